What follows belongs to an exercise in optimizing a design on an open flow for small area and a short achievable clock period; a production flow would make more cautious choices. RTL that was checked went through simulation tests only; none was proved equivalent to the original. The runs stand in the order in which they began. Some may have run side by side, so a run need not build on the results above it, and the first need not be the original design. Some runs may be left out. An edit can pass the tests and still lose a function that they never use. The RTL of runs 3 to 11, 18 and 21 to 23 was laid out without a check of its function. No activity file was given, so power comes from the tool's default toggle rates.

## flow/run.sh

```bash
#!/bin/bash
# synth_recipe.tcl (not shown) runs the flow's synth.tcl, then flattens the netlist and writes it again
# the make line also repeats each setting of config.mk as NAME=value (left out here)
make -C /OpenROAD-flow-scripts/flow DESIGN_CONFIG=/design/flow/config.mk WORK_HOME=/design/flow/orfs CLKGATE_MAP_FILE= SYNTH_SCRIPT=/design/flow/synth_recipe.tcl finish
```

## flow/design.v

```verilog
module capu (
    input  wire        clk,
    input  wire [31:0] cur,           
    input  wire [31:0] w1,            
    input  wire [31:0] disp,          
    input  wire [1:0]  size,          
    output reg  [33:0] base,          
    output reg  [33:0] top,
    output reg  [33:0] rep_lo,
    output reg  [33:0] rep_hi,
    output reg  [33:0] addr,          
    output reg         in_bounds,     
    output reg         rep_ok,        
    input  wire [32:0] b0,            
    input  wire [32:0] t0,
    output reg  [4:0]  enc_e,
    output reg  [9:0]  enc_b,
    output reg  [9:0]  enc_t,
    output reg  [32:0] enc_base,
    output reg  [32:0] enc_top
);
    localparam signed [33:0] TWO32 = 34'sh1_0000_0000;
    wire [4:0] e      = w1[31:27];
    wire       sealed = w1[6];
    wire [9:0] bm     = sealed ? {w1[26:20], 3'b000} : w1[26:17];
    wire [9:0] tm     = sealed ? {w1[19:13], 3'b000} : w1[16:7];
    reg signed [33:0] d_base, d_top, d_rlo, d_rhi, blk, bblk, lim;
    reg        [31:0] cblk;
    reg        [9:0]  cpos;
    reg        [9:0]  len;
    always @(*) begin
        len  = tm - bm;                                   
        lim  = 34'sd0;
        cblk = cur >> (e + 5'd10);
        cpos = cur >> e;
        blk  = 34'sd1 <<< (e + 5'd10);
        bblk = (cpos >= bm) ? $signed({2'b00, cblk}) : $signed({2'b00, cblk}) - 34'sd1;
        if (e == 5'd22) begin
            d_base = $signed({24'd0, bm}) <<< 22;
            d_top  = (tm == 10'd0) ? TWO32 : ($signed({24'd0, tm}) <<< 22);
            d_rlo  = 34'sd0;
            d_rhi  = TWO32;
        end else begin
            d_base = (bblk <<< (e + 5'd10)) + ($signed({24'd0, bm}) <<< e);
            d_top  = d_base + ($signed({24'd0, len}) <<< e);
            d_rlo  = d_base;
            lim    = d_base + blk;
            d_rhi  = (lim < TWO32) ? lim : TWO32;
        end
    end
    wire signed [33:0] a    = $signed({2'b00, cur}) + $signed({{2{disp[31]}}, disp});
    wire signed [33:0] a_hi = a + (34'sd1 <<< size);
    always @(posedge clk) begin
        base      <= d_base;
        top       <= d_top;
        rep_lo    <= d_rlo;
        rep_hi    <= d_rhi;
        addr      <= a;
        in_bounds <= (d_base <= a) && (a_hi <= d_top);
        rep_ok    <= (d_rlo <= a) && (a < d_rhi);
    end
    reg [4:0]  x_e;
    reg [32:0] x_lo, x_hi;
    reg [32:0] lo_k, hi_k;
    reg        found;
    integer    k;
    always @(*) begin
        found = 1'b0;
        x_e   = 5'd22;
        x_lo  = b0 >> 22;
        x_hi  = ({1'b0, t0} + 34'h3F_FFFF) >> 22;
        for (k = 0; k < 22; k = k + 1) begin
            lo_k = b0 >> k;
            hi_k = ({1'b0, t0} + ((34'd1 << k) - 34'd1)) >> k;
            if (!found && (hi_k - lo_k <= 33'd960)) begin
                found = 1'b1;
                x_e   = k[4:0];
                x_lo  = lo_k;
                x_hi  = hi_k;
            end
        end
    end
    always @(posedge clk) begin
        enc_e    <= x_e;
        enc_b    <= x_lo[9:0];
        enc_t    <= x_hi[9:0];
        enc_base <= x_lo << x_e;
        enc_top  <= x_hi << x_e;
    end
endmodule
```

## flow/constraint.sdc

```tcl
create_clock -name core_clock -period 18.0 [get_ports {clk}]
set_input_delay 3.6000 -clock core_clock [delete_from_list [all_inputs] [get_ports {clk}]]
set_output_delay 3.6000 -clock core_clock [all_outputs]
set_load 0.01 [all_outputs]
```

## flow/config.mk

```make
export PLATFORM = sky130hd
export DESIGN_NAME = capu
export DESIGN_NICKNAME = capu
export VERILOG_FILES = /design/flow/design.v
export SDC_FILE = /design/flow/constraint.sdc
export NUM_CORES = 4
export LEC_CHECK = 0
export CAP_MARGIN = 30
export CORE_MARGIN = 2
export CORE_UTILIZATION = 40
export SLEW_MARGIN = 30
```

==> results of run 1 <==
power groups by stage:
stage / clock (uW) / sequential [uW] / combinational, uW
after detailed placement: 0 / 762 / 3740
after global placement: 0 / 760 / 3700
final: 567 / 753 / 3910
after CTS: 565 / 752 / 3760
after floorplan: 0 / 811 / 2140
after global routing: 588 / 762 / 4120
per-layer routing:
layer,part of all wire (%),track usage (%)
met5,0.084,0.6783
met1,37,58.31
met3,13,18.29
met2,40,71.68
met4,11,42.60
worst paths after layout:
kind	startpoint	end	slack, ns	cells after the start
worst max-delay path	cur[30]	rep_ok	1.37	60
worst min-delay path	b0[27]	enc_base[27]	3.52	2
kinds of logic after synthesis:
group                      share of synthesized area [%]
AOI/OAI and AO/OA                                  28.48
xor gates and xnor gates                           10.70
adders and majority gates                          14.75
buffers and inverters                              5.389
DFF                                                7.136
muxes                                              5.951
and+or+nand+nor                                    27.60
per-stage QoR:
step                hold slack, ns  worst slack [ns]
floorplan                    3.733             1.981
global placement             4.097             1.055
detailed placement           4.096             1.127
CTS                          3.469             1.692
global route                 3.497            0.5893
finish                       3.521             1.373
cell usage after synthesis (69+ instances only):
master    count  share of area [%]
a221oi_1     75               0.98
a211oi_1    111                1.2
o21ai_0     576                4.3
ha_1        764                 14
clkbuf_1    355                2.0
xnor2_1     469                6.1
nor4_1       82               0.77
or3_1        80               0.75
nand4_1     145                1.4
mux2i_1     210                3.1
and2_1      120                1.1
o22ai_1     101               0.94
a21oi_1     672                5.0
and3_1      104               0.97
nand3_1     305                2.3
dfxtp_1     239                7.1
inv_1       366                2.0
o211ai_1    125                1.4
xor2_1      348                4.5
a31oi_1      84               0.78
buf_1        69               0.39
nor2_1     1042                5.8
a21o_1      217                2.4
nor2b_1     124                1.2
nand2b_1    179                1.7
nand2_1     978                5.5
o21a_1      108                1.2
nor3_1      306                2.3
layout make-up:
cell class                 count  area (um^2)  area share [%]
sequential                   239         4785           6.038
clock buffer                  30        641.9          0.8100
tap                         2204         2758           3.480
multi-input combinational   8552        59090           74.57
clock inverter                12        190.2          0.2400
inverter                     385         1445           1.824
antenna                       46        115.1          0.1453
timing repair buffer        1216        10220           12.90
registers in the layout (all words and copies together) (netlist names):
register,count
base,11
enc_top,33
addr,34
rep_hi,34
rep_ok,1
enc_e,5
enc_b,10
in_bounds,1
rep_lo,33
enc_t,10
top,34
enc_base,33
==> results.json, run 1 <==
{
  "p_int_uw": 2489,
  "placed_cells": 12600,
  "end_kind": "register",
  "p_per_area_nw_per_um2": 66.00,
  "nets": 11360,
  "clk_path_buf_depth": 3,
  "clock_tree.root_cell": "clkbuf_16",
  "finalWirelength_um": 449600,
  "hold_class": "primary input to register",
  "htreeDepth": 1,
  "final_design_area_no_fill_um2": 79240,
  "clock-sinks": 239,
  "grt_util_all_layers_pct": 49.88,
  "crit_top_cell": "a21oi_1",
  "grt_setup_unrepaired": "no",
  "status": "no timing/DRC/antenna violations",
  "synth-main-ff-cell": "dfxtp_1",
  "ys_ff_latch": 239,
  "worst_path_max_delay_cell": "clkdlybuf4s50_1",
  "die_x_um": 413.4,
  "worst_pin_slew_ns": 1.229,
  "power_leakage_uw": 0.03408,
  "vdd_drop_max_v": 0.00007942,
  "drive_gt1_share_pct": 11.63,
  "wl_per_cell_um": 35.44,
  "yosysWarningCount": 1,
  "period_share_pct": 92.37,
  "dp_hpwl_um": 358400,
  "fin_crit_ns": 16.63,
  "max_clock_freq_mhz": 60.14,
  "timing.max_cap.violations": 0,
  "grt_pass1_vias": 80670,
  "synth_edf_count": 0,
  "coreArea_um2": 166800,
  "overflow": 0,
  "placed_area_um2": 78220,
  "die-area_um2": 170900,
  "power_uw": 5230,
  "ant_nets": 0,
  "grt_antenna_before_repair": 55,
  "worstPathRequired_ns": 18.56,
  "synthCells": 9696,
  "grt_max_degree": 82,
  "syn_area_um2": 67050,
  "area_growth_pct": 18.19,
  "dieHeight_um": 413.4,
  "portBuffers": 421,
  "maxSlewViolCount": 0,
  "final_cell_mix": "1,029 x nor2_1, 977 x nand2_1, 783 x buf_4",
  "avgViaCountPerCell": 6.980,
  "setup_viol": 0,
  "numCtsBuffers": 23,
  "yosysUniqueCellTypes": 116,
  "cp_num_buf_inv": 2,
  "first_pass_iters": 9,
  "pwr-share-comb_pct": 74.8,
  "path_delay_family": "compound AO/OA/AOI/OAI gates",
  "nFillCells": 17140,
  "cts_setup_buffers": 0,
  "clk_pin_slew_ns": 0.07,
  "hold_viol_final": 0,
  "avgSynthCellArea_um2": 6.915,
  "initial_core_util_pct": 40.19,
  "drc": 0,
  "cts_tree": "built",
  "worst_ep_arrival_time_ns": 17.19,
  "synth_fp_nets": 10640,
  "post_cts_resized": 0,
  "ys_async_sr_fraction_pct": 0,
  "final-instance-count-excl-fill": 12680,
  "ios": 428,
  "rows": 150,
  "pwr-share-seq_pct": 14.4,
  "dr_total_vias": 88540,
  "synth_seq_area_share_pct": 7.136,
  "cts_hold_buf": 0,
  "fin_setup_tns_ns": 0,
  "switchingPower_uw": 2740,
  "clkPwrFrac_pct": 10.8,
  "fin_util_pct": 47.49,
  "grt_pass1_wl_um": 610400,
  "switching_share_pct": 52.40,
  "drtIter0Drc": 13160,
  "critPathKind": "primary input to register",
  "gp_congestion": 1.189,
  "slew_headroom_pct": 17.46,
  "crit_path_start_kind": "primary input",
  "cpPeakStageDelay_ns": 0.85,
  "layout_commonest_cell": "nor2_1",
  "cp_max_fo": 25
}
==> run 2, diff against run 1 <==
==> flow/design.v (replaced) <==
module capu (
    input  wire        clk,
    input  wire [31:0] cur,           
    input  wire [31:0] w1,            
    input  wire [31:0] disp,          
    input  wire [1:0]  size,          
    output wire [33:0] base,          
    output wire [33:0] top,
    output wire [33:0] rep_lo,
    output wire [33:0] rep_hi,
    output wire [33:0] addr,          
    output wire        in_bounds,     
    output wire        rep_ok,        
    input  wire [32:0] b0,            
    input  wire [32:0] t0,
    output wire [4:0]  enc_e,
    output wire [9:0]  enc_b,
    output wire [9:0]  enc_t,
    output wire [32:0] enc_base,
    output wire [32:0] enc_top
);
    integer i;
    wire [4:0] e      = w1[31:27];
    wire       sealed = w1[6];
    wire [9:0] bm     = sealed ? {w1[26:20], 3'b000} : w1[26:17];
    wire [9:0] tm     = sealed ? {w1[19:13], 3'b000} : w1[16:7];
    wire       is22   = (e == 5'd22);
    reg [31:0] lm;                        
    always @(*)
        for (i = 0; i < 32; i = i + 1)
            lm[i] = (i < e + 10);
    wire [31:0] bmg    = {22'd0, bm} << e;
    wire [31:0] tmg    = {22'd0, tm} << e;
    wire [31:0] cur_lo = cur & lm;
    wire [31:0] dsp_lo = disp & lm;
    wire        kb  = ~is22 & (cur_lo < bmg);           
    wire        tlt = (tm < bm);                        
    wire        ktp = is22 ? (tm == 10'd0) : (tlt & ~kb);
    wire        ktn = ~is22 & ~tlt & kb;
    wire [2:0]  sm1 = (3'd1 << size) - 3'd1;
    wire [34:0] r   = {3'd0, cur_lo} + {3'd0, dsp_lo} - {3'd0, bmg};
    wire [34:0] r3  = {3'd0, cur_lo} + {3'd0, dsp_lo} + {32'd0, sm1} - {3'd0, tmg};
    wire [34:0] dx = {{3{disp[31]}}, disp};
    reg  [34:0] su, sa;                   
    always @(*) begin
        su[34] = dx[34];
        sa[34] = dx[34];
        for (i = 33; i >= 0; i = i - 1) begin
            su[i] = su[i+1] | dx[i];
            sa[i] = sa[i+1] & dx[i];
        end
    end
    reg r_j, r3_j, r3_j1, u_j, a_j, u_j1, a_j1, a_j2, d_j, d_j1;
    always @(*) begin
        r_j = 1'b0; r3_j = 1'b0; r3_j1 = 1'b0;
        u_j = 1'b0; a_j = 1'b0; u_j1 = 1'b0; a_j1 = 1'b0; a_j2 = 1'b0;
        d_j = 1'b0; d_j1 = 1'b0;
        for (i = 0; i <= 22; i = i + 1)
            if (e == i) begin
                r_j   = r[i+10];
                r3_j  = r3[i+10];
                r3_j1 = r3[i+11];
                u_j   = su[i+10];
                a_j   = sa[i+10];
                u_j1  = su[i+11];
                a_j1  = sa[i+11];
                a_j2  = sa[i+12];
                d_j   = dx[i+10];
                d_j1  = dx[i+11];
            end
    end
    wire neg = disp[31];
    wire dz  = ~u_j;                      
    wire dp1 = d_j & ~u_j1;               
    wire dm1 = a_j;                       
    wire dm2 = a_j1 & ~d_j;               
    wire dm3 = a_j2 & ~d_j1 & d_j;        
    wire       rneg = r[34];
    reg        base_ok, q0;
    always @(*) begin
        case ({rneg, kb, r_j & ~rneg})
            3'b100: begin base_ok = ~neg & ~dz;        q0 = dp1; end   
            3'b000,
            3'b110: begin base_ok = ~neg;              q0 = dz;  end   
            3'b001,
            3'b010: begin base_ok = ~neg | dm1;        q0 = dm1; end   
            default: begin base_ok = ~neg | dm1 | dm2; q0 = dm2; end   
        endcase
    end
    wire       r3neg = r3[34];
    wire [1:0] f3    = r3neg ? 2'd0 : {r3_j1, r3_j};
    reg        top_ok;
    always @(*) begin
        case ({ktp, ktn, r3neg, f3})
            5'b00_1_00: top_ok = neg | dz;                     
            5'b00_0_00: top_ok = neg;                          
            5'b00_0_01: top_ok = neg & ~dm1;                   
            5'b00_0_10: top_ok = neg & ~dm1 & ~dm2;            
            5'b10_1_00: top_ok = neg | dz | dp1;               
            5'b10_0_00: top_ok = neg | dz;                     
            5'b10_0_01: top_ok = neg;                          
            5'b10_0_10: top_ok = neg & ~dm1;                   
            5'b01_1_00: top_ok = neg;                          
            5'b01_0_00: top_ok = neg & ~dm1;                   
            5'b01_0_01: top_ok = neg & ~dm1 & ~dm2;            
            default:    top_ok = neg & ~dm1 & ~dm2 & ~dm3;     
        endcase
    end
    wire [33:0] a     = {2'b00, cur} + {{2{disp[31]}}, disp};
    wire        a_lt  = a[33] | ~a[32];                         
    wire        inb_d = base_ok & top_ok;
    wire        rep_d = is22 ? (a[33:32] == 2'b00) : (a_lt & q0);
    reg  [31:0] p_r, tmg_r;
    reg  [4:0]  e_r;
    reg         kb_r, ktp_r, ktn_r;
    reg  [33:0] a_r;
    reg         inb_r, rep_r;
    always @(posedge clk) begin
        p_r   <= (cur & ~lm) | bmg;       
        tmg_r <= tmg;
        e_r   <= e;
        kb_r  <= kb;
        ktp_r <= ktp;
        ktn_r <= ktn;
        a_r   <= a;
        inb_r <= inb_d;
        rep_r <= rep_d;
    end
    reg [31:0] lm_r;
    always @(*)
        for (i = 0; i < 32; i = i + 1)
            lm_r[i] = (i < e_r + 10);
    wire        is22_r = (e_r == 5'd22);
    wire [32:0] inc   = {1'b0, p_r | lm_r} + 33'd1;
    wire [33:0] dec   = {2'b00, p_r & ~lm_r} - 34'd1;
    wire [33:0] p_inc = {1'b0, inc} | {2'b00, p_r & lm_r};             
    wire [33:0] p_dec = (dec & ~{2'b00, lm_r}) | {2'b00, p_r & lm_r};  
    wire [33:0] p_0   = {2'b00, p_r};
    wire [33:0] b_v   = kb_r ? p_dec : p_0;
    wire [33:0] t_hi  = ktp_r ? p_inc : ktn_r ? p_dec : p_0;
    wire [33:0] rh_v  = kb_r ? p_0 : p_inc;
    assign base      = b_v;
    assign rep_lo    = is22_r ? 34'd0 : b_v;
    assign top       = (t_hi & ~{2'b00, lm_r}) | {2'b00, tmg_r};
    assign rep_hi    = rh_v[32] ? 34'h1_0000_0000 : rh_v;
    assign addr      = a_r;
    assign in_bounds = inb_r;
    assign rep_ok    = rep_r;
    wire [32:0] l   = t0 - b0;
    wire [32:0] bw  = l ^ t0 ^ b0;        
    reg  [32:0] st;                       
    reg  [33:0] lor;                      
    always @(*) begin
        st[0] = 1'b0;
        for (i = 1; i < 33; i = i + 1)
            st[i] = st[i-1] | t0[i-1];
        lor[33] = 1'b0;
        for (i = 32; i >= 0; i = i - 1)
            lor[i] = lor[i+1] | l[i];
    end
    reg [4:0] xe;
    reg [9:0] w;
    reg       fit;
    always @(*) begin
        xe = 5'd0;
        for (i = 9; i <= 30; i = i + 1) begin
            w   = l[i -: 10];
            fit = (w <= 10'd958) |
                  ((w == 10'd959) & ~(bw[i-9] & st[i-9])) |
                  ((w == 10'd960) & ~bw[i-9] & ~st[i-9]);
            xe  = xe | ({5{l[i] & ~lor[i+1]}} & (fit ? i - 9 : i - 8));
        end
        xe = xe | {5{lor[31]}} & 5'd22;
    end
    reg [32:0] b0_r, t0_r;
    reg [4:0]  xe_r;
    always @(posedge clk) begin
        b0_r <= b0;
        t0_r <= t0;
        xe_r <= xe;
    end
    reg [32:0] em;                        
    always @(*)
        for (i = 0; i < 33; i = i + 1)
            em[i] = (i < xe_r);
    wire        est  = |(t0_r & em);
    wire [32:0] tinc = (t0_r | em) + 33'd1;
    wire [32:0] b_sh = b0_r >> xe_r;
    wire [32:0] t_sh = t0_r >> xe_r;
    assign enc_e    = xe_r;
    assign enc_base = b0_r & ~em;
    assign enc_top  = est ? tinc : t0_r;
    assign enc_b    = b_sh[9:0];
    assign enc_t    = t_sh[9:0] + {9'd0, est};
endmodule
==> run 2 against run 1 <==
Net effect: hold slack better by 0.010 ns; fmax grew 25%; synthesized cell count is 61% lower; power fell by 47%; via count shrank 65%; first-iteration DRC count shrank 73%; clock-buffer cell count fell by 13; largest cell class unchanged.
==> results.json, run 2 <==
{
  "layout_commonest_cell": "clkdlybuf4s50_1",
  "worst_ep_arrival_time_ns": 13.63,
  "critPathKind": "primary input to register",
  "cpPeakStageDelay_ns": 0.65,
  "status": "no timing/DRC/antenna violations",
  "drive_gt1_share_pct": 5.421,
  "die-area_um2": 69470,
  "final_cell_mix": "417 x clkdlybuf4s50_1, 383 x nor2_1, 369 x nand2_1",
  "grt_pass1_wl_um": 175800,
  "nFillCells": 6848,
  "post_cts_resized": 0,
  "wl_per_cell_um": 23.77,
  "maxSlewViolCount": 0,
  "dieHeight_um": 263.6,
  "ant_nets": 0,
  "hold_class": "primary input to register",
  "htreeDepth": 4,
  "ys_async_sr_fraction_pct": 0,
  "dr_total_vias": 30870,
  "slew_headroom_pct": 26.41,
  "grt_util_all_layers_pct": 32.78,
  "worst_path_max_delay_cell": "ha_1",
  "clk_pin_slew_ns": 0.08,
  "cts_tree": "built",
  "numCtsBuffers": 17,
  "clock-sinks": 179,
  "largest_register": "a_r",
  "portBuffers": 420,
  "p_per_area_nw_per_um2": 85.87,
  "end_kind": "register",
  "overflow": 0,
  "avgViaCountPerCell": 6.186,
  "grt_pass1_vias": 28040,
  "timing.max_cap.violations": 0,
  "cts_setup_buffers": 0,
  "max_clock_freq_mhz": 75.45,
  "syn_area_um2": 26950,
  "worst_pin_slew_ns": 1.092,
  "avgSynthCellArea_um2": 7.066,
  "ios": 428,
  "fin_util_pct": 48.42,
  "clock_tree.root_cell": "clkbuf_16",
  "nets": 4509,
  "yosysUniqueCellTypes": 109,
  "largest_register_ffs": 34,
  "synth_top_area_share_pct": 13.30,
  "dp_hpwl_um": 95970,
  "yosys.area.top_type": "dfxtp_1",
  "grt_antenna_before_repair": 8,
  "synth_fp_nets": 4222,
  "setup_viol": 0,
  "hold_viol_final": 0,
  "synth_seq_area_share_pct": 13.30,
  "rows": 95,
  "coreArea_um2": 66920,
  "area_growth_pct": 20.23,
  "power_leakage_uw": 0.01354,
  "clk_path_buf_depth": 2,
  "finalWirelength_um": 118600,
  "drtIter0Drc": 3504,
  "initial_core_util_pct": 40.27,
  "vdd_drop_max_v": 0.00007526,
  "yosysWarningCount": 1,
  "grt_setup_unrepaired": "no",
  "cts_hold_buf": 0,
  "synth_commonest_cells": "383 x nor2_1, 369 x nand2_1, 310 x a21oi_1, 262 x o21ai_0, 238 x ha_1",
  "cp_max_fo": 34,
  "largest_registers": "a_r: 34 flops, b0_r: 33 flops, t0_r: 33 flops",
  "fin_setup_tns_ns": 0,
  "worstPathRequired_ns": 18.38,
  "grt_max_degree": 73,
  "gp_congestion": 0.9955,
  "synth_edf_count": 0,
  "ys_ff_latch": 179,
  "drc": 0,
  "synthCells": 3814,
  "crit_path_start_kind": "primary input",
  "synth_area_leaders": "dfxtp_1 13%, ha_1 11%, a21oi_1 5.8%",
  "period_share_pct": 73.64,
  "fin_crit_ns": 13.25,
  "synth.most_common_cell": "nor2_1",
  "synth-main-ff-cell": "dfxtp_1",
  "die_x_um": 263.6,
  "first_pass_iters": 8
}
-- run 2: where the power goes --
| group | leakage [uW] | total [uW] | internal, uW | switching, uW |
|---|---|---|---|---|
| Combinational | 0.0118 | 1890 | 811 | 1080 |
| Sequential | 0.00150 | 501 | 439 | 62.1 |
| Clock | 0.000280 | 387 | 185 | 202 |
-- run 2: worst max-delay path: cells and delay by family --
family,cells,cell delay (ns)
simple gates,9,1.65
compound gates,20,5.74
fa+ha+maj,4,1.70
buf+inv,4,0.69
xor+xnor,1,0.25
-- run 2: area by class of cell --
type                            instances  area, um^2  area share [%]
Tap cell                              873        1092           3.371
Antenna cell                            4       10.01         0.03089
Timing Repair Buffer                  465        4527           13.97
Clock buffer                           17       425.4           1.313
Multi-Input combinational cell       3233       21830           67.37
Sequential cell                       179        3593           11.09
Clock inverter                         15       155.1          0.4788
Inverter                              205       769.5           2.375
-- run 2: stage by stage --
step           power [uW]  worst slack (ns)  hold slack (ns)  instance area, um^2  instances
3_5_place_dp         2356             4.610            4.030                31810       4955
5_1_grt              2964             4.246            3.524                32400       4989
2_1_floorplan        1720             5.484            3.628                26950       3814
3_3_place_gp         2356             4.645            4.027                31800       4955
4_1_cts              2754             5.104            3.501                32390       4987
6_report             2783             4.745            3.531                32400       4991
-- run 2: path summary, 6_finish.rpt --
kind	from	to	slack, ns	cells after the start
worst min-delay path	w1[29]	e_r[2]	3.53	2
worst max-delay path	w1[28]	rep_r	4.75	38
-- run 2: routing by layer --
metal | GRT usage (%) | share of wire, % | up-vias
met5 | 0 | 0.034 | -
met2 | 51.58 | 44 | 1612
met4 | 12.25 | 3.8 | 4
li1 | - | - | 14490
met3 | 5.247 | 9.2 | 252
met1 | 44.87 | 43 | 14520
-- run 2: cells by family (layout without fill, tap and decap cells) --
family | after synthesis | after routing | share of synthesized area (%)
fa+ha+maj | 245 | 245 | 11.49
xor+xnor | 249 | 249 | 8.092
mux | 139 | 139 | 6.472
other cells | 1 | 5 | 0.01391
flops | 179 | 179 | 13.30
buf+inv | 402 | 702 | 5.747
compound gates | 1221 | 1221 | 29.76
simple gates | 1378 | 1378 | 25.12
==> run 3, diff against run 2 <==
==> flow/design.v (replaced) <==
module capu (
    input  wire        clk,
    input  wire [31:0] cur,           
    input  wire [31:0] w1,            
    input  wire [31:0] disp,          
    input  wire [1:0]  size,          
    output wire [33:0] base,          
    output wire [33:0] top,
    output wire [33:0] rep_lo,
    output wire [33:0] rep_hi,
    output wire [33:0] addr,          
    output wire        in_bounds,     
    output wire        rep_ok,        
    input  wire [32:0] b0,            
    input  wire [32:0] t0,
    output wire [4:0]  enc_e,
    output wire [9:0]  enc_b,
    output wire [9:0]  enc_t,
    output wire [32:0] enc_base,
    output wire [32:0] enc_top
);
    integer i;
    wire [4:0] e      = w1[31:27];
    wire       sealed = w1[6];
    wire [9:0] bm     = sealed ? {w1[26:20], 3'b000} : w1[26:17];
    wire [9:0] tm     = sealed ? {w1[19:13], 3'b000} : w1[16:7];
    wire       is22   = (e == 5'd22);
    reg [31:0] lm;                        
    always @(*)
        for (i = 0; i < 32; i = i + 1)
            lm[i] = (i < e + 10);
    wire [31:0] bmg = {22'd0, bm} << e;
    wire [31:0] tmg = {22'd0, tm} << e;
    wire kb  = ~is22 & ((cur & lm) < bmg);
    wire tlt = (tm < bm);
    wire ktp = is22 ? (tm == 10'd0) : (tlt & ~kb);    
    wire ktn = ~is22 & ~tlt & kb;                     
    wire [33:0] a;                        
    capu_add #(34) u_a (.x({2'b00, cur}), .y({{2{disp[31]}}, disp}), .ci(1'b0), .s(a));
    reg [31:0] p_r, tmg_r;
    reg [4:0]  e_r;
    reg        kb_r, ktp_r, ktn_r;
    reg [33:0] a_r;
    reg [1:0]  sz_r;
    always @(posedge clk) begin
        p_r   <= (cur & ~lm) | bmg;       
        tmg_r <= tmg;
        e_r   <= e;
        kb_r  <= kb;
        ktp_r <= ktp;
        ktn_r <= ktn;
        a_r   <= a;
        sz_r  <= size;
    end
    reg [31:0] lm_r;
    always @(*)
        for (i = 0; i < 32; i = i + 1)
            lm_r[i] = (i < e_r + 10);
    wire is22_r = (e_r == 5'd22);
    wire [31:0] hu = p_r | lm_r;          
    wire [31:0] hv = p_r & ~lm_r;         
    wire [31:0] pa, po;                   
    capu_pfx #(32) u_pa (.g({31'd0, hu[0]}), .p(hu), .o(pa));
    capu_pfx #(32) u_po (.g(hv), .p({32{1'b1}}), .o(po));
    wire [31:0] pl    = p_r & lm_r;       
    wire [33:0] p_0   = {2'b00, p_r};
    wire [33:0] p_inc = {1'b0, pa[31], (hu ^ {pa[30:0], 1'b1}) & ~lm_r | pl};
    wire [33:0] p_dec = {~po[31], ~po[31], (hv ^ ~{po[30:0], 1'b0}) & ~lm_r | pl};
    wire [33:0] b_v  = kb_r ? p_dec : p_0;
    wire [33:0] t_hi = ktp_r ? p_inc : ktn_r ? p_dec : p_0;
    wire [33:0] t_v  = (t_hi & ~{2'b00, lm_r}) | {2'b00, tmg_r};
    wire [33:0] rh_v = kb_r ? p_0 : p_inc;
    wire [2:0]  sm1 = (3'd1 << sz_r) - 3'd1;
    wire [34:0] a3  = {a_r[33], a_r} + {32'd0, sm1};
    wire ge_b = $signed(a_r) >= $signed(b_v);
    wire lt_t = $signed(a3) < $signed({t_v[33], t_v});
    wire lt_r = $signed(a_r) < $signed(rh_v);
    wire lt_4 = a_r[33] | ~a_r[32];       
    assign base      = b_v;
    assign rep_lo    = is22_r ? 34'd0 : b_v;
    assign top       = t_v;
    assign rep_hi    = rh_v[32] ? 34'h1_0000_0000 : rh_v;
    assign addr      = a_r;
    assign in_bounds = ge_b & lt_t;
    assign rep_ok    = (is22_r ? ~a_r[33] : ge_b) & lt_r & lt_4;
    wire [32:0] l;
    capu_add #(33) u_l (.x(t0), .y(~b0), .ci(1'b1), .s(l));
    wire [32:0] bw = l ^ t0 ^ b0;         
    wire [32:0] tor;                      
    capu_pfx #(33) u_st (.g(t0), .p({33{1'b1}}), .o(tor));
    wire [32:0] st = {tor[31:0], 1'b0};   
    reg  [32:0] lr;
    wire [32:0] lorr;
    always @(*)
        for (i = 0; i < 33; i = i + 1)
            lr[i] = l[32 - i];
    capu_pfx #(33) u_lo (.g(lr), .p({33{1'b1}}), .o(lorr));
    reg  [33:0] lor;                      
    always @(*) begin
        lor[33] = 1'b0;
        for (i = 0; i < 33; i = i + 1)
            lor[i] = lorr[32 - i];
    end
    reg [4:0] xe;
    reg [8:0] w;
    reg       nf;
    always @(*) begin
        xe = 5'd0;
        for (i = 9; i <= 30; i = i + 1) begin
            w  = l[i-1 -: 9];             
            nf = (&w[8:6] & (|w[5:0] | bw[i-9] | st[i-9])) |
                 (&w[8:7] & ~w[6] & &w[5:0] & bw[i-9] & st[i-9]);
            xe = xe | ({5{l[i] & ~lor[i+1]}} & (nf ? i - 8 : i - 9));
        end
        xe = xe | ({5{lor[31]}} & 5'd22);
    end
    reg [32:0] b0_r, tm1_r;
    reg [4:0]  xe_r;
    always @(posedge clk) begin
        b0_r  <= b0;
        tm1_r <= t0 ^ ~st;                
        xe_r  <= xe;
    end
    reg [32:0] em;                        
    always @(*)
        for (i = 0; i < 33; i = i + 1)
            em[i] = (i < xe_r);
    wire [32:0] ty = tm1_r | em;
    wire [32:0] ta;                       
    capu_pfx #(33) u_ta (.g({32'd0, ty[0]}), .p(ty), .o(ta));
    wire [9:0] wb, wt;
    capu_win u_wb (.x(b0_r), .e(xe_r), .y(wb));
    capu_win u_wt (.x(tm1_r), .e(xe_r), .y(wt));
    assign enc_e    = xe_r;
    assign enc_base = b0_r & ~em;
    assign enc_top  = ty ^ {ta[31:0], 1'b1};
    assign enc_b    = wb;
    assign enc_t    = wt + 10'd1;
endmodule
module capu_pfx #(parameter N = 32) (
    input  wire [N-1:0] g,
    input  wire [N-1:0] p,
    output wire [N-1:0] o
);
    localparam LG = $clog2(N);
    wire [N-1:0] gg [0:2*LG];
    wire [N-1:0] pp [0:2*LG];
    assign gg[0] = g;
    assign pp[0] = p;
    genvar l, i;
    generate
        for (l = 0; l < LG; l = l + 1) begin : up
            for (i = 0; i < N; i = i + 1) begin : b
                if ((i % (2 << l)) == (2 << l) - 1) begin : n
                    assign gg[l+1][i] = gg[l][i] | (pp[l][i] & gg[l][i-(1<<l)]);
                    assign pp[l+1][i] = pp[l][i] & pp[l][i-(1<<l)];
                end else begin : c
                    assign gg[l+1][i] = gg[l][i];
                    assign pp[l+1][i] = pp[l][i];
                end
            end
        end
        for (l = LG - 2; l >= 0; l = l - 1) begin : dn
            for (i = 0; i < N; i = i + 1) begin : b
                if ((i % (2 << l)) == (1 << l) - 1 && i >= (2 << l)) begin : n
                    assign gg[2*LG-1-l][i] = gg[2*LG-2-l][i] | (pp[2*LG-2-l][i] & gg[2*LG-2-l][i-(1<<l)]);
                    assign pp[2*LG-1-l][i] = pp[2*LG-2-l][i] & pp[2*LG-2-l][i-(1<<l)];
                end else begin : c
                    assign gg[2*LG-1-l][i] = gg[2*LG-2-l][i];
                    assign pp[2*LG-1-l][i] = pp[2*LG-2-l][i];
                end
            end
        end
    endgenerate
    assign o = gg[2*LG-1];
endmodule
module capu_add #(parameter N = 32) (
    input  wire [N-1:0] x,
    input  wire [N-1:0] y,
    input  wire         ci,
    output wire [N-1:0] s
);
    wire [N-1:0] p = x ^ y;
    wire [N-1:0] g = x & y;
    wire [N-1:0] c;
    capu_pfx #(N) u (.g({g[N-1:1], g[0] | (p[0] & ci)}), .p(p), .o(c));
    assign s = p ^ {c[N-2:0], ci};
endmodule
module capu_win (
    input  wire [32:0] x,
    input  wire [4:0]  e,
    output wire [9:0]  y
);
    wire [24:0] s16 = e[4] ? {8'd0, x[32:16]} : x[24:0];
    wire [16:0] s8  = e[3] ? s16[24:8] : s16[16:0];
    wire [12:0] s4  = e[2] ? s8[16:4]  : s8[12:0];
    wire [10:0] s2  = e[1] ? s4[12:2]  : s4[10:0];
    assign y = e[0] ? s2[10:1] : s2[9:0];
endmodule
--- a/flow/config.mk
+++ b/flow/config.mk
@@ -5,6 +5,7 @@
 export SDC_FILE = /design/flow/constraint.sdc
 export NUM_CORES = 4
 export LEC_CHECK = 0
+export ABC_AREA = 1
 export CAP_MARGIN = 30
 export CORE_MARGIN = 2
 export CORE_UTILIZATION = 40
==> run 3 against run 2 <==
Net effect: still clean; die area fell by 18%; critical path depth unchanged; sequential power barely moved; critical endpoint is now in_bounds.
==> results.json, run 3 <==
{
  "status": "no timing/DRC/antenna violations",
  "post_cts_resized": 0,
  "synth_edf_count": 0,
  "synthCells": 3559,
  "setup_ws_ns": 6.815,
  "critPathKind": "register to primary output",
  "power_leakage_uw": 0.01372,
  "syn_area_um2": 22140,
  "fin_crit_ns": 11.19,
  "grt_antenna_before_repair": 9,
  "numCtsBuffers": 17,
  "die_x_um": 239.3,
  "yosysUniqueCellTypes": 65,
  "p_per_area_nw_per_um2": 84.68,
  "placed_area_um2": 26950,
  "fin_setup_tns_ns": 0,
  "vdd_drop_max_v": 0.00007076,
  "switching_share_pct": 47.29,
  "cp_max_fo": 7,
  "ios": 428,
  "ys_ff_latch": 179,
  "clock_tree.root_cell": "clkbuf_16",
  "nets": 4397,
  "holdPathEnd": "sz_r[0]",
  "dp_hpwl_um": 77220,
  "hold_viol_final": 0,
  "portBuffers": 420,
  "hold_class": "primary input to register",
  "grt_max_degree": 43,
  "switchingPower_uw": 1105,
  "gp_congestion": 0.9845,
  "overflow": 0,
  "clk_path_buf_depth": 2,
  "drc": 0,
  "cp_num_buf_inv": 7,
  "drive_gt1_share_pct": 3.607,
  "slew_headroom_pct": 34.30,
  "yosys.area.top_type": "dfxtp_1",
  "grt_pass1_vias": 22670,
  "final_design_area_no_fill_um2": 27590,
  "hold_depth": 1,
  "clkPwrFrac_pct": 17.5,
  "cts_setup_buffers": 0,
  "dr_total_vias": 24460,
  "largest_register_ffs": 34,
  "htreeDepth": 4,
  "synth_commonest_cells": "846 x nand2_1, 642 x inv_1, 356 x nor2_1, 282 x o21ai_0, 275 x ha_1",
  "cpPeakStageDelay_ns": 0.83,
  "crit_top_cell": "nor2_1",
  "pre_cts_ws_ns": 7.420,
  "pwr-share-comb_pct": 61.0,
  "grt_pass1_wl_um": 134000,
  "crit_path_start_kind": "register",
  "max_clock_freq_mhz": 89.40,
  "coreArea_um2": 54880,
  "largest_register": "a_r",
  "power_uw": 2336,
  "ant_nets": 0,
  "clk_pin_slew_ns": 0.08,
  "avgSynthCellArea_um2": 6.221,
  "path_delay_family": "simple AND/OR/NAND/NOR gates",
  "worstPathRequired_ns": 14.40,
  "grt_util_all_layers_pct": 31.06,
  "largest_registers": "a_r: 34 flops, b0_r: 33 flops, tm1_r: 33 flops",
  "first_pass_iters": 6,
  "clock-sinks": 179,
  "synth.most_common_cell": "nand2_1",
  "end_kind": "primary output",
  "setup_viol": 0,
  "cts_tree": "built",
  "avgViaCountPerCell": 5.268,
  "wl_per_cell_um": 19.52,
  "synth_fp_nets": 4032,
  "worst_ep_arrival_time_ns": 7.59,
  "pwr-share-seq_pct": 21.5,
  "period_share_pct": 62.14,
  "yosysWarningCount": 4,
  "grt_setup_unrepaired": "no",
  "area_growth_pct": 24.62,
  "timing.max_cap.violations": 0,
  "rows": 86,
  "worst_path_max_delay_cell": "nor4b_1",
  "synth_top_area_share_pct": 16.19,
  "synth-main-ff-cell": "dfxtp_1",
  "hp-start": "size[0]",
  "dieHeight_um": 239.3,
  "cts_hold_buf": 0,
  "layout_commonest_cell": "nand2_1",
  "synth_seq_area_share_pct": 16.19,
  "ys_async_sr_fraction_pct": 0,
  "synth_area_leaders": "dfxtp_1 16%, ha_1 16%, nand2_1 14%",
  "finalWirelength_um": 90620,
  "die-area_um2": 57250,
  "drtIter0Drc": 2133,
  "initial_core_util_pct": 40.34,
  "worst_pin_slew_ns": 0.9718,
  "final_cell_mix": "846 x nand2_1, 642 x inv_1, 420 x clkdlybuf4s50_1",
  "maxSlewViolCount": 0,
  "p_int_uw": 1232
}
[run 3: cell count changes in the layout (fill, tap and decap cells not counted), moves of 41 or more]
cell,change
a21oi_1,-154
and3_1,-48
nor2b_1,-103
a21o_1,-88
xnor2_1,-131
nand2b_1,-41
a211oi_1,-53
and2_1,-70
nand2_1,+477
inv_1,+441
mux2i_1,-69
a31oi_1,-51
nand4_1,+44
[run 3: cell type report]
class	count	area, um^2
Antenna cell	2	5.005
Clock buffer	17	425.4
Clock inverter	15	192.7
Fill cell	5821	27290
Inverter	670	2515
Multi-Input combinational cell	2618	15640
Sequential cell	179	3583
Tap cell	704	880.8
Timing Repair Buffer	438	4347
[run 3: cell families after synthesis]
logic type | share of synthesized area, %
buf+inv | 13.18
xor+xnor | 6.098
compound gates | 16.38
simple gates | 29.03
other cells | 0.01694
mux | 0.5877
flops | 16.19
fa+ha+maj | 18.52
[run 3: metal layers]
metal	share of wire [%]	global-route usage, %	wire length (um)	vias up
li1	-	-	-	12230
met1	42	39.39	38190	11140
met2	47	52.78	42950	913
met3	6.7	4.933	6089	162
met4	3.7	11.78	3310	14
met5	0.084	0	76	-
[run 3: through the flow]
step	hold slack (ns)	cells	util (%)
detailed placement	4.053	4608	49.12
floorplan	3.628	3559	-
finish	3.528	4643	50.28
global route	3.512	4642	50.27
CTS	3.506	4640	50.24
global placement	4.053	4608	49.12
[run 3: worst max path at each step]
stage | from | end | slack, ns | depth (start not counted)
2_1_floorplan | e_r[1] | in_bounds | 9.63 | 37
3_3_place_gp | e_r[1] | in_bounds | 7.46 | 38
3_5_place_dp | e_r[1] | in_bounds | 7.42 | 38
4_1_cts | e_r[1] | in_bounds | 6.85 | 38
5_1_grt | e_r[1] | in_bounds | 6.37 | 38
6_report | e_r[1] | in_bounds | 6.81 | 38
[run 3: power groups by stage]
stage                     sequential [uW]  combinational [uW]  clock, uW
final                                 503                1430        408
after CTS                             501                1420        412
after global placement                510                1410          0
after floorplan                       489                 813          0
after detailed placement              511                1410          0
after global routing                  507                1580        426
==> run 4, diff against run 3 <==
--- a/flow/design.v
+++ b/flow/design.v
@@ -62,14 +62,16 @@
     wire [31:0] pa, po;                   
     capu_pfx #(32) u_pa (.g({31'd0, hu[0]}), .p(hu), .o(pa));
     capu_pfx #(32) u_po (.g(hv), .p({32{1'b1}}), .o(po));
-    wire [31:0] pl    = p_r & lm_r;       
-    wire [33:0] p_0   = {2'b00, p_r};
-    wire [33:0] p_inc = {1'b0, pa[31], (hu ^ {pa[30:0], 1'b1}) & ~lm_r | pl};
-    wire [33:0] p_dec = {~po[31], ~po[31], (hv ^ ~{po[30:0], 1'b0}) & ~lm_r | pl};
-    wire [33:0] b_v  = kb_r ? p_dec : p_0;
-    wire [33:0] t_hi = ktp_r ? p_inc : ktn_r ? p_dec : p_0;
-    wire [33:0] t_v  = (t_hi & ~{2'b00, lm_r}) | {2'b00, tmg_r};
-    wire [33:0] rh_v = kb_r ? p_0 : p_inc;
+    wire [32:0] ci  = {pa, 1'b1} & ~{1'b0, lm_r};
+    wire [32:0] bi  = ~{po, 1'b0} & ~{1'b0, lm_r};
+    wire [32:0] pp  = {1'b0, p_r};
+    wire [32:0] b33 = pp ^ ({33{kb_r}} & bi);
+    wire [32:0] r33 = pp ^ ({33{~kb_r}} & ci);
+    wire [32:0] t33 = ((pp & ~{1'b0, lm_r}) ^ (({33{ktp_r}} & ci) | ({33{ktn_r}} & bi))) |
+                      {1'b0, tmg_r};
+    wire [33:0] b_v  = {b33[32], b33};
+    wire [33:0] t_v  = {ktn_r & bi[32], t33};
+    wire [33:0] rh_v = {1'b0, r33};
     wire [2:0]  sm1 = (3'd1 << sz_r) - 3'd1;
     wire [34:0] a3  = {a_r[33], a_r} + {32'd0, sm1};
     wire ge_b = $signed(a_r) >= $signed(b_v);
==> flow/flow/run.sh (new file) <==
#!/bin/bash
# Standard layout, with the setup repair aiming for 9 ns of slack.
set -euo pipefail
bash standard.sh SETUP_SLACK_MARGIN=9 finish > layout.log 2>&1
==> flow/standard.sh (new file) <==
#!/bin/bash
# synth_recipe.tcl (not shown) runs the flow's synth.tcl, then flattens the netlist and writes it again
# the make line also repeats each setting of config.mk as NAME=value (left out here)
make -C /OpenROAD-flow-scripts/flow DESIGN_CONFIG=/design/flow/config.mk WORK_HOME=/design/flow/orfs CLKGATE_MAP_FILE= SYNTH_SCRIPT=/design/flow/synth_recipe.tcl "${@:-finish}"
removed: flow/run.sh
==> run 4 against run 3 <==
Net effect: hold slack worse by 0.041 ns; fmax up 27%; via count is 1.7% lower; critical path type unchanged; still clean; final area up 1.5%.
==> results.json, run 4 <==
{
  "ys_async_sr_fraction_pct": 0,
  "fin_crit_ns": 8.836,
  "cp.depth": 25,
  "die_x_um": 237.0,
  "hp-start": "w1[27]",
  "drive_gt1_share_pct": 8.042,
  "wl_per_cell_um": 19.65,
  "dr_total_vias": 24050,
  "finalWirelength_um": 89680,
  "synth_commonest_cells": "697 x nand2_1, 553 x inv_1, 427 x nor2_1, 241 x ha_1, 199 x o21ai_0",
  "clk_pin_slew_ns": 0.07,
  "overflow": 0,
  "largest_register": "a_r",
  "first_pass_iters": 7,
  "ant_nets": 0,
  "portBuffers": 420,
  "hold_depth": 1,
  "grt_pass1_wl_um": 135000,
  "dp_hpwl_um": 75180,
  "cp_max_fo": 8,
  "avgViaCountPerCell": 5.269,
  "path_delay_family": "simple AND/OR/NAND/NOR gates",
  "yosysWarningCount": 4,
  "grt_antenna_before_repair": 5,
  "grt_pass1_vias": 22870,
  "slew_headroom_pct": 37.52,
  "cp_num_buf_inv": 3,
  "hold_viol_final": 0,
  "cpPeakStageDelay_ns": 0.40,
  "area_growth_pct": 28.99,
  "grt_max_degree": 38,
  "layout_commonest_cell": "nand2_1",
  "crit_top_cell": "nor2_4",
  "synth_fp_nets": 3862,
  "htreeDepth": 4,
  "power_uw": 2132,
  "period_share_pct": 49.09,
  "yosysUniqueCellTypes": 72,
  "syn_area_um2": 21710,
  "hold_class": "primary input to register",
  "worstPathRequired_ns": 14.40,
  "drtIter0Drc": 1760,
  "final_cell_mix": "689 x nand2_1, 548 x inv_1, 417 x clkdlybuf4s50_1",
  "largest_register_ffs": 34,
  "status": "no timing/DRC/antenna violations",
  "synth_top_area_share_pct": 16.51,
  "critPathKind": "register to primary output",
  "end_kind": "primary output",
  "die-area_um2": 56150,
  "maxSlewViolCount": 0,
  "p_per_area_nw_per_um2": 76.13,
  "rows": 85,
  "grt_util_all_layers_pct": 31.50,
  "gp_congestion": 0.9484,
  "placed_area_um2": 26520,
  "setup_viol": 0,
  "clk_path_buf_depth": 2,
  "max_clock_freq_mhz": 113.2,
  "power_leakage_uw": 0.01357,
  "avgSynthCellArea_um2": 6.342,
  "dieHeight_um": 237.0,
  "worst_ep_arrival_time_ns": 5.24,
  "synth_seq_area_share_pct": 16.51,
  "drc": 0,
  "cts_tree": "built",
  "grt_setup_unrepaired": "yes",
  "numCtsBuffers": 17,
  "nets": 4294,
  "largest_registers": "a_r: 34 flops, b0_r: 33 flops, tm1_r: 33 flops",
  "synth-main-ff-cell": "dfxtp_1",
  "synthCells": 3423,
  "vdd_drop_max_v": 0.00006775,
  "timing.max_cap.violations": 0,
  "synth_edf_count": 0,
  "synth_area_leaders": "dfxtp_1 17%, ha_1 14%, nand2_1 12%",
  "ios": 428,
  "crit_path_start_kind": "register",
  "synth.most_common_cell": "nand2_1",
  "final_design_area_no_fill_um2": 28000,
  "clock_tree.root_cell": "clkbuf_16",
  "worst_pin_slew_ns": 0.9301,
  "worst_path_max_delay_cell": "nor4_4",
  "initial_core_util_pct": 40.42,
  "coreArea_um2": 53710,
  "fin_setup_tns_ns": 0,
  "yosys.area.top_type": "dfxtp_1",
  "ys_ff_latch": 179,
  "holdPathEnd": "e_r[0]",
  "cts_hold_buf": 0,
  "clock-sinks": 179
}
==> run 4: power breakdown <==
group	switching [uW]	internal (uW)	total (uW)
combinational	738	514	1250
sequential	69.6	438	507
clock	188	184	372
total	995	1140	2130
==> run 4: layer usage <==
| metal | vias to the layer above | GRT usage, % | routed length [um] |
|---|---|---|---|
| met1 | 11050 | 39.79 | 38150 |
| met4 | 4 | 12.81 | 3504 |
| met3 | 148 | 4.092 | 5282 |
| li1 | 12010 | - | - |
| met2 | 841 | 54.08 | 42720 |
| met5 | - | 0 | 24 |
==> run 4: layout make-up <==
class	instances	area [um^2]
sequential	179	3595
antenna	1	2.502
fill	5550	25710
clock buffer	21	460.4
multi-input combinational	2586	16050
timing repair buffer	496	4777
tap	696	870.8
clock inverter	10	76.32
inverter	575	2165
==> run 4: how the worst max path moves through the flow <==
stage | start | to | slack (ns)
CTS | e_r[2] | in_bounds | 9.00
detailed placement | e_r[1] | rep_ok | 8.17
global placement | e_r[1] | rep_ok | 8.16
floorplan | e_r[1] | in_bounds | 10.36
finish | e_r[1] | rep_ok | 9.16
global route | sz_r[1] | in_bounds | 8.97
==> run 4: cell families after synthesis <==
group	synth area share, %
buf+inv	11.70
mux	0.6917
fa+ha+maj	16.93
xor+xnor	7.021
other cells	0.01728
flops	16.51
simple gates	33.45
compound gates	13.68
==> run 4: metrics by stage <==
stage | utilization, % | cells | hold slack [ns] | setup WS (ns)
detailed placement | 49.38 | 4470 | 4.069 | 8.165
floorplan | - | 3423 | 3.628 | 10.36
global route | 52.13 | 4564 | 3.499 | 8.965
global placement | 49.38 | 4470 | 4.065 | 8.159
finish | 52.13 | 4564 | 3.487 | 9.164
CTS | 51.58 | 4545 | 3.537 | 9.003
==> run 4: what timing repair did <==
item | 4_1_cts | 5_1_grt
cloned | 0 | 1
resized for setup | 67 | 46
pin swaps | 22 | 31
setup endpoints to repair | 2 | 5
setup buffers | 44 | 17
==> run 5, diff against run 4 <==
==> flow/flow/run.sh (replaced) <==
#!/bin/bash
# Standard layout, with the setup repair aiming for 11 ns of slack.
set -euo pipefail
bash standard.sh SETUP_SLACK_MARGIN=11 finish > layout.log 2>&1
==> run 5 against run 4 <==
Net effect: critical path depth rose by 3; flip-flop and latch count did not move; largest power group unchanged; sequential share of layout area fell by 1.8 points.
==> results.json, run 5 <==
{
  "dieHeight_um": 237.0,
  "nets": 4545,
  "pwr-share-comb_pct": 61.6,
  "worstPathRequired_ns": 14.40,
  "multi_input_area_um2": 18540,
  "timing.max_cap.violations": 0,
  "ys_ff_latch": 179,
  "finalWirelength_um": 97710,
  "path_delay_family": "simple AND/OR/NAND/NOR gates",
  "placed_area_um2": 26620,
  "synth_commonest_cells": "697 x nand2_1, 553 x inv_1, 427 x nor2_1, 241 x ha_1, 199 x o21ai_0",
  "cp_max_fo": 5,
  "fin_setup_tns_ns": 0,
  "holdPathEnd": "b0_r[3]",
  "dr_total_vias": 26070,
  "pwr-share-seq_pct": 21.4,
  "placed_cells": 4469,
  "drc": 0,
  "yosysWarningCount": 4,
  "coreArea_um2": 53710,
  "grt_antenna_before_repair": 2,
  "worst_path_max_delay_cell": "o21ai_2",
  "setup_viol": 0,
  "largest_registers": "a_r: 34 flops, b0_r: 33 flops, tm1_r: 33 flops",
  "synth_edf_count": 0,
  "drtIter0Drc": 1996,
  "cpPeakStageDelay_ns": 0.39,
  "largest_register_ffs": 34,
  "maxSlewViolCount": 0,
  "ios": 428,
  "grt_max_degree": 38,
  "portBuffers": 420,
  "synth_fp_nets": 3862,
  "yosys.area.top_type": "dfxtp_1",
  "avgSynthCellArea_um2": 6.342,
  "vdd_drop_max_v": 0.00005688,
  "worst_ep_arrival_time_ns": 5.02,
  "grt_pass1_wl_um": 140300,
  "rows": 85,
  "period_share_pct": 47.91,
  "synthCells": 3423,
  "clock_tree.root_cell": "clkbuf_16",
  "cts_hold_buf": 0,
  "final_cell_mix": "600 x nand2_1, 494 x inv_1, 325 x nor2_1",
  "dp_hpwl_um": 74130,
  "overflow": 0,
  "fin_util_pct": 60.92,
  "clk_path_buf_depth": 2,
  "slew_headroom_pct": 35.33,
  "clock-sinks": 179,
  "nFillCells": 4976,
  "area_growth_pct": 50.73,
  "clkPwrFrac_pct": 17.0,
  "gp_congestion": 0.9640,
  "largest_register": "a_r",
  "hold_viol_final": 0,
  "synth_area_leaders": "dfxtp_1 17%, ha_1 14%, nand2_1 12%",
  "avgViaCountPerCell": 5.413,
  "fin_crit_ns": 8.624,
  "yosysUniqueCellTypes": 72,
  "grt_util_all_layers_pct": 32.64,
  "end_kind": "primary output",
  "syn_area_um2": 21710,
  "switching_share_pct": 47.17,
  "hold_class": "primary input to register",
  "wl_per_cell_um": 20.29,
  "die-area_um2": 56150,
  "grt_pass1_vias": 23840,
  "critPathKind": "register to primary output",
  "cts_tree": "built",
  "status": "no timing/DRC/antenna violations",
  "register_area_um2": 3620,
  "synth_seq_area_share_pct": 16.51,
  "cp_num_buf_inv": 8,
  "ant_nets": 0,
  "final-instance-count-excl-fill": 4817,
  "final_design_area_no_fill_um2": 32720,
  "switchingPower_uw": 1135,
  "numCtsBuffers": 17,
  "synth_top_area_share_pct": 16.51,
  "htreeDepth": 4,
  "p_int_uw": 1271,
  "ys_async_sr_fraction_pct": 0,
  "power_uw": 2406,
  "p_per_area_nw_per_um2": 73.55,
  "first_pass_iters": 8,
  "crit_top_cell": "inv_2",
  "die_x_um": 237.0,
  "layout_commonest_cell": "nand2_1",
  "hp-start": "b0[3]",
  "initial_core_util_pct": 40.42,
  "grt_setup_unrepaired": "yes",
  "synth-main-ff-cell": "dfxtp_1",
  "drive_gt1_share_pct": 27.63,
  "max_clock_freq_mhz": 116.0,
  "synth.most_common_cell": "nand2_1",
  "crit_path_start_kind": "register",
  "hold_depth": 1,
  "power_leakage_uw": 0.01591,
  "worst_pin_slew_ns": 0.9700,
  "clk_pin_slew_ns": 0.07
}
[run 5: timing repair]
action	4_1_cts	5_1_grt
endpoints found under the setup margin	187	176
setup buffers	201	103
pin swaps	143	188
gates cloned	10	0
resized for setup	901	584
[run 5: layer usage]
metal | vias to the layer above | track usage, % | wire [um]
met5 | - | 0 | 10
met3 | 270 | 4.150 | 6802
met1 | 12130 | 40.46 | 38920
met4 | 2 | 13.56 | 4855
met2 | 1177 | 56.93 | 47130
li1 | 12500 | - | -
[run 5: cell families after synthesis]
| family | share of synthesized area [%] |
|---|---|
| xor gates and xnor gates | 7.021 |
| muxes | 0.6917 |
| buffers and inverters | 11.70 |
| AOI/OAI and AO/OA | 13.68 |
| adders and majority gates | 16.93 |
| DFF | 16.51 |
| and+or+nand+nor | 33.45 |
| other | 0.01728 |
[run 5: power by group through the flow]
stage	Combinational [uW]	Sequential, uW	Clock (uW)
after floorplan	698	491	0
final	1480	515	410
after CTS	1320	507	411
after global routing	1600	518	425
after global placement	1190	511	0
after detailed placement	1200	511	0
[run 5: area by class of cell]
type,instances,area share [%]
antenna,2,0.01530
clock buffer,18,1.342
clock inverter,14,0.5086
inverter,575,6.921
multi-input combinational,2585,56.66
sequential,179,11.06
tap,696,2.661
timing repair buffer,743,20.58
timing repair inverter,5,0.2524
[run 5: worst max path at each step]
| stage | from | endpoint | slack [ns] | depth (start not counted) |
|---|---|---|---|---|
| 2_1_floorplan | sz_r[1] | in_bounds | 10.53 | 28 |
| 3_3_place_gp | e_r[2] | rep_ok | 8.65 | 26 |
| 3_5_place_dp | e_r[2] | rep_ok | 8.61 | 26 |
| 4_1_cts | sz_r[1] | in_bounds | 9.18 | 29 |
| 5_1_grt | e_r[1] | in_bounds | 9.19 | 33 |
| 6_report | e_r[1] | in_bounds | 9.38 | 28 |
[run 5: stage by stage]
| step | hold WS [ns] | worst slack (ns) |
|---|---|---|
| finish | 3.269 | 9.376 |
| CTS | 3.389 | 9.177 |
| floorplan | 3.628 | 10.53 |
| detailed placement | 4.081 | 8.610 |
| global placement | 4.082 | 8.653 |
| global route | 3.281 | 9.193 |
==> run 6, diff against run 5 <==
==> flow/run.sh (new file) <==
#!/bin/bash
# synth_recipe.tcl (not shown) runs the flow's synth.tcl, then flattens the netlist and writes it again
# the make line also repeats each setting of config.mk as NAME=value (left out here)
make -C /OpenROAD-flow-scripts/flow DESIGN_CONFIG=/design/flow/config.mk WORK_HOME=/design/flow/orfs CLKGATE_MAP_FILE= SYNTH_SCRIPT=/design/flow/synth_recipe.tcl finish
removed: flow/flow/run.sh
removed: flow/standard.sh
==> run 6 against run 5 <==
Net effect: die area stayed put; combinational power fell by 19%; critical path depth decreased by 2; critical path type unchanged; largest cell class unchanged.
==> results.json, run 6 <==
{
  "status": "no timing/DRC/antenna violations",
  "area_growth_pct": 24.64,
  "yosysWarningCount": 4,
  "synth_edf_count": 0,
  "ys_async_sr_fraction_pct": 0,
  "htreeDepth": 4,
  "dieHeight_um": 237.0,
  "gp_congestion": 0.9484,
  "path_delay_family": "simple AND/OR/NAND/NOR gates",
  "fin_crit_ns": 10.31,
  "finalWirelength_um": 88440,
  "synth_top_area_share_pct": 16.51,
  "worst_ep_arrival_time_ns": 6.71,
  "hold_viol_final": 0,
  "cp_max_fo": 12,
  "yosysUniqueCellTypes": 72,
  "largest_registers": "a_r: 34 flops, b0_r: 33 flops, tm1_r: 33 flops",
  "drc": 0,
  "synthCells": 3423,
  "rows": 85,
  "drtIter0Drc": 1622,
  "first_pass_iters": 6,
  "nets": 4232,
  "fin_setup_tns_ns": 0,
  "end_kind": "primary output",
  "grt_pass1_wl_um": 133400,
  "ant_nets": 0,
  "nFillCells": 5613,
  "die_x_um": 237.0,
  "post_cts_resized": 0,
  "grt_pass1_vias": 22500,
  "setup_viol": 0,
  "drive_gt1_share_pct": 4.599,
  "clock_tree.root_cell": "clkbuf_16",
  "hold_class": "primary input to register",
  "clk_pin_slew_ns": 0.07,
  "maxSlewViolCount": 0,
  "crit_path_start_kind": "register",
  "critPathKind": "register to primary output",
  "final_cell_mix": "697 x nand2_1, 553 x inv_1, 427 x nor2_1",
  "synth_area_leaders": "dfxtp_1 17%, ha_1 14%, nand2_1 12%",
  "grt_antenna_before_repair": 5,
  "wl_per_cell_um": 19.64,
  "fin_util_pct": 50.38,
  "max_clock_freq_mhz": 96.98,
  "power_leakage_uw": 0.01318,
  "grt_setup_unrepaired": "no",
  "coreArea_um2": 53710,
  "numCtsBuffers": 17,
  "worst_pin_slew_ns": 0.9094,
  "grt_util_all_layers_pct": 31.15,
  "initial_core_util_pct": 40.42,
  "vdd_drop_max_v": 0.00006746,
  "cts_tree": "built",
  "avgViaCountPerCell": 5.283,
  "synth_fp_nets": 3862,
  "p_per_area_nw_per_um2": 76.89,
  "clock-sinks": 179,
  "syn_area_um2": 21710,
  "largest_register": "a_r",
  "layout_commonest_cell": "nand2_1",
  "timing.max_cap.violations": 0,
  "overflow": 0,
  "cts_hold_buf": 0,
  "synth.most_common_cell": "nand2_1",
  "cpPeakStageDelay_ns": 0.61,
  "ios": 428,
  "synth_commonest_cells": "697 x nand2_1, 553 x inv_1, 427 x nor2_1, 241 x ha_1, 199 x o21ai_0",
  "portBuffers": 420,
  "slew_headroom_pct": 38.91,
  "dr_total_vias": 23780,
  "largest_register_ffs": 34,
  "period_share_pct": 57.29,
  "worstPathRequired_ns": 14.40,
  "dp_hpwl_um": 75180,
  "die-area_um2": 56150,
  "worst_path_max_delay_cell": "nor3_1",
  "ys_ff_latch": 179,
  "avgSynthCellArea_um2": 6.342,
  "synth-main-ff-cell": "dfxtp_1",
  "grt_max_degree": 38,
  "yosys.area.top_type": "dfxtp_1",
  "synth_seq_area_share_pct": 16.51,
  "cts_setup_buffers": 0,
  "clk_path_buf_depth": 2,
  "cp_num_buf_inv": 2,
  "crit_top_cell": "nand2_1"
}
-- run 6: final cells by class --
class	count	area [um^2]	area share, %
Clock inverter	10	76.32	0.2821
Antenna cell	1	2.502	0.009249
Clock buffer	21	460.4	1.702
Inverter	575	2161	7.987
Tap cell	696	870.8	3.219
Sequential cell	179	3583	13.24
Multi-Input combinational cell	2585	15590	57.62
Timing Repair Buffer	435	4312	15.94
-- run 6: kinds of logic after synthesis --
kind of cell	count (synthesis)	synth area share [%]
xor gates and xnor gates	174	7.021
other	1	0.01728
buffers and inverters	659	11.70
AOI/OAI and AO/OA	505	13.68
and+or+nand+nor	1616	33.45
adders and majority gates	274	16.93
muxes	15	0.6917
DFF	179	16.51
-- run 6: routing by layer --
layer  vias up  wire, um  GRT usage [%]
met3       133      5361          4.057
met5         -        23              0
met4         4      3240          12.22
li1      11900         -              -
met2       861     42110          53.34
met1     10890     37700          39.63
-- run 6: path summary, 6_finish.rpt --
check                 slack, ns     end  cells after the start    from
worst max-delay path       7.69  rep_ok                     26  e_r[1]
worst min-delay path       3.50  e_r[0]                      1  w1[27]
-- run 6: per-stage QoR --
stage               power (uW)  hold slack [ns]  area [um^2]  cells  setup slack (ns)
finish                    2080            3.495        27060   4502             7.688
global route              2229            3.508        27060   4502             7.173
CTS                       2080            3.537        27060   4501             7.614
detailed placement        1709            4.069        26520   4470             8.165
global placement          1704            4.065        26520   4470             8.159
floorplan                 1185            3.628        21710   3423             10.36
-- run 6: report_power, final --
group	total, uW	internal, uW	switching (uW)	leakage [uW]
clock	372	184	187	0.000268
combinational	1200	493	711	0.0114
sequential	505	437	67.7	0.00150
total	2080	1110	966	0.0132
==> run 7, diff against run 6 <==
--- a/flow/design.v
+++ b/flow/design.v
@@ -35,56 +35,50 @@
     wire tlt = (tm < bm);
     wire ktp = is22 ? (tm == 10'd0) : (tlt & ~kb);    
     wire ktn = ~is22 & ~tlt & kb;                     
-    wire [33:0] a;                        
-    capu_add #(34) u_a (.x({2'b00, cur}), .y({{2{disp[31]}}, disp}), .ci(1'b0), .s(a));
-    reg [31:0] p_r, tmg_r;
-    reg [4:0]  e_r;
-    reg        kb_r, ktp_r, ktn_r;
-    reg [33:0] a_r;
-    reg [1:0]  sz_r;
-    always @(posedge clk) begin
-        p_r   <= (cur & ~lm) | bmg;       
-        tmg_r <= tmg;
-        e_r   <= e;
-        kb_r  <= kb;
-        ktp_r <= ktp;
-        ktn_r <= ktn;
-        a_r   <= a;
-        sz_r  <= size;
-    end
-    reg [31:0] lm_r;
-    always @(*)
-        for (i = 0; i < 32; i = i + 1)
-            lm_r[i] = (i < e_r + 10);
-    wire is22_r = (e_r == 5'd22);
-    wire [31:0] hu = p_r | lm_r;          
-    wire [31:0] hv = p_r & ~lm_r;         
+    wire [31:0] hu = cur | lm;            
+    wire [31:0] hv = cur & ~lm;           
     wire [31:0] pa, po;                   
     capu_pfx #(32) u_pa (.g({31'd0, hu[0]}), .p(hu), .o(pa));
     capu_pfx #(32) u_po (.g(hv), .p({32{1'b1}}), .o(po));
-    wire [32:0] ci  = {pa, 1'b1} & ~{1'b0, lm_r};
-    wire [32:0] bi  = ~{po, 1'b0} & ~{1'b0, lm_r};
-    wire [32:0] pp  = {1'b0, p_r};
-    wire [32:0] b33 = pp ^ ({33{kb_r}} & bi);
-    wire [32:0] r33 = pp ^ ({33{~kb_r}} & ci);
-    wire [32:0] t33 = ((pp & ~{1'b0, lm_r}) ^ (({33{ktp_r}} & ci) | ({33{ktn_r}} & bi))) |
-                      {1'b0, tmg_r};
-    wire [33:0] b_v  = {b33[32], b33};
-    wire [33:0] t_v  = {ktn_r & bi[32], t33};
-    wire [33:0] rh_v = {1'b0, r33};
+    wire [32:0] ci  = {pa, 1'b1} & ~{1'b0, lm};
+    wire [32:0] bi  = ~{po, 1'b0} & ~{1'b0, lm};
+    wire [32:0] hh  = {1'b0, hv};
+    wire [32:0] b33 = (hh ^ ({33{kb}} & bi)) | {1'b0, bmg};
+    wire [32:0] r33 = (hh ^ ({33{~kb}} & ci)) | {1'b0, bmg};
+    wire [32:0] t33 = (hh ^ (({33{ktp}} & ci) | ({33{ktn}} & bi))) | {1'b0, tmg};
+    wire [33:0] a;                        
+    capu_add #(34) u_a (.x({2'b00, cur}), .y({{2{disp[31]}}, disp}), .ci(1'b0), .s(a));
+    reg [32:0] base_r, rh_r;
+    reg [33:0] top_r, a_r;
+    reg [1:0]  sz_r;
+    reg        is22_r;
+    always @(posedge clk) begin
+        base_r <= b33;
+        top_r  <= {ktn & bi[32], t33};
+        rh_r   <= {r33[32], r33[31:0] & ~{32{r33[32]}}};    
+        a_r    <= a;
+        sz_r   <= size;
+        is22_r <= is22;
+    end
+    wire [33:0] b_v = {base_r[32], base_r};
+    wire ge_b = $signed(a_r) >= $signed(b_v);
+    wire lt_r = $signed(a_r) < $signed({1'b0, rh_r});
     wire [2:0]  sm1 = (3'd1 << sz_r) - 3'd1;
-    wire [34:0] a3  = {a_r[33], a_r} + {32'd0, sm1};
-    wire ge_b = $signed(a_r) >= $signed(b_v);
-    wire lt_t = $signed(a3) < $signed({t_v[33], t_v});
-    wire lt_r = $signed(a_r) < $signed(rh_v);
-    wire lt_4 = a_r[33] | ~a_r[32];       
+    wire [34:0] xa  = {a_r[33], a_r};
+    wire [34:0] xt  = ~{top_r[33], top_r};
+    wire [34:0] xs  = {32'd0, sm1};
+    wire [34:0] cs  = xa ^ xt ^ xs;
+    wire [35:0] cc  = {(xa & xt) | (xa & xs) | (xt & xs), 1'b1};
+    wire [34:0] cy;
+    capu_pfx #(35) u_t (.g({cs[34:1] & cc[34:1], (cs[0] & cc[0])}), .p(cs ^ cc[34:0]), .o(cy));
+    wire lt_t = cs[34] ^ cc[34] ^ cy[33];
     assign base      = b_v;
     assign rep_lo    = is22_r ? 34'd0 : b_v;
-    assign top       = t_v;
-    assign rep_hi    = rh_v[32] ? 34'h1_0000_0000 : rh_v;
+    assign top       = top_r;
+    assign rep_hi    = {1'b0, rh_r};
     assign addr      = a_r;
     assign in_bounds = ge_b & lt_t;
-    assign rep_ok    = (is22_r ? ~a_r[33] : ge_b) & lt_r & lt_4;
+    assign rep_ok    = (is22_r ? ~a_r[33] : ge_b) & lt_r;
     wire [32:0] l;
     capu_add #(33) u_l (.x(t0), .y(~b0), .ci(1'b1), .s(l));
     wire [32:0] bw = l ^ t0 ^ b0;         
@@ -103,37 +97,40 @@
         for (i = 0; i < 33; i = i + 1)
             lor[i] = lorr[32 - i];
     end
-    reg [4:0] xe;
-    reg [8:0] w;
-    reg       nf;
-    always @(*) begin
-        xe = 5'd0;
-        for (i = 9; i <= 30; i = i + 1) begin
-            w  = l[i-1 -: 9];             
-            nf = (&w[8:6] & (|w[5:0] | bw[i-9] | st[i-9])) |
-                 (&w[8:7] & ~w[6] & &w[5:0] & bw[i-9] & st[i-9]);
-            xe = xe | ({5{l[i] & ~lor[i+1]}} & (nf ? i - 8 : i - 9));
+    reg [21:0] xm;
+    reg [8:0]  w;
+    always @(*)
+        for (i = 0; i < 22; i = i + 1) begin
+            w     = l[i+8 -: 9];          
+            xm[i] = lor[i+10] | (l[i+9] &
+                    ((&w[8:6] & (|w[5:0] | bw[i] | st[i])) |
+                     (&w[8:7] & ~w[6] & &w[5:0] & bw[i] & st[i])));
         end
-        xe = xe | ({5{lor[31]}} & 5'd22);
-    end
     reg [32:0] b0_r, tm1_r;
-    reg [4:0]  xe_r;
+    reg [21:0] em_r;
     always @(posedge clk) begin
         b0_r  <= b0;
         tm1_r <= t0 ^ ~st;                
-        xe_r  <= xe;
+        em_r  <= xm;
     end
-    reg [32:0] em;                        
-    always @(*)
-        for (i = 0; i < 33; i = i + 1)
-            em[i] = (i < xe_r);
+    wire [32:0] em = {11'd0, em_r};
+    wire [4:0]  xe;                       
+    assign xe[4] = em_r[15];
+    assign xe[3] = em_r[7] & ~em_r[15];
+    assign xe[2] = (em_r[3] & ~em_r[7]) | (em_r[11] & ~em_r[15]) | em_r[19];
+    assign xe[1] = (em_r[1] & ~em_r[3]) | (em_r[5] & ~em_r[7]) | (em_r[9] & ~em_r[11]) |
+                   (em_r[13] & ~em_r[15]) | (em_r[17] & ~em_r[19]) | em_r[21];
+    assign xe[0] = (em_r[0] & ~em_r[1]) | (em_r[2] & ~em_r[3]) | (em_r[4] & ~em_r[5]) |
+                   (em_r[6] & ~em_r[7]) | (em_r[8] & ~em_r[9]) | (em_r[10] & ~em_r[11]) |
+                   (em_r[12] & ~em_r[13]) | (em_r[14] & ~em_r[15]) | (em_r[16] & ~em_r[17]) |
+                   (em_r[18] & ~em_r[19]) | (em_r[20] & ~em_r[21]);
     wire [32:0] ty = tm1_r | em;
     wire [32:0] ta;                       
     capu_pfx #(33) u_ta (.g({32'd0, ty[0]}), .p(ty), .o(ta));
     wire [9:0] wb, wt;
-    capu_win u_wb (.x(b0_r), .e(xe_r), .y(wb));
-    capu_win u_wt (.x(tm1_r), .e(xe_r), .y(wt));
-    assign enc_e    = xe_r;
+    capu_win u_wb (.x(b0_r), .e(xe), .y(wb));
+    capu_win u_wt (.x(tm1_r), .e(xe), .y(wt));
+    assign enc_e    = xe;
     assign enc_base = b0_r & ~em;
     assign enc_top  = ty ^ {ta[31:0], 1'b1};
     assign enc_b    = wb;
==> flow/flow/run.sh (new file) <==
#!/bin/bash
# Standard layout, with the setup repair aiming for 9 ns of slack.
set -euo pipefail
bash standard.sh SETUP_SLACK_MARGIN=9 finish > layout.log 2>&1
==> flow/standard.sh (new file) <==
#!/bin/bash
# synth_recipe.tcl (not shown) runs the flow's synth.tcl, then flattens the netlist and writes it again
# the make line also repeats each setting of config.mk as NAME=value (left out here)
make -C /OpenROAD-flow-scripts/flow DESIGN_CONFIG=/design/flow/config.mk WORK_HOME=/design/flow/orfs CLKGATE_MAP_FILE= SYNTH_SCRIPT=/design/flow/synth_recipe.tcl "${@:-finish}"
removed: flow/run.sh
==> run 7 against run 6 <==
Net effect: non-clock buffer count is 3 higher; worst setup slack better by 1.6 ns; final cell count fell by 3.6%; critical path depth decreased by 6; critical endpoint is now top_r[0]; largest cell class unchanged; highest routed layer unchanged.
==> results.json, run 7 <==
{
  "clkPwrFrac_pct": 26.7,
  "hp-start": "size[0]",
  "ant_nets": 0,
  "dp_hpwl_um": 72660,
  "holdWs_ns": 3.463,
  "fin_setup_tns_ns": 0,
  "synth_edf_count": 0,
  "numCtsBuffers": 29,
  "status": "no timing/DRC/antenna violations",
  "worst_ep_arrival_time_ns": 9.16,
  "yosysWarningCount": 5,
  "dr_wl_met2_um": 40480,
  "timing.max_cap.violations": 0,
  "synth_area_leaders": "dfxtp_1 21%, ha_1 16%, nand2_1 13%",
  "finalWirelength_um": 86790,
  "max_clock_freq_mhz": 115.2,
  "critPathKind": "primary input to register",
  "maxSlewViolCount": 0,
  "drtIter0Drc": 1658,
  "ys_async_sr_fraction_pct": 0,
  "synthCells": 3248,
  "yosysUniqueCellTypes": 71,
  "power_leakage_uw": 0.01317,
  "nFillCells": 5477,
  "clock_tree.root_cell": "clkbuf_16",
  "grt_max_degree": 64,
  "register_area_um2": 4506,
  "grt_util_all_layers_pct": 30.35,
  "htreeDepth": 1,
  "holdPathEnd": "sz_r[0]",
  "syn_area_um2": 21540,
  "avgViaCountPerCell": 5.254,
  "synth_seq_area_share_pct": 20.91,
  "wl_met3_um": 5977,
  "cp_max_fo": 63,
  "first_pass_iters": 6,
  "pwr-share-comb_pct": 46.9,
  "hold_depth": 1,
  "cts_tree": "built",
  "ios": 428,
  "coreArea_um2": 53500,
  "hold_class": "primary input to register",
  "setup_viol": 0,
  "vdd_drop_max_v": 0.00008031,
  "synth_fp_nets": 3715,
  "synth_top_area_share_pct": 20.91,
  "p_per_area_nw_per_um2": 86.09,
  "nets": 4091,
  "hold_viol_final": 0,
  "layout_commonest_cell": "nand2_1",
  "switching_share_pct": 41.44,
  "clock-sinks": 225,
  "yosys.area.top_type": "dfxtp_1",
  "die-area_um2": 55720,
  "drc": 0,
  "drive_gt1_share_pct": 5.267,
  "cts_hold_buf": 0,
  "synth-main-ff-cell": "dfxtp_1",
  "avgSynthCellArea_um2": 6.632,
  "largest_registers": "a_r: 34 flops, top_r: 34 flops",
  "rows": 85,
  "ys_ff_latch": 225,
  "dieHeight_um": 236.1,
  "grt_setup_unrepaired": "no",
  "fin_crit_ns": 8.678,
  "overflow": 0,
  "top_layer": "met5",
  "slew_headroom_pct": 36.47,
  "portBuffers": 420,
  "area_growth_pct": 26.80,
  "grt_antenna_before_repair": 2,
  "worstPathRequired_ns": 18.48,
  "dr_total_vias": 22810,
  "grt_pass1_wl_um": 130000,
  "period_share_pct": 48.21,
  "initial_core_util_pct": 40.26,
  "p_int_uw": 1377,
  "switchingPower_uw": 974.5,
  "gp_congestion": 0.9584,
  "clk_path_buf_depth": 3,
  "synth_commonest_cells": "731 x nand2_1, 504 x inv_1, 341 x nor2_1, 268 x ha_1, 225 x dfxtp_1",
  "pwr-share-seq_pct": 26.4,
  "clk_pin_slew_ns": 0.07,
  "synth.most_common_cell": "nand2_1",
  "crit_path_start_kind": "primary input",
  "multi_input_area_um2": 14590,
  "final_cell_mix": "730 x nand2_1, 504 x inv_1, 419 x clkdlybuf4s50_1",
  "end_kind": "register",
  "drt-met1-wl_um": 37550,
  "wl_per_cell_um": 19.99,
  "worst_pin_slew_ns": 0.9457,
  "die_x_um": 236.1,
  "grt_pass1_vias": 21560
}
==> run 7: critical path: stages <==
cell and delay, ns:
dlygate4sd2_1 0.70, inv_2 0.32, o21ai_0 0.39, mux2i_1 0.15, o21ai_0 0.17, inv_1 0.07, o21ai_0 0.49, nand2_1 0.21
ha_1 0.35, nand3_1 0.11, or3_1 0.37, nor4_1 0.36, nand2_1 0.12, nand2_2 0.08, buf_6 0.45, nand2_1 0.18
nand2_4 0.46, inv_1 0.29, nand3_1 0.13, nand3_1 0.09
==> run 7: power by group through the flow <==
stage	sequential (uW)	combinational [uW]	clock, uW
floorplan	620	615	0
CTS	621	1100	637
global placement	632	1090	0
global route	626	1220	655
finish	620	1100	628
detailed placement	631	1090	0
==> run 7: per-layer routing <==
layer / global-route usage, % / up-vias
li1: - / 11380
met1: 39.36 / 10500
met2: 51.72 / 803
met3: 4.646 / 129
met4: 9.361 / 2
met5: 0 / -
==> run 7: per-stage QoR <==
step | instances | cell area, um^2 | power (uW) | setup slack [ns] | utilization, %
after floorplan | 3248 | 21540 | 1235 | 11.01 | -
after CTS | 4336 | 27260 | 2357 | 9.134 | 50.95
after global routing | 4342 | 27310 | 2497 | 9.017 | 51.06
after detailed placement | 4284 | 26240 | 1723 | 8.113 | 49.05
final | 4342 | 27310 | 2351 | 9.322 | 51.06
after global placement | 4284 | 26240 | 1722 | 8.137 | 49.04
==> run 7: cell type report <==
class / instances / share of cell area (%)
Timing Repair Buffer: 438 / 15.92
Sequential cell: 225 / 16.50
Inverter: 529 / 7.279
Tap cell: 696 / 3.188
Clock buffer: 39 / 2.941
Clock inverter: 13 / 0.7559
Multi-Input combinational cell: 2401 / 53.41
Antenna cell: 1 / 0.009162
==> run 7: what timing repair did <==
action                     4_1_cts  5_1_grt
resized for setup                3        4
setup buffers                    0        4
setup endpoints to repair       38       25
pin swaps                        0        1
hold endpoints to repair         0        0
==> run 7: cell families (layout without fill, tap and decap cells) <==
| family | Yosys count | after routing | synth area share, % |
|---|---|---|---|
| xor gates and xnor gates | 104 | 104 | 4.229 |
| DFF | 225 | 225 | 20.91 |
| AOI/OAI and AO/OA | 456 | 456 | 12.56 |
| buffers and inverters | 622 | 1019 | 11.48 |
| adders and majority gates | 302 | 302 | 18.73 |
| and+or+nand+nor | 1517 | 1517 | 31.09 |
| muxes | 21 | 21 | 0.9759 |
| other | 1 | 2 | 0.01741 |
==> run 7: worst max-delay path by stage <==
| stage | start | slack [ns] | to |
|---|---|---|---|
| finish | w1[27] | 9.32 | top_r[0] |
| global route | w1[27] | 9.02 | top_r[0] |
| CTS | w1[6] | 9.13 | rh_r[20] |
| detailed placement | w1[27] | 8.11 | top_r[0] |
| global placement | w1[27] | 8.14 | top_r[0] |
| floorplan | t0[0] | 11.01 | em_r[12] |
==> run 8, diff against run 7 <==
==> flow/flow/run.sh (replaced) <==
#!/bin/bash
# Standard layout, with the port buffers of cell buf_2 and the setup repair
# aiming for 9 ns of slack.
set -euo pipefail
bash standard.sh "BUFFER_PORTS_ARGS=-buffer_cell sky130_fd_sc_hd__buf_2" SETUP_SLACK_MARGIN=9 finish > layout.log 2>&1
==> run 8 against run 7 <==
Net effect: still clean on timing, DRC and antenna; synthesized cell count is the same; global-route usage shrank 0.79 points; non-clock buffer count shrank 7; sequential share of layout area grew 1.4 points; final area shrank 7.7%; critical path depth grew 2; first-iteration DRC count grew 8.9%; clock-buffer cell count is the same; flip-flop and latch count is the same; critical endpoint unchanged; largest cell class unchanged; highest routed layer is now met4.
==> results.json, run 8 <==
{
  "status": "no timing/DRC/antenna violations",
  "synth_compound_area_share_pct": 12.56,
  "power_leakage_uw": 0.01340,
  "critPathKind": "primary input to register",
  "slew_headroom_pct": 38.02,
  "pre_cts_ws_ns": 8.667,
  "synth_fp_nets": 3715,
  "avgSynthCellArea_um2": 6.632,
  "worst_path_max_delay_cell": "buf_2",
  "grt_pass1_vias": 21380,
  "htreeDepth": 1,
  "clk_pin_slew_ns": 0.07,
  "yosys.area_share.simple_pct": 31.09,
  "synth_top_area_share_pct": 20.91,
  "post_cts_resized": 0,
  "timing.max_cap.violations": 0,
  "synth.most_common_cell": "nand2_1",
  "worst_pin_slew_ns": 0.9284,
  "grt_max_degree": 63,
  "cts_hold_buf": 0,
  "first_pass_iters": 6,
  "grt_setup_unrepaired": "no",
  "largest_registers": "a_r: 34 flops, top_r: 34 flops",
  "area_growth_pct": 16.99,
  "register_area_um2": 4506,
  "nFillCells": 5678,
  "layout_commonest_cell": "nand2_1",
  "vdd_drop_max_v": 0.00006729,
  "yosysWarningCount": 5,
  "coreArea_um2": 53500,
  "synth-main-ff-cell": "dfxtp_1",
  "synth_comb_area_leader": "simple AND/OR/NAND/NOR gates",
  "crit_path_start_kind": "primary input",
  "dieHeight_um": 236.1,
  "worst_ep_arrival_time_ns": 9.17,
  "p_per_area_nw_per_um2": 89.52,
  "cts_setup_buffers": 0,
  "die_x_um": 236.1,
  "synth_commonest_cells": "731 x nand2_1, 504 x inv_1, 341 x nor2_1, 268 x ha_1, 225 x dfxtp_1",
  "clk_path_buf_depth": 3,
  "end_kind": "register",
  "multi_input_area_um2": 14570,
  "setup_ws_ns": 9.289,
  "yosys.area.top_type": "dfxtp_1",
  "syn_area_um2": 21540,
  "initial_core_util_pct": 40.26,
  "period_share_pct": 48.40,
  "rows": 85,
  "worstPathRequired_ns": 18.46,
  "cpPeakStageDelay_ns": 0.55,
  "ys_ff_latch": 225,
  "numCtsBuffers": 30,
  "finalWirelength_um": 84410,
  "path_delay_family": "simple AND/OR/NAND/NOR gates",
  "fin_util_pct": 47.11,
  "worstPathCellList": "buf_2 -> inv_2 -> nand3_1 -> nand2_4 -> nand2_4 -> inv_4 -> nor2_1 -> inv_1 -> nor2_1 -> ha_1 -> nand2_1 -> or3_1 -> nor4_1 -> nand2_1 -> nand2_2 -> buf_6 -> nand2_1 -> nand2_1 -> buf_4 -> inv_1 -> nand3_1 -> nand3_1",
  "setup_viol": 0,
  "grt_util_all_layers_pct": 29.57,
  "crit_top_cell": "nand2_1",
  "synth_edf_count": 0,
  "clock-sinks": 225,
  "hold_viol_final": 0,
  "synthCells": 3248,
  "ant_nets": 0,
  "ys_async_sr_fraction_pct": 0,
  "cts_tree": "built",
  "max_clock_freq_mhz": 114.8,
  "yosysUniqueCellTypes": 71,
  "drive_gt1_share_pct": 16.83,
  "nets": 4085,
  "cp_max_fo": 62,
  "fin_crit_ns": 8.711,
  "wl_per_cell_um": 19.45,
  "dr_total_vias": 22830,
  "hold_class": "primary input to register",
  "grt_antenna_before_repair": 1,
  "grt_pass1_wl_um": 127300,
  "cp_num_buf_inv": 7,
  "synthAdderAreaFrac_pct": 18.73,
  "final_cell_mix": "730 x nand2_1, 504 x inv_1, 420 x buf_2",
  "synth-xor-area-share_pct": 4.229,
  "muxShareOfSynthArea_pct": 0.9759,
  "die-area_um2": 55720,
  "clock_tree.root_cell": "clkbuf_16",
  "synth_area_leaders": "dfxtp_1 21%, ha_1 16%, nand2_1 13%",
  "overflow": 0,
  "portBuffers": 420,
  "drc": 0,
  "synth_seq_area_share_pct": 20.91,
  "gp_congestion": 0.9926,
  "dp_hpwl_um": 71160,
  "maxSlewViolCount": 0,
  "drtIter0Drc": 1806,
  "ios": 428,
  "fin_setup_tns_ns": 0,
  "avgViaCountPerCell": 5.263
}
==> run 8: where the power goes <==
part | leakage (uW) | internal, uW | switching [uW]
Clock | 0.000523 | 387 | 260
Combinational | 0.0110 | 345 | 645
Sequential | 0.00188 | 555 | 63.7
==> run 8: layout make-up <==
class,count,share of cell area [%]
Antenna cell,1,0.009930
Timing Repair Buffer,431,8.699
Inverter,529,7.905
Multi-Input combinational cell,2401,57.82
Tap cell,696,3.456
Clock inverter,17,0.7547
Clock buffer,39,3.476
Sequential cell,225,17.88
==> run 8: per-stage QoR <==
| stage | total power [uW] | cells | hold WS, ns | cell area, um^2 |
|---|---|---|---|---|
| floorplan | 1235 | 3248 | 3.628 | 21540 |
| global placement | 1608 | 4281 | 3.718 | 24110 |
| detailed placement | 1610 | 4281 | 3.719 | 24110 |
| CTS | 2263 | 4337 | 3.097 | 25180 |
| global route | 2406 | 4338 | 3.114 | 25200 |
| finish | 2256 | 4339 | 3.120 | 25200 |
==> run 8: cell families (layout without fill, tap and decap cells) <==
logic type / count (synthesis) / after routing
buffers and inverters: 622 / 1016
AND/OR/NAND/NOR: 1517 / 1517
multiplexers: 21 / 21
XOR/XNOR: 104 / 104
flip-flops: 225 / 225
other: 1 / 2
AO/OA/AOI/OAI: 456 / 456
adder cells (fa/ha/maj): 302 / 302
==> run 8: routing by layer <==
metal | vias to the layer above | wire length, um | GRT usage [%]
li1 | 11360 | - | -
met1 | 10490 | 36690 | 38.69
met2 | 853 | 39090 | 49.97
met3 | 134 | 5755 | 4.002
met4 | 0 | 2871 | 9.940
met5 | - | 0 | 0
==> run 8: worst paths after layout <==
| check | start | end | cells past startpoint |
|---|---|---|---|
| worst min-delay path | b0[29] | b0_r[29] | 1 |
| worst max-delay path | w1[31] | top_r[0] | 22 |
==> run 9, diff against run 8 <==
==> flow/flow/run.sh (replaced) <==
#!/bin/bash
# Standard layout, with the port buffers of cell buf_1 and the setup repair
# aiming for 9 ns of slack.
set -euo pipefail
bash standard.sh "BUFFER_PORTS_ARGS=-buffer_cell sky130_fd_sc_hd__buf_1" SETUP_SLACK_MARGIN=9 finish > layout.log 2>&1
==> run 9 against run 8 <==
Net effect: critical path depth rose by 2; final cell count rose by 0.14%; utilization decreased by 1.0 points; first-iteration DRC count is 0.39% lower; power decreased by 2.5%; clock power fell by 4.5%; synthesized area did not move; largest power group unchanged.
==> results.json, run 9 <==
{
  "status": "no timing/DRC/antenna violations",
  "p_int_uw": 1229,
  "layout_commonest_cell": "nand2_1",
  "ys_async_sr_fraction_pct": 0,
  "final_cell_mix": "730 x nand2_1, 504 x inv_1, 419 x buf_1",
  "clk_path_buf_depth": 3,
  "timing.max_cap.violations": 0,
  "pwr-share-comb_pct": 43.7,
  "switching_share_pct": 44.12,
  "area_growth_pct": 14.48,
  "end_kind": "register",
  "gp_congestion": 0.9847,
  "rows": 85,
  "yosys.area.top_type": "dfxtp_1",
  "syn_area_um2": 21540,
  "ys_ff_latch": 225,
  "clock-sinks": 225,
  "synth_edf_count": 0,
  "largest_registers": "a_r: 34 flops, top_r: 34 flops",
  "yosysWarningCount": 5,
  "fin_crit_ns": 8.561,
  "drc": 0,
  "grt_antenna_before_repair": 0,
  "grt_pass1_wl_um": 125400,
  "power_uw": 2199,
  "max_clock_freq_mhz": 116.8,
  "cp_max_fo": 39,
  "crit_top_cell": "nand2_1",
  "cpPeakStageDelay_ns": 0.52,
  "grt_pass1_vias": 21300,
  "first_pass_iters": 6,
  "worst_ep_arrival_time_ns": 9.04,
  "yosysUniqueCellTypes": 71,
  "pre_cts_ws_ns": 8.233,
  "switchingPower_uw": 970.4,
  "fin_setup_tns_ns": 0,
  "hold_class": "primary input to register",
  "synth_top_area_share_pct": 20.91,
  "placed_cells": 4286,
  "pwr-share-seq_pct": 28.2,
  "maxSlewViolCount": 0,
  "path_delay_family": "simple AND/OR/NAND/NOR gates",
  "synth_area_leaders": "dfxtp_1 21%, ha_1 16%, nand2_1 13%",
  "nets": 4091,
  "synth_seq_area_share_pct": 20.91,
  "initial_core_util_pct": 40.26,
  "worst_path_max_delay_cell": "buf_4",
  "slew_headroom_pct": 43.21,
  "final-instance-count-excl-fill": 4345,
  "cp_num_buf_inv": 6,
  "crit_path_start_kind": "primary input",
  "vdd_drop_max_v": 0.00006822,
  "worstPathRequired_ns": 18.48,
  "synth.most_common_cell": "nand2_1",
  "portBuffers": 420,
  "setup_ws_ns": 9.439,
  "synth_fp_nets": 3715,
  "die-area_um2": 55720,
  "drive_gt1_share_pct": 5.371,
  "power_leakage_uw": 0.01207,
  "n_antenna_cell": 0,
  "drtIter0Drc": 1799,
  "grt_util_all_layers_pct": 29.16,
  "period_share_pct": 47.56,
  "dieHeight_um": 236.1,
  "coreArea_um2": 53500,
  "die_x_um": 236.1,
  "cts_tree": "built",
  "p_per_area_nw_per_um2": 89.19,
  "hold_viol_final": 0,
  "numCtsBuffers": 31,
  "synth_commonest_cells": "731 x nand2_1, 504 x inv_1, 341 x nor2_1, 268 x ha_1, 225 x dfxtp_1",
  "worst_pin_slew_ns": 0.8453,
  "grt_setup_unrepaired": "no",
  "avgViaCountPerCell": 5.271,
  "critPathKind": "primary input to register",
  "final_design_area_no_fill_um2": 24660,
  "synthCells": 3248,
  "dr_total_vias": 22900,
  "clkPwrFrac_pct": 28.1,
  "dp_hpwl_um": 70460,
  "ios": 428,
  "clock_tree.root_cell": "clkbuf_16",
  "grt_max_degree": 62,
  "wl_per_cell_um": 19.32,
  "clk_pin_slew_ns": 0.06,
  "finalWirelength_um": 83940,
  "worstPathCellList": "clkbuf_2 -> inv_2 -> o21ai_0 -> nand2_1 -> nand2_1 -> nand2_1 -> o21ai_0 -> inv_1 -> o22ai_1 -> nand2_1 -> ha_1 -> nand2_1 -> inv_1 -> nand3_1 -> or3_1 -> nor4_1 -> nand2_1 -> nand2_2 -> buf_4 -> nand2_1 -> nand2_4 -> inv_1 -> nand3_1 -> nand3_1",
  "ant_nets": 0,
  "htreeDepth": 1,
  "overflow": 0,
  "avgSynthCellArea_um2": 6.632,
  "placed_area_um2": 23620,
  "setup_viol": 0,
  "synth-main-ff-cell": "dfxtp_1"
}
-- run 9: cell type report --
class	instances	area, um^2
Clock inverter	20	195.2
Clock buffer	38	822.0
Timing Repair Buffer	436	1702
Tap cell	696	870.8
Fill cell	5720	28840
Sequential cell	225	4506
Inverter	529	1988
Multi-Input combinational cell	2401	14580
-- run 9: per-stage QoR --
step / utilization, % / hold slack [ns]
4_1_cts: 46.07 / 3.101
5_1_grt: 46.10 / 3.112
2_1_floorplan: - / 3.628
6_report: 46.10 / 3.126
3_5_place_dp: 44.16 / 3.731
3_3_place_gp: 44.16 / 3.724
-- run 9: repair_timing --
action | CTS | global route
setup buffers | 0 | 0
resized for setup | 1 | 4
hold buffers | 0 | 0
setup endpoints to repair | 2 | 36
-- run 9: cells by family after synthesis --
kind of cell	Yosys count	share of synthesized area, %
xor gates and xnor gates	104	4.229
AOI/OAI and AO/OA	456	12.56
and+or+nand+nor	1517	31.09
DFF	225	20.91
muxes	21	0.9759
other	1	0.01741
adders and majority gates	302	18.73
buffers and inverters	622	11.48
-- run 9: path summary, 6_finish.rpt --
kind / from / endpoint / depth (start not counted)
max: w1[27] / top_r[0] / 24
min: b0[29] / b0_r[29] / 1
-- run 9: metal layers --
| layer | share of wire (%) | GRT usage (%) | vias up |
|---|---|---|---|
| met5 | 0 | 0 | - |
| met4 | 3.6 | 9.805 | 0 |
| met3 | 8.0 | 5.009 | 133 |
| met2 | 46 | 49.18 | 962 |
| met1 | 43 | 37.56 | 10440 |
| li1 | - | - | 11370 |
-- run 9: power groups by stage --
stage          sequential [uW]  clock, uW  combinational, uW
4_1_cts                    619        629                958
6_report                   619        618                962
2_1_floorplan              620          0                615
3_5_place_dp               630          0                952
3_3_place_gp               630          0                948
5_1_grt                    624        649               1080
==> run 10, diff against run 9 <==
==> flow/flow/run.sh (replaced) <==
#!/bin/bash
# Standard layout, with buf_1 port buffers and the setup repair aiming for
# 10 ns of slack.
set -euo pipefail
bash standard.sh "BUFFER_PORTS_ARGS=-buffer_cell sky130_fd_sc_hd__buf_1" SETUP_SLACK_MARGIN=10 finish > layout.log 2>&1
==> run 10 against run 9 <==
Net effect: critical path depth fell by 4; highest routed layer unchanged; still clean on timing, DRC and antenna; global-route usage barely moved; non-clock buffer count rose by 1; critical path type unchanged; hold slack barely moved.
==> results.json, run 10 <==
{
  "synth_seq_area_share_pct": 20.91,
  "fin_setup_tns_ns": 0,
  "grt_pass1_wl_um": 125500,
  "slew_headroom_pct": 39.57,
  "yosysUniqueCellTypes": 71,
  "hp-start": "b0[29]",
  "worst_path_max_delay_cell": "o21ai_0",
  "end_kind": "register",
  "cp_max_fo": 61,
  "pwr-share-comb_pct": 43.9,
  "initial_core_util_pct": 40.26,
  "die-area_um2": 55720,
  "clk_path_buf_depth": 3,
  "worst_ep_arrival_time_ns": 8.24,
  "dp_hpwl_um": 70460,
  "rows": 85,
  "dieHeight_um": 236.1,
  "power_leakage_uw": 0.01210,
  "switchingPower_uw": 972.1,
  "largest_registers": "a_r: 34 flops, top_r: 34 flops",
  "drc": 0,
  "yosys.area.top_type": "dfxtp_1",
  "synth_edf_count": 0,
  "numCtsBuffers": 31,
  "vdd_drop_max_v": 0.00006814,
  "nets": 4092,
  "period_share_pct": 43.00,
  "status": "no timing/DRC/antenna violations",
  "avgSynthCellArea_um2": 6.632,
  "max_clock_freq_mhz": 129.2,
  "maxSlewViolCount": 0,
  "synth_commonest_cells": "731 x nand2_1, 504 x inv_1, 341 x nor2_1, 268 x ha_1, 225 x dfxtp_1",
  "hold_depth": 1,
  "switching_share_pct": 44.10,
  "syn_area_um2": 21540,
  "die_x_um": 236.1,
  "power_uw": 2204,
  "coreArea_um2": 53500,
  "n_antenna_cell": 0,
  "grt_pass1_vias": 21320,
  "ys_ff_latch": 225,
  "synth_top_area_share_pct": 20.91,
  "htreeDepth": 1,
  "finalWirelength_um": 83820,
  "hold_viol_final": 0,
  "grt_util_all_layers_pct": 29.17,
  "layout_commonest_cell": "nand2_1",
  "clkPwrFrac_pct": 28.0,
  "portBuffers": 420,
  "ios": 428,
  "clock-sinks": 225,
  "worstPathCellList": "buf_1 -> clkinv_1 -> nand2_1 -> o21ai_2 -> nand2_1 -> nand2_1 -> nand2_1 -> o21ai_0 -> nand2_1 -> ha_1 -> a21oi_1 -> a21oi_1 -> a2111oi_0 -> nand2_1 -> nand2_1 -> nand2_8 -> inv_2 -> clkbuf_8 -> nand2_1 -> o22ai_1",
  "p_per_area_nw_per_um2": 89.10,
  "wl_per_cell_um": 19.29,
  "dr_total_vias": 22850,
  "pwr-share-seq_pct": 28.1,
  "crit_top_cell": "nand2_1",
  "holdPathEnd": "b0_r[29]",
  "synth_fp_nets": 3715,
  "worstPathRequired_ns": 18.50,
  "cp_num_buf_inv": 4,
  "clock_tree.root_cell": "clkbuf_16",
  "drive_gt1_share_pct": 5.644,
  "grt_antenna_before_repair": 0,
  "p_int_uw": 1232,
  "setup_viol": 0,
  "fin_crit_ns": 7.741,
  "path_delay_family": "compound AO/OA/AOI/OAI gates",
  "timing.max_cap.violations": 0,
  "synthCells": 3248,
  "critPathKind": "primary input to register",
  "yosysWarningCount": 5,
  "synth-main-ff-cell": "dfxtp_1",
  "first_pass_iters": 6,
  "ant_nets": 0,
  "synth_area_leaders": "dfxtp_1 21%, ha_1 16%, nand2_1 13%",
  "ys_async_sr_fraction_pct": 0,
  "grt_max_degree": 62,
  "drtIter0Drc": 1849,
  "crit_path_start_kind": "primary input",
  "grt_setup_unrepaired": "no",
  "clk_pin_slew_ns": 0.06,
  "overflow": 0,
  "synth.most_common_cell": "nand2_1",
  "final_cell_mix": "728 x nand2_1, 504 x inv_1, 419 x buf_1",
  "avgViaCountPerCell": 5.257,
  "worst_pin_slew_ns": 0.8995,
  "cpPeakStageDelay_ns": 0.49,
  "cts_tree": "built",
  "gp_congestion": 0.9847,
  "hold_class": "primary input to register",
  "area_growth_pct": 14.85
}
-- run 10: cell counts after synthesis --
Identical to the previous run, type by type.
-- run 10: worst max-delay path by stage --
stage	cells past startpoint	endpoint	start	slack (ns)
2_1_floorplan	27	em_r[12]	t0[0]	11.01
6_report	20	top_r[32]	w1[6]	10.26
3_3_place_gp	20	top_r[0]	w1[27]	8.30
3_5_place_dp	20	top_r[0]	w1[27]	8.23
4_1_cts	24	top_r[0]	w1[27]	9.99
5_1_grt	23	top_r[0]	w1[6]	10.01
-- run 10: layer usage --
| layer | up-vias | wire (um) | GRT usage (%) | part of all wire, % |
|---|---|---|---|---|
| met5 | - | 0 | 0 | 0 |
| met4 | 0 | 2995 | 9.766 | 3.6 |
| met1 | 10380 | 35660 | 37.53 | 43 |
| met3 | 130 | 6718 | 5.020 | 8.0 |
| met2 | 951 | 38440 | 49.29 | 46 |
| li1 | 11390 | - | - | - |
-- run 10: power by group through the flow --
stage / logic [uW] / clock network, uW / registers (uW)
after CTS: 961 / 629 / 619
after detailed placement: 952 / 0 / 630
after global routing: 1080 / 649 / 624
after floorplan: 615 / 0 / 620
after global placement: 948 / 0 / 630
final: 967 / 618 / 619
-- run 10: per-stage QoR --
step | std cells | hold slack (ns) | util (%) | setup WS, ns | area, um^2
2_1_floorplan | 3248 | 3.628 | - | 11.01 | 21540
3_3_place_gp | 4286 | 3.724 | 44.16 | 8.296 | 23620
3_5_place_dp | 4286 | 3.731 | 44.16 | 8.233 | 23620
4_1_cts | 4345 | 3.101 | 46.15 | 9.990 | 24690
5_1_grt | 4346 | 3.112 | 46.24 | 10.01 | 24740
6_report | 4346 | 3.127 | 46.24 | 10.26 | 24740
-- run 10: repair_timing --
item | CTS | global route
hold buffers | 0 | 0
endpoints found under the setup margin | 94 | 75
setup buffers | 1 | 0
pin swaps | 1 | 0
gates resized for setup | 11 | 20
-- run 10: cell type report --
cell class / instances / area (um^2)
fillers: 5709 / 28760
multi-input cells: 2401 / 14630
flip-flops and latches: 225 / 4506
inverters: 529 / 1992
repair buffers: 437 / 1725
well taps: 696 / 870.8
clock buffers: 38 / 822.0
clock inverters: 20 / 195.2
-- run 10: logic make-up after synthesis --
logic type | Yosys count | share of synthesized area (%)
AOI/OAI and AO/OA | 456 | 12.56
xor gates and xnor gates | 104 | 4.229
adders and majority gates | 302 | 18.73
buffers and inverters | 622 | 11.48
DFF | 225 | 20.91
muxes | 21 | 0.9759
other | 1 | 0.01741
and+or+nand+nor | 1517 | 31.09
==> run 11, diff against run 10 <==
--- a/flow/config.mk
+++ b/flow/config.mk
@@ -8,5 +8,5 @@
 export ABC_AREA = 1
 export CAP_MARGIN = 30
 export CORE_MARGIN = 2
-export CORE_UTILIZATION = 40
+export CORE_UTILIZATION = 60
 export SLEW_MARGIN = 30
==> run 11 against run 10 <==
Net effect: critical path depth unchanged; power decreased by 1.1%; sequential share of layout area increased by 0.29 points; synthesized area unchanged; still clean on timing, DRC and antenna; largest cell class unchanged; worst setup slack got worse by 0.035 ns; via count increased by 5.1%; flip-flop and latch count unchanged; synthesized cell count unchanged; die area decreased by 33%.
==> results.json, run 11 <==
{
  "status": "no timing/DRC/antenna violations",
  "initial_core_util_pct": 60.70,
  "layout_commonest_cell": "nand2_1",
  "worst_pin_slew_ns": 0.9173,
  "synth_edf_count": 0,
  "yosys.area.top_type": "dfxtp_1",
  "maxSlewViolCount": 0,
  "die_x_um": 193.5,
  "yosysUniqueCellTypes": 71,
  "critPathKind": "primary input to register",
  "grt_pass1_vias": 23160,
  "cp_num_buf_inv": 7,
  "synth_seq_area_share_pct": 20.91,
  "coreArea_um2": 35480,
  "slew_headroom_pct": 38.38,
  "synthCells": 3248,
  "drtIter0Drc": 2347,
  "grt_antenna_before_repair": 6,
  "dr_total_vias": 24010,
  "power_leakage_uw": 0.01206,
  "grt_util_all_layers_pct": 40.84,
  "clk_pin_slew_ns": 0.07,
  "syn_area_um2": 21540,
  "first_pass_iters": 8,
  "synth_comb_area_leader": "simple AND/OR/NAND/NOR gates",
  "yosys.area_share.simple_pct": 31.09,
  "setup_ws_ns": 10.22,
  "timing.max_cap.violations": 0,
  "synthAdderAreaFrac_pct": 18.73,
  "worstPathRequired_ns": 18.42,
  "synth_compound_area_share_pct": 12.56,
  "worst_ep_arrival_time_ns": 8.19,
  "synth_area_leaders": "dfxtp_1 21%, ha_1 16%, nand2_1 13%",
  "ios": 428,
  "gp_congestion": 1.006,
  "cts_tree": "built",
  "htreeDepth": 1,
  "overflow": 0,
  "avgSynthCellArea_um2": 6.632,
  "numCtsBuffers": 27,
  "largest_registers": "a_r: 34 flops, top_r: 34 flops",
  "synth-xor-area-share_pct": 4.229,
  "period_share_pct": 43.20,
  "crit_path_start_kind": "primary input",
  "dieHeight_um": 193.5,
  "portBuffers": 420,
  "yosysWarningCount": 5,
  "wl_per_cell_um": 19.33,
  "cts_hold_buf": 0,
  "vdd_drop_max_v": 0.00008672,
  "cp_max_fo": 62,
  "rows": 69,
  "path_delay_family": "buffers and inverters",
  "fin_setup_tns_ns": 0,
  "ys_ff_latch": 225,
  "ant_nets": 0,
  "hold_viol_final": 0,
  "finalWirelength_um": 79380,
  "drc": 0,
  "register_area_um2": 4504,
  "clock-sinks": 225,
  "die-area_um2": 37430,
  "clock_tree.root_cell": "clkbuf_16",
  "grt_pass1_wl_um": 122200,
  "end_kind": "register",
  "ys_async_sr_fraction_pct": 0,
  "cpPeakStageDelay_ns": 0.68,
  "synth_commonest_cells": "731 x nand2_1, 504 x inv_1, 341 x nor2_1, 268 x ha_1, 225 x dfxtp_1",
  "clk_path_buf_depth": 3,
  "worstPathCellList": "buf_1 -> buf_4 -> inv_1 -> mux2i_1 -> o21ai_0 -> o22ai_1 -> inv_1 -> ha_1 -> nand2_1 -> or3_1 -> a31oi_1 -> nor4_1 -> nand2_2 -> buf_8 -> nand2_1 -> nand2_1 -> buf_6 -> inv_1 -> nand3_1 -> nand3_1",
  "nets": 4086,
  "synth_fp_nets": 3715,
  "p_per_area_nw_per_um2": 89.53,
  "synth.most_common_cell": "nand2_1",
  "drive_gt1_share_pct": 5.330,
  "dp_hpwl_um": 64540,
  "setup_viol": 0,
  "fin_crit_ns": 7.776,
  "grt_max_degree": 64,
  "nFillCells": 3190,
  "area_growth_pct": 13.05,
  "synth_top_area_share_pct": 20.91,
  "muxShareOfSynthArea_pct": 0.9759,
  "pre_cts_ws_ns": 9.080,
  "grt_setup_unrepaired": "yes",
  "synth-main-ff-cell": "dfxtp_1",
  "max_clock_freq_mhz": 128.6,
  "final_cell_mix": "729 x nand2_1, 504 x inv_1, 419 x buf_1",
  "hold_class": "primary input to register",
  "multi_input_area_um2": 14580,
  "worst_path_max_delay_cell": "inv_1",
  "avgViaCountPerCell": 5.847
}
run 11: layout make-up:
class | count | share of cell area [%]
inverter | 529 | 8.191
clock buffer | 31 | 2.960
timing repair buffer | 435 | 7.035
multi-input combinational | 2401 | 59.87
antenna | 6 | 0.06166
tap | 461 | 2.369
clock inverter | 19 | 1.017
sequential | 225 | 18.50
run 11: through the flow:
| stage | instance area (um^2) | total power [uW] | hold slack, ns | cells | utilization (%) |
|---|---|---|---|---|---|
| final | 24350 | 2180 | 3.112 | 4107 | 68.62 |
| after detailed placement | 23320 | 1550 | 3.694 | 4050 | 65.72 |
| after CTS | 24300 | 2157 | 3.098 | 4100 | 68.49 |
| after global placement | 23320 | 1513 | 3.693 | 4050 | 65.72 |
| after global routing | 24340 | 2306 | 3.102 | 4103 | 68.60 |
| after floorplan | 21540 | 1235 | 3.628 | 3248 | - |
run 11: final timing paths:
kind / start / end / slack (ns) / cells past startpoint
min: size[0] / sz_r[0] / 3.11 / 1
max: w1[29] / top_r[0] / 10.22 / 20
run 11: layer usage:
| metal | track usage [%] | vias up | part of all wire, % |
|---|---|---|---|
| met2 | 68.90 | 1373 | 46 |
| met3 | 6.625 | 327 | 9.0 |
| met1 | 47.41 | 10950 | 37 |
| li1 | - | 11370 | - |
| met5 | 0 | - | 0 |
| met4 | 28.36 | 0 | 8.0 |
run 11: logic make-up after synthesis:
kind of cell / after synthesis
and+or+nand+nor: 1517
buffers and inverters: 622
AOI/OAI and AO/OA: 456
adders and majority gates: 302
DFF: 225
xor gates and xnor gates: 104
muxes: 21
other: 1
run 11: where the power goes:
group	leakage, uW	switching, uW	internal (uW)	total [uW]
sequential	0.00188	58.2	555	613
combinational	0.00970	638	323	961
clock	0.000476	245	361	606
total	0.0121	941	1240	2180
run 11: repair_timing:
action,CTS,global route
endpoints found under the setup margin,38,83
gates cloned,0,0
hold endpoints to repair,0,0
setup buffers,0,0
resized for setup,5,15
==> run 12, diff against run 11 <==
--- a/flow/design.v
+++ b/flow/design.v
@@ -141,7 +141,7 @@
     input  wire [N-1:0] p,
     output wire [N-1:0] o
 );
-    localparam LG = $clog2(N);
+    localparam LG = (N <= 2) ? 1 : (N <= 4) ? 2 : (N <= 8) ? 3 : (N <= 16) ? 4 : (N <= 32) ? 5 : 6;
     wire [N-1:0] gg [0:2*LG];
     wire [N-1:0] pp [0:2*LG];
     assign gg[0] = g;
==> flow/flow/run.sh (replaced) <==
#!/bin/bash
# Standard layout, with buf_1 port buffers and the setup repair aiming for
# 11 ns of slack.
set -euo pipefail
bash standard.sh "BUFFER_PORTS_ARGS=-buffer_cell sky130_fd_sc_hd__buf_1" SETUP_SLACK_MARGIN=11 finish > layout.log 2>&1
--- a/flow/config.mk
+++ b/flow/config.mk
@@ -8,5 +8,5 @@
 export ABC_AREA = 1
 export CAP_MARGIN = 30
 export CORE_MARGIN = 2
-export CORE_UTILIZATION = 60
+export CORE_UTILIZATION = 40
 export SLEW_MARGIN = 30
==> run 12 against run 11 <==
Net effect: still clean on timing, DRC and antenna; die area is 49% higher; sequential power is 1% higher; final cell count is 6.9% higher; non-clock buffer count is 41 higher; power is 5.8% higher; hold slack better by 0.016 ns; routed wire length is 8.9% higher; final area is 6.4% higher; fmax is 10% higher; worst setup slack better by 0.73 ns; clock power is 2% higher; critical path depth is 3 lower; critical endpoint is now in_bounds; largest cell class unchanged; highest routed layer unchanged.
==> results.json, run 12 <==
{
  "grt_pass1_wl_um": 128800,
  "cp_max_fo": 3,
  "maxSlewViolCount": 0,
  "period_share_pct": 39.16,
  "wl_per_cell_um": 19.70,
  "avgViaCountPerCell": 5.296,
  "drtIter0Drc": 1985,
  "numCtsBuffers": 31,
  "hold_viol_final": 0,
  "end_kind": "primary output",
  "avgSynthCellArea_um2": 6.632,
  "grt_setup_unrepaired": "yes",
  "overflow": 0,
  "timing.max_cap.violations": 0,
  "synth_seq_area_share_pct": 20.91,
  "synth_area_leaders": "dfxtp_1 21%, ha_1 16%, nand2_1 13%",
  "grt_pass1_vias": 21790,
  "critPathKind": "register to primary output",
  "area_growth_pct": 20.25,
  "portBuffers": 420,
  "drc": 0,
  "grt_max_degree": 39,
  "p_per_area_nw_per_um2": 89.04,
  "max_clock_freq_mhz": 141.9,
  "layout_commonest_cell": "nand2_1",
  "dr_total_vias": 23240,
  "grt_antenna_before_repair": 0,
  "synthCells": 3248,
  "first_pass_iters": 8,
  "yosys.area.top_type": "dfxtp_1",
  "yosysUniqueCellTypes": 71,
  "setup_viol": 0,
  "worstPathRequired_ns": 14.40,
  "grt_util_all_layers_pct": 29.96,
  "clock-sinks": 225,
  "coreArea_um2": 53500,
  "initial_core_util_pct": 40.26,
  "dieHeight_um": 236.1,
  "ios": 428,
  "holdWs_ns": 3.128,
  "die-area_um2": 55720,
  "ant_nets": 0,
  "vdd_drop_max_v": 0.00006827,
  "synth.most_common_cell": "nand2_1",
  "rows": 85,
  "nets": 4135,
  "n_antenna_cell": 0,
  "die_x_um": 236.1,
  "finalWirelength_um": 86460,
  "synth_commonest_cells": "731 x nand2_1, 504 x inv_1, 341 x nor2_1, 268 x ha_1, 225 x dfxtp_1",
  "synth_fp_nets": 3715,
  "worst_ep_arrival_time_ns": 3.45,
  "slew_headroom_pct": 30.98,
  "hold_class": "primary input to register",
  "dp_hpwl_um": 70460,
  "drive_gt1_share_pct": 10.05,
  "ys_ff_latch": 225,
  "synth_edf_count": 0,
  "fin_setup_tns_ns": 0,
  "synth_top_area_share_pct": 20.91,
  "synth-main-ff-cell": "dfxtp_1",
  "power_leakage_uw": 0.01254,
  "cts_tree": "built",
  "syn_area_um2": 21540,
  "fin_crit_ns": 7.049,
  "clk_path_buf_depth": 3,
  "clk_pin_slew_ns": 0.06,
  "clock_tree.root_cell": "clkbuf_16",
  "crit_path_start_kind": "register",
  "htreeDepth": 1,
  "gp_congestion": 0.9847,
  "ys_async_sr_fraction_pct": 0,
  "final_cell_mix": "714 x nand2_1, 496 x inv_1, 409 x buf_1",
  "yosysWarningCount": 5,
  "status": "no timing/DRC/antenna violations",
  "largest_registers": "a_r: 34 flops, top_r: 34 flops",
  "worst_pin_slew_ns": 1.027
}
==> run 12: layout make-up <==
cell class / count / area [um^2]
Timing Repair Buffer: 476 / 2187
Tap cell: 696 / 870.8
Clock inverter: 20 / 195.2
Fill cell: 5601 / 27590
Multi-Input combinational cell: 2405 / 15240
Clock buffer: 38 / 822.0
Sequential cell: 225 / 4534
Inverter: 529 / 2056
==> run 12: metal layers <==
| layer | track usage (%) | share of wire, % | up-vias |
|---|---|---|---|
| met4 | 11.52 | 4.2 | 0 |
| li1 | - | - | 11490 |
| met2 | 50.24 | 46 | 969 |
| met3 | 5.372 | 8.0 | 168 |
| met1 | 38.17 | 42 | 10620 |
| met5 | 0 | 0 | - |
==> run 12: path summary, 6_finish.rpt <==
kind,startpoint,endpoint,slack (ns),depth (start not counted)
max,sz_r[1],in_bounds,10.95,17
min,size[0],sz_r[0],3.13,1
==> run 12: kinds of logic after synthesis <==
group	Yosys count	share of synthesized area (%)
adder cells (fa/ha/maj)	302	18.73
flip-flops	225	20.91
buffers and inverters	622	11.48
multiplexers	21	0.9759
other	1	0.01741
XOR/XNOR	104	4.229
AND/OR/NAND/NOR	1517	31.09
AO/OA/AOI/OAI	456	12.56
==> run 12: through the flow <==
| stage | cells | setup slack, ns | area (um^2) | util, % | total power, uW |
|---|---|---|---|---|---|
| 6_report | 4389 | 10.95 | 25900 | 48.42 | 2306 |
| 5_1_grt | 4389 | 10.71 | 25900 | 48.42 | 2457 |
| 4_1_cts | 4368 | 10.78 | 25380 | 47.44 | 2270 |
| 3_5_place_dp | 4286 | 8.233 | 23620 | 44.16 | 1582 |
| 3_3_place_gp | 4286 | 8.296 | 23620 | 44.16 | 1578 |
| 2_1_floorplan | 3248 | 11.01 | 21540 | - | 1235 |
==> run 12: report_power, final <==
part | total, uW | internal [uW] | switching [uW]
clock network | 618 | 357 | 261
logic | 1070 | 375 | 694
registers | 619 | 555 | 64.2
==> run 12: critical path: stages, from the launching register on <==
cell      delay (ns)
dfxtp_4         0.35
nand2_2         0.07
inv_2           0.04
fa_1            0.44
ha_1            0.29
nand2_1         0.06
o21ai_2         0.15
nand4_1         0.09
o211ai_1        0.32
nand3_1         0.18
nand2_2         0.16
nand4_1         0.11
nand2_2         0.12
nand3_2         0.07
nand3_2         0.08
xor2_1          0.14
nor2_1          0.06
buf_2           0.15
==> run 12: what timing repair did <==
| item | in CTS | in global routing |
|---|---|---|
| resized for setup | 151 | 96 |
| cloned | 6 | 2 |
| setup buffers | 18 | 19 |
| setup endpoints to repair | 150 | 127 |
| hold buffers | 0 | 0 |
| pin swaps | 28 | 28 |
==> run 13, diff against run 12 <==
--- a/flow/design.v
+++ b/flow/design.v
@@ -31,7 +31,9 @@
             lm[i] = (i < e + 10);
     wire [31:0] bmg = {22'd0, bm} << e;
     wire [31:0] tmg = {22'd0, tm} << e;
-    wire kb  = ~is22 & ((cur & lm) < bmg);
+    wire [9:0] cpos;
+    capu_win u_cp (.x({1'b0, cur}), .e(e), .y(cpos));
+    wire kb  = ~is22 & (sealed ? (cpos < {w1[26:20], 3'b000}) : (cpos < w1[26:17]));
     wire tlt = (tm < bm);
     wire ktp = is22 ? (tm == 10'd0) : (tlt & ~kb);    
     wire ktn = ~is22 & ~tlt & kb;                     
==> flow/flow/run.sh (replaced) <==
#!/bin/bash
# Standard layout, with buf_1 port buffers and the setup repair aiming for
# 10 ns of slack.
set -euo pipefail
bash standard.sh "BUFFER_PORTS_ARGS=-buffer_cell sky130_fd_sc_hd__buf_1" SETUP_SLACK_MARGIN=10 finish > layout.log 2>&1
==> run 13 against run 12 <==
Net effect: power shrank 8.9%; critical path depth is 2 higher; via count shrank 2.3%; sequential power about the same; clock power decreased by 8.4%; routed wire length shrank 5.1%; flip-flop and latch count unchanged; hold slack improved by 0.0096 ns; non-clock buffer count down 37; combinational power down 14%; die area is 1.3% lower; highest routed layer is now met5.
==> results.json, run 13 <==
{
  "yosysUniqueCellTypes": 66,
  "syn_area_um2": 21260,
  "hold_class": "primary input to register",
  "period_share_pct": 42.71,
  "clk_path_buf_depth": 3,
  "yosysWarningCount": 5,
  "max_clock_freq_mhz": 130.1,
  "initial_core_util_pct": 40.45,
  "grt_util_all_layers_pct": 28.91,
  "yosys.area.top_type": "dfxtp_1",
  "fin_setup_tns_ns": 0,
  "dr_wl_met2_um": 40660,
  "grt_antenna_before_repair": 6,
  "largest_registers": "a_r: 34 flops, top_r: 34 flops",
  "synth_fp_nets": 3698,
  "die-area_um2": 55000,
  "ys_async_sr_fraction_pct": 0,
  "nets": 4070,
  "vdd_drop_max_v": 0.00006296,
  "worst_pin_slew_ns": 1.060,
  "end_kind": "primary output",
  "grt_pass1_wl_um": 121400,
  "cp_max_fo": 3,
  "status": "no timing/DRC/antenna violations",
  "numCtsBuffers": 27,
  "coreArea_um2": 52550,
  "slew_headroom_pct": 28.65,
  "gp_congestion": 0.9806,
  "wl_met3_um": 4834,
  "dr_total_vias": 22710,
  "clock_tree.root_cell": "clkbuf_16",
  "ios": 428,
  "rows": 84,
  "grt_setup_unrepaired": "no",
  "maxSlewViolCount": 0,
  "synth_top_area_share_pct": 21.19,
  "drc": 0,
  "wl_per_cell_um": 18.94,
  "htreeDepth": 1,
  "synth_commonest_cells": "794 x nand2_1, 514 x inv_1, 290 x nor2_1, 247 x ha_1, 225 x dfxtp_1",
  "fin_crit_ns": 7.688,
  "drtIter0Drc": 1723,
  "synth_area_leaders": "dfxtp_1 21%, ha_1 15%, nand2_1 14%",
  "synthCells": 3252,
  "p_per_area_nw_per_um2": 86.28,
  "clk_pin_slew_ns": 0.06,
  "overflow": 0,
  "area_growth_pct": 14.49,
  "clock-sinks": 225,
  "worst_ep_arrival_time_ns": 4.09,
  "first_pass_iters": 6,
  "ant_nets": 0,
  "ys_ff_latch": 225,
  "avgViaCountPerCell": 5.240,
  "power_leakage_uw": 0.01194,
  "synth-main-ff-cell": "dfxtp_1",
  "grt_pass1_vias": 21280,
  "synth_seq_area_share_pct": 21.19,
  "setup_ws_ns": 10.31,
  "cts_tree": "built",
  "synth_edf_count": 0,
  "final_cell_mix": "793 x nand2_1, 512 x inv_1, 420 x buf_1",
  "die_x_um": 234.5,
  "dp_hpwl_um": 69110,
  "avgSynthCellArea_um2": 6.537,
  "holdWs_ns": 3.137,
  "hold_viol_final": 0,
  "crit_path_start_kind": "register",
  "worstPathRequired_ns": 14.40,
  "synth.most_common_cell": "nand2_1",
  "finalWirelength_um": 82080,
  "layout_commonest_cell": "nand2_1",
  "timing.max_cap.violations": 0,
  "dieHeight_um": 234.5,
  "setup_viol": 0,
  "grt_max_degree": 46,
  "critPathKind": "register to primary output",
  "drt-met1-wl_um": 32780,
  "portBuffers": 420,
  "drive_gt1_share_pct": 4.063,
  "top_layer": "met5",
  "pre_cts_ws_ns": 8.060
}
run 13: cell families after synthesis:
kind of cell / share of synthesized area (%)
other: 0.01764
AOI/OAI and AO/OA: 14.29
DFF: 21.19
adders and majority gates: 17.74
xor gates and xnor gates: 4.573
muxes: 1.083
buffers and inverters: 11.62
and+or+nand+nor: 29.49
run 13: per-stage QoR:
| step | std cells | total power [uW] | utilization [%] | instance area [um^2] |
|---|---|---|---|---|
| 6_report | 4333 | 2100 | 46.31 | 24340 |
| 5_1_grt | 4333 | 2255 | 46.31 | 24340 |
| 4_1_cts | 4329 | 2109 | 46.23 | 24300 |
| 3_5_place_dp | 4278 | 1537 | 44.41 | 23340 |
| 3_3_place_gp | 4278 | 1532 | 44.40 | 23330 |
| 2_1_floorplan | 3252 | 1213 | - | 21260 |
run 13: path summary, 6_finish.rpt:
check | from | end | slack [ns] | cells past startpoint
worst max-delay path | tm1_r[0] | enc_top[31] | 10.31 | 19
worst min-delay path | size[1] | sz_r[1] | 3.14 | 1
run 13: critical path, stage by stage (launching register included):
cell	delay, ns
dfxtp_1	0.46
nor2_1	0.11
inv_1	0.07
ha_1	0.16
nor3b_1	0.31
nand3b_1	0.11
inv_1	0.09
nand3_1	0.11
nor2_1	0.16
nand2_1	0.10
nor2_2	0.13
nand2_1	0.14
nor3_1	0.26
nand2_1	0.13
nor2_1	0.20
nand3_2	0.12
nor3_1	0.15
ha_1	0.19
xor2_1	0.31
buf_1	0.20
run 13: layout make-up:
cell class / instances / area [um^2]
Tap cell: 688 / 860.8
Clock inverter: 13 / 160.2
Timing Repair Buffer: 439 / 1734
Fill cell: 5730 / 28210
Inverter: 527 / 1996
Sequential cell: 225 / 4506
Multi-Input combinational cell: 2404 / 14320
Clock buffer: 35 / 755.7
Antenna cell: 2 / 5.005
run 13: repair_timing:
item / 4_1_cts / 5_1_grt
setup buffers: 2 / 2
gates resized for setup: 6 / 8
pin swaps: 1 / 0
cloned: 1 / 0
setup endpoints to repair: 97 / 105
hold buffers: 0 / 0
run 13: layer usage:
layer,vias up,track usage [%]
li1,11370,-
met2,776,52.25
met1,10390,33.93
met4,8,12.28
met5,-,0
met3,164,4.167
run 13: where the power goes:
part           switching, uW  internal, uW  leakage (uW)
combinational            608           310       0.00962
clock                    228           338      0.000436
sequential              60.9           555       0.00188
total                    896          1200        0.0119
==> run 14, diff against run 13 <==
--- a/flow/design.v
+++ b/flow/design.v
@@ -31,9 +31,7 @@
             lm[i] = (i < e + 10);
     wire [31:0] bmg = {22'd0, bm} << e;
     wire [31:0] tmg = {22'd0, tm} << e;
-    wire [9:0] cpos;
-    capu_win u_cp (.x({1'b0, cur}), .e(e), .y(cpos));
-    wire kb  = ~is22 & (sealed ? (cpos < {w1[26:20], 3'b000}) : (cpos < w1[26:17]));
+    wire kb  = ~is22 & ((cur & lm) < bmg);
     wire tlt = (tm < bm);
     wire ktp = is22 ? (tm == 10'd0) : (tlt & ~kb);    
     wire ktn = ~is22 & ~tlt & kb;                     
==> run 14 against run 13 <==
Net effect: die area rose by 1.3%; global-route usage rose by 0.26 points; clock power rose by 9.2%; routed wire length rose by 2.1%; final cell count rose by 0.30%; via count rose by 0.63%; critical path depth rose by 1; sequential power barely moved; synthesized cell count fell by 0.12%; critical path type is now primary input to register; first-iteration DRC count rose by 7.3%.
==> results.json, run 14 <==
{
  "first_pass_iters": 6,
  "worstPathRequired_ns": 18.50,
  "grt_max_degree": 62,
  "timing.max_cap.violations": 0,
  "ys_ff_latch": 225,
  "worst_pin_slew_ns": 0.8995,
  "grt_setup_unrepaired": "no",
  "area_growth_pct": 14.85,
  "dieHeight_um": 236.1,
  "pre_cts_ws_ns": 8.233,
  "drive_gt1_share_pct": 5.644,
  "synth_area_leaders": "dfxtp_1 21%, ha_1 16%, nand2_1 13%",
  "synth.most_common_cell": "nand2_1",
  "htreeDepth": 1,
  "synth_seq_area_share_pct": 20.91,
  "synth_fp_nets": 3715,
  "yosysWarningCount": 5,
  "grt_util_all_layers_pct": 29.17,
  "ys_async_sr_fraction_pct": 0,
  "largest_registers": "a_r: 34 flops, top_r: 34 flops",
  "nFillCells": 5709,
  "gp_congestion": 0.9847,
  "initial_core_util_pct": 40.26,
  "synth_edf_count": 0,
  "setup_ws_ns": 10.26,
  "fin_crit_ns": 7.741,
  "clock_tree.root_cell": "clkbuf_16",
  "drtIter0Drc": 1849,
  "final_cell_mix": "728 x nand2_1, 504 x inv_1, 419 x buf_1",
  "synth_top_area_share_pct": 20.91,
  "dp_hpwl_um": 70460,
  "finalWirelength_um": 83820,
  "hold_viol_final": 0,
  "avgSynthCellArea_um2": 6.632,
  "cp_max_fo": 61,
  "avgViaCountPerCell": 5.257,
  "crit_path_end": "top_r[32]",
  "end_kind": "register",
  "numCtsBuffers": 31,
  "grt_antenna_before_repair": 0,
  "syn_area_um2": 21540,
  "layout_commonest_cell": "nand2_1",
  "power_leakage_uw": 0.01210,
  "worst_ep_arrival_time_ns": 8.24,
  "ios": 428,
  "synthCells": 3248,
  "die_x_um": 236.1,
  "fin_setup_tns_ns": 0,
  "cts_tree": "built",
  "period_share_pct": 43.00,
  "dr_total_vias": 22850,
  "cts_hold_buf": 0,
  "grt_pass1_vias": 21320,
  "max_clock_freq_mhz": 129.2,
  "ant_nets": 0,
  "hold_class": "primary input to register",
  "clk_pin_slew_ns": 0.06,
  "setup_viol": 0,
  "overflow": 0,
  "die-area_um2": 55720,
  "clock-sinks": 225,
  "portBuffers": 420,
  "final-instance-count-excl-fill": 4346,
  "crit_path_start_kind": "primary input",
  "placed_cells": 4286,
  "slew_headroom_pct": 39.57,
  "coreArea_um2": 53500,
  "nets": 4092,
  "status": "no timing/DRC/antenna violations",
  "clk_path_buf_depth": 3,
  "yosysUniqueCellTypes": 71,
  "critPathKind": "primary input to register",
  "maxSlewViolCount": 0,
  "n_antenna_cell": 0,
  "critPathLaunch": "w1[6]",
  "yosys.area.top_type": "dfxtp_1",
  "p_per_area_nw_per_um2": 89.10,
  "vdd_drop_max_v": 0.00006814,
  "synth-main-ff-cell": "dfxtp_1",
  "wl_per_cell_um": 19.29,
  "drc": 0,
  "grt_pass1_wl_um": 125500,
  "synth_commonest_cells": "731 x nand2_1, 504 x inv_1, 341 x nor2_1, 268 x ha_1, 225 x dfxtp_1",
  "rows": 85
}
==> run 14: cell types whose count changed in the layout (fill, tap and decap cells not counted), sizes merged, moves of 13 or more <==
cell,before,now
o21ai,194,166
ha,247,268
a21oi,151,133
nand2,802,744
or2,24,37
nor2,304,360
==> run 14: worst max-delay path, cell delays in order <==
cell       delay [ns]
buf_1            0.21
clkinv_1         0.23
nand2_1          0.12
o21ai_2          0.27
nand2_1          0.08
nand2_1          0.09
nand2_1          0.06
o21ai_0          0.49
nand2_1          0.25
ha_1             0.38
a21oi_1          0.16
a21oi_1          0.08
a2111oi_0        0.46
nand2_1          0.15
nand2_1          0.19
nand2_8          0.17
inv_2            0.16
clkbuf_8         0.41
nand2_1          0.35
o22ai_1          0.29
==> run 14: final cells by class <==
cell class / instances / area [um^2] / area share, %
Timing Repair Buffer: 437 / 1725 / 6.974
Sequential cell: 225 / 4506 / 18.21
Clock buffer: 38 / 822.0 / 3.323
Multi-Input combinational cell: 2401 / 14630 / 59.13
Inverter: 529 / 1992 / 8.052
Tap cell: 696 / 870.8 / 3.520
Clock inverter: 20 / 195.2 / 0.7890
==> run 14: logic make-up (layout without fill, tap and decap cells) <==
| logic type | count (synthesis) | in the layout | share of synthesized area [%] |
|---|---|---|---|
| compound gates | 456 | 456 | 12.56 |
| buf+inv | 622 | 1024 | 11.48 |
| other cells | 1 | 1 | 0.01741 |
| flops | 225 | 225 | 20.91 |
| mux | 21 | 21 | 0.9759 |
| fa+ha+maj | 302 | 302 | 18.73 |
| xor+xnor | 104 | 104 | 4.229 |
| simple gates | 1517 | 1517 | 31.09 |
==> run 14: how the worst min path moves through the flow <==
stage / from / end / slack [ns] / cells past startpoint
after global routing: b0[29] / b0_r[29] / 3.11 / 1
after global placement: b0[28] / b0_r[28] / 3.72 / 1
after detailed placement: b0[28] / b0_r[28] / 3.73 / 1
after CTS: b0[29] / b0_r[29] / 3.10 / 1
final: b0[29] / b0_r[29] / 3.13 / 1
after floorplan: b0[0] / b0_r[0] / 3.63 / 0
==> run 14: where the power goes <==
part	internal (uW)	switching, uW
Clock	357	261
Combinational	320	646
Sequential	555	64.5
Total	1230	972
==> run 14: what timing repair did <==
item | 4_1_cts | 5_1_grt
resized for setup | 11 | 20
endpoints found under the hold margin | 0 | 0
setup buffers | 1 | 0
endpoints found under the setup margin | 94 | 75
pin swaps | 1 | 0
==> run 14: metal layers <==
layer	share of wire [%]	vias to the layer above	track usage [%]	routed length (um)
met3	8.0	130	5.020	6718
li1	-	11390	-	-
met2	46	951	49.29	38440
met4	3.6	0	9.766	2995
met1	43	10380	37.53	35660
met5	0	-	0	0
==> run 14: per-stage QoR <==
step / utilization [%] / total power, uW / area [um^2] / hold slack [ns]
6_report: 46.24 / 2204 / 24740 / 3.127
5_1_grt: 46.24 / 2358 / 24740 / 3.112
4_1_cts: 46.15 / 2209 / 24690 / 3.101
3_5_place_dp: 44.16 / 1582 / 23620 / 3.731
3_3_place_gp: 44.16 / 1578 / 23620 / 3.724
2_1_floorplan: - / 1235 / 21540 / 3.628
==> run 15, diff against run 14 <==
--- a/flow/design.v
+++ b/flow/design.v
@@ -31,7 +31,9 @@
             lm[i] = (i < e + 10);
     wire [31:0] bmg = {22'd0, bm} << e;
     wire [31:0] tmg = {22'd0, tm} << e;
-    wire kb  = ~is22 & ((cur & lm) < bmg);
+    wire [9:0] cpos;
+    capu_win u_cp (.x({1'b0, cur}), .e(e), .y(cpos));
+    wire kb  = ~is22 & (sealed ? (cpos < {w1[26:20], 3'b000}) : (cpos < w1[26:17]));
     wire tlt = (tm < bm);
     wire ktp = is22 ? (tm == 10'd0) : (tlt & ~kb);    
     wire ktn = ~is22 & ~tlt & kb;                     
==> flow/flow/run.sh (replaced) <==
#!/bin/bash
# Standard layout, with buf_1 port buffers and the setup repair aiming for
# 12 ns of slack.
set -euo pipefail
bash standard.sh "BUFFER_PORTS_ARGS=-buffer_cell sky130_fd_sc_hd__buf_1" SETUP_SLACK_MARGIN=12 finish > layout.log 2>&1
==> run 15 against run 14 <==
Net effect: die area down 1.3%; critical path type is now register to primary output; critical path depth fell by 3; sequential power rose by 1%; worst setup slack better by 0.80 ns; synthesized cell count rose by 0.12%; combinational power rose by 48%; hold slack improved by 0.00092 ns; global-route usage rose by 3.9 points.
==> results.json, run 15 <==
{
  "status": "no timing/DRC/antenna violations",
  "dr_wl_met2_um": 46410,
  "ant_nets": 0,
  "grt_pass1_wl_um": 137500,
  "holdPathEnd": "sz_r[0]",
  "top_layer": "met4",
  "worstPathRequired_ns": 14.40,
  "clock_tree.root_cell": "clkbuf_16",
  "synth_top_area_share_pct": 21.19,
  "coreArea_um2": 52550,
  "crit_top_cell": "nor2_4",
  "wl_met3_um": 8025,
  "synth.most_common_cell": "nand2_1",
  "drive_gt1_share_pct": 31.59,
  "crit_path_start_kind": "register",
  "ios": 428,
  "end_kind": "primary output",
  "grt_util_all_layers_pct": 33.08,
  "syn_area_um2": 21260,
  "period_share_pct": 38.56,
  "die-area_um2": 55000,
  "placed_area_um2": 23880,
  "overflow": 0,
  "hp-start": "size[0]",
  "clock-sinks": 225,
  "dr_total_vias": 25530,
  "critPathKind": "register to primary output",
  "vdd_drop_max_v": 0.00006596,
  "cpPeakStageDelay_ns": 0.45,
  "path_delay_family": "simple AND/OR/NAND/NOR gates",
  "yosys.area.top_type": "dfxtp_1",
  "drc": 0,
  "synth-main-ff-cell": "dfxtp_1",
  "drt-met1-wl_um": 36350,
  "die_x_um": 234.5,
  "synth_fp_nets": 3698,
  "avgViaCountPerCell": 5.509,
  "synth_edf_count": 0,
  "cts_hold_buf": 0,
  "finalWirelength_um": 97830,
  "hold_class": "primary input to register",
  "ys_async_sr_fraction_pct": 0,
  "slew_headroom_pct": 34.55,
  "setup_viol": 0,
  "first_pass_iters": 7,
  "clk_pin_slew_ns": 0.06,
  "grt_setup_unrepaired": "yes",
  "cts_tree": "built",
  "drtIter0Drc": 2065,
  "synth_seq_area_share_pct": 21.19,
  "rows": 84,
  "nets": 4364,
  "dp_hpwl_um": 69310,
  "initial_core_util_pct": 40.45,
  "htreeDepth": 1,
  "portBuffers": 420,
  "clk_path_buf_depth": 3,
  "yosysWarningCount": 5,
  "final_cell_mix": "568 x nand2_1, 455 x inv_1, 338 x buf_1",
  "max_clock_freq_mhz": 144.1,
  "layout_commonest_cell": "nand2_1",
  "grt_antenna_before_repair": 6,
  "avgSynthCellArea_um2": 6.537,
  "area_growth_pct": 50.61,
  "ys_ff_latch": 225,
  "wl_per_cell_um": 21.11,
  "timing.max_cap.violations": 0,
  "largest_registers": "a_r: 34 flops, top_r: 34 flops",
  "hold_depth": 1,
  "grt_max_degree": 43,
  "worst_pin_slew_ns": 0.9742,
  "numCtsBuffers": 29,
  "worst_path_max_delay_cell": "dfxtp_1",
  "hold_viol_final": 0,
  "gp_congestion": 0.9821,
  "yosysUniqueCellTypes": 66,
  "fin_setup_tns_ns": 0,
  "synth_commonest_cells": "794 x nand2_1, 514 x inv_1, 290 x nor2_1, 247 x ha_1, 225 x dfxtp_1",
  "holdWs_ns": 3.128,
  "fin_crit_ns": 6.941,
  "cp_num_buf_inv": 2,
  "maxSlewViolCount": 0,
  "worst_ep_arrival_time_ns": 3.34,
  "power_uw": 2656,
  "final_design_area_no_fill_um2": 32020,
  "p_per_area_nw_per_um2": 82.97,
  "worstPathCellList": "nor2_1 -> nor3b_4 -> nand3b_1 -> inv_2 -> nand3_4 -> nor2_4 -> nand2_2 -> nor2_4 -> nand2_4 -> nor3_4 -> nand2_2 -> nor2_4 -> nand3_4 -> nor3_2 -> ha_2 -> xor2_2 -> buf_2",
  "cp_max_fo": 3,
  "grt_pass1_vias": 23610,
  "dieHeight_um": 234.5,
  "power_leakage_uw": 0.01554,
  "synthCells": 3252,
  "synth_area_leaders": "dfxtp_1 21%, ha_1 15%, nand2_1 14%"
}
run 15: changes by cell type after synthesis, moves of 10 or more:
| cell | previous run | this run |
|---|---|---|
| or2_2 | 35 | 24 |
| nand3_1 | 222 | 210 |
| a21oi_1 | 132 | 151 |
| ha_1 | 268 | 247 |
| buf_2 | 16 | 26 |
| inv_1 | 504 | 514 |
| nor3_2 | 14 | 3 |
| o211ai_1 | 25 | 37 |
| nor2_1 | 341 | 290 |
| o21ai_0 | 145 | 180 |
| nand2_1 | 731 | 794 |
run 15: how the worst max path moves through the flow:
| stage | from | to | slack (ns) | cells past startpoint |
|---|---|---|---|---|
| floorplan | t0[0] | em_r[1] | 11.43 | 25 |
| global placement | w1[31] | rh_r[14] | 8.83 | 23 |
| detailed placement | w1[31] | rh_r[14] | 8.80 | 23 |
| CTS | tm1_r[0] | enc_top[31] | 11.01 | 19 |
| global route | sz_r[1] | in_bounds | 10.94 | 17 |
| finish | tm1_r[2] | enc_top[31] | 11.06 | 17 |
run 15: repair_timing:
action                                  CTS  global route
setup buffers                           164            94
gates resized for setup                 712           454
cloned                                   39             2
endpoints found under the setup margin  195           189
pin swaps                               238           224
run 15: kinds of logic after synthesis:
logic type,synth area share [%]
AO/OA/AOI/OAI,14.29
XOR/XNOR,4.573
adder cells (fa/ha/maj),17.74
buffers and inverters,11.62
flip-flops,21.19
multiplexers,1.083
other,0.01764
AND/OR/NAND/NOR,29.49
run 15: area by class of cell:
class / instances / area, um^2
multi-input combinational: 2415 / 18330
sequential: 225 / 4576
clock buffer: 34 / 774.5
inverter: 527 / 2151
clock inverter: 20 / 212.7
fill: 4902 / 20530
timing repair buffer: 707 / 4891
tap: 688 / 860.8
antenna: 5 / 12.51
timing repair inverter: 13 / 212.7
run 15: power by group:
group	switching, uW	internal, uW	leakage [uW]
Combinational	856	577	0.0132
Sequential	67.7	558	0.00189
Clock	245	354	0.000476
run 15: layer usage:
layer	vias to the layer above	track usage [%]
met3	414	6.032
met2	1341	57.14
met1	11770	38.27
met4	0	19.08
li1	12000	-
met5	-	0
run 15: metrics by stage:
step / setup slack (ns) / utilization (%) / std cells
finish: 11.06 / 60.92 / 4634
global route: 10.94 / 60.91 / 4632
CTS: 11.01 / 56.14 / 4533
detailed placement: 8.804 / 45.44 / 4276
global placement: 8.832 / 45.42 / 4276
floorplan: 11.43 / - / 3252
==> run 16, diff against run 15 <==
==> flow/flow/run.sh (replaced) <==
#!/bin/bash
# Standard layout, with buf_1 port buffers and the setup repair aiming for
# 11 ns of slack.
set -euo pipefail
bash standard.sh "BUFFER_PORTS_ARGS=-buffer_cell sky130_fd_sc_hd__buf_1" SETUP_SLACK_MARGIN=11 finish > layout.log 2>&1
--- a/flow/config.mk
+++ b/flow/config.mk
@@ -5,7 +5,7 @@
 export SDC_FILE = /design/flow/constraint.sdc
 export NUM_CORES = 4
 export LEC_CHECK = 0
-export ABC_AREA = 1
+export ABC_AREA = 0
 export CAP_MARGIN = 30
 export CORE_MARGIN = 2
 export CORE_UTILIZATION = 40
==> run 16 against run 15 <==
Net effect: still clean on timing, DRC and antenna; combinational power down 12%; synthesized area is 0.49% higher; critical path depth is 3 lower; critical path type unchanged; largest power group unchanged; highest routed layer is now met5.
==> results.json, run 16 <==
{
  "status": "no timing/DRC/antenna violations",
  "synth_top_area_share_pct": 21.09,
  "final_cell_mix": "378 x buf_1, 230 x nand2_1, 227 x ha_1",
  "fin_util_pct": 53.93,
  "timing.max_cap.violations": 0,
  "crit_top_cell": "a21oi_2",
  "cpPeakStageDelay_ns": 0.57,
  "worst_pin_slew_ns": 1.142,
  "cts_hold_buf": 0,
  "ant_nets": 0,
  "initial_core_util_pct": 40.57,
  "nFillCells": 5008,
  "setup_viol": 0,
  "power_leakage_uw": 0.01242,
  "fin_crit_ns": 7.618,
  "die-area_um2": 55270,
  "overflow": 0,
  "hold_viol_final": 0,
  "critPathKind": "register to primary output",
  "synthCells": 2713,
  "clk_pin_slew_ns": 0.06,
  "p_per_area_nw_per_um2": 92.27,
  "worstPathRequired_ns": 14.40,
  "ys_async_sr_fraction_pct": 0,
  "clk_path_buf_depth": 3,
  "fin_setup_tns_ns": 0,
  "dieHeight_um": 235.1,
  "die_x_um": 235.1,
  "grt_max_degree": 73,
  "yosys.area.top_type": "dfxtp_1",
  "synth_area_leaders": "dfxtp_1 21%, ha_1 14%, mux2i_1 4.9%",
  "synth_seq_area_share_pct": 21.09,
  "grt_pass1_wl_um": 146100,
  "layout_commonest_cell": "buf_1",
  "yosysUniqueCellTypes": 101,
  "clock_tree.root_cell": "clkbuf_16",
  "slew_headroom_pct": 23.09,
  "htreeDepth": 1,
  "grt_setup_unrepaired": "yes",
  "hold_class": "primary input to register",
  "grt_util_all_layers_pct": 34.70,
  "dp_hpwl_um": 76360,
  "synth_fp_nets": 3159,
  "worstPathCellList": "buf_4 -> and2_1 -> fa_1 -> ha_1 -> a21o_1 -> a21oi_2 -> o21a_2 -> o31ai_4 -> a2111o_1 -> a211oi_2 -> o21bai_1 -> xor2_1 -> a21oi_2 -> buf_2",
  "worst_ep_arrival_time_ns": 4.02,
  "clock-sinks": 225,
  "cp_max_fo": 3,
  "synth-main-ff-cell": "dfxtp_1",
  "crit_path_start_kind": "register",
  "wl_per_cell_um": 25.65,
  "synth_commonest_cells": "247 x ha_1, 240 x inv_1, 238 x nand2_1, 225 x dfxtp_1, 209 x nor2_1",
  "rows": 84,
  "first_pass_iters": 5,
  "synth_edf_count": 0,
  "ios": 428,
  "drc": 0,
  "maxSlewViolCount": 0,
  "gp_congestion": 0.9745,
  "portBuffers": 420,
  "area_growth_pct": 32.93,
  "synth.most_common_cell": "ha_1",
  "grt_pass1_vias": 22390,
  "end_kind": "primary output",
  "vdd_drop_max_v": 0.00007850,
  "worst_path_max_delay_cell": "a2111o_1",
  "numCtsBuffers": 30,
  "largest_registers": "a_r: 34 flops, top_r: 34 flops",
  "cts_tree": "built",
  "syn_area_um2": 21360,
  "dr_total_vias": 23540,
  "grt_antenna_before_repair": 8,
  "drive_gt1_share_pct": 20.17,
  "coreArea_um2": 52660,
  "max_clock_freq_mhz": 131.3,
  "nets": 3675,
  "yosysWarningCount": 5,
  "finalWirelength_um": 101200,
  "period_share_pct": 42.32,
  "ys_ff_latch": 225,
  "avgViaCountPerCell": 5.967,
  "drtIter0Drc": 2551,
  "avgSynthCellArea_um2": 7.874
}
==> run 16: changes by cell type in the layout (fill, tap and decap cells not counted), sizes merged, moves of 15 or more <==
cell | before | now
nand2 | 813 | 238
inv | 531 | 247
nand3 | 216 | 58
nor2 | 304 | 210
mux2i | 23 | 105
buf | 684 | 607
a21o | 4 | 70
nor2b | 1 | 54
xnor2 | 36 | 80
nand2b | 0 | 42
mux2 | 0 | 26
and2 | 1 | 16
o22ai | 21 | 36
xor2 | 75 | 90
==> run 16: report_power, final <==
part | internal, uW | switching [uW]
Combinational | 509 | 752
Clock | 456 | 272
Sequential | 554 | 77.4
Total | 1520 | 1100
==> run 16: per-layer routing <==
metal  share of wire, %  GRT usage [%]  up-vias  wire length (um)
li1                   -              -    10640                 -
met1                 43          47.91    11310             43140
met2                 43          53.47     1341             43590
met3                9.9          6.742      244             10030
met4                4.4          12.85        2              4415
met5             0.0069              0        -                 7
==> run 16: timing repair <==
action                     in CTS  in global routing
pin swaps                      92                 76
gates cloned                   17                  2
setup endpoints to repair     163                125
setup buffers                 109                 52
gates resized for setup       279                171
==> run 16: per-stage QoR <==
step / total power (uW) / hold slack (ns) / instance area [um^2] / cells / setup slack [ns]
final: 2620 / 3.085 / 28400 / 3945 / 10.38
after global routing: 2752 / 3.092 / 28390 / 3944 / 10.27
after CTS: 2504 / 3.075 / 27210 / 3886 / 10.33
after detailed placement: 1633 / 3.695 / 23660 / 3705 / 8.639
after global placement: 1613 / 3.693 / 23640 / 3704 / 8.101
after floorplan: 1270 / 3.628 / 21790 / 2713 / 10.63
==> run 16: kinds of logic (layout without fill, tap and decap cells) <==
group,count (synthesis),after routing,share of synthesized area [%]
simple gates,829,832,19.39
compound gates,677,677,20.37
buf+inv,392,928,7.503
fa+ha+maj,282,282,17.70
flops,225,225,21.09
xor+xnor,170,170,7.005
mux,137,137,6.923
other cells,1,6,0.01755
==> run 16: final cells by class <==
cell class | count | area [um^2] | area share, %
sequential | 225 | 4573 | 16.10
clock inverter | 23 | 422.9 | 1.489
timing repair buffer | 626 | 3845 | 13.54
multi-input combinational | 2099 | 16930 | 59.61
clock buffer | 32 | 768.2 | 2.705
inverter | 246 | 979.7 | 3.450
antenna | 5 | 12.51 | 0.04406
tap | 688 | 860.8 | 3.031
timing repair inverter | 1 | 8.758 | 0.03084
==> run 16: path summary, 6_finish.rpt <==
kind | slack, ns | cells after the start | endpoint | from
worst max-delay path | 10.38 | 14 | in_bounds | sz_r[1]
worst min-delay path | 3.08 | 1 | sz_r[1] | size[1]
==> run 16: worst max-delay path: cells and delay by family, from the launching register on <==
kind | cells | cell delay [ns]
AO/OA/AOI/OAI | 8 | 1.74
adder cells (fa/ha/maj) | 2 | 0.73
flip-flops | 1 | 0.32
buffers and inverters | 2 | 0.30
AND/OR/NAND/NOR | 1 | 0.16
XOR/XNOR | 1 | 0.16
==> run 17, diff against run 16 <==
--- a/flow/config.mk
+++ b/flow/config.mk
@@ -5,8 +5,9 @@
 export SDC_FILE = /design/flow/constraint.sdc
 export NUM_CORES = 4
 export LEC_CHECK = 0
-export ABC_AREA = 0
+export ABC_AREA = 1
 export CAP_MARGIN = 30
 export CORE_MARGIN = 2
-export CORE_UTILIZATION = 40
+export CORE_UTILIZATION = 60
+export CTS_BUF_LIST = sky130_fd_sc_hd__clkbuf_4
 export SLEW_MARGIN = 30
==> run 17 against run 16 <==
Net effect: still clean; sequential share of layout area grew 1.6 points; worst setup slack gained 0.41 ns; critical path depth grew 3; final area shrank 9.8%; combinational power shrank 13%; non-clock buffer count shrank 110; final cell count grew 7.9%.
==> results.json, run 17 <==
{
  "status": "no timing/DRC/antenna violations",
  "avgSynthCellArea_um2": 6.537,
  "maxSlewViolCount": 0,
  "hold_viol_final": 0,
  "numCtsBuffers": 67,
  "synth_fp_nets": 3698,
  "hold_depth": 1,
  "use_met1_pct": 48.81,
  "layout_commonest_cell": "nand2_1",
  "synth_top_area_share_pct": 21.19,
  "area_growth_pct": 20.49,
  "clk_pin_slew_ns": 0.07,
  "synth.most_common_cell": "nand2_1",
  "p_per_area_nw_per_um2": 86.14,
  "dieHeight_um": 192.2,
  "grt_busiest_layer": "met2",
  "ys_async_sr_fraction_pct": 0,
  "overflow": 0,
  "crit_path_start_kind": "register",
  "yosys.area.top_type": "dfxtp_1",
  "first_pass_iters": 10,
  "worst_pin_slew_ns": 1.073,
  "fin_setup_tns_ns": 0,
  "use_met3_pct": 13.83,
  "grt_max_degree": 47,
  "period_share_pct": 40.03,
  "vdd_drop_max_v": 0.00007577,
  "cts_hold_buf": 0,
  "worst_ep_arrival_time_ns": 3.61,
  "clock_tree.root_cell": "clkbuf_4",
  "final_design_area_no_fill_um2": 25610,
  "critPathKind": "register to primary output",
  "synth_edf_count": 0,
  "drc": 0,
  "power_leakage_uw": 0.01263,
  "timing.max_cap.violations": 0,
  "avgViaCountPerCell": 6.063,
  "drtIter0Drc": 3075,
  "ant_nets": 0,
  "grt_antenna_before_repair": 13,
  "largest_registers": "a_r: 34 flops, top_r: 34 flops",
  "die-area_um2": 36950,
  "synth_area_leaders": "dfxtp_1 21%, ha_1 15%, nand2_1 14%",
  "final_cell_mix": "774 x nand2_1, 497 x inv_1, 402 x buf_1",
  "nFillCells": 2812,
  "portBuffers": 420,
  "grt_pass1_vias": 24630,
  "worstPathRequired_ns": 14.40,
  "coreArea_um2": 34710,
  "synth_commonest_cells": "794 x nand2_1, 514 x inv_1, 290 x nor2_1, 247 x ha_1, 225 x dfxtp_1",
  "end_kind": "primary output",
  "yosysWarningCount": 5,
  "ios": 428,
  "ys_ff_latch": 225,
  "fin_crit_ns": 7.206,
  "nets": 4190,
  "grt_util_met2_pct": 74.88,
  "hp-start": "size[0]",
  "grt_pass1_wl_um": 129400,
  "cts_tree": "built",
  "power_uw": 2206,
  "cp_max_fo": 2,
  "htreeDepth": 3,
  "dr_total_vias": 25820,
  "placed_area_um2": 23070,
  "synth_seq_area_share_pct": 21.19,
  "slew_headroom_pct": 27.70,
  "synthCells": 3252,
  "rows": 68,
  "hold_class": "primary input to register",
  "synth-main-ff-cell": "dfxtp_1",
  "setup_viol": 0,
  "gp_congestion": 1.032,
  "dp_hpwl_um": 66530,
  "max_clock_freq_mhz": 138.8,
  "clock-sinks": 225,
  "drive_gt1_share_pct": 11.02,
  "wl_per_cell_um": 21.06,
  "die_x_um": 192.2,
  "grt_util_all_layers_pct": 45.86,
  "syn_area_um2": 21260,
  "initial_core_util_pct": 61.24,
  "yosysUniqueCellTypes": 66,
  "holdPathEnd": "sz_r[0]",
  "finalWirelength_um": 89670,
  "clk_path_buf_depth": 3,
  "grt_setup_unrepaired": "yes"
}
-- run 17: through the flow --
step / util, % / hold slack, ns / setup slack [ns] / cells
global route: 73.72 / 2.903 / 10.64 / 4249
floorplan: - / 3.628 / 11.02 / 3252
finish: 73.79 / 2.932 / 10.79 / 4258
global placement: 66.41 / 3.697 / 8.213 / 4045
detailed placement: 66.45 / 3.705 / 8.155 / 4045
CTS: 71.11 / 2.910 / 10.77 / 4214
-- run 17: cells by family after synthesis --
| group | Yosys count | synth area share (%) |
|---|---|---|
| buffers and inverters | 624 | 11.62 |
| xor gates and xnor gates | 111 | 4.573 |
| AOI/OAI and AO/OA | 518 | 14.29 |
| adders and majority gates | 281 | 17.74 |
| muxes | 23 | 1.083 |
| DFF | 225 | 21.19 |
| other | 1 | 0.01764 |
| and+or+nand+nor | 1469 | 29.49 |
-- run 17: layout make-up --
| type | instances | area [um^2] | share of cell area [%] |
|---|---|---|---|
| clock inverter | 32 | 181.4 | 0.7083 |
| timing repair buffer | 516 | 2606 | 10.18 |
| timing repair inverter | 1 | 5.005 | 0.01954 |
| inverter | 527 | 2041 | 7.967 |
| clock buffer | 85 | 638.1 | 2.491 |
| antenna | 11 | 27.53 | 0.1075 |
| multi-input combinational | 2406 | 15000 | 58.58 |
| sequential | 225 | 4541 | 17.73 |
| tap | 455 | 569.3 | 2.223 |
-- run 17: routing by layer --
| metal | wire length, um | up-vias | part of all wire, % |
|---|---|---|---|
| met4 | 9126 | 8 | 10 |
| met5 | 58 | - | 0.065 |
| li1 | - | 11650 | - |
| met2 | 39980 | 1867 | 45 |
| met1 | 30320 | 11700 | 34 |
| met3 | 10180 | 594 | 11 |
-- run 17: report_power, final --
group	internal, uW	leakage (uW)	switching, uW
Clock	252	0.000496	251
Sequential	555	0.00188	60.0
Combinational	379	0.0103	709
Total	1190	0.0126	1020
-- run 17: critical path, stage by stage (launching register included) --
cell,delay (ns)
dfxtp_2,0.34
nand2_1,0.08
inv_2,0.07
fa_2,0.43
ha_1,0.28
nand2_1,0.06
o21ai_2,0.19
nand4_1,0.14
o211ai_1,0.20
nand3_1,0.19
nand2_4,0.17
a21oi_4,0.08
o21ai_2,0.15
nand3_2,0.11
nand3_2,0.07
nand2_1,0.05
nor2_1,0.08
buf_2,0.13
-- run 17: how the worst max path moves through the flow --
stage	start	endpoint	slack [ns]	cells past startpoint
2_1_floorplan	t0[0]	em_r[10]	11.02	25
3_3_place_gp	w1[30]	rh_r[14]	8.21	27
3_5_place_dp	w1[30]	rh_r[14]	8.15	27
4_1_cts	sz_r[1]	in_bounds	10.77	16
5_1_grt	em_r[1]	enc_top[31]	10.64	19
6_report	sz_r[0]	in_bounds	10.79	17
-- run 17: what timing repair did --
action                     CTS  global route
resized for setup          124           155
setup buffers               45            28
gates cloned                 7             5
setup endpoints to repair  152           146
pin swaps                   37            51
==> run 18, diff against run 17 <==
--- a/flow/design.v
+++ b/flow/design.v
@@ -82,7 +82,7 @@
     assign in_bounds = ge_b & lt_t;
     assign rep_ok    = (is22_r ? ~a_r[33] : ge_b) & lt_r;
     wire [32:0] l;
-    capu_add #(33) u_l (.x(t0), .y(~b0), .ci(1'b1), .s(l));
+    capu_adds #(33) u_l (.x(t0), .y(~b0), .ci(1'b1), .s(l));
     wire [32:0] bw = l ^ t0 ^ b0;         
     wire [32:0] tor;                      
     capu_pfx #(33) u_st (.g(t0), .p({33{1'b1}}), .o(tor));
@@ -92,7 +92,7 @@
     always @(*)
         for (i = 0; i < 33; i = i + 1)
             lr[i] = l[32 - i];
-    capu_pfx #(33) u_lo (.g(lr), .p({33{1'b1}}), .o(lorr));
+    capu_pfs #(33) u_lo (.g(lr), .p({33{1'b1}}), .o(lorr));
     reg  [33:0] lor;                      
     always @(*) begin
         lor[33] = 1'b0;
@@ -175,6 +175,44 @@
     endgenerate
     assign o = gg[2*LG-1];
 endmodule
+module capu_pfs #(parameter N = 32) (
+    input  wire [N-1:0] g,
+    input  wire [N-1:0] p,
+    output wire [N-1:0] o
+);
+    localparam LG = (N <= 2) ? 1 : (N <= 4) ? 2 : (N <= 8) ? 3 : (N <= 16) ? 4 : (N <= 32) ? 5 : 6;
+    wire [N-1:0] gg [0:LG];
+    wire [N-1:0] pp [0:LG];
+    assign gg[0] = g;
+    assign pp[0] = p;
+    genvar l, i;
+    generate
+        for (l = 0; l < LG; l = l + 1) begin : lv
+            for (i = 0; i < N; i = i + 1) begin : b
+                if ((i >> l) % 2 == 1) begin : n
+                    assign gg[l+1][i] = gg[l][i] | (pp[l][i] & gg[l][((i >> l) << l) - 1]);
+                    assign pp[l+1][i] = pp[l][i] & pp[l][((i >> l) << l) - 1];
+                end else begin : c
+                    assign gg[l+1][i] = gg[l][i];
+                    assign pp[l+1][i] = pp[l][i];
+                end
+            end
+        end
+    endgenerate
+    assign o = gg[LG];
+endmodule
+module capu_adds #(parameter N = 32) (
+    input  wire [N-1:0] x,
+    input  wire [N-1:0] y,
+    input  wire         ci,
+    output wire [N-1:0] s
+);
+    wire [N-1:0] p = x ^ y;
+    wire [N-1:0] g = x & y;
+    wire [N-1:0] c;
+    capu_pfs #(N) u (.g({g[N-1:1], g[0] | (p[0] & ci)}), .p(p), .o(c));
+    assign s = p ^ {c[N-2:0], ci};
+endmodule
 module capu_add #(parameter N = 32) (
     input  wire [N-1:0] x,
     input  wire [N-1:0] y,
--- a/flow/config.mk
+++ b/flow/config.mk
@@ -8,6 +8,5 @@
 export ABC_AREA = 1
 export CAP_MARGIN = 30
 export CORE_MARGIN = 2
-export CORE_UTILIZATION = 60
-export CTS_BUF_LIST = sky130_fd_sc_hd__clkbuf_4
+export CORE_UTILIZATION = 40
 export SLEW_MARGIN = 30
==> run 18 against run 17 <==
Net effect: clock power up about 20%; hold slack improved by 0.21 ns; via count decreased by 6.7%; synthesized area is 2.0% higher; largest power group unchanged; highest routed layer unchanged; final area is 1.9% higher; sequential power is essentially flat; power grew 0.99%; combinational power down 7%; clock-buffer cell count shrank 52; routed wire length shrank 2.1%; final cell count grew 7.1%; die area rose by 52%.
==> results.json, run 18 <==
{
  "area_growth_pct": 20.33,
  "ys_async_sr_fraction_pct": 0,
  "setup_viol": 0,
  "switching_share_pct": 43.12,
  "grt_busiest_layer": "met2",
  "end_kind": "primary output",
  "synth_commonest_cells": "890 x nand2_1, 524 x inv_1, 292 x nor2_1, 268 x nand3_1, 247 x ha_1",
  "cp_max_fo": 4,
  "cpPeakStageDelay_ns": 0.40,
  "drtIter0Drc": 2291,
  "crit_path_start_kind": "register",
  "ant_nets": 0,
  "synthCells": 3400,
  "vdd_drop_max_v": 0.00006531,
  "synth_top_area_share_pct": 20.78,
  "drive_gt1_share_pct": 7.650,
  "synth-main-ff-cell": "dfxtp_1",
  "yosysUniqueCellTypes": 69,
  "pwr-share-comb_pct": 45.3,
  "timing.max_cap.violations": 0,
  "numCtsBuffers": 28,
  "grt_util_all_layers_pct": 29.49,
  "setup_ws_ns": 11.16,
  "dr_total_vias": 24100,
  "grt_pass1_wl_um": 127300,
  "yosysWarningCount": 6,
  "gp_congestion": 1.004,
  "max_clock_freq_mhz": 146.1,
  "worstPathCellList": "or2_4 -> fa_2 -> ha_4 -> a21oi_2 -> o21ai_1 -> nand4_1 -> o211ai_1 -> nand3_1 -> nand2_2 -> nand3_2 -> nand2_2 -> nand3_2 -> nand4_1 -> nand2_1 -> nor2_1 -> buf_2",
  "power_leakage_uw": 0.01273,
  "layout_commonest_cell": "nand2_1",
  "status": "no timing/DRC/antenna violations",
  "clk_pin_slew_ns": 0.06,
  "worstPathRequired_ns": 14.40,
  "die_x_um": 236.8,
  "fin_crit_ns": 6.842,
  "die-area_um2": 56080,
  "placed_cells": 4429,
  "grt_antenna_before_repair": 10,
  "synth_edf_count": 0,
  "fin_util_pct": 48.58,
  "cts_tree": "built",
  "slew_headroom_pct": 39.95,
  "avgSynthCellArea_um2": 6.377,
  "clock_tree.root_cell": "clkbuf_16",
  "grt_max_degree": 58,
  "worst_ep_arrival_time_ns": 3.24,
  "grt_setup_unrepaired": "yes",
  "clkPwrFrac_pct": 27.1,
  "synth.most_common_cell": "nand2_1",
  "grt_pass1_vias": 22000,
  "overflow": 0,
  "worst_pin_slew_ns": 0.8914,
  "synth_area_leaders": "dfxtp_1 21%, nand2_1 15%, ha_1 14%",
  "yosys.area.top_type": "dfxtp_1",
  "synth_fp_nets": 3835,
  "initial_core_util_pct": 40.37,
  "pre_cts_ws_ns": 9.514,
  "fin_setup_tns_ns": 0,
  "rows": 85,
  "maxSlewViolCount": 0,
  "period_share_pct": 38.01,
  "hold_viol_final": 0,
  "syn_area_um2": 21680,
  "crit_path_end": "in_bounds",
  "worst_path_max_delay_cell": "fa_2",
  "drc": 0,
  "ios": 428,
  "hold_class": "primary input to register",
  "wl_per_cell_um": 19.26,
  "final-instance-count-excl-fill": 4559,
  "clock-sinks": 225,
  "use_met3_pct": 3.894,
  "coreArea_um2": 53710,
  "dp_hpwl_um": 70520,
  "p_per_area_nw_per_um2": 85.41,
  "synth_seq_area_share_pct": 20.78,
  "critPathKind": "register to primary output",
  "finalWirelength_um": 87810,
  "nFillCells": 5672,
  "grt_util_met2_pct": 51.98,
  "largest_registers": "a_r: 34 flops, top_r: 34 flops",
  "clk_path_buf_depth": 3,
  "switchingPower_uw": 960.9,
  "avgViaCountPerCell": 5.286,
  "p_int_uw": 1267,
  "pwr-share-seq_pct": 27.7,
  "nets": 4269,
  "final_cell_mix": "880 x nand2_1, 511 x inv_1, 411 x buf_1",
  "ys_ff_latch": 225,
  "first_pass_iters": 7,
  "use_met1_pct": 35.41,
  "htreeDepth": 1,
  "critPathLaunch": "sz_r[1]",
  "portBuffers": 420,
  "dieHeight_um": 236.8
}
run 18: cell types whose count changed in the layout (fill, tap and decap cells not counted), sizes merged, moves of 11 or more:
cell,change
nand2,+99
nand3,+54
clkinv,-18
fa,-11
clkinvlp,+11
buf,-26
clkbuf,-40
run 18: area by class of cell:
type	instances	area (um^2)	area share, %
tap	696	870.8	3.338
inverter	537	2106	8.072
sequential	225	4529	17.36
clock buffer	33	780.7	2.993
multi-input combinational	2536	14970	57.39
timing repair buffer	502	2585	9.908
timing repair inverter	4	26.28	0.1007
antenna	7	17.52	0.06714
clock inverter	19	200.2	0.7673
run 18: per-layer routing:
layer	wire length, um	vias up
met5	48	-
met4	4780	8
met3	6715	239
li1	-	11970
met1	34230	10850
met2	42030	1024
run 18: logic make-up after synthesis:
group / count (synthesis) / synth area share [%]
other: 1 / 0.01730
DFF: 225 / 20.78
xor gates and xnor gates: 109 / 4.403
adders and majority gates: 270 / 16.38
muxes: 22 / 1.016
buffers and inverters: 640 / 11.77
and+or+nand+nor: 1635 / 32.28
AOI/OAI and AO/OA: 498 / 13.37
run 18: worst min path at each step:
stage / startpoint / endpoint / slack [ns] / cells after the start
floorplan: b0[0] / b0_r[0] / 3.63 / 0
global placement: b0[23] / b0_r[23] / 3.72 / 1
detailed placement: b0[27] / b0_r[27] / 3.73 / 1
CTS: b0[27] / b0_r[27] / 3.12 / 1
global route: size[0] / sz_r[0] / 3.13 / 1
finish: size[0] / sz_r[0] / 3.15 / 1
run 18: critical path: cells and delay by family (launching register included):
kind | cells | cell delay [ns]
AOI/OAI and AO/OA | 3 | 0.35
adders and majority gates | 2 | 0.67
buffers and inverters | 1 | 0.13
DFF | 1 | 0.35
and+or+nand+nor | 10 | 1.16
run 18: per-stage QoR:
step	hold slack, ns	instance area, um^2	power, uW
6_report	3.147	26090	2228
5_1_grt	3.127	26070	2376
3_3_place_gp	3.723	23740	1538
2_1_floorplan	3.628	21680	1224
3_5_place_dp	3.727	23770	1548
4_1_cts	3.121	25210	2187
run 18: what timing repair did:
action                                  CTS  global route
pin swaps                                14            31
hold buffers                              0             0
gates resized for setup                  75           108
endpoints found under the setup margin  136           129
setup buffers                            22            29
cloned                                    4            16
run 18: power groups by stage:
stage | registers, uW | logic (uW) | clock network (uW)
6_report | 616 | 1010 | 604
5_1_grt | 621 | 1120 | 634
4_1_cts | 617 | 956 | 614
3_5_place_dp | 628 | 919 | 0
3_3_place_gp | 628 | 910 | 0
2_1_floorplan | 620 | 604 | 0
==> run 19, diff against run 18 <==
--- a/flow/design.v
+++ b/flow/design.v
@@ -82,7 +82,7 @@
     assign in_bounds = ge_b & lt_t;
     assign rep_ok    = (is22_r ? ~a_r[33] : ge_b) & lt_r;
     wire [32:0] l;
-    capu_adds #(33) u_l (.x(t0), .y(~b0), .ci(1'b1), .s(l));
+    capu_add #(33) u_l (.x(t0), .y(~b0), .ci(1'b1), .s(l));
     wire [32:0] bw = l ^ t0 ^ b0;         
     wire [32:0] tor;                      
     capu_pfx #(33) u_st (.g(t0), .p({33{1'b1}}), .o(tor));
@@ -92,7 +92,7 @@
     always @(*)
         for (i = 0; i < 33; i = i + 1)
             lr[i] = l[32 - i];
-    capu_pfs #(33) u_lo (.g(lr), .p({33{1'b1}}), .o(lorr));
+    capu_pfx #(33) u_lo (.g(lr), .p({33{1'b1}}), .o(lorr));
     reg  [33:0] lor;                      
     always @(*) begin
         lor[33] = 1'b0;
@@ -175,44 +175,6 @@
     endgenerate
     assign o = gg[2*LG-1];
 endmodule
-module capu_pfs #(parameter N = 32) (
-    input  wire [N-1:0] g,
-    input  wire [N-1:0] p,
-    output wire [N-1:0] o
-);
-    localparam LG = (N <= 2) ? 1 : (N <= 4) ? 2 : (N <= 8) ? 3 : (N <= 16) ? 4 : (N <= 32) ? 5 : 6;
-    wire [N-1:0] gg [0:LG];
-    wire [N-1:0] pp [0:LG];
-    assign gg[0] = g;
-    assign pp[0] = p;
-    genvar l, i;
-    generate
-        for (l = 0; l < LG; l = l + 1) begin : lv
-            for (i = 0; i < N; i = i + 1) begin : b
-                if ((i >> l) % 2 == 1) begin : n
-                    assign gg[l+1][i] = gg[l][i] | (pp[l][i] & gg[l][((i >> l) << l) - 1]);
-                    assign pp[l+1][i] = pp[l][i] & pp[l][((i >> l) << l) - 1];
-                end else begin : c
-                    assign gg[l+1][i] = gg[l][i];
-                    assign pp[l+1][i] = pp[l][i];
-                end
-            end
-        end
-    endgenerate
-    assign o = gg[LG];
-endmodule
-module capu_adds #(parameter N = 32) (
-    input  wire [N-1:0] x,
-    input  wire [N-1:0] y,
-    input  wire         ci,
-    output wire [N-1:0] s
-);
-    wire [N-1:0] p = x ^ y;
-    wire [N-1:0] g = x & y;
-    wire [N-1:0] c;
-    capu_pfs #(N) u (.g({g[N-1:1], g[0] | (p[0] & ci)}), .p(p), .o(c));
-    assign s = p ^ {c[N-2:0], ci};
-endmodule
 module capu_add #(parameter N = 32) (
     input  wire [N-1:0] x,
     input  wire [N-1:0] y,
==> run 19 against run 18 <==
Net effect: flip-flop and latch count unchanged; routed wire length decreased by 4.0%; final cell count decreased by 3.8%; first-iteration DRC count decreased by 32%; clock power increased by 1%; utilization about the same; critical path depth increased by 7; non-clock buffer count decreased by 16; hold slack got worse by 0.015 ns; largest cell class unchanged; critical path type is now primary input to register; combinational power about the same; fmax decreased by 0.34%; largest power group unchanged.
==> results.json, run 19 <==
{
  "status": "no timing/DRC/antenna violations",
  "nets": 4119,
  "holdPathEnd": "sz_r[0]",
  "grt_max_degree": 46,
  "grt_setup_unrepaired": "yes",
  "synthAdderAreaFrac_pct": 17.74,
  "maxSlewViolCount": 0,
  "worstPathRequired_ns": 18.42,
  "max_clock_freq_mhz": 145.6,
  "timing.max_cap.violations": 0,
  "muxShareOfSynthArea_pct": 1.083,
  "initial_core_util_pct": 40.45,
  "synth_fp_nets": 3698,
  "die-area_um2": 55000,
  "avgViaCountPerCell": 5.227,
  "p_per_area_nw_per_um2": 87.19,
  "critPathKind": "primary input to register",
  "synth_commonest_cells": "794 x nand2_1, 514 x inv_1, 290 x nor2_1, 247 x ha_1, 225 x dfxtp_1",
  "worst_pin_slew_ns": 0.8881,
  "avgSynthCellArea_um2": 6.537,
  "ys_ff_latch": 225,
  "grt_pass1_wl_um": 123200,
  "coreArea_um2": 52550,
  "vdd_drop_max_v": 0.00006151,
  "grt_pass1_vias": 21370,
  "synth_edf_count": 0,
  "clock_tree.root_cell": "clkbuf_16",
  "ys_async_sr_fraction_pct": 0,
  "critPathLaunch": "w1[30]",
  "layout_commonest_cell": "nand2_1",
  "setup_viol": 0,
  "rows": 84,
  "dp_hpwl_um": 69030,
  "fin_util_pct": 48.60,
  "holdWs_ns": 3.132,
  "portBuffers": 420,
  "yosysWarningCount": 5,
  "slew_headroom_pct": 40.79,
  "grt_util_all_layers_pct": 29.26,
  "synth_comb_area_leader": "simple AND/OR/NAND/NOR gates",
  "drc": 0,
  "hold_depth": 1,
  "drtIter0Drc": 1555,
  "clock-sinks": 225,
  "largest_registers": "a_r: 34 flops, top_r: 34 flops",
  "hold_viol_final": 0,
  "synth_top_area_share_pct": 21.19,
  "gp_congestion": 0.9873,
  "final_cell_mix": "774 x nand2_1, 498 x inv_1, 414 x buf_1",
  "cts_tree": "built",
  "period_share_pct": 38.14,
  "end_kind": "register",
  "finalWirelength_um": 84300,
  "syn_area_um2": 21260,
  "synthCells": 3252,
  "htreeDepth": 1,
  "synth_area_leaders": "dfxtp_1 21%, ha_1 15%, nand2_1 14%",
  "yosys.area_share.simple_pct": 29.49,
  "final_design_area_no_fill_um2": 25540,
  "grt_antenna_before_repair": 7,
  "drive_gt1_share_pct": 8.311,
  "ios": 428,
  "clk_pin_slew_ns": 0.07,
  "hp-start": "size[0]",
  "synth.most_common_cell": "nand2_1",
  "yosys.area.top_type": "dfxtp_1",
  "placed_area_um2": 23330,
  "fin_setup_tns_ns": 0,
  "dr_total_vias": 22930,
  "dieHeight_um": 234.5,
  "die_x_um": 234.5,
  "synth_compound_area_share_pct": 14.28,
  "ant_nets": 0,
  "fin_crit_ns": 6.866,
  "first_pass_iters": 6,
  "clk_path_buf_depth": 3,
  "crit_path_start_kind": "primary input",
  "nFillCells": 5656,
  "wl_per_cell_um": 19.22,
  "power_uw": 2227,
  "synth_seq_area_share_pct": 21.19,
  "overflow": 0,
  "hold_class": "primary input to register",
  "area_growth_pct": 20.14,
  "power_leakage_uw": 0.01237,
  "synth-main-ff-cell": "dfxtp_1",
  "yosysUniqueCellTypes": 66,
  "synth-xor-area-share_pct": 4.573,
  "worst_ep_arrival_time_ns": 7.28,
  "numCtsBuffers": 27,
  "cp_max_fo": 33
}
==> run 19: cell type report <==
cell class	instances	area, um^2	area share, %
multi-input combinational	2404	14810	57.98
sequential	225	4529	17.73
timing repair buffer	486	2260	8.848
inverter	527	2054	8.044
tap	688	860.8	3.371
clock buffer	34	772.0	3.023
clock inverter	16	236.5	0.9259
timing repair inverter	2	10.01	0.03919
antenna	4	10.01	0.03919
==> run 19: through the flow <==
step	worst slack (ns)	cells
CTS	10.90	4356
global placement	8.129	4275
detailed placement	8.078	4275
global route	10.95	4385
floorplan	11.02	3252
finish	11.13	4386
==> run 19: logic make-up (layout without fill, tap and decap cells) <==
family	Yosys count	after routing
adders and majority gates	281	281
xor gates and xnor gates	111	111
DFF	225	225
buffers and inverters	624	1065
muxes	23	23
AOI/OAI and AO/OA	518	518
and+or+nand+nor	1469	1470
other	1	5
==> run 19: worst max-delay path, stage by stage <==
cell and delay, ns:
clkbuf_4 0.20, buf_12 0.17, inv_8 0.08, nor2_4 0.15, clkinvlp_4 0.16, o21ai_0 0.33
o21ai_0 0.18, nand2_1 0.08, o21ai_0 0.11, mux2i_1 0.20, ha_1 0.26, nand2_1 0.06
a21oi_1 0.07, a211oi_2 0.20, o211ai_1 0.13, a21oi_1 0.25, nand2_4 0.14, buf_12 0.17
nor2_2 0.12, buf_12 0.22, nand2_1 0.11, nand3_1 0.09, nand3_1 0.14
==> run 19: worst max path at each step <==
stage,endpoint,slack [ns],cells after the start
final,top_r[17],11.13,23
after global routing,enc_t[6],10.95,14
after CTS,enc_top[31],10.90,19
after detailed placement,rh_r[14],8.08,27
after global placement,rh_r[14],8.13,27
after floorplan,em_r[10],11.02,25
==> run 19: timing repair <==
item                                    4_1_cts  5_1_grt
pin swaps                                    26       37
endpoints found under the hold margin         0        0
resized for setup                           100       95
setup buffers                                26       20
endpoints found under the setup margin      154      142
hold buffers                                  0        0
cloned                                        5        6
==> run 19: metal layers <==
metal | track usage (%) | share of wire, %
met3 | 3.646 | 6.1
met5 | 0 | 0.040
met1 | 34.51 | 40
met2 | 52.15 | 49
met4 | 14.47 | 5.4
==> run 19: power breakdown <==
part / internal [uW] / switching (uW)
logic: 354 / 642
registers: 555 / 62.6
clock network: 377 / 236
total: 1290 / 941
==> run 20, diff against run 19 <==
==> flow/flow/run.sh (replaced) <==
#!/bin/bash
# Standard layout, with buf_1 port buffers and the setup repair aiming for
# 11.5 ns of slack.
set -euo pipefail
bash standard.sh "BUFFER_PORTS_ARGS=-buffer_cell sky130_fd_sc_hd__buf_1" SETUP_SLACK_MARGIN=11.5 finish > layout.log 2>&1
==> run 20 against run 19 <==
Net effect: global-route usage rose by 1.7 points; sequential power increased by 0.8%; flip-flop and latch count is the same; largest power group unchanged; synthesized cell count did not move; final area rose by 13%; utilization grew 6.5 points; still clean on timing, DRC and antenna.
==> results.json, run 20 <==
{
  "hold_depth": 1,
  "nFillCells": 5257,
  "htreeDepth": 1,
  "die-area_um2": 55000,
  "wl_met3_um": 5646,
  "drive_gt1_share_pct": 21.72,
  "placed_cells": 4276,
  "cts_tree": "built",
  "synthCells": 3252,
  "rows": 84,
  "ys_async_sr_fraction_pct": 0,
  "power_leakage_uw": 0.01403,
  "fin_util_pct": 55.06,
  "holdPathEnd": "sz_r[0]",
  "yosys.area.top_type": "dfxtp_1",
  "pre_cts_ws_ns": 8.867,
  "crit_path_start_kind": "register",
  "finalWirelength_um": 90700,
  "vdd_drop_max_v": 0.00006494,
  "overflow": 0,
  "largest_registers": "a_r: 34 flops, top_r: 34 flops",
  "max_clock_freq_mhz": 145.2,
  "synth_commonest_cells": "794 x nand2_1, 514 x inv_1, 290 x nor2_1, 247 x ha_1, 225 x dfxtp_1",
  "synth-main-ff-cell": "dfxtp_1",
  "initial_core_util_pct": 40.45,
  "register_area_um2": 4569,
  "dieHeight_um": 234.5,
  "clkPwrFrac_pct": 25.7,
  "worstPathRequired_ns": 14.40,
  "synth_area_leaders": "dfxtp_1 21%, ha_1 15%, nand2_1 14%",
  "period_share_pct": 38.26,
  "gp_congestion": 0.9823,
  "synth_seq_area_share_pct": 21.19,
  "area_growth_pct": 36.11,
  "dr_total_vias": 24160,
  "clock-sinks": 225,
  "switching_share_pct": 42.45,
  "pwr-share-comb_pct": 49.5,
  "end_kind": "primary output",
  "coreArea_um2": 52550,
  "timing.max_cap.violations": 0,
  "hold_class": "primary input to register",
  "synth_edf_count": 0,
  "p_int_uw": 1446,
  "wl_per_cell_um": 20.12,
  "fin_setup_tns_ns": 0,
  "critPathKind": "register to primary output",
  "ios": 428,
  "layout_commonest_cell": "nand2_1",
  "grt_pass1_vias": 22730,
  "maxSlewViolCount": 0,
  "final_cell_mix": "648 x nand2_1, 475 x inv_1, 367 x buf_1",
  "avgSynthCellArea_um2": 6.537,
  "dp_hpwl_um": 69340,
  "grt_max_degree": 46,
  "final-instance-count-excl-fill": 4507,
  "avgViaCountPerCell": 5.360,
  "switchingPower_uw": 1067,
  "die_x_um": 234.5,
  "grt_pass1_wl_um": 129500,
  "slew_headroom_pct": 36.25,
  "worst_ep_arrival_time_ns": 3.29,
  "fin_crit_ns": 6.887,
  "grt_setup_unrepaired": "yes",
  "synth_fp_nets": 3698,
  "multi_input_area_um2": 16580,
  "synth.most_common_cell": "nand2_1",
  "syn_area_um2": 21260,
  "worst_pin_slew_ns": 0.9562,
  "hp-start": "size[0]",
  "grt_util_all_layers_pct": 30.93,
  "drc": 0,
  "setup_ws_ns": 11.11,
  "p_per_area_nw_per_um2": 86.86,
  "synth_top_area_share_pct": 21.19,
  "nets": 4237,
  "top_layer": "met5",
  "portBuffers": 420,
  "status": "no timing/DRC/antenna violations",
  "ant_nets": 0,
  "numCtsBuffers": 29,
  "power_uw": 2513,
  "clock_tree.root_cell": "clkbuf_16",
  "dr_wl_met2_um": 43990,
  "grt_antenna_before_repair": 9,
  "first_pass_iters": 5,
  "cp_max_fo": 3,
  "clk_path_buf_depth": 3,
  "pwr-share-seq_pct": 24.8,
  "yosysUniqueCellTypes": 66,
  "drt-met1-wl_um": 34830,
  "clk_pin_slew_ns": 0.06,
  "hold_viol_final": 0,
  "drtIter0Drc": 1672,
  "setup_viol": 0,
  "ys_ff_latch": 225,
  "yosysWarningCount": 5
}
run 20: cell counts after synthesis:
No cell type changed its count.
run 20: cells by family after synthesis:
family	Yosys count	share of synthesized area (%)
AO/OA/AOI/OAI	518	14.29
other	1	0.01764
adder cells (fa/ha/maj)	281	17.74
XOR/XNOR	111	4.573
buffers and inverters	624	11.62
AND/OR/NAND/NOR	1469	29.49
flip-flops	225	21.19
multiplexers	23	1.083
run 20: layout make-up:
cell class | count | share of cell area (%)
multi-input cells | 2408 | 57.29
flip-flops and latches | 225 | 15.79
repair buffers | 592 | 12.59
inverters | 527 | 7.343
well taps | 688 | 2.975
clock buffers | 31 | 2.534
clock inverters | 22 | 1.120
repair inverters | 8 | 0.3027
diodes | 6 | 0.05189
run 20: worst max-delay path by stage:
| stage | startpoint | to | slack (ns) | cells after the start |
|---|---|---|---|---|
| 2_1_floorplan | t0[0] | em_r[1] | 11.43 | 25 |
| 3_3_place_gp | w1[30] | rh_r[14] | 8.89 | 27 |
| 3_5_place_dp | w1[30] | rh_r[14] | 8.87 | 27 |
| 4_1_cts | em_r[0] | enc_top[31] | 10.91 | 19 |
| 5_1_grt | em_r[0] | enc_top[27] | 10.92 | 21 |
| 6_report | em_r[0] | enc_top[31] | 11.11 | 19 |
run 20: through the flow:
step           cell area [um^2]  hold WS [ns]
2_1_floorplan             21440         3.628
3_3_place_gp              23480         3.707
3_5_place_dp              23500         3.702
4_1_cts                   26840         3.112
5_1_grt                   28930         3.134
6_report                  28930         3.136
run 20: critical path, stage by stage, from the launching register on:
cell and delay, ns:
dfxtp_4 0.36, nor2_4 0.04, inv_2 0.06, ha_4 0.13
nor3b_4 0.19, nand3b_1 0.11, inv_2 0.07, nand3_2 0.08
nor2_2 0.12, nand2_1 0.09, nor2_2 0.13, nand2_2 0.11
nor3_4 0.16, nand2_2 0.10, nor2_4 0.13, nand3_2 0.11
nor3_2 0.13, ha_2 0.24, xor2_4 0.21, buf_6 0.13
run 20: power by group through the flow:
stage / combinational (uW) / sequential [uW] / clock [uW]
floorplan: 602 / 621 / 0
global placement: 903 / 630 / 0
detailed placement: 909 / 629 / 0
CTS: 1100 / 619 / 655
global route: 1370 / 626 / 674
finish: 1240 / 622 / 647
run 20: metal layers:
metal  track usage [%]  up-vias
li1                  -    11720
met1             35.74    11160
met2             55.06      980
met3             3.585      292
met4             17.85        6
met5                 0        -
run 20: timing repair:
| action | in CTS | in global routing |
|---|---|---|
| hold buffers | 0 | 0 |
| setup buffers | 102 | 45 |
| pin swaps | 99 | 114 |
| gates cloned | 20 | 5 |
| setup endpoints to repair | 177 | 162 |
| gates resized for setup | 321 | 471 |
==> run 21, diff against run 20 <==
--- a/flow/design.v
+++ b/flow/design.v
@@ -72,7 +72,7 @@
     wire [34:0] cs  = xa ^ xt ^ xs;
     wire [35:0] cc  = {(xa & xt) | (xa & xs) | (xt & xs), 1'b1};
     wire [34:0] cy;
-    capu_pfx #(35) u_t (.g({cs[34:1] & cc[34:1], (cs[0] & cc[0])}), .p(cs ^ cc[34:0]), .o(cy));
+    capu_pfs #(35) u_t (.g({cs[34:1] & cc[34:1], (cs[0] & cc[0])}), .p(cs ^ cc[34:0]), .o(cy));
     wire lt_t = cs[34] ^ cc[34] ^ cy[33];
     assign base      = b_v;
     assign rep_lo    = is22_r ? 34'd0 : b_v;
@@ -82,7 +82,7 @@
     assign in_bounds = ge_b & lt_t;
     assign rep_ok    = (is22_r ? ~a_r[33] : ge_b) & lt_r;
     wire [32:0] l;
-    capu_add #(33) u_l (.x(t0), .y(~b0), .ci(1'b1), .s(l));
+    capu_adds #(33) u_l (.x(t0), .y(~b0), .ci(1'b1), .s(l));
     wire [32:0] bw = l ^ t0 ^ b0;         
     wire [32:0] tor;                      
     capu_pfx #(33) u_st (.g(t0), .p({33{1'b1}}), .o(tor));
@@ -92,7 +92,7 @@
     always @(*)
         for (i = 0; i < 33; i = i + 1)
             lr[i] = l[32 - i];
-    capu_pfx #(33) u_lo (.g(lr), .p({33{1'b1}}), .o(lorr));
+    capu_pfs #(33) u_lo (.g(lr), .p({33{1'b1}}), .o(lorr));
     reg  [33:0] lor;                      
     always @(*) begin
         lor[33] = 1'b0;
@@ -128,7 +128,7 @@
                    (em_r[18] & ~em_r[19]) | (em_r[20] & ~em_r[21]);
     wire [32:0] ty = tm1_r | em;
     wire [32:0] ta;                       
-    capu_pfx #(33) u_ta (.g({32'd0, ty[0]}), .p(ty), .o(ta));
+    capu_pfs #(33) u_ta (.g({32'd0, ty[0]}), .p(ty), .o(ta));
     wire [9:0] wb, wt;
     capu_win u_wb (.x(b0_r), .e(xe), .y(wb));
     capu_win u_wt (.x(tm1_r), .e(xe), .y(wt));
@@ -175,6 +175,44 @@
     endgenerate
     assign o = gg[2*LG-1];
 endmodule
+module capu_pfs #(parameter N = 32) (
+    input  wire [N-1:0] g,
+    input  wire [N-1:0] p,
+    output wire [N-1:0] o
+);
+    localparam LG = (N <= 2) ? 1 : (N <= 4) ? 2 : (N <= 8) ? 3 : (N <= 16) ? 4 : (N <= 32) ? 5 : 6;
+    wire [N-1:0] gg [0:LG];
+    wire [N-1:0] pp [0:LG];
+    assign gg[0] = g;
+    assign pp[0] = p;
+    genvar l, i;
+    generate
+        for (l = 0; l < LG; l = l + 1) begin : lv
+            for (i = 0; i < N; i = i + 1) begin : b
+                if ((i >> l) % 2 == 1) begin : n
+                    assign gg[l+1][i] = gg[l][i] | (pp[l][i] & gg[l][((i >> l) << l) - 1]);
+                    assign pp[l+1][i] = pp[l][i] & pp[l][((i >> l) << l) - 1];
+                end else begin : c
+                    assign gg[l+1][i] = gg[l][i];
+                    assign pp[l+1][i] = pp[l][i];
+                end
+            end
+        end
+    endgenerate
+    assign o = gg[LG];
+endmodule
+module capu_adds #(parameter N = 32) (
+    input  wire [N-1:0] x,
+    input  wire [N-1:0] y,
+    input  wire         ci,
+    output wire [N-1:0] s
+);
+    wire [N-1:0] p = x ^ y;
+    wire [N-1:0] g = x & y;
+    wire [N-1:0] c;
+    capu_pfs #(N) u (.g({g[N-1:1], g[0] | (p[0] & ci)}), .p(p), .o(c));
+    assign s = p ^ {c[N-2:0], ci};
+endmodule
 module capu_add #(parameter N = 32) (
     input  wire [N-1:0] x,
     input  wire [N-1:0] y,
==> run 21 against run 20 <==
Net effect: still clean on timing, DRC and antenna; power is 1.5% lower; hold slack worse by 0.015 ns; sequential power fell by 2%; critical path depth is 3 lower; flip-flop and latch count stayed put; die area is 3.3% higher; sequential share of layout area down 0.51 points; worst setup slack worse by 0.21 ns; non-clock buffer count is 23 higher; global-route usage grew 0.66 points; first-iteration DRC count up 43%; routed wire length up 9.9%; critical path type unchanged; highest routed layer unchanged.
==> results.json, run 21 <==
{
  "status": "no timing/DRC/antenna violations",
  "end_kind": "primary output",
  "synth_area_leaders": "dfxtp_1 21%, nand2_1 15%, ha_1 13%",
  "avgSynthCellArea_um2": 6.381,
  "worst_pin_slew_ns": 1.058,
  "p_per_area_nw_per_um2": 82.84,
  "drc": 0,
  "yosysWarningCount": 6,
  "finalWirelength_um": 99710,
  "largest_registers": "a_r: 34 flops, top_r: 34 flops",
  "area_growth_pct": 36.00,
  "gp_congestion": 1.014,
  "cts_hold_buf": 0,
  "ys_async_sr_fraction_pct": 0,
  "placed_cells": 4469,
  "first_pass_iters": 9,
  "layout_commonest_cell": "nand2_1",
  "grt_antenna_before_repair": 6,
  "fin_setup_tns_ns": 0,
  "hold_class": "primary input to register",
  "vdd_drop_max_v": 0.00006991,
  "worstPathRequired_ns": 14.40,
  "yosysUniqueCellTypes": 71,
  "worst_path_max_delay_cell": "dfxtp_1",
  "syn_area_um2": 21960,
  "grt_pass1_wl_um": 137100,
  "slew_headroom_pct": 28.71,
  "clk_path_buf_depth": 3,
  "nets": 4428,
  "ys_ff_latch": 225,
  "synth_top_area_share_pct": 20.51,
  "timing.max_cap.violations": 0,
  "synth-main-ff-cell": "dfxtp_1",
  "grt_max_degree": 48,
  "setup_viol": 0,
  "die-area_um2": 56800,
  "hold_viol_final": 0,
  "wl_per_cell_um": 21.10,
  "grt_pass1_vias": 23050,
  "synth_edf_count": 0,
  "ios": 428,
  "power_leakage_uw": 0.01497,
  "max_clock_freq_mhz": 140.8,
  "synth_seq_area_share_pct": 20.51,
  "coreArea_um2": 54030,
  "portBuffers": 420,
  "maxSlewViolCount": 0,
  "synth_commonest_cells": "905 x nand2_1, 533 x inv_1, 308 x nor2_1, 242 x nand3_1, 236 x ha_1",
  "cts_tree": "built",
  "final_cell_mix": "756 x nand2_1, 510 x inv_1, 377 x buf_1",
  "yosys.area.top_type": "dfxtp_1",
  "ant_nets": 0,
  "crit_path_start_kind": "register",
  "initial_core_util_pct": 40.65,
  "period_share_pct": 39.45,
  "final-instance-count-excl-fill": 4726,
  "rows": 85,
  "drtIter0Drc": 2386,
  "critPathKind": "register to primary output",
  "clock-sinks": 225,
  "worstPathCellList": "inv_1 -> fa_2 -> ha_4 -> a21oi_2 -> o21ai_2 -> nand4_1 -> o211ai_1 -> nand3_1 -> nand2_2 -> nand4_1 -> nand2_2 -> nand3_2 -> nand3_2 -> nand2_1 -> nor2_2 -> buf_2",
  "die_x_um": 238.3,
  "synth_fp_nets": 3866,
  "grt_util_all_layers_pct": 31.59,
  "fin_util_pct": 55.29,
  "numCtsBuffers": 29,
  "clk_pin_slew_ns": 0.06,
  "dr_total_vias": 25870,
  "avgViaCountPerCell": 5.475,
  "grt_setup_unrepaired": "yes",
  "synth.most_common_cell": "nand2_1",
  "dieHeight_um": 238.3,
  "fin_crit_ns": 7.101,
  "clock_tree.root_cell": "clkbuf_16",
  "drive_gt1_share_pct": 20.54,
  "synthCells": 3442,
  "htreeDepth": 1,
  "overflow": 0,
  "cp_max_fo": 2,
  "dp_hpwl_um": 71740,
  "worst_ep_arrival_time_ns": 3.50,
  "cpPeakStageDelay_ns": 0.46
}
==> run 21: changes by cell type in the layout (fill, tap and decap cells not counted), sizes merged, moves of 14 or more <==
cell	delta
a21oi	-21
clkbuf	+14
inv	+31
nand2	+124
nand3	+29
nand4	+21
nor2	+31
o21ai	+16
==> run 21: worst paths after layout <==
path	depth (start not counted)	from	to
hold / removal	1	b0[24]	b0_r[24]
setup / recovery	16	top_r[0]	in_bounds
==> run 21: cells by family after synthesis <==
family | Yosys count | synth area share, %
AOI/OAI and AO/OA | 498 | 13.32
DFF | 225 | 20.51
other | 1 | 0.01707
and+or+nand+nor | 1670 | 33.21
adders and majority gates | 259 | 15.54
muxes | 17 | 0.7747
buffers and inverters | 662 | 12.21
xor gates and xnor gates | 110 | 4.421
==> run 21: repair_timing <==
action / in CTS / in global routing
endpoints found under the setup margin: 175 / 157
gates resized for setup: 259 / 540
setup buffers: 84 / 82
endpoints found under the hold margin: 0 / 0
pin swaps: 75 / 195
cloned: 18 / 16
==> run 21: area by class of cell <==
type	count	area, um^2
tap	696	870.8
clock buffer	35	778.2
clock inverter	18	274.0
timing repair buffer	615	3908
fill	5366	24160
antenna	4	10.01
multi-input combinational	2562	17020
sequential	225	4564
inverter	562	2271
timing repair inverter	9	180.2
==> run 21: worst max-delay path, delay by kind of cell (launching register included) <==
family,cells,cell delay (ns)
AND/OR/NAND/NOR,9,1.00
adder cells (fa/ha/maj),2,0.70
AO/OA/AOI/OAI,3,0.49
flip-flops,1,0.46
buffers and inverters,2,0.25
==> run 21: stage by stage <==
step | cell area, um^2 | power (uW) | setup WS [ns] | hold WS [ns]
after floorplan | 22050 | 1208 | 11.50 | 3.628
after global placement | 23970 | 1506 | 9.067 | 3.726
after detailed placement | 23970 | 1512 | 9.059 | 3.723
after CTS | 26990 | 2281 | 10.83 | 3.098
after global routing | 29860 | 2606 | 10.82 | 3.111
final | 29870 | 2474 | 10.90 | 3.121
==> run 21: metal layers <==
layer	global-route usage, %	up-vias	wire length, um
met1	38.91	11850	38120
met3	6.282	355	9654
met5	0	-	32
met2	52.20	1323	45320
li1	-	12350	-
met4	16.33	4	6590
==> run 21: where the power goes <==
part,switching [uW],internal [uW],total [uW]
Sequential,58.5,553,611
Combinational,764,445,1210
Clock,258,396,654
Total,1080,1390,2470
==> run 22, diff against run 21 <==
==> flow/flow/run.sh (replaced) <==
#!/bin/bash
# Standard layout, with buf_1 port buffers and the setup repair aiming for
# 11 ns of slack.
set -euo pipefail
bash standard.sh "BUFFER_PORTS_ARGS=-buffer_cell sky130_fd_sc_hd__buf_1" SETUP_SLACK_MARGIN=11 finish > layout.log 2>&1
==> run 22 against run 21 <==
Net effect: still clean; sequential share of layout area up 2.3 points; clock power shrank 17%; non-clock buffer count fell by 146; die area unchanged; synthesized cell count unchanged; critical path type is now primary input to register; critical endpoint is now top_r[17]; largest cell class unchanged; largest power group unchanged.
==> results.json, run 22 <==
{
  "status": "no timing/DRC/antenna violations",
  "grt_max_degree": 49,
  "ys_async_sr_fraction_pct": 0,
  "grt_util_all_layers_pct": 29.55,
  "numCtsBuffers": 27,
  "synth.most_common_cell": "nand2_1",
  "ys_ff_latch": 225,
  "worstPathRequired_ns": 18.40,
  "synth_area_leaders": "dfxtp_1 21%, nand2_1 15%, ha_1 13%",
  "grt_setup_unrepaired": "yes",
  "slew_headroom_pct": 34.08,
  "grt_antenna_before_repair": 12,
  "largest_registers": "a_r: 34 flops, top_r: 34 flops",
  "synth_fp_nets": 3866,
  "clock-sinks": 225,
  "yosysUniqueCellTypes": 71,
  "clk_pin_slew_ns": 0.06,
  "drtIter0Drc": 1939,
  "drc": 0,
  "final-instance-count-excl-fill": 4571,
  "cts_tree": "built",
  "drive_gt1_share_pct": 7.032,
  "clk_path_buf_depth": 3,
  "overflow": 0,
  "timing.max_cap.violations": 0,
  "dieHeight_um": 238.3,
  "power_uw": 2120,
  "holdWs_ns": 3.143,
  "register_area_um2": 4529,
  "synth_commonest_cells": "905 x nand2_1, 533 x inv_1, 308 x nor2_1, 242 x nand3_1, 236 x ha_1",
  "die_x_um": 238.3,
  "hold_depth": 1,
  "synth_seq_area_share_pct": 20.51,
  "grt_pass1_wl_um": 128200,
  "clock_tree.root_cell": "clkbuf_16",
  "multi_input_area_um2": 15160,
  "initial_core_util_pct": 40.65,
  "maxSlewViolCount": 0,
  "area_growth_pct": 17.04,
  "first_pass_iters": 8,
  "end_kind": "register",
  "hold_viol_final": 0,
  "coreArea_um2": 54030,
  "vdd_drop_max_v": 0.00005469,
  "fin_setup_tns_ns": 0,
  "power_leakage_uw": 0.01278,
  "synth_edf_count": 0,
  "period_share_pct": 38.77,
  "final_cell_mix": "898 x nand2_1, 530 x inv_1, 413 x buf_1",
  "portBuffers": 420,
  "dp_hpwl_um": 71020,
  "nets": 4273,
  "ios": 428,
  "yosys.area.top_type": "dfxtp_1",
  "layout_commonest_cell": "nand2_1",
  "synthCells": 3442,
  "avgSynthCellArea_um2": 6.381,
  "worst_pin_slew_ns": 0.9842,
  "htreeDepth": 1,
  "yosysWarningCount": 6,
  "synth-main-ff-cell": "dfxtp_1",
  "nFillCells": 5827,
  "fin_util_pct": 47.58,
  "placed_cells": 4467,
  "cp_max_fo": 20,
  "crit_path_start_kind": "primary input",
  "ant_nets": 0,
  "fin_crit_ns": 6.979,
  "wl_per_cell_um": 19.26,
  "p_per_area_nw_per_um2": 82.47,
  "worst_ep_arrival_time_ns": 7.37,
  "hold_class": "primary input to register",
  "avgViaCountPerCell": 5.262,
  "max_clock_freq_mhz": 143.3,
  "syn_area_um2": 21960,
  "setup_viol": 0,
  "critPathKind": "primary input to register",
  "die-area_um2": 56800,
  "synth_top_area_share_pct": 20.51,
  "gp_congestion": 1.020,
  "rows": 85,
  "grt_pass1_vias": 22100,
  "dr_total_vias": 24050,
  "finalWirelength_um": 88050
}
run 22: changes by cell type in the layout (fill, tap and decap cells not counted), sizes merged, moves of 2 or more:
| cell | before | now |
|---|---|---|
| buf | 589 | 464 |
| bufbuf | 6 | 0 |
| bufinv | 6 | 1 |
| clkbuf | 55 | 43 |
| clkinv | 16 | 9 |
| clkinvlp | 6 | 4 |
| diode | 4 | 7 |
| inv | 561 | 559 |
run 22: cell families (layout without fill, tap and decap cells):
logic type,count (synthesis),in the layout,share of synthesized area [%]
AND/OR/NAND/NOR,1670,1678,33.21
buffers and inverters,662,1080,12.21
AO/OA/AOI/OAI,498,498,13.32
adder cells (fa/ha/maj),259,259,15.54
flip-flops,225,225,20.51
XOR/XNOR,110,110,4.421
multiplexers,17,17,0.7747
other,1,8,0.01707
run 22: power by group:
group	leakage (uW)	internal (uW)	switching, uW
sequential	0.00188	552	59.5
combinational	0.0105	326	637
clock	0.000425	315	230
run 22: layer usage:
metal  GRT usage (%)  vias to the layer above  wire length (um)
met5               0                        -                70
met4           14.73                       10              4809
met3           4.975                      228              6184
met2           52.02                      935             42450
met1           34.58                    10870             34530
li1                -                    12010                 -
run 22: per-stage QoR:
step / area (um^2) / setup slack [ns]
finish: 25710 / 11.02
CTS: 25220 / 11.01
global placement: 23910 / 8.285
global route: 25690 / 10.96
floorplan: 21960 / 11.08
detailed placement: 23920 / 8.373
run 22: repair_timing:
item | 4_1_cts | 5_1_grt
pin swaps | 17 | 22
hold buffers | 0 | 0
setup buffers | 20 | 15
gates cloned | 7 | 7
setup endpoints to repair | 125 | 125
resized for setup | 58 | 73
run 22: layout make-up:
cell class | instances | share of cell area (%)
Timing Repair Buffer | 469 | 8.089
Clock buffer | 38 | 3.022
Timing Repair inverter | 1 | 0.01947
Clock inverter | 10 | 0.3553
Antenna cell | 7 | 0.06814
Inverter | 562 | 8.464
Sequential cell | 225 | 17.62
Multi-Input combinational cell | 2563 | 58.97
Tap cell | 696 | 3.388
run 22: worst paths after layout:
kind / slack (ns) / endpoint / start
setup / recovery: 11.02 / top_r[17] / w1[30]
hold / removal: 3.14 / sz_r[0] / size[0]
run 22: worst max-delay path, stage by stage:
cell	delay (ns)
buf_2	0.18
buf_12	0.18
clkinv_8	0.11
nor2_4	0.07
buf_4	0.18
a32o_1	0.24
a32oi_1	0.19
o311ai_2	0.18
o21ai_1	0.15
o211ai_1	0.13
ha_1	0.36
nand2_1	0.08
inv_1	0.05
nand3_1	0.07
nand3b_1	0.20
o211ai_1	0.32
a21oi_4	0.13
nand2_8	0.19
nand3_4	0.09
buf_12	0.20
nand2_8	0.11
nand2_1	0.08
nand3_1	0.08
nand3_1	0.16
==> run 23, diff against run 22 <==
--- a/flow/design.v
+++ b/flow/design.v
@@ -40,8 +40,8 @@
     wire [31:0] hu = cur | lm;            
     wire [31:0] hv = cur & ~lm;           
     wire [31:0] pa, po;                   
-    capu_pfx #(32) u_pa (.g({31'd0, hu[0]}), .p(hu), .o(pa));
-    capu_pfx #(32) u_po (.g(hv), .p({32{1'b1}}), .o(po));
+    capu_pfs #(32) u_pa (.g({31'd0, hu[0]}), .p(hu), .o(pa));
+    capu_pfs #(32) u_po (.g(hv), .p({32{1'b1}}), .o(po));
     wire [32:0] ci  = {pa, 1'b1} & ~{1'b0, lm};
     wire [32:0] bi  = ~{po, 1'b0} & ~{1'b0, lm};
     wire [32:0] hh  = {1'b0, hv};
==> run 23 against run 22 <==
Net effect: clock power increased by 3.9%; clock-buffer cell count up 4; flip-flop and latch count stayed put; largest cell class unchanged; synthesized area down 0.17%; worst setup slack gained 0.11 ns; via count up 0.39%; die area down 0.17%; highest routed layer unchanged; power grew 1.8%; routed wire length barely moved; critical path type is now register to primary output; critical endpoint is now in_bounds; largest power group unchanged.
==> results.json, run 23 <==
{
  "dr_total_vias": 24140,
  "cp_max_fo": 3,
  "vdd_drop_max_v": 0.00006953,
  "dieHeight_um": 238.1,
  "rows": 85,
  "ios": 428,
  "finalWirelength_um": 87990,
  "grt_util_all_layers_pct": 29.70,
  "synth.most_common_cell": "nand2_1",
  "yosys.area.top_type": "dfxtp_1",
  "drive_gt1_share_pct": 7.542,
  "grt_util_met2_pct": 53.01,
  "dp_hpwl_um": 71140,
  "period_share_pct": 38.18,
  "fin_crit_ns": 6.873,
  "maxSlewViolCount": 0,
  "synth_edf_count": 0,
  "synth_commonest_cells": "902 x nand2_1, 518 x inv_1, 308 x nor2_1, 285 x nand3_1, 236 x ha_1",
  "use_met1_pct": 35.12,
  "cts_tree": "built",
  "grt_pass1_wl_um": 129600,
  "cts_hold_buf": 0,
  "clk_pin_slew_ns": 0.06,
  "ys_async_sr_fraction_pct": 0,
  "end_kind": "primary output",
  "hold_viol_final": 0,
  "syn_area_um2": 21930,
  "max_clock_freq_mhz": 145.5,
  "slew_headroom_pct": 23.30,
  "coreArea_um2": 54030,
  "largest_registers": "a_r: 34 flops, top_r: 34 flops",
  "clk_path_buf_depth": 3,
  "numCtsBuffers": 28,
  "die_x_um": 238.1,
  "status": "no timing/DRC/antenna violations",
  "holdWs_ns": 3.145,
  "overflow": 0,
  "synth-main-ff-cell": "dfxtp_1",
  "grt_setup_unrepaired": "yes",
  "avgViaCountPerCell": 5.246,
  "final_cell_mix": "894 x nand2_1, 513 x inv_1, 411 x buf_1",
  "grt_antenna_before_repair": 11,
  "yosysUniqueCellTypes": 67,
  "yosysWarningCount": 6,
  "drtIter0Drc": 1838,
  "layout_commonest_cell": "nand2_1",
  "crit_path_start_kind": "register",
  "power_leakage_uw": 0.01279,
  "p_per_area_nw_per_um2": 83.24,
  "final-instance-count-excl-fill": 4602,
  "ys_ff_latch": 225,
  "ant_nets": 0,
  "htreeDepth": 1,
  "synth_top_area_share_pct": 20.54,
  "first_pass_iters": 7,
  "portBuffers": 420,
  "timing.max_cap.violations": 0,
  "synth_seq_area_share_pct": 20.54,
  "worst_pin_slew_ns": 1.147,
  "clock_tree.root_cell": "clkbuf_16",
  "worst_ep_arrival_time_ns": 3.27,
  "initial_core_util_pct": 40.58,
  "synthCells": 3456,
  "use_met3_pct": 4.211,
  "gp_congestion": 0.9923,
  "setup_viol": 0,
  "synth_fp_nets": 3880,
  "grt_pass1_vias": 22530,
  "placed_cells": 4481,
  "grt_max_degree": 58,
  "critPathKind": "register to primary output",
  "grt_busiest_layer": "met2",
  "die-area_um2": 56700,
  "worstPathRequired_ns": 14.40,
  "hold_class": "primary input to register",
  "nets": 4300,
  "area_growth_pct": 18.30,
  "fin_setup_tns_ns": 0,
  "clock-sinks": 225,
  "drc": 0,
  "avgSynthCellArea_um2": 6.344,
  "wl_per_cell_um": 19.12,
  "synth_area_leaders": "dfxtp_1 21%, nand2_1 15%, ha_1 13%"
}
[run 23: cell types whose count changed in the layout (fill, tap and decap cells not counted), moves of 7 or more]
cell	change
a21oi_1	-7
buf_4	+13
inv_1	-17
nand3_1	+43
nand3b_1	-7
nand4_1	-9
nor3_1	+10
[run 23: cell type report]
class	instances	area [um^2]
antenna	8	20.02
clock buffer	42	834.6
clock inverter	10	91.34
fill	5798	28090
inverter	548	2098
multi-input combinational	2581	15120
sequential	225	4527
tap	696	870.8
timing repair buffer	490	2369
timing repair inverter	2	10.01
[run 23: timing repair]
item	in CTS	in global routing
setup buffers	12	35
pin swaps	12	35
gates resized for setup	52	70
gates cloned	6	8
setup endpoints to repair	120	127
[run 23: critical path, cell delays in order, from the launching register on]
cell      delay [ns]
dfxtp_2         0.32
or2_4           0.25
fa_2            0.40
ha_4            0.27
a21oi_2         0.05
o21ai_2         0.15
nand4_1         0.11
o211ai_1        0.15
nand3_1         0.13
nand2_2         0.14
nand4_1         0.10
nand2_1         0.12
nand3_1         0.09
nand2_1         0.08
xor2_1          0.16
nor2_1          0.06
buf_2           0.14
[run 23: final timing paths]
check | startpoint | slack (ns) | endpoint | cells past startpoint
setup / recovery | sz_r[1] | 11.13 | in_bounds | 16
hold / removal | size[1] | 3.14 | sz_r[1] | 1
[run 23: routing by layer]
layer | vias to the layer above | wire [um]
met1 | 10930 | 34820
met2 | 923 | 42830
met3 | 194 | 5827
met4 | 4 | 4486
li1 | 12090 | -
met5 | - | 27
[run 23: report_power, final]
part | switching, uW | internal [uW] | total, uW
clock network | 232 | 334 | 566
logic | 639 | 340 | 978
registers | 60.9 | 554 | 615
[run 23: logic make-up after synthesis]
group | after synthesis | synth area share, %
AO/OA/AOI/OAI | 482 | 12.94
XOR/XNOR | 116 | 4.634
adder cells (fa/ha/maj) | 259 | 15.57
buffers and inverters | 655 | 11.96
flip-flops | 225 | 20.54
multiplexers | 22 | 1.004
other | 1 | 0.01710
AND/OR/NAND/NOR | 1696 | 33.34
[run 23: through the flow]
| step | utilization [%] | area (um^2) | setup WS (ns) | power [uW] |
|---|---|---|---|---|
| 2_1_floorplan | - | 21930 | 11.34 | 1208 |
| 6_report | 48.01 | 25940 | 11.13 | 2159 |
| 3_3_place_gp | 44.36 | 23970 | 9.234 | 1518 |
| 5_1_grt | 47.98 | 25920 | 10.97 | 2308 |
| 4_1_cts | 46.80 | 25280 | 11.00 | 2125 |
| 3_5_place_dp | 44.37 | 23970 | 9.125 | 1526 |
==> run 24, diff against run 23 <==
==> flow/design.v: back to that of run 13 <==
--- a/flow/config.mk
+++ b/flow/config.mk
@@ -9,4 +9,6 @@
 export CAP_MARGIN = 30
 export CORE_MARGIN = 2
 export CORE_UTILIZATION = 40
+export CTS_CLUSTER_DIAMETER = 100
+export CTS_CLUSTER_SIZE = 30
 export SLEW_MARGIN = 30
==> run 24 against run 23 <==
Net effect: sequential power about the same; final cell count decreased by 5.3%; utilization down 0.49 points; clock power is about 40% lower; routed wire length decreased by 4.8%; non-clock buffer count fell by 5; synthesized area down 3.0%; global-route usage down 0.66 points; worst setup slack improved by 0.029 ns; via count is 5.7% lower; flip-flop and latch count did not move; die area decreased by 3.0%; critical path type unchanged; largest power group unchanged.
==> results.json, run 24 <==
{
  "status": "no timing/DRC/antenna violations",
  "hold_class": "primary input to register",
  "dp_hpwl_um": 69030,
  "area_growth_pct": 17.46,
  "avgSynthCellArea_um2": 6.537,
  "hp-start": "size[0]",
  "pwr-share-comb_pct": 50.8,
  "clk_path_buf_depth": 3,
  "hold_depth": 1,
  "synth_top_area_share_pct": 21.19,
  "numCtsBuffers": 13,
  "synth_fp_nets": 3698,
  "pre_cts_ws_ns": 8.078,
  "synth-xor-area-share_pct": 4.573,
  "period_share_pct": 38.02,
  "clock_tree.root_cell": "clkbuf_16",
  "hold_viol_final": 0,
  "setup_viol": 0,
  "die_x_um": 234.5,
  "maxSlewViolCount": 0,
  "htreeDepth": 1,
  "synth_comb_area_leader": "simple AND/OR/NAND/NOR gates",
  "avgViaCountPerCell": 5.228,
  "clk_pin_slew_ns": 0.09,
  "yosysUniqueCellTypes": 66,
  "synth_edf_count": 0,
  "wl_per_cell_um": 19.22,
  "drtIter0Drc": 1546,
  "grt_antenna_before_repair": 7,
  "yosys.area.top_type": "dfxtp_1",
  "coreArea_um2": 52550,
  "power_leakage_uw": 0.01210,
  "setup_ws_ns": 11.16,
  "timing.max_cap.violations": 0,
  "p_per_area_nw_per_um2": 78.05,
  "synthCells": 3252,
  "clock-sinks": 225,
  "rows": 84,
  "synth_compound_area_share_pct": 14.28,
  "ios": 428,
  "worst_pin_slew_ns": 0.8888,
  "switchingPower_uw": 897.8,
  "fin_crit_ns": 6.844,
  "finalWirelength_um": 83740,
  "synth_commonest_cells": "794 x nand2_1, 514 x inv_1, 290 x nor2_1, 247 x ha_1, 225 x dfxtp_1",
  "cts_hold_buf": 0,
  "placed_cells": 4275,
  "nets": 4104,
  "grt_pass1_vias": 21030,
  "synthAdderAreaFrac_pct": 17.74,
  "max_clock_freq_mhz": 146.1,
  "holdWs_ns": 3.170,
  "cts_tree": "built",
  "crit_path_start_kind": "register",
  "yosysWarningCount": 5,
  "cp_max_fo": 2,
  "ys_ff_latch": 225,
  "gp_congestion": 0.9873,
  "overflow": 0,
  "dr_total_vias": 22770,
  "end_kind": "primary output",
  "power_uw": 1949,
  "grt_max_degree": 46,
  "initial_core_util_pct": 40.45,
  "pwr-share-seq_pct": 31.6,
  "portBuffers": 420,
  "holdPathEnd": "sz_r[0]",
  "ys_async_sr_fraction_pct": 0,
  "critPathKind": "register to primary output",
  "final_cell_mix": "775 x nand2_1, 499 x inv_1, 416 x buf_1",
  "clkPwrFrac_pct": 17.5,
  "grt_util_all_layers_pct": 29.05,
  "fin_setup_tns_ns": 0,
  "first_pass_iters": 7,
  "synth_seq_area_share_pct": 21.19,
  "muxShareOfSynthArea_pct": 1.083,
  "switching_share_pct": 46.07,
  "layout_commonest_cell": "nand2_1",
  "slew_headroom_pct": 40.74,
  "dieHeight_um": 234.5,
  "syn_area_um2": 21260,
  "yosys.area_share.simple_pct": 29.49,
  "synth_area_leaders": "dfxtp_1 21%, ha_1 15%, nand2_1 14%",
  "drive_gt1_share_pct": 7.476,
  "drc": 0,
  "worst_ep_arrival_time_ns": 3.24,
  "synth-main-ff-cell": "dfxtp_1",
  "vdd_drop_max_v": 0.00004719,
  "grt_setup_unrepaired": "yes",
  "ant_nets": 0,
  "grt_pass1_wl_um": 122200,
  "final-instance-count-excl-fill": 4356,
  "die-area_um2": 55000,
  "p_int_uw": 1051,
  "largest_registers": "a_r: 34 flops, top_r: 34 flops",
  "synth.most_common_cell": "nand2_1",
  "worstPathRequired_ns": 14.40
}
-- run 24: power groups by stage --
stage	registers, uW	clock network, uW	logic [uW]
3_3_place_gp	630	0	895
6_report	617	341	991
3_5_place_dp	629	0	902
2_1_floorplan	621	0	592
5_1_grt	622	366	1110
4_1_cts	618	349	941
-- run 24: area by class of cell --
cell class | instances | area, um^2
antenna | 3 | 7.507
clock buffer | 13 | 325.3
clock inverter | 9 | 102.6
fill | 5710 | 27580
inverter | 527 | 2057
multi-input combinational | 2404 | 14770
sequential | 225 | 4527
tap | 688 | 860.8
timing repair buffer | 485 | 2310
timing repair inverter | 2 | 10.01
-- run 24: worst max-delay path by stage --
stage	slack, ns	start	to
after floorplan	11.02	t0[0]	em_r[10]
after global placement	8.13	w1[30]	rh_r[14]
after detailed placement	8.08	w1[30]	rh_r[14]
after CTS	10.96	tm1_r[0]	enc_top[31]
after global routing	10.97	sz_r[0]	in_bounds
final	11.16	sz_r[0]	in_bounds
-- run 24: cell families after synthesis --
group	count (synthesis)
adder cells (fa/ha/maj)	281
AND/OR/NAND/NOR	1469
AO/OA/AOI/OAI	518
multiplexers	23
buffers and inverters	624
flip-flops	225
other	1
XOR/XNOR	111
-- run 24: metal layers --
layer / GRT usage [%] / vias to the layer above / part of all wire [%]
li1: - / 11420 / -
met1: 34.39 / 10390 / 40
met2: 52.75 / 777 / 50
met3: 3.464 / 175 / 6.0
met4: 12.17 / 8 / 4.5
met5: 0 / - / 0.057
-- run 24: repair_timing --
| action | 4_1_cts | 5_1_grt |
|---|---|---|
| gates resized for setup | 101 | 91 |
| setup buffers | 29 | 16 |
| gates cloned | 4 | 7 |
| pin swaps | 23 | 29 |
| setup endpoints to repair | 156 | 142 |
-- run 24: through the flow --
step	utilization, %	cell area, um^2
final	47.51	24970
after global routing	47.51	24970
after CTS	46.36	24360
after detailed placement	44.40	23330
after global placement	44.38	23320
after floorplan	-	21270
-- run 24: worst max-delay path, stage by stage, from the launching register on --
cell      delay [ns]
dfxtp_2         0.33
or2_4           0.25
fa_2            0.40
ha_4            0.28
a21oi_2         0.06
o21ai_2         0.13
nand4_1         0.09
o211ai_1        0.16
nand3_1         0.18
nand2_4         0.16
a21oi_4         0.07
o21ai_2         0.18
nand3_2         0.10
nand3_2         0.08
nand2_1         0.05
nor2_1          0.08
buf_2           0.13
==> run 25, diff against run 24 <==
--- a/flow/design.v
+++ b/flow/design.v
@@ -50,21 +50,23 @@
     wire [32:0] t33 = (hh ^ (({33{ktp}} & ci) | ({33{ktn}} & bi))) | {1'b0, tmg};
     wire [33:0] a;                        
     capu_add #(34) u_a (.x({2'b00, cur}), .y({{2{disp[31]}}, disp}), .ci(1'b0), .s(a));
-    reg [32:0] base_r, rh_r;
+    reg [32:0] base_r;
+    reg [32:10] rh_r;                     
     reg [33:0] top_r, a_r;
     reg [1:0]  sz_r;
     reg        is22_r;
     always @(posedge clk) begin
         base_r <= b33;
         top_r  <= {ktn & bi[32], t33};
-        rh_r   <= {r33[32], r33[31:0] & ~{32{r33[32]}}};    
+        rh_r   <= {r33[32], r33[31:10] & ~{22{r33[32]}}};   
         a_r    <= a;
         sz_r   <= size;
         is22_r <= is22;
     end
     wire [33:0] b_v = {base_r[32], base_r};
+    wire [32:0] rh  = {rh_r, base_r[9:0] & ~{10{rh_r[32]}}};
     wire ge_b = $signed(a_r) >= $signed(b_v);
-    wire lt_r = $signed(a_r) < $signed({1'b0, rh_r});
+    wire lt_r = $signed(a_r) < $signed({1'b0, rh});
     wire [2:0]  sm1 = (3'd1 << sz_r) - 3'd1;
     wire [34:0] xa  = {a_r[33], a_r};
     wire [34:0] xt  = ~{top_r[33], top_r};
@@ -77,7 +79,7 @@
     assign base      = b_v;
     assign rep_lo    = is22_r ? 34'd0 : b_v;
     assign top       = top_r;
-    assign rep_hi    = {1'b0, rh_r};
+    assign rep_hi    = {1'b0, rh};
     assign addr      = a_r;
     assign in_bounds = ge_b & lt_t;
     assign rep_ok    = (is22_r ? ~a_r[33] : ge_b) & lt_r;
==> flow/flow/run.sh (replaced) <==
#!/bin/bash
# Standard layout, with buf_1 port buffers and the setup repair aiming for
# 11.25 ns of slack.
set -euo pipefail
bash standard.sh "BUFFER_PORTS_ARGS=-buffer_cell sky130_fd_sc_hd__buf_1" SETUP_SLACK_MARGIN=11.25 finish > layout.log 2>&1
==> run 25 against run 24 <==
Net effect: die area shrank 1.1%; synthesized area shrank 1.1%; non-clock buffer count grew 51.
==> results.json, run 25 <==
{
  "status": "no timing/DRC/antenna violations",
  "fin_crit_ns": 6.780,
  "nets": 4137,
  "clock_tree.root_cell": "clkbuf_16",
  "synth_area_leaders": "dfxtp_1 20%, ha_1 15%, nand2_1 14%",
  "end_kind": "primary output",
  "overflow": 0,
  "clk_path_buf_depth": 3,
  "drtIter0Drc": 1730,
  "dr_total_vias": 23240,
  "first_pass_iters": 8,
  "yosysWarningCount": 5,
  "cp_max_fo": 4,
  "p_per_area_nw_per_um2": 79.16,
  "drc": 0,
  "holdWs_ns": 3.197,
  "multi_input_area_um2": 15190,
  "vdd_drop_max_v": 0.00005005,
  "max_clock_freq_mhz": 147.5,
  "hold_class": "primary input to register",
  "gp_congestion": 0.9603,
  "area_growth_pct": 22.05,
  "nFillCells": 5533,
  "coreArea_um2": 52240,
  "grt_setup_unrepaired": "yes",
  "dp_hpwl_um": 67530,
  "worst_ep_arrival_time_ns": 3.18,
  "fin_setup_tns_ns": 0,
  "avgViaCountPerCell": 5.299,
  "worstPathCellList": "fa_1 -> ha_1 -> nand2_1 -> o21ai_2 -> nand4_1 -> o211ai_1 -> nand3_1 -> nand2_2 -> nand4_1 -> nand2_2 -> nand3_2 -> and3_4 -> nor3_2 -> buf_2",
  "synth_top_area_share_pct": 20.47,
  "final-instance-count-excl-fill": 4386,
  "ant_nets": 0,
  "ios": 428,
  "grt_pass1_vias": 21220,
  "power_leakage_uw": 0.01236,
  "numCtsBuffers": 13,
  "synthCells": 3236,
  "die_x_um": 233.3,
  "synth_fp_nets": 3682,
  "path_delay_family": "simple AND/OR/NAND/NOR gates",
  "placed_cells": 4253,
  "largest_registers": "a_r: 34 flops, top_r: 34 flops",
  "yosys.area.top_type": "dfxtp_1",
  "htreeDepth": 1,
  "synth.most_common_cell": "nand2_1",
  "ys_async_sr_fraction_pct": 0,
  "rows": 84,
  "period_share_pct": 37.67,
  "initial_core_util_pct": 40.25,
  "worst_path_max_delay_cell": "fa_1",
  "finalWirelength_um": 84930,
  "grt_max_degree": 48,
  "hold_viol_final": 0,
  "critPathKind": "register to primary output",
  "worstPathRequired_ns": 14.40,
  "register_area_um2": 4349,
  "cpPeakStageDelay_ns": 0.46,
  "setup_viol": 0,
  "die-area_um2": 54410,
  "clock-sinks": 215,
  "portBuffers": 420,
  "synth_seq_area_share_pct": 20.47,
  "final_cell_mix": "760 x nand2_1, 474 x inv_1, 404 x buf_1",
  "timing.max_cap.violations": 0,
  "synth_edf_count": 0,
  "drive_gt1_share_pct": 11.77,
  "synth_commonest_cells": "788 x nand2_1, 498 x inv_1, 304 x nor2_1, 247 x ha_1, 217 x nand3_1",
  "ys_ff_latch": 215,
  "synth-main-ff-cell": "dfxtp_1",
  "slew_headroom_pct": 36.42,
  "cp_num_buf_inv": 1,
  "yosysUniqueCellTypes": 66,
  "crit_path_start_kind": "register",
  "grt_util_all_layers_pct": 29.63,
  "cts_tree": "built",
  "grt_antenna_before_repair": 2,
  "avgSynthCellArea_um2": 6.497,
  "worst_pin_slew_ns": 0.9464,
  "grt_pass1_wl_um": 123000,
  "clk_pin_slew_ns": 0.11,
  "layout_commonest_cell": "nand2_1",
  "syn_area_um2": 21020,
  "maxSlewViolCount": 0,
  "wl_per_cell_um": 19.36,
  "dieHeight_um": 233.3
}
==> run 25: cell types whose count changed after synthesis, sizes merged, moves of 7 or more <==
cell and delta:
o22ai -8, nor2 +16, inv -13, nand3b +7, nor3 +8, a21oi -9, dfxtp -10
==> run 25: where the power goes <==
part	switching [uW]	internal (uW)	leakage [uW]
Sequential	63.6	532	0.00180
Clock	196	144	0.000202
Combinational	693	402	0.0104
==> run 25: layer usage <==
layer | GRT usage [%] | part of all wire [%] | up-vias
met5 | 0 | 0 | -
met4 | 15.27 | 6.0 | 0
met3 | 3.186 | 6.3 | 222
met2 | 53.20 | 49 | 954
met1 | 34.66 | 39 | 10610
li1 | - | - | 11460
==> run 25: repair_timing <==
item                                    in CTS  in global routing
resized for setup                          164                180
pin swaps                                   35                 74
setup buffers                               61                 36
hold buffers                                 0                  0
endpoints found under the hold margin        0                  0
endpoints found under the setup margin     163                131
gates cloned                                 8                  6
==> run 25: layout make-up <==
| type | count | share of cell area (%) |
|---|---|---|
| Antenna cell | 2 | 0.01950 |
| Clock buffer | 13 | 1.268 |
| Clock inverter | 7 | 0.3901 |
| Inverter | 515 | 7.836 |
| Multi-Input combinational cell | 2408 | 59.21 |
| Sequential cell | 215 | 16.95 |
| Tap cell | 688 | 3.355 |
| Timing Repair Buffer | 536 | 10.94 |
| Timing Repair inverter | 2 | 0.03901 |
==> run 25: kinds of logic (layout without fill, tap and decap cells) <==
| group | count (synthesis) | count (layout) | synth area share [%] |
|---|---|---|---|
| flops | 215 | 215 | 20.47 |
| buf+inv | 618 | 1073 | 11.63 |
| simple gates | 1498 | 1503 | 30.60 |
| compound gates | 496 | 496 | 13.85 |
| xor+xnor | 107 | 107 | 4.529 |
| mux | 20 | 20 | 0.9522 |
| other cells | 1 | 3 | 0.01784 |
| fa+ha+maj | 281 | 281 | 17.94 |
==> run 25: through the flow <==
step                total power, uW  worst slack [ns]  cell area [um^2]  utilization [%]
finish                         2031             11.22             25660            49.12
global route                   2183             11.04             25660            49.12
CTS                            1954             11.09             24660            47.21
detailed placement             1538             8.516             23080            44.19
global placement               1533             8.541             23080            44.19
floorplan                      1208             11.27             21040                -
==> run 25: path summary, 6_finish.rpt <==
kind	from	endpoint	slack, ns	depth (start not counted)
setup / recovery	a_r[2]	in_bounds	11.22	14
hold / removal	size[0]	sz_r[0]	3.20	1
==> run 26, diff against run 25 <==
==> flow/flow/run.sh (replaced) <==
#!/bin/bash
# Standard layout, with buf_1 port buffers and the setup repair aiming for
# 10.75 ns of slack.
set -euo pipefail
bash standard.sh "BUFFER_PORTS_ARGS=-buffer_cell sky130_fd_sc_hd__buf_1" SETUP_SLACK_MARGIN=10.75 finish > layout.log 2>&1
==> run 26 against run 25 <==
Net effect: hold slack lost 0.0059 ns; die area is the same; critical path depth grew 4; clock power grew 16%; clock-buffer cell count grew 2; sequential share of layout area grew 0.90 points; non-clock buffer count shrank 66; first-iteration DRC count shrank 13%; flip-flop and latch count is the same; final cell count shrank 1.5%.
==> results.json, run 26 <==
{
  "synthCells": 3236,
  "p_per_area_nw_per_um2": 80.77,
  "crit_path_start_kind": "primary input",
  "grt_pass1_vias": 21090,
  "nets": 4069,
  "grt_setup_unrepaired": "yes",
  "cts_tree": "built",
  "cp.depth": 18,
  "period_share_pct": 39.24,
  "holdWs_ns": 3.191,
  "max_clock_freq_mhz": 141.6,
  "synth_edf_count": 0,
  "dieHeight_um": 233.3,
  "drc": 0,
  "yosys.area.top_type": "dfxtp_1",
  "timing.max_cap.violations": 0,
  "ant_nets": 0,
  "clock-sinks": 215,
  "yosys.area_share.simple_pct": 30.60,
  "numCtsBuffers": 15,
  "clk_pin_slew_ns": 0.11,
  "initial_core_util_pct": 40.25,
  "vdd_drop_max_v": 0.00004765,
  "hold_viol_final": 0,
  "gp_congestion": 0.9646,
  "die-area_um2": 54410,
  "wl_per_cell_um": 18.78,
  "synth.most_common_cell": "nand2_1",
  "cts_hold_buf": 0,
  "largest_registers": "a_r: 34 flops, top_r: 34 flops",
  "critPathLaunch": "cur[0]",
  "area_growth_pct": 15.04,
  "muxShareOfSynthArea_pct": 0.9522,
  "synth-main-ff-cell": "dfxtp_1",
  "synth_comb_area_leader": "simple AND/OR/NAND/NOR gates",
  "overflow": 0,
  "hold_class": "primary input to register",
  "synth_commonest_cells": "788 x nand2_1, 498 x inv_1, 304 x nor2_1, 247 x ha_1, 217 x nand3_1",
  "dp_hpwl_um": 68130,
  "synth-xor-area-share_pct": 4.529,
  "cp_max_fo": 4,
  "yosysUniqueCellTypes": 66,
  "drive_gt1_share_pct": 5.701,
  "worstPathRequired_ns": 18.42,
  "htreeDepth": 1,
  "dr_total_vias": 22410,
  "maxSlewViolCount": 0,
  "synth_compound_area_share_pct": 13.85,
  "first_pass_iters": 8,
  "fin_setup_tns_ns": 0,
  "power_leakage_uw": 0.01184,
  "worstPathCellList": "buf_1 -> ha_1 -> inv_1 -> fa_1 -> inv_1 -> a21oi_1 -> inv_1 -> a21oi_1 -> o31ai_1 -> nand4_1 -> nand2_1 -> a21oi_1 -> o21ai_1 -> nand2_1 -> nand2_1 -> nand3_1 -> nand2_1 -> fa_1",
  "synthAdderAreaFrac_pct": 17.94,
  "crit_path_end": "a_r[30]",
  "cp_num_buf_inv": 4,
  "finalWirelength_um": 81150,
  "rows": 84,
  "slew_headroom_pct": 37.48,
  "status": "no timing/DRC/antenna violations",
  "grt_max_degree": 59,
  "ys_async_sr_fraction_pct": 0,
  "grt_util_all_layers_pct": 29.01,
  "final_cell_mix": "782 x nand2_1, 490 x inv_1, 414 x buf_1",
  "drtIter0Drc": 1506,
  "synth_seq_area_share_pct": 20.47,
  "critPathKind": "primary input to register",
  "end_kind": "register",
  "fin_crit_ns": 7.063,
  "ys_ff_latch": 215,
  "worst_path_max_delay_cell": "o31ai_1",
  "clock_tree.root_cell": "clkbuf_16",
  "avgSynthCellArea_um2": 6.497,
  "setup_viol": 0,
  "crit_top_cell": "nand2_1",
  "worst_pin_slew_ns": 0.9306,
  "yosysWarningCount": 5,
  "worst_ep_arrival_time_ns": 7.48,
  "die_x_um": 233.3,
  "portBuffers": 420,
  "avgViaCountPerCell": 5.186,
  "synth_fp_nets": 3682,
  "grt_antenna_before_repair": 4,
  "synth_area_leaders": "dfxtp_1 20%, ha_1 15%, nand2_1 14%",
  "synth_top_area_share_pct": 20.47,
  "hold_depth": 1,
  "syn_area_um2": 21020,
  "grt_pass1_wl_um": 120800,
  "cpPeakStageDelay_ns": 0.65,
  "ios": 428,
  "layout_commonest_cell": "nand2_1",
  "coreArea_um2": 52240,
  "clk_path_buf_depth": 3,
  "path_delay_family": "compound AO/OA/AOI/OAI gates"
}
==> run 26: repair_timing <==
item	4_1_cts	5_1_grt
cloned	3	1
pin swaps	3	10
setup endpoints to repair	133	119
setup buffers	7	29
resized for setup	30	55
endpoints found under the hold margin	0	0
==> run 26: report_power, final <==
group | switching (uW) | internal [uW]
Sequential | 62.7 | 531
Clock | 221 | 172
Combinational | 631 | 336
==> run 26: final cells by class <==
class | count | area [um^2]
multi-input combinational | 2404 | 14440
antenna | 3 | 7.507
fill | 5712 | 28050
sequential | 215 | 4317
inverter | 515 | 1974
timing repair inverter | 2 | 10.01
clock inverter | 10 | 167.7
timing repair buffer | 470 | 2034
clock buffer | 15 | 375.4
tap | 688 | 860.8
==> run 26: metrics by stage <==
stage	total power (uW)	setup slack [ns]	std cells	cell area, um^2	util [%]
after floorplan	1207	11.13	3236	21020	-
after global placement	1529	8.574	4254	23080	44.18
after detailed placement	1534	8.550	4254	23080	44.18
after CTS	1938	10.69	4289	23790	45.54
after global routing	2117	10.64	4322	24190	46.30
final	1953	10.94	4322	24190	46.30
==> run 26: cell families after synthesis <==
group,after synthesis
compound gates,496
xor+xnor,107
fa+ha+maj,281
buf+inv,618
flops,215
mux,20
other cells,1
simple gates,1498
==> run 26: how the worst min path moves through the flow <==
stage,slack [ns],to,from
2_1_floorplan,3.63,b0_r[0],b0[0]
3_3_place_gp,3.69,sz_r[0],size[0]
3_5_place_dp,3.70,sz_r[1],size[1]
4_1_cts,3.17,sz_r[1],size[1]
5_1_grt,3.18,b0_r[28],b0[28]
6_report,3.19,sz_r[1],size[1]
==> run 26: metal layers <==
layer	wire [um]	GRT usage, %	vias to the layer above
met1	32460	34.19	10120
met2	39420	51.79	779
met4	4399	14.01	2
met3	4849	3.625	187
met5	15	0	-
li1	-	-	11330
==> run 27, diff against run 26 <==
==> flow/flow/run.sh (replaced) <==
#!/bin/bash
# Standard layout, with buf_1 port buffers and the setup repair aiming for
# 11 ns of slack.
set -euo pipefail
bash standard.sh "BUFFER_PORTS_ARGS=-buffer_cell sky130_fd_sc_hd__buf_1" SETUP_SLACK_MARGIN=11 finish > layout.log 2>&1
--- a/flow/config.mk
+++ b/flow/config.mk
@@ -8,7 +8,7 @@
 export ABC_AREA = 1
 export CAP_MARGIN = 30
 export CORE_MARGIN = 2
-export CORE_UTILIZATION = 40
+export CORE_UTILIZATION = 55
 export CTS_CLUSTER_DIAMETER = 100
 export CTS_CLUSTER_SIZE = 30
 export SLEW_MARGIN = 30
==> run 27 against run 26 <==
Net effect: synthesized cell count is the same; power is 1.0% higher; largest cell class unchanged; critical endpoint is now enc_top[31]; highest routed layer unchanged; sequential share of layout area decreased by 0.15 points; utilization up 19 points; still clean on timing, DRC and antenna; die area is 27% lower; final cell count decreased by 3.8%.
==> results.json, run 27 <==
{
  "use_met1_pct": 43.29,
  "clk_path_buf_depth": 3,
  "numCtsBuffers": 13,
  "cts_hold_buf": 0,
  "fin_util_pct": 65.01,
  "gp_congestion": 1.024,
  "p_int_uw": 1046,
  "crit_path_start_kind": "register",
  "grt_antenna_before_repair": 1,
  "layout_commonest_cell": "nand2_1",
  "fin_crit_ns": 6.932,
  "period_share_pct": 38.51,
  "grt_pass1_wl_um": 120300,
  "n_antenna_cell": 0,
  "initial_core_util_pct": 55.82,
  "avgViaCountPerCell": 5.766,
  "power_uw": 1973,
  "worst_pin_slew_ns": 1.146,
  "htreeDepth": 1,
  "pwr-share-seq_pct": 30.0,
  "hold_class": "primary input to register",
  "synth.most_common_cell": "nand2_1",
  "rows": 71,
  "synth_fp_nets": 3682,
  "pre_cts_ws_ns": 9.156,
  "finalWirelength_um": 82440,
  "dieHeight_um": 199.5,
  "wl_per_cell_um": 19.83,
  "first_pass_iters": 6,
  "setup_ws_ns": 11.07,
  "slew_headroom_pct": 22.99,
  "synth_commonest_cells": "788 x nand2_1, 498 x inv_1, 304 x nor2_1, 247 x ha_1, 217 x nand3_1",
  "die-area_um2": 39800,
  "ys_async_sr_fraction_pct": 0,
  "grt_pass1_vias": 22790,
  "grt_util_all_layers_pct": 38.93,
  "nets": 4089,
  "switching_share_pct": 47.01,
  "ant_nets": 0,
  "setup_viol": 0,
  "status": "no timing/DRC/antenna violations",
  "timing.max_cap.violations": 0,
  "yosysUniqueCellTypes": 66,
  "final_cell_mix": "772 x nand2_1, 483 x inv_1, 409 x buf_1",
  "critPathKind": "register to primary output",
  "fin_setup_tns_ns": 0,
  "synth-main-ff-cell": "dfxtp_1",
  "clk_pin_slew_ns": 0.11,
  "syn_area_um2": 21020,
  "ys_ff_latch": 215,
  "synth_area_leaders": "dfxtp_1 20%, ha_1 15%, nand2_1 14%",
  "overflow": 0,
  "worstPathRequired_ns": 14.40,
  "clock-sinks": 215,
  "yosys.area.top_type": "dfxtp_1",
  "max_clock_freq_mhz": 144.3,
  "grt_setup_unrepaired": "yes",
  "avgSynthCellArea_um2": 6.497,
  "area_growth_pct": 16.47,
  "synth_edf_count": 0,
  "hold_viol_final": 0,
  "critPathLaunch": "em_r[1]",
  "crit_path_end": "enc_top[31]",
  "grt_busiest_layer": "met2",
  "use_met3_pct": 5.266,
  "ios": 428,
  "synthCells": 3236,
  "coreArea_um2": 37670,
  "pwr-share-comb_pct": 52.6,
  "grt_max_degree": 59,
  "power_leakage_uw": 0.01205,
  "largest_registers": "a_r: 34 flops, top_r: 34 flops",
  "placed_area_um2": 22890,
  "yosysWarningCount": 5,
  "vdd_drop_max_v": 0.00008478,
  "cp_max_fo": 4,
  "dp_hpwl_um": 65410,
  "drive_gt1_share_pct": 7.787,
  "synth_top_area_share_pct": 20.47,
  "clock_tree.root_cell": "clkbuf_16",
  "p_per_area_nw_per_um2": 80.58,
  "switchingPower_uw": 927.7,
  "portBuffers": 420,
  "worst_ep_arrival_time_ns": 3.33,
  "cts_tree": "built",
  "maxSlewViolCount": 0,
  "dr_total_vias": 23980,
  "drc": 0,
  "die_x_um": 199.5,
  "drtIter0Drc": 1785,
  "synth_seq_area_share_pct": 20.47,
  "final_design_area_no_fill_um2": 24490,
  "grt_util_met2_pct": 67.27,
  "clkPwrFrac_pct": 17.4,
  "end_kind": "primary output"
}
==> run 27: cell families (layout without fill, tap and decap cells) <==
group	Yosys count	in the layout	share of synthesized area [%]
AND/OR/NAND/NOR	1498	1498	30.60
adder cells (fa/ha/maj)	281	281	17.94
multiplexers	20	20	0.9522
XOR/XNOR	107	107	4.529
other	1	1	0.01784
AO/OA/AOI/OAI	496	496	13.85
flip-flops	215	215	20.47
buffers and inverters	618	1029	11.63
==> run 27: what timing repair did <==
action,4_1_cts,5_1_grt
pin swaps,12,28
endpoints found under the hold margin,0,0
gates resized for setup,85,113
setup buffers,20,25
setup endpoints to repair,132,124
gates cloned,3,8
==> run 27: how the worst min path moves through the flow <==
stage,from,end,slack [ns],cells past startpoint
final,size[0],sz_r[0],3.18,1
after global routing,size[0],sz_r[0],3.18,1
after CTS,size[0],sz_r[0],3.18,1
after detailed placement,size[0],sz_r[0],3.70,1
after global placement,size[0],sz_r[0],3.70,1
after floorplan,b0[0],b0_r[0],3.63,0
==> run 27: worst max-delay path, cell delays in order (launching register included) <==
cell      delay, ns
dfxtp_4        0.39
or2_4          0.13
ha_4           0.13
nor3b_4        0.18
nand3b_1       0.12
inv_2          0.09
nand3_2        0.08
nor2_2         0.14
nand2_1        0.08
inv_2          0.09
nand2_4        0.06
nor2_4         0.16
nand2_2        0.09
nor3_2         0.18
nand3_1        0.15
nor2_2         0.17
and3_1         0.17
ha_2           0.17
xor2_1         0.14
buf_2          0.15
==> run 27: power by group through the flow <==
stage	Combinational [uW]	Clock, uW	Sequential (uW)
2_1_floorplan	610	0	597
3_3_place_gp	897	0	601
3_5_place_dp	931	0	602
4_1_cts	968	345	591
5_1_grt	1150	360	596
6_report	1040	344	592
==> run 27: metal layers <==
metal  part of all wire (%)  wire length, um  up-vias
met2                     47            38500     1219
met3                    7.2             5955      373
met1                     37            30560    11020
met5                 0.0097                8        -
met4                    9.0             7410        2
li1                       -                -    11370
==> run 27: area by class of cell <==
cell class              instances  area [um^2]
repair buffers                493         2441
flip-flops and latches        215         4333
multi-input cells            2403        14650
clock buffers                  14        339.1
clock inverters                 5        87.58
well taps                     511        639.4
inverters                     515         1983
repair inverters                2        10.01
fillers                      3496        13180
==> run 27: through the flow <==
step / std cells / hold slack (ns)
global route: 4158 / 3.185
detailed placement: 4083 / 3.702
floorplan: 3236 / 3.628
CTS: 4125 / 3.181
finish: 4158 / 3.182
global placement: 4082 / 3.696
==> run 28, diff against run 27 <==
--- a/flow/config.mk
+++ b/flow/config.mk
@@ -8,7 +8,7 @@
 export ABC_AREA = 1
 export CAP_MARGIN = 30
 export CORE_MARGIN = 2
-export CORE_UTILIZATION = 55
-export CTS_CLUSTER_DIAMETER = 100
-export CTS_CLUSTER_SIZE = 30
+export CORE_UTILIZATION = 40
+export CTS_CLUSTER_DIAMETER = 80
+export CTS_CLUSTER_SIZE = 25
 export SLEW_MARGIN = 30
==> run 28 against run 27 <==
Net effect: global-route usage fell by 9.7 points; die area rose by 37%; utilization fell by 18 points; critical path type is now primary input to register; largest cell class unchanged.
==> results.json, run 28 <==
{
  "status": "no timing/DRC/antenna violations",
  "ant_nets": 0,
  "clkPwrFrac_pct": 21.5,
  "setup_ws_ns": 11.06,
  "cpPeakStageDelay_ns": 0.41,
  "yosys.area_share.simple_pct": 30.60,
  "first_pass_iters": 7,
  "layout_commonest_cell": "nand2_1",
  "fin_crit_ns": 6.938,
  "dp_hpwl_um": 68130,
  "cts_hold_buf": 0,
  "worst_pin_slew_ns": 0.8935,
  "ys_async_sr_fraction_pct": 0,
  "pwr-share-comb_pct": 49.2,
  "crit_path_start_kind": "primary input",
  "nets": 4087,
  "worstPathCellList": "buf_2 -> buf_12 -> o21ai_0 -> o21ai_0 -> nand2_1 -> nand2_1 -> o21ai_0 -> mux2i_1 -> ha_1 -> a21oi_1 -> o21ai_0 -> nand4_1 -> nand2_1 -> a21oi_1 -> nand2_4 -> buf_12 -> nand3_1 -> nand2_1 -> buf_12 -> inv_1 -> nand3_1 -> nand3_1",
  "avgViaCountPerCell": 5.232,
  "coreArea_um2": 52240,
  "grt_util_all_layers_pct": 29.24,
  "drive_gt1_share_pct": 7.419,
  "grt_pass1_vias": 21300,
  "slew_headroom_pct": 40.43,
  "p_per_area_nw_per_um2": 82.16,
  "dr_total_vias": 22730,
  "overflow": 0,
  "muxShareOfSynthArea_pct": 0.9522,
  "power_leakage_uw": 0.01205,
  "yosysUniqueCellTypes": 66,
  "synth.most_common_cell": "nand2_1",
  "synth_edf_count": 0,
  "synth_seq_area_share_pct": 20.47,
  "nFillCells": 5685,
  "worst_ep_arrival_time_ns": 7.39,
  "ios": 428,
  "clock_tree.root_cell": "clkbuf_16",
  "maxSlewViolCount": 0,
  "syn_area_um2": 21020,
  "largest_registers": "a_r: 34 flops, top_r: 34 flops",
  "period_share_pct": 38.54,
  "htreeDepth": 1,
  "initial_core_util_pct": 40.25,
  "grt_antenna_before_repair": 3,
  "synth_commonest_cells": "788 x nand2_1, 498 x inv_1, 304 x nor2_1, 247 x ha_1, 217 x nand3_1",
  "clk_pin_slew_ns": 0.09,
  "synth_top_area_share_pct": 20.47,
  "die-area_um2": 54410,
  "worstPathRequired_ns": 18.45,
  "grt_max_degree": 59,
  "clk_path_buf_depth": 3,
  "synthCells": 3236,
  "power_uw": 2031,
  "avgSynthCellArea_um2": 6.497,
  "worst_path_max_delay_cell": "o21ai_0",
  "grt_pass1_wl_um": 121800,
  "timing.max_cap.violations": 0,
  "synth-main-ff-cell": "dfxtp_1",
  "synth-xor-area-share_pct": 4.529,
  "clock-sinks": 215,
  "rows": 84,
  "hold_class": "primary input to register",
  "drtIter0Drc": 1595,
  "wl_per_cell_um": 19.06,
  "grt_setup_unrepaired": "yes",
  "cts_tree": "built",
  "dieHeight_um": 233.3,
  "synth_comb_area_leader": "simple AND/OR/NAND/NOR gates",
  "gp_congestion": 0.9646,
  "synthAdderAreaFrac_pct": 17.94,
  "switchingPower_uw": 940.3,
  "switching_share_pct": 46.29,
  "yosys.area.top_type": "dfxtp_1",
  "ys_ff_latch": 215,
  "fin_setup_tns_ns": 0,
  "drc": 0,
  "final_cell_mix": "777 x nand2_1, 488 x inv_1, 413 x buf_1",
  "area_growth_pct": 17.59,
  "critPathKind": "primary input to register",
  "vdd_drop_max_v": 0.00005587,
  "hold_depth": 1,
  "numCtsBuffers": 18,
  "p_int_uw": 1091,
  "hold_viol_final": 0,
  "yosysWarningCount": 5,
  "synth_fp_nets": 3682,
  "cp_max_fo": 33,
  "synth_area_leaders": "dfxtp_1 20%, ha_1 15%, nand2_1 14%",
  "synth_compound_area_share_pct": 13.85,
  "die_x_um": 233.3,
  "pre_cts_ws_ns": 8.550,
  "end_kind": "register",
  "setup_viol": 0,
  "pwr-share-seq_pct": 29.2,
  "finalWirelength_um": 82810,
  "max_clock_freq_mhz": 144.1,
  "portBuffers": 420
}
## run 28: cell counts after synthesis
No cell type changed its count.
## run 28: kinds of logic (layout without fill, tap and decap cells)
kind of cell | after synthesis | after routing
simple gates | 1498 | 1499
buf+inv | 618 | 1034
compound gates | 496 | 496
fa+ha+maj | 281 | 281
flops | 215 | 215
xor+xnor | 107 | 107
mux | 20 | 20
other cells | 1 | 4
## run 28: power groups by stage
| stage | Combinational (uW) | Sequential, uW | Clock (uW) |
|---|---|---|---|
| floorplan | 610 | 597 | 0 |
| global placement | 923 | 607 | 0 |
| detailed placement | 928 | 606 | 0 |
| CTS | 960 | 594 | 447 |
| global route | 1130 | 598 | 462 |
| finish | 1000 | 593 | 437 |
## run 28: path summary, 6_finish.rpt
| kind | from | end | slack [ns] |
|---|---|---|---|
| worst max-delay path | w1[31] | top_r[0] | 11.06 |
| worst min-delay path | b0[27] | b0_r[27] | 3.18 |
## run 28: critical path: cells and delay by family
| family | cells | cell delay [ns] |
|---|---|---|
| buf+inv | 5 | 0.84 |
| compound gates | 6 | 1.38 |
| mux | 1 | 0.13 |
| simple gates | 9 | 1.06 |
| fa+ha+maj | 1 | 0.32 |
## run 28: per-layer routing
layer	GRT usage (%)	up-vias	routed length (um)
li1	-	11370	-
met1	34.16	10360	32630
met2	52.32	823	40440
met3	3.723	178	5414
met4	14.57	0	4326
met5	0	-	0
## run 28: cell type report
cell class / count / area [um^2] / area share, %
clock inverters: 12 / 151.4 / 0.6124
inverters: 515 / 1987 / 8.037
well taps: 688 / 860.8 / 3.482
repair buffers: 485 / 2261 / 9.145
multi-input cells: 2404 / 14630 / 59.17
clock buffers: 20 / 479.2 / 1.938
flip-flops and latches: 215 / 4338 / 17.55
diodes: 3 / 7.507 / 0.03037
repair inverters: 2 / 10.01 / 0.04049
## run 28: what timing repair did
action	in CTS	in global routing
pin swaps	14	22
cloned	4	4
endpoints found under the setup margin	149	124
setup buffers	32	15
resized for setup	74	87
## run 28: metrics by stage
step	instance area, um^2	hold slack [ns]	cells	utilization (%)
finish	24720	3.179	4344	47.33
global route	24720	3.165	4344	47.33
global placement	23080	3.695	4254	44.18
floorplan	21020	3.628	3236	-
detailed placement	23080	3.701	4254	44.18
CTS	24200	3.153	4322	46.33
==> run 29, diff against run 28 <==
--- a/flow/config.mk
+++ b/flow/config.mk
@@ -9,6 +9,6 @@
 export CAP_MARGIN = 30
 export CORE_MARGIN = 2
 export CORE_UTILIZATION = 40
-export CTS_CLUSTER_DIAMETER = 80
-export CTS_CLUSTER_SIZE = 25
+export CTS_CLUSTER_DIAMETER = 100
+export CTS_CLUSTER_SIZE = 30
 export SLEW_MARGIN = 30
==> run 29 against run 28 <==
Net effect: still clean; sequential power about the same; routed wire length is 0.58% higher; synthesized area unchanged; non-clock buffer count grew 8; sequential share of layout area about the same; highest routed layer unchanged.
==> results.json, run 29 <==
{
  "wl_per_cell_um": 19.17,
  "pre_cts_ws_ns": 8.550,
  "timing.max_cap.violations": 0,
  "cts_hold_buf": 0,
  "nets": 4092,
  "dieHeight_um": 233.3,
  "synth-main-ff-cell": "dfxtp_1",
  "yosys.area.top_type": "dfxtp_1",
  "yosysWarningCount": 5,
  "numCtsBuffers": 15,
  "setup_ws_ns": 11.10,
  "ys_ff_latch": 215,
  "avgViaCountPerCell": 5.235,
  "ios": 428,
  "placed_area_um2": 23080,
  "cts_tree": "built",
  "dr_wl_met2_um": 40710,
  "period_share_pct": 38.35,
  "drtIter0Drc": 1705,
  "yosysUniqueCellTypes": 66,
  "avgSynthCellArea_um2": 6.497,
  "die-area_um2": 54410,
  "clock-sinks": 215,
  "hold_viol_final": 0,
  "worst_pin_slew_ns": 0.9008,
  "final_cell_mix": "776 x nand2_1, 484 x inv_1, 412 x buf_1",
  "worstPathCellList": "or2_4 -> fa_2 -> ha_4 -> a21oi_2 -> o21ai_2 -> nand4_1 -> o211ai_1 -> nand3_1 -> nand2_2 -> nand4_1 -> nand2_2 -> nand3_2 -> and3_4 -> nor3_2 -> buf_2",
  "top_layer": "met4",
  "setup_viol": 0,
  "synth_area_leaders": "dfxtp_1 20%, ha_1 15%, nand2_1 14%",
  "largest_registers": "a_r: 34 flops, top_r: 34 flops",
  "crit_path_end": "in_bounds",
  "synth_top_area_share_pct": 20.47,
  "ys_async_sr_fraction_pct": 0,
  "worst_ep_arrival_time_ns": 3.30,
  "drive_gt1_share_pct": 7.718,
  "hold_class": "primary input to register",
  "fin_setup_tns_ns": 0,
  "end_kind": "primary output",
  "grt_pass1_wl_um": 122000,
  "fin_util_pct": 47.44,
  "synthCells": 3236,
  "synth_fp_nets": 3682,
  "power_leakage_uw": 0.01207,
  "overflow": 0,
  "grt_pass1_vias": 21240,
  "die_x_um": 233.3,
  "critPathKind": "register to primary output",
  "coreArea_um2": 52240,
  "grt_max_degree": 59,
  "ant_nets": 0,
  "area_growth_pct": 17.86,
  "maxSlewViolCount": 0,
  "crit_path_start_kind": "register",
  "slew_headroom_pct": 39.67,
  "worstPathRequired_ns": 14.40,
  "fin_crit_ns": 6.902,
  "rows": 84,
  "clk_pin_slew_ns": 0.08,
  "holdWs_ns": 3.189,
  "initial_core_util_pct": 40.25,
  "synth.most_common_cell": "nand2_1",
  "cp_max_fo": 3,
  "synth_seq_area_share_pct": 20.47,
  "grt_setup_unrepaired": "yes",
  "status": "no timing/DRC/antenna violations",
  "gp_congestion": 0.9646,
  "final_design_area_no_fill_um2": 24780,
  "dp_hpwl_um": 68130,
  "wl_met3_um": 5388,
  "worst_path_max_delay_cell": "fa_2",
  "max_clock_freq_mhz": 144.9,
  "first_pass_iters": 6,
  "finalWirelength_um": 83290,
  "portBuffers": 420,
  "drc": 0,
  "syn_area_um2": 21020,
  "clk_path_buf_depth": 3,
  "clock_tree.root_cell": "clkbuf_16",
  "vdd_drop_max_v": 0.00004711,
  "cpPeakStageDelay_ns": 0.41,
  "dr_total_vias": 22740,
  "grt_util_all_layers_pct": 29.27,
  "htreeDepth": 1,
  "critPathLaunch": "sz_r[1]",
  "hold_depth": 1,
  "layout_commonest_cell": "nand2_1",
  "synth_edf_count": 0,
  "grt_antenna_before_repair": 2,
  "p_per_area_nw_per_um2": 80.78,
  "drt-met1-wl_um": 32820,
  "synth_commonest_cells": "788 x nand2_1, 498 x inv_1, 304 x nor2_1, 247 x ha_1, 217 x nand3_1"
}
[run 29: cell counts after synthesis]
No cell type changed its count.
[run 29: repair_timing]
item                       CTS  global route
cloned                       5             6
pin swaps                   12            26
gates resized for setup     73            96
setup buffers               30            22
setup endpoints to repair  149           123
[run 29: critical path, delay by kind of cell, from the launching register on]
kind / cells / cell delay (ns)
compound gates: 3 / 0.36
fa+ha+maj: 2 / 0.68
buf+inv: 1 / 0.14
flops: 1 / 0.35
simple gates: 9 / 1.27
[run 29: routing by layer]
| layer | track usage (%) | vias up |
|---|---|---|
| li1 | - | 11370 |
| met1 | 34.53 | 10310 |
| met2 | 52.54 | 876 |
| met3 | 3.394 | 180 |
| met4 | 13.91 | 0 |
| met5 | 0 | - |
[run 29: worst min-delay path by stage]
stage               startpoint  endpoint  slack, ns
global placement       size[0]   sz_r[0]       3.69
finish                 size[1]   sz_r[1]       3.19
CTS                    size[1]   sz_r[1]       3.17
floorplan                b0[0]   b0_r[0]       3.63
global route            b0[28]  b0_r[28]       3.19
detailed placement     size[1]   sz_r[1]       3.70
[run 29: area by class of cell]
type,instances,area [um^2]
Antenna cell,2,5.005
Tap cell,688,860.8
Multi-Input combinational cell,2404,14650
Timing Repair Buffer,493,2391
Clock inverter,10,167.7
Sequential cell,215,4337
Inverter,515,1984
Fill cell,5649,27460
Clock buffer,15,375.4
Timing Repair inverter,2,10.01
[run 29: stage by stage]
stage | power, uW | instances
after floorplan | 1207 | 3236
after global placement | 1529 | 4254
after detailed placement | 1534 | 4254
after CTS | 1962 | 4314
after global routing | 2161 | 4344
final | 2002 | 4344
[run 29: cell families after synthesis]
kind of cell | share of synthesized area [%]
and+or+nand+nor | 30.60
buffers and inverters | 11.63
AOI/OAI and AO/OA | 13.85
adders and majority gates | 17.94
DFF | 20.47
xor gates and xnor gates | 4.529
muxes | 0.9522
other | 0.01784
[run 29: power by group]
part	leakage [uW]	total (uW)	switching, uW	internal (uW)
clock network	0.000255	393	221	172
registers	0.00180	594	62.4	531
logic	0.0100	1010	655	360
total	0.0121	2000	939	1060

-- port drivers added, routing unchanged --
The flow's constraints put no driver on any port. The routed layouts listed below were extracted and timed again, unchanged, in two steps. Step 1 assumes that a clkbuf_16 drives the clock port and a buf_2 every other input. Step 2 moves the port delays by t, midway between the first and last clock arrival at a register: inputs arrive t later, outputs are due t later. That takes back most of the time a late clock gives input paths. a / b / c = ideal / step 1 / step 2; a / b = the first two.
run	t, ns	slack for setup (ns)	worst setup path after step 2	worst register clock-pin slew, ns
run 1	0.701	1.373 / 1.431 / 0.730	input to register	0.12 / 0.12
run 2	0.559	4.745 / 4.772 / 4.213	input to register	0.09 / 0.09
run 3	0.557	6.815 / 6.760 / 7.317	register to output	0.08 / 0.08
run 4	0.546	9.164 / 9.109 / 9.466	input to register	0.08 / 0.08
run 5	0.550	9.376 / 9.319 / 9.869	register to output	0.08 / 0.08
run 6	0.546	7.688 / 7.633 / 8.179	register to output	0.08 / 0.08
run 7	0.643	9.322 / 9.359 / 8.719	input to register	0.07 / 0.07
run 8	0.639	9.289 / 9.256 / 8.651	input to register	0.07 / 0.07
run 9	0.655	9.439 / 9.477 / 8.821	input to register	0.07 / 0.07
run 10	0.653	10.259 / 10.301 / 9.648	input to register	0.07 / 0.07
run 11	0.623	10.224 / 10.226 / 9.603	input to register	0.07 / 0.07
run 12	0.651	10.951 / 10.891 / 10.507	input to register	0.07 / 0.07
run 13	0.619	10.312 / 10.252 / 9.747	input to register	0.06 / 0.06
run 14	0.653	10.259 / 10.301 / 9.648	input to register	0.07 / 0.07
run 15	0.641	11.059 / 10.989 / 10.846	input to register	0.07 / 0.07
run 16	0.664	10.382 / 10.322 / 10.151	input to register	0.08 / 0.08
run 17	0.836	10.794 / 10.741 / 10.285	input to register	0.07 / 0.07
run 18	0.629	11.158 / 11.094 / 10.586	input to register	0.07 / 0.07
run 19	0.615	11.134 / 11.099 / 10.549	input to register	0.07 / 0.07
run 20	0.618	11.113 / 11.055 / 10.740	input to register	0.07 / 0.07
run 21	0.653	10.899 / 10.837 / 10.661	input to register	0.07 / 0.07
run 22	0.611	11.021 / 11.057 / 10.445	input to register	0.07 / 0.07
run 23	0.615	11.127 / 11.076 / 10.584	input to register	0.06 / 0.06
run 24	0.575	11.156 / 11.097 / 10.697	input to register	0.12 / 0.12
run 25	0.579	11.220 / 11.150 / 10.841	input to register	0.12 / 0.12
run 26	0.579	10.936 / 10.880 / 10.383	input to register	0.12 / 0.12
run 27	0.556	11.068 / 11.018 / 10.602	input to register	0.12 / 0.12
run 28	0.591	11.062 / 11.041 / 10.472	input to register	0.10 / 0.10
run 29	0.577	11.098 / 11.034 / 10.673	input to register	0.11 / 0.11
After both steps every run listed still meets setup and hold. For run 1, which loses most, drivers alone change the setup slack by +0.058 ns; drivers and shift together by -0.643 ns.
